Background: an optimization exercise with open tools, aiming at small area, a short achievable clock period and few clock cycles per item. Do not read the settings as production practice.
Where RTL was checked, it was by simulation tests only, not by an equivalence proof against the original.
Order is by start time. A run may have started before the one above it ended, and the first run may already hold edits.
The series may have gaps, and a smaller design here may also do less where the tests do not look.
No functional check of the RTL was part of runs 1, 2, 7, 9 and 18.

===== design/flow/run.sh =====
#!/bin/bash
# synth_recipe.tcl (not shown) runs the flow's synth.tcl, then flattens the netlist and writes it again
# the make line also repeats each setting of config.mk as NAME=value (left out here)
make -C /OpenROAD-flow-scripts/flow DESIGN_CONFIG=/design/flow/config.mk WORK_HOME=/design/flow/orfs CLKGATE_MAP_FILE= SYNTH_SCRIPT=/design/flow/synth_recipe.tcl finish

===== design/flow/config.mk =====
export PLATFORM = sky130hd
export DESIGN_NAME = flow_hash
export DESIGN_NICKNAME = flow_hash
export VERILOG_FILES = /design/flow/design.v
export SDC_FILE = /design/flow/constraint.sdc
export NUM_CORES = 4
export LEC_CHECK = 0
export CAP_MARGIN = 30
export CORE_MARGIN = 2
export CORE_UTILIZATION = 40
export SLEW_MARGIN = 30

===== design/flow/constraint.sdc =====
create_clock -name core_clock -period 12.0 [get_ports {clk}]
set_input_delay 2.4000 -clock core_clock [delete_from_list [all_inputs] [get_ports {clk}]]
set_output_delay 2.4000 -clock core_clock [all_outputs]
set_load 0.01 [all_outputs]

===== design/flow/design.v =====
module flow_hash (
    input  wire         clk,
    input  wire         rst,
    input  wire         req_valid,
    output wire         req_ready,
    input  wire [319:0] req_key,
    input  wire [5:0]   req_len,
    input  wire [127:0] req_seed,
    input  wire [23:0]  req_nbuckets,
    output wire         resp_valid,
    input  wire         resp_ready,
    output wire [63:0]  resp_hash,
    output wire [23:0]  resp_bucket1,
    output wire [23:0]  resp_bucket2
);
    localparam [2:0] S_IDLE  = 3'd0;
    localparam [2:0] S_COMP  = 3'd1;
    localparam [2:0] S_FINAL = 3'd2;
    localparam [2:0] S_DIV   = 3'd3;
    localparam [2:0] S_OUT   = 3'd4;
    function [63:0] rotl(input [63:0] x, input integer b);
        rotl = (x << b) | (x >> (64 - b));
    endfunction
    function [255:0] sipround(input [255:0] v);
        reg [63:0] v0, v1, v2, v3;
        begin
            v0 = v[63:0];
            v1 = v[127:64];
            v2 = v[191:128];
            v3 = v[255:192];
            v0 = v0 + v1;  v1 = rotl(v1, 13);  v1 = v1 ^ v0;  v0 = rotl(v0, 32);
            v2 = v2 + v3;  v3 = rotl(v3, 16);  v3 = v3 ^ v2;
            v0 = v0 + v3;  v3 = rotl(v3, 21);  v3 = v3 ^ v0;
            v2 = v2 + v1;  v1 = rotl(v1, 17);  v1 = v1 ^ v2;  v2 = rotl(v2, 32);
            sipround = {v3, v2, v1, v0};
        end
    endfunction
    reg [2:0]   state;
    reg [63:0]  v0, v1, v2, v3;
    reg [319:0] key;         
    reg [5:0]   len;
    reg [2:0]   blocks;      
    reg         second;      
    reg [1:0]   fin_cnt;     
    reg [23:0]  nbuckets;
    reg [63:0]  hash;
    reg [31:0]  div_lo, div_hi;    
    reg [24:0]  rem_lo, rem_hi;
    reg [5:0]   div_cnt;
    wire        last_block = (blocks == 3'd1);
    wire [63:0] last_word;
    wire [63:0] m = last_block ? last_word : key[63:0];
    reg  [63:0] tail;
    integer i;
    always @(*) begin
        tail = 64'd0;
        for (i = 0; i < 7; i = i + 1)
            if (i < len[2:0]) tail[8*i +: 8] = key[8*i +: 8];
        tail[63:56] = {2'b00, len};
    end
    assign last_word = tail;
    wire [255:0] vin  = {v3, v2, v1, v0};
    wire         absorb = (state == S_COMP) && !second;
    wire [255:0] vrnd = sipround(absorb ? {v3 ^ m, v2, v1, v0} : vin);
    wire [24:0] try_lo = {rem_lo[23:0], div_lo[31]};
    wire [24:0] try_hi = {rem_hi[23:0], div_hi[31]};
    wire [24:0] sub_lo = try_lo - {1'b0, nbuckets};
    wire [24:0] sub_hi = try_hi - {1'b0, nbuckets};
    always @(posedge clk) begin
        if (rst) begin
            state <= S_IDLE;
        end else begin
            case (state)
                S_IDLE: begin
                    if (req_valid) begin
                        v0       <= req_seed[63:0]   ^ 64'h736F6D6570736575;
                        v1       <= req_seed[127:64] ^ 64'h646F72616E646F6D;
                        v2       <= req_seed[63:0]   ^ 64'h6C7967656E657261;
                        v3       <= req_seed[127:64] ^ 64'h7465646279746573;
                        key      <= req_key;
                        len      <= req_len;
                        blocks   <= req_len[5:3] + 3'd1;
                        second   <= 1'b0;
                        nbuckets <= req_nbuckets;
                        state    <= S_COMP;
                    end
                end
                S_COMP: begin
                    {v3, v2, v1, v0} <= vrnd;
                    second <= ~second;
                    if (second) begin
                        v0  <= vrnd[63:0] ^ m;
                        key <= key >> 64;
                        blocks <= blocks - 3'd1;
                        if (last_block) begin
                            v2      <= vrnd[191:128] ^ 64'hFF;
                            fin_cnt <= 2'd0;
                            state   <= S_FINAL;
                        end
                    end
                end
                S_FINAL: begin
                    {v3, v2, v1, v0} <= vrnd;
                    fin_cnt <= fin_cnt + 2'd1;
                    if (fin_cnt == 2'd3) begin
                        hash    <= vrnd[63:0] ^ vrnd[127:64] ^ vrnd[191:128] ^ vrnd[255:192];
                        div_lo  <= vrnd[31:0] ^ vrnd[95:64] ^ vrnd[159:128] ^ vrnd[223:192];
                        div_hi  <= vrnd[63:32] ^ vrnd[127:96] ^ vrnd[191:160] ^ vrnd[255:224];
                        rem_lo  <= 25'd0;
                        rem_hi  <= 25'd0;
                        div_cnt <= 6'd0;
                        state   <= S_DIV;
                    end
                end
                S_DIV: begin
                    rem_lo  <= sub_lo[24] ? try_lo : sub_lo;
                    rem_hi  <= sub_hi[24] ? try_hi : sub_hi;
                    div_lo  <= div_lo << 1;
                    div_hi  <= div_hi << 1;
                    div_cnt <= div_cnt + 6'd1;
                    if (div_cnt == 6'd31)
                        state <= S_OUT;
                end
                S_OUT: begin
                    if (resp_ready)
                        state <= S_IDLE;
                end
                default: state <= S_IDLE;
            endcase
        end
    end
    assign req_ready    = (state == S_IDLE);
    assign resp_valid   = (state == S_OUT);
    assign resp_hash    = hash;
    assign resp_bucket1 = rem_lo[23:0];
    assign resp_bucket2 = (rem_hi[23:0] == rem_lo[23:0]) ? (rem_lo[23:0] ^ 24'd1) : rem_hi[23:0];
endmodule

==> flow_metrics.tcl, run 1 <==
set metrics [dict create \
    outcome "no timing/DRC/antenna violations" \
    globalRoute.totalOverflow 0 \
    syn_to_final_growth_pct 22.06 \
    hold_violations 0 \
    grt_max_degree 199 \
    setup.worst_path.start_class "register" \
    cts_hold_buffers 0 \
    coreArea_sq_um 135600 \
    reg2reg_depth 34 \
    place_hpwl_um 245300 \
    met3WireLength_um 37390 \
    setup_violations 0 \
    start_util_pct 40.30 \
    r2r_slack_ns 1.40 \
    dp.cells 7990 \
    period_needed_ns 10.60 \
    grt_pass1_vias 46790 \
    finClkSkew_ns 0.06361 \
    path_clk_slew_ns 0.06 \
    grtUsageTotal_pct 41.64 \
    yosysSeqAreaShare_pct 43.73 \
    synth_top_area_share_pct 43.62 \
    worst_setup_path_end_kind "register" \
    yosysWarnings 1 \
    synth_edf_count 794 \
    wl_um 297500 \
    drt-vias-per-instance 6.180 \
    final_cells 8191 \
    fmax_mhz 94.33 \
    slowest_delay_ns 0.87 \
    yosysTopAreaCell "edfxtp_1" \
    drive_gt1_share_pct 6.967 \
    cp_common_cell "xnor2_1" \
    wl_per_cell_um 36.33 \
    synth-main-ff-cell "edfxtp_1" \
    post_cts_buffers 0 \
    synthCells 5785 \
    required_ns 12.50 \
    nets 7103 \
    hold_path_end "key[142]" \
    place_congestion 1.192 \
    cp_slowest_cell "xnor2_1" \
    clock_path_buffers 3 \
    critPathBufInv 3 \
    hold_start "key[206]" \
    rsz0062_at_grt "no" \
    syn_area_per_cell_sq_um 9.449 \
    drv_cap 0 \
    synth_cell_types 91 \
    yosysMostFrequentCell "nand2_1" \
    syn-cell-area_sq_um 54660 \
    post_cts_resized 0 \
    first_pass_iters 7 \
    critPathMaxFanout 25 \
    route.met2.wl_um 121000 \
    antenna_found_initial 51 \
    synthArstFlopShare_pct 0 \
    clock_latency_ns 0.76 \
    grt_pass1_wl_um 397400 \
    cts_tree "built" \
    slew-limit-headroom_pct 16.77 \
    crit_family "compound AO/OA/AOI/OAI gates" \
    cts_root_buf "clkbuf_16" \
    drcViolationCount 0 \
    die_x_um 373.7 \
    drt_iter0_markers 7439 \
    crit_type "register to register" \
    maxSlewViolCount 0 \
    ant_nets 0 \
    ys_top_cells_by_area "edfxtp_1 44%, nand2_1 8.1%, xnor2_1 7.0%" \
    rr_endpoint "div_hi[15]" \
    cp.arrival_ns 11.10 \
    fin_crit_sh_pct 88.35 \
    vias 50620 \
    die_y_um 373.7 \
    top_layer "met5" \
    synthTopCellsByCount "1185 x nand2_1, 794 x edfxtp_1, 438 x xnor2_1" \
    worstMarginPinSlew_ns 1.244 \
    ys_ff_latch 797 \
    portBuffers 595 \
    holdPathStages 2 \
    cts_buffers 95 \
    hp-class "register to register" \
    ios 596 \
    wl_met1_um 112100 \
    dieArea_sq_um 139600 \
    r2r-start "blocks[0]" \
    rows 135 \
    cts_htree_levels 3 \
    cts.sinks 797 \
    syn-num-nets 6578 \
]
how the worst max path moves through the flow:
stage,startpoint,endpoint,slack (ns),depth (start not counted)
CTS,blocks[0],v3[56],1.50,36
floorplan,rst,v0[0],-0.12,2
global placement,blocks[0],v3[56],1.53,36
detailed placement,blocks[0],v0[56],1.55,36
global route,blocks[0],v3[56],1.28,36
finish,blocks[0],div_hi[15],1.40,34
layout by cell type, fill, tap and decap left out, types with 13 or more instances in the layout:
master,n
diode_2,23
a21oi_1,406
mux2_2,46
clkinv_1,19
xnor2_2,29
a21o_1,196
o21a_1,41
nor3_1,49
a21boi_0,20
nand3_1,231
a211oi_1,28
buf_4,113
a31oi_1,44
inv_1,177
clkinv_2,14
or3_1,21
xnor2_1,409
nor2_1,256
clkdlybuf4s50_1,595
mux2i_1,45
and2_1,83
ha_1,305
and4_1,13
o31ai_1,14
nand2_1,1184
xor2_2,30
and3_1,32
nor2b_1,30
xor2_1,281
nand4_1,84
edfxtp_1,794
o211ai_1,40
nor4_1,15
o21ai_0,252
o221ai_1,37
o21bai_1,58
nand2b_1,32
clkbuf_16,95
layout make-up:
cell class              instances  area, sq um
clock inverters                67        817.0
multi-input cells            4517        29590
diodes                         23        57.56
well taps                    1781         2228
flip-flops and latches        797        23900
clock buffers                 107         2422
repair buffers                721         7036
inverters                     178        668.1
fillers                     12670        68910
kinds of logic after synthesis:
| group | count (synthesis) | synth area share [%] |
|---|---|---|
| mux | 92 | 1.799 |
| flops | 797 | 43.73 |
| simple gates | 2078 | 16.69 |
| xor+xnor | 760 | 12.40 |
| fa+ha+maj | 311 | 7.201 |
| buf+inv | 471 | 3.264 |
| compound gates | 1276 | 14.91 |
metal layers:
metal  up-vias  GRT usage (%)
li1      21650              -
met1     24480          52.04
met2      3638          59.04
met3       828          14.56
met4        32          31.04
met5         -              0
tightest hold or removal path, cell delays in order, from the launching register on:
cell and delay, ns:
edfxtp_1 0.32, nand2_1 0.04, nand2_1 0.06
metrics by stage:
stage / area [sq um] / utilization (%) / setup WS [ns] / hold slack (ns) / setup TNS (ns)
floorplan: 54670 / - / -0.1243 / 0.4836 / -31.83
CTS: 66420 / 48.97 / 1.499 / 0.4969 / 0
global route: 66660 / 49.15 / 1.279 / 0.5064 / 0
finish: 66720 / 49.19 / 1.398 / 0.4928 / 0
global placement: 62910 / 46.38 / 1.526 / 0.4859 / 0
detailed placement: 63180 / 46.58 / 1.554 / 0.4908 / 0
sequential cells by signal, summed over array words and instances, names as in the netlist, 24 cells and up:
| name | count |
|---|---|
| key | 320 |
| hash | 64 |
| v0 | 64 |
| v1 | 64 |
| v2 | 64 |
| v3 | 64 |
| div_hi | 32 |
| div_lo | 32 |
| nbuckets | 24 |
| rem_hi | 24 |
| rem_lo | 24 |
Power of run 1 is left out: the tool's default activity adds up to more than one toggle a clock period on the data nets, which glitch-free logic cannot reach.
==> run 2: changes to the inputs <==
==> design/flow/design.v (replaced) <==
module flow_hash (
    input  wire         clk,
    input  wire         rst,
    input  wire         req_valid,
    output wire         req_ready,
    input  wire [319:0] req_key,
    input  wire [5:0]   req_len,
    input  wire [127:0] req_seed,
    input  wire [23:0]  req_nbuckets,
    output wire         resp_valid,
    input  wire         resp_ready,
    output wire [63:0]  resp_hash,
    output wire [23:0]  resp_bucket1,
    output wire [23:0]  resp_bucket2
);
    localparam integer DIV_BITS  = 4;                        
    localparam integer DIV_STEPS = (32 + DIV_BITS - 1) / DIV_BITS;
    function [63:0] rotl(input [63:0] x, input integer b);
        rotl = (x << b) | (x >> (64 - b));
    endfunction
    wire [2:0] last_blk = req_len[5:3];
    function [63:0] msg_word(input [2:0] j, input [319:0] k, input [5:0] l);
        integer b;
        reg [63:0] w;
        begin
            case (j)
                3'd0: w = k[63:0];
                3'd1: w = k[127:64];
                3'd2: w = k[191:128];
                3'd3: w = k[255:192];
                3'd4: w = k[319:256];
                default: w = 64'd0;
            endcase
            if (j == l[5:3]) begin
                for (b = 0; b < 7; b = b + 1)
                    if (b >= l[2:0]) w[8*b +: 8] = 8'd0;
                w[63:56] = {2'b00, l};
            end
            msg_word = w;
        end
    endfunction
    reg         busy;        
    reg  [2:0]  blk;         
    reg         second;      
    reg         fin;         
    reg  [1:0]  fcnt;        
    reg  [63:0] v0, v1, v2, v3;
    wire [63:0] m_cur  = msg_word(blk, req_key, req_len);
    wire [63:0] m_next = msg_word(busy ? blk + 3'd1 : 3'd0, req_key, req_len);
    wire [63:0] a0 = v0 + v1;
    wire [63:0] b1 = rotl(v1, 13) ^ a0;
    wire [63:0] a2 = v2 + v3;
    wire [63:0] b3 = rotl(v3, 16) ^ a2;
    wire [63:0] c0 = rotl(a0, 32) + b3;             
    wire [63:0] c3 = rotl(b3, 21) ^ c0;             
    wire [63:0] c2 = a2 + b1;
    wire [63:0] c1 = rotl(b1, 17) ^ c2;             
    wire [63:0] n2 = rotl(c2, 32);                  
    wire [63:0] hash = c2 ^ n2 ^ rotl(b1, 17) ^ rotl(b3, 21);
    wire blk_end  = busy && !fin && second;
    wire last_end = blk_end && (blk == last_blk);
    wire done     = busy && fin && (fcnt == 2'd3);
    reg  [63:0] hash_r;
    reg  [23:0] nb;
    reg  [23:0] rem_lo, rem_hi;
    reg  [3:0]  dcnt;        
    reg         rvalid;
    wire slot_free = (dcnt == 4'd0) && (!rvalid || resp_ready);
    assign req_ready = done && slot_free;
    wire [4:0] rounds_to_done = {1'b0, last_blk, 1'b0} + 5'd6;
    wire       start = !busy && req_valid && ({1'b0, dcnt} <= rounds_to_done);
    always @(posedge clk) begin
        if (rst) begin
            busy <= 1'b0;
        end else if (start) begin
            busy   <= 1'b1;
            blk    <= 3'd0;
            second <= 1'b0;
            fin    <= 1'b0;
            fcnt   <= 2'd0;
        end else if (busy) begin
            second <= ~second;
            if (fin)
                fcnt <= fcnt + 2'd1;
            if (blk_end) begin
                blk <= blk + 3'd1;
                if (last_end)
                    fin <= 1'b1;
            end
            if (done)
                busy <= 1'b0;
        end
    end
    always @(posedge clk) begin
        if (start) begin
            v0 <= req_seed[63:0]   ^ 64'h736F6D6570736575;
            v1 <= req_seed[127:64] ^ 64'h646F72616E646F6D;
            v2 <= req_seed[63:0]   ^ 64'h6C7967656E657261;
            v3 <= req_seed[127:64] ^ 64'h7465646279746573 ^ m_next;
        end else begin
            v0 <= c0 ^ (blk_end ? m_cur : 64'd0);
            v1 <= c1;
            v2 <= n2 ^ (last_end ? 64'hFF : 64'd0);
            v3 <= c3 ^ ((blk_end && !last_end) ? m_next : 64'd0);
        end
    end
    reg [23:0] r_lo, r_hi;
    reg [24:0] t_lo, t_hi;
    reg [25:0] d_lo, d_hi;
    reg [DIV_STEPS*DIV_BITS-1:0] x_lo, x_hi;
    integer k;
    always @(*) begin
        x_lo = hash_r[31:0];
        x_hi = hash_r[63:32];
        r_lo = rem_lo;
        r_hi = rem_hi;
        for (k = 0; k < DIV_BITS; k = k + 1) begin
            t_lo = {r_lo, x_lo[(dcnt - 1) * DIV_BITS + DIV_BITS - 1 - k]};
            t_hi = {r_hi, x_hi[(dcnt - 1) * DIV_BITS + DIV_BITS - 1 - k]};
            d_lo = {1'b0, t_lo} - {2'b00, nb};
            d_hi = {1'b0, t_hi} - {2'b00, nb};
            r_lo = d_lo[25] ? t_lo[23:0] : d_lo[23:0];
            r_hi = d_hi[25] ? t_hi[23:0] : d_hi[23:0];
        end
    end
    always @(posedge clk) begin
        if (rst) begin
            dcnt   <= 4'd0;
            rvalid <= 1'b0;
        end else begin
            if (req_ready && req_valid) begin
                hash_r <= hash;
                nb     <= req_nbuckets;
                rem_lo <= 24'd0;
                rem_hi <= 24'd0;
                dcnt   <= DIV_STEPS;
                rvalid <= 1'b0;
            end else if (dcnt != 4'd0) begin
                rem_lo <= r_lo;
                rem_hi <= r_hi;
                dcnt   <= dcnt - 4'd1;
                if (dcnt == 4'd1)
                    rvalid <= 1'b1;
            end else if (rvalid && resp_ready) begin
                rvalid <= 1'b0;
            end
        end
    end
    assign resp_valid   = rvalid;
    assign resp_hash    = hash_r;
    assign resp_bucket1 = rem_lo;
    assign resp_bucket2 = (rem_hi == rem_lo) ? (rem_lo ^ 24'd1) : rem_hi;
endmodule
==> run 2 against run 1 <==
Via count grew 8.2%. Utilization increased by 2.6 points. Critical path depth is 26 higher. Non-clock buffer count increased by 353. Cell count grew 2.5%. Global-route usage is 7.6 points higher. Flip-flop and latch count is 392 lower. Clock-buffer cell count shrank 39. Critical path type unchanged. Critical endpoint is now rem_lo[0]. Largest cell class unchanged.
==> flow_metrics.tcl, run 2 <==
set metrics [dict create \
    mostFrequentLayoutCells "595 x clkdlybuf4s50_1, 586 x xnor2_1, 533 x a21oi_1" \
    ys_top_cells_by_area "ha_1 12%, xnor2_1 11%, dfxtp_1 11%" \
    cts_htree_levels 2 \
    synth-main-ff-cell "dfxtp_1" \
    path_clk_slew_ns 0.06 \
    yosysTopAreaCell "ha_1" \
    wl_per_cell_um 37.44 \
    coreArea_sq_um 118400 \
    die_x_um 350.1 \
    die_y_um 350.1 \
    syn_to_final_growth_pct 28.03 \
    clock_path_buffers 3 \
    required_ns 12.55 \
    vias 54780 \
    start_util_pct 40.48 \
    grtUsageTotal_pct 49.22 \
    slowest_delay_ns 0.39 \
    ys_ff_latch 405 \
    place_congestion 1.223 \
    drt_iter0_markers 8074 \
    slew-limit-headroom_pct 17.82 \
    final_common_cell "clkdlybuf4s50_1" \
    yosysWarnings 1 \
    final_cells 8395 \
    cts.sinks 405 \
    drcViolationCount 0 \
    drive_gt1_share_pct 13.52 \
    dp.cells 8255 \
    crit_type "register to register" \
    synth_edf_count 143 \
    period_needed_ns 11.56 \
    drt-vias-per-instance 6.526 \
    cts_tree "built" \
    synth_top_area_share_pct 11.91 \
    synth_cell_types 108 \
    worst_setup_path_end_kind "register" \
    yosysSeqAreaShare_pct 19.90 \
    synthCells 5876 \
    clock_latency_ns 0.74 \
    grt_pass1_vias 51260 \
    synthArstFlopShare_pct 0 \
    cp_slowest_cell "fa_2" \
    cp.arrival_ns 12.11 \
    worstMarginPinSlew_ns 1.228 \
    setup_violations 0 \
    r2r-start "dcnt[0]" \
    outcome "no timing/DRC/antenna violations" \
    wl_um 314300 \
    syn_area_per_cell_sq_um 8.156 \
    place_hpwl_um 265500 \
    cts_hold_buffers 0 \
    grt_pass1_wl_um 413900 \
    ant_nets 0 \
    rr_endpoint "rem_lo[0]" \
    grt_max_degree 146 \
    portBuffers 595 \
    syn-num-nets 6826 \
    nets 7691 \
    ios 596 \
    crit_start "dcnt[0]" \
    hp-class "register to register" \
    critPathMaxFanout 8 \
    fin_crit_sh_pct 96.33 \
    cts_root_buf "clkbuf_16" \
    syn-cell-area_sq_um 47920 \
    globalRoute.totalOverflow 0 \
    rows 126 \
    synthTopCellsByCount "603 x xnor2_1, 548 x a21oi_1, 456 x ha_1" \
    fillers 11210 \
    cp_common_cell "a21oi_2" \
    drv_cap 0 \
    r2r_slack_ns 0.44 \
    yosysMostFrequentCell "xnor2_1" \
    maxSlewViolCount 0 \
    antenna_found_initial 24 \
    finClkSkew_ns 0.05676 \
    setup.worst_path.start_class "register" \
    hold_violations 0 \
    first_pass_iters 13 \
    crit_end "rem_lo[0]" \
    reg2reg_depth 60 \
    cts_buffers 53 \
    dieArea_sq_um 122600 \
    fmax_mhz 86.51 \
]
## run 2: changes by cell type after synthesis, moves of 81 or more
cell,before,now
xnor2_1,438,603
mux2_2,46,127
nand3_1,231,117
nand2_1,1185,445
ha_1,305,456
edfxtp_1,794,143
dfxtp_1,3,262
a21oi_1,408,548
a22oi_1,0,127
nor2_1,260,438
a21o_1,197,289
xor2_1,312,421
a222oi_1,0,98
## run 2: how the worst min path moves through the flow
| stage | cells after the start | startpoint | to |
|---|---|---|---|
| final | 1 | second | second |
| after global routing | 1 | second | second |
| after CTS | 1 | second | second |
| after detailed placement | 1 | second | second |
| after global placement | 1 | second | second |
| after floorplan | 2 | dcnt[1] | dcnt[1] |
## run 2: worst max-delay path, delay by kind of cell, from the launching register on
| family | cells | cell delay [ns] |
|---|---|---|
| AOI/OAI and AO/OA | 30 | 5.38 |
| adders and majority gates | 6 | 1.53 |
| and+or+nand+nor | 9 | 1.38 |
| muxes | 4 | 1.28 |
| buffers and inverters | 9 | 1.12 |
| DFF | 1 | 0.34 |
| xor gates and xnor gates | 2 | 0.33 |
## run 2: logic make-up (layout without fill, tap and decap cells)
kind of cell / after synthesis / in the layout / synth area share (%)
other: 0 / 12 / 0
XOR/XNOR: 1034 / 1034 / 19.14
flip-flops: 405 / 405 / 19.90
AO/OA/AOI/OAI: 1960 / 1960 / 27.33
adder cells (fa/ha/maj): 468 / 468 / 12.41
multiplexers: 179 / 179 / 4.383
AND/OR/NAND/NOR: 1390 / 1390 / 13.19
buffers and inverters: 440 / 1347 / 3.652
## run 2: cell type report
cell class	instances	area [sq um]	area share, %
timing repair buffer	1074	9748	15.89
inverter	176	668.1	1.089
tap	1600	2002	3.263
multi-input combinational	5031	37590	61.26
clock inverter	29	327.8	0.5343
sequential	405	9540	15.55
antenna	12	30.03	0.04894
clock buffer	68	1453	2.367
## run 2: what timing repair did
action                                  in CTS  in global routing
pin swaps                                    9                 55
endpoints found under the setup margin      48                 48
setup buffers                                1                 23
gates resized for setup                     20                 96
gates cloned                                 0                  5
## run 2: per-layer routing
metal / part of all wire [%] / vias to the layer above / global-route usage (%)
li1: - / 23280 / -
met1: 36 / 26230 / 56.19
met2: 41 / 4053 / 72.15
met3: 12 / 1196 / 17.24
met4: 11 / 20 / 44.70
met5: 0.040 / - / 0
## run 2: through the flow
| step | setup TNS (ns) | instance area (sq um) | hold slack [ns] | setup slack (ns) | util, % |
|---|---|---|---|---|---|
| 2_1_floorplan | 0 | 47970 | 0.5252 | 0.01328 | - |
| 3_3_place_gp | -2.731 | 58410 | 0.5462 | -0.2332 | 49.33 |
| 3_5_place_dp | -8.531 | 58610 | 0.5494 | -0.3769 | 49.50 |
| 4_1_cts | 0 | 60470 | 0.5577 | 0.001296 | 51.07 |
| 5_1_grt | -1.222 | 61330 | 0.5937 | -0.09095 | 51.80 |
| 6_report | 0 | 61360 | 0.5629 | 0.4407 | 51.82 |
Power of run 2 is left out for the same reason.
==> run 3: changes to the inputs <==
--- a/design/flow/design.v
+++ b/design/flow/design.v
@@ -15,6 +15,24 @@
 );
-    localparam integer DIV_BITS  = 4;                        
-    localparam integer DIV_STEPS = (32 + DIV_BITS - 1) / DIV_BITS;
     function [63:0] rotl(input [63:0] x, input integer b);
         rotl = (x << b) | (x >> (64 - b));
+    endfunction
+    function [63:0] add64(input [63:0] a, input [63:0] b);
+        reg [63:0] g, p, gn, pn;
+        integer i, l;
+        begin
+            g = a & b;
+            p = a ^ b;
+            for (l = 0; l < 6; l = l + 1) begin
+                gn = g;
+                pn = p;
+                for (i = 0; i < 64; i = i + 1)
+                    if ((i >> l) & 1) begin
+                        gn[i] = g[i] | (p[i] & g[((i >> l) << l) - 1]);
+                        pn[i] = p[i] & p[((i >> l) << l) - 1];
+                    end
+                g = gn;
+                p = pn;
+            end
+            add64 = a ^ b ^ {g[62:0], 1'b0};
+        end
     endfunction
@@ -48,10 +66,10 @@
     wire [63:0] m_cur  = msg_word(blk, req_key, req_len);
-    wire [63:0] m_next = msg_word(busy ? blk + 3'd1 : 3'd0, req_key, req_len);
-    wire [63:0] a0 = v0 + v1;
+    wire [63:0] m_next = msg_word((busy && !fin) ? blk + 3'd1 : 3'd0, req_key, req_len);
+    wire [63:0] a0 = add64(v0, v1);
     wire [63:0] b1 = rotl(v1, 13) ^ a0;
-    wire [63:0] a2 = v2 + v3;
+    wire [63:0] a2 = add64(v2, v3);
     wire [63:0] b3 = rotl(v3, 16) ^ a2;
-    wire [63:0] c0 = rotl(a0, 32) + b3;             
+    wire [63:0] c0 = add64(rotl(a0, 32), b3);       
     wire [63:0] c3 = rotl(b3, 21) ^ c0;             
-    wire [63:0] c2 = a2 + b1;
+    wire [63:0] c2 = add64(a2, b1);
     wire [63:0] c1 = rotl(b1, 17) ^ c2;             
@@ -61,3 +79,5 @@
     wire last_end = blk_end && (blk == last_blk);
-    wire done     = busy && fin && (fcnt == 2'd3);
+    wire take_rnd = busy && fin && (fcnt == 2'd2);    
+    wire last_rnd = busy && fin && (fcnt == 2'd3);    
+    wire load     = !busy || last_rnd;                
     reg  [63:0] hash_r;
@@ -65,8 +85,33 @@
     reg  [23:0] rem_lo, rem_hi;
-    reg  [3:0]  dcnt;        
+    reg  [4:0]  dcnt;        
     reg         rvalid;
-    wire slot_free = (dcnt == 4'd0) && (!rvalid || resp_ready);
-    assign req_ready = done && slot_free;
-    wire [4:0] rounds_to_done = {1'b0, last_blk, 1'b0} + 5'd6;
-    wire       start = !busy && req_valid && ({1'b0, dcnt} <= rounds_to_done);
+    reg         pend;        
+    wire slot_free = (dcnt == 5'd0) && !rvalid && !pend;
+    assign req_ready = take_rnd && slot_free;
+    wire take = req_ready && req_valid;
+    wire        sk22 = |nb[23:22];
+    wire        sk18 = |nb[23:18];
+    wire        sk12 = |nb[23:12];
+    wire        sk6  = |nb[23:6];
+    reg  [23:0] below;
+    integer q;
+    always @(*) begin
+        below[23] = 1'b0;
+        for (q = 22; q >= 0; q = q - 1)
+            below[q] = below[q+1] | nb[q+1];
+    end
+    wire        pow2  = ~|(nb & below);
+    wire [4:0]  steps = pow2 ? 5'd0 : sk22 ? 5'd5 : sk18 ? 5'd7 : sk12 ? 5'd10 : sk6 ? 5'd13 : 5'd16;
+    function [23:0] rem_init(input [31:0] x, input p2, input [23:0] msk,
+                             input s22, input s18, input s12, input s6);
+        rem_init = p2  ? x[23:0] & msk :
+                   s22 ? {2'b0, x[31:10]} : s18 ? {6'b0, x[31:14]} :
+                   s12 ? {12'b0, x[31:20]} : s6 ? {18'b0, x[31:26]} : 24'd0;
+    endfunction
+    function [1:0] dig_init(input [31:0] x, input s22, input s18, input s12, input s6);
+        dig_init = s22 ? x[9:8] : s18 ? x[13:12] : s12 ? x[19:18] : s6 ? x[25:24] : x[31:30];
+    endfunction
+    wire [4:0] to_take = {1'b0, last_blk, 1'b0} + 5'd5;
+    wire [4:0] dwait   = last_rnd ? steps + 5'd2 : (dcnt != 5'd0 || rvalid) ? dcnt + 5'd1 : 5'd0;
+    wire       start   = load && req_valid && (dwait <= to_take);
     always @(posedge clk) begin
@@ -74,4 +119,4 @@
             busy <= 1'b0;
-        end else if (start) begin
-            busy   <= 1'b1;
+        end else if (load) begin
+            busy   <= start;
             blk    <= 3'd0;
@@ -80,3 +125,3 @@
             fcnt   <= 2'd0;
-        end else if (busy) begin
+        end else begin
             second <= ~second;
@@ -89,3 +134,3 @@
             end
-            if (done)
+            if (take_rnd && !slot_free)
                 busy <= 1'b0;
@@ -94,3 +139,3 @@
     always @(posedge clk) begin
-        if (start) begin
+        if (load) begin
             v0 <= req_seed[63:0]   ^ 64'h736F6D6570736575;
@@ -106,19 +151,41 @@
     end
-    reg [23:0] r_lo, r_hi;
-    reg [24:0] t_lo, t_hi;
-    reg [25:0] d_lo, d_hi;
-    reg [DIV_STEPS*DIV_BITS-1:0] x_lo, x_hi;
-    integer k;
+    function [23:0] div_step(input [23:0] r, input [1:0] d, input [23:0] n);
+        reg [24:0] t;
+        reg [25:0] s;
+        integer k;
+        begin
+            for (k = 1; k >= 0; k = k - 1) begin
+                t = {r, d[k]};
+                s = {1'b0, t} - {2'b00, n};
+                r = s[25] ? t[23:0] : s[23:0];
+            end
+            div_step = r;
+        end
+    endfunction
+    reg  [1:0] dig_lo, dig_hi;
+    reg  [1:0] ndig_lo, ndig_hi;
+    integer j;
     always @(*) begin
-        x_lo = hash_r[31:0];
-        x_hi = hash_r[63:32];
-        r_lo = rem_lo;
-        r_hi = rem_hi;
-        for (k = 0; k < DIV_BITS; k = k + 1) begin
-            t_lo = {r_lo, x_lo[(dcnt - 1) * DIV_BITS + DIV_BITS - 1 - k]};
-            t_hi = {r_hi, x_hi[(dcnt - 1) * DIV_BITS + DIV_BITS - 1 - k]};
-            d_lo = {1'b0, t_lo} - {2'b00, nb};
-            d_hi = {1'b0, t_hi} - {2'b00, nb};
-            r_lo = d_lo[25] ? t_lo[23:0] : d_lo[23:0];
-            r_hi = d_hi[25] ? t_hi[23:0] : d_hi[23:0];
+        ndig_lo = 2'd0;
+        ndig_hi = 2'd0;
+        for (j = 2; j <= 16; j = j + 1)
+            if (dcnt == j[4:0]) begin
+                ndig_lo = hash_r[2*j-3 -: 2];
+                ndig_hi = hash_r[32+2*j-3 -: 2];
+            end
+    end
+    always @(posedge clk) begin
+        if (take)
+            nb <= req_nbuckets;
+        if (pend) begin
+            hash_r <= hash;
+            rem_lo <= rem_init(hash[31:0],  pow2, below, sk22, sk18, sk12, sk6);
+            rem_hi <= rem_init(hash[63:32], pow2, below, sk22, sk18, sk12, sk6);
+            dig_lo <= dig_init(hash[31:0],  sk22, sk18, sk12, sk6);
+            dig_hi <= dig_init(hash[63:32], sk22, sk18, sk12, sk6);
+        end else if (dcnt != 5'd0) begin
+            rem_lo <= div_step(rem_lo, dig_lo, nb);
+            rem_hi <= div_step(rem_hi, dig_hi, nb);
+            dig_lo <= ndig_lo;
+            dig_hi <= ndig_hi;
         end
@@ -127,17 +194,13 @@
         if (rst) begin
-            dcnt   <= 4'd0;
+            pend   <= 1'b0;
+            dcnt   <= 5'd0;
             rvalid <= 1'b0;
         end else begin
-            if (req_ready && req_valid) begin
-                hash_r <= hash;
-                nb     <= req_nbuckets;
-                rem_lo <= 24'd0;
-                rem_hi <= 24'd0;
-                dcnt   <= DIV_STEPS;
-                rvalid <= 1'b0;
-            end else if (dcnt != 4'd0) begin
-                rem_lo <= r_lo;
-                rem_hi <= r_hi;
-                dcnt   <= dcnt - 4'd1;
-                if (dcnt == 4'd1)
+            pend <= take;
+            if (pend) begin
+                dcnt   <= steps;
+                rvalid <= pow2;
+            end else if (dcnt != 5'd0) begin
+                dcnt <= dcnt - 5'd1;
+                if (dcnt == 5'd1)
                     rvalid <= 1'b1;
--- a/design/flow/config.mk
+++ b/design/flow/config.mk
@@ -7,5 +7,6 @@
 export LEC_CHECK = 0
-export CAP_MARGIN = 30
+export ABC_AREA = 1
+export CAP_MARGIN = 20
 export CORE_MARGIN = 2
 export CORE_UTILIZATION = 40
-export SLEW_MARGIN = 30
+export SLEW_MARGIN = 20
==> run 3 against run 2 <==
Wire length shrank 7.5%. Synthesized area decreased by 1.7%. Non-clock buffer count fell by 421. Clock skew about the same. Setup slack better by 2.8 ns. Die area decreased by 1.7%. Still clean on timing, DRC and antenna. Flip-flop and latch count is 6 higher. Via count up 3.5%. Critical path depth fell by 25.
==> flow_metrics.tcl, run 3 <==
set metrics [dict create \
    syn_area_per_cell_sq_um 6.315 \
    die_y_um 347.2 \
    ys_ff_latch 411 \
    drv_cap 0 \
    rsz0062_at_grt "no" \
    required_ns 12.42 \
    synth_top_area_share_pct 17.45 \
    hold_violations 0 \
    post_cts_resized 0 \
    synth_cell_types 67 \
    synth-main-ff-cell "dfxtp_1" \
    cts_hold_buffers 0 \
    whs_ns 0.5818 \
    wl_per_cell_um 30.43 \
    synth_edf_count 147 \
    period_needed_ns 8.791 \
    coreArea_sq_um 116500 \
    synthTopCellsByCount "2191 x nand2_1, 1099 x inv_1, 521 x nand3_1" \
    fillers 12000 \
    drt_iter0_markers 6988 \
    place_hpwl_um 245900 \
    clock_latency_ns 0.70 \
    path_clk_slew_ns 0.06 \
    first_pass_iters 9 \
    setup_violations 0 \
    setup.worst_path.start_class "register" \
    final_core_util_pct 48.70 \
    clock_path_buffers 3 \
    dieArea_sq_um 120600 \
    drcViolationCount 0 \
    ant_nets 0 \
    ios 596 \
    critPathMaxFanout 25 \
    cts.sinks 411 \
    cts_htree_levels 2 \
    grtUsageTotal_pct 46.35 \
    grt_pass1_vias 51560 \
    slowest_delay_ns 0.81 \
    worstMarginPinSlew_ns 1.352 \
    slew-limit-headroom_pct 9.241 \
    vias 56680 \
    mostFrequentLayoutCells "2188 x nand2_1, 1094 x inv_1, 595 x clkdlybuf4s50_1" \
    finClkSkew_ns 0.05648 \
    grt_pass1_wl_um 392700 \
    fmax_mhz 113.7 \
    die_x_um 347.2 \
    crit_type "register to register" \
    yosysWarnings 1 \
    yosysTopAreaCell "nand2_1" \
    globalRoute.totalOverflow 0 \
    yosysSeqAreaShare_pct 20.58 \
    syn-num-nets 8334 \
    syn-cell-area_sq_um 47120 \
    cts_buffers 54 \
    cp_slowest_cell "xnor2_1" \
    synthCells 7461 \
    hp-class "register to register" \
    setup_tns_ns 0 \
    post_cts_buffers 0 \
    cp.arrival_ns 9.22 \
    place_congestion 1.146 \
    cp_common_cell "nand2_1" \
    portBuffers 595 \
    drt-vias-per-instance 5.930 \
    yosysMostFrequentCell "nand2_1" \
    drive_gt1_share_pct 3.805 \
    antenna_found_initial 30 \
    fin_crit_sh_pct 73.26 \
    wl_um 290900 \
    rows 125 \
    worst_setup_path_end_kind "register" \
    cts_root_buf "clkbuf_16" \
    start_util_pct 40.44 \
    maxSlewViolCount 0 \
    cts_tree "built" \
    final_common_cell "nand2_1" \
    outcome "no timing/DRC/antenna violations" \
    syn_to_final_growth_pct 20.43 \
    nets 8846 \
    grt_max_degree 175 \
    synthArstFlopShare_pct 0 \
    ys_top_cells_by_area "nand2_1 17%, dfxtp_1 11%, ha_1 9.6%" \
]
-- run 3: cell count changes in the layout (fill, tap and decap cells not counted), moves of 99 or more --
cell	previous run	this run
xnor2_1	586	183
a21oi_1	533	434
nand3_1	117	521
o21ai_0	287	425
a21o_1	288	31
xor2_1	400	301
inv_1	173	1094
a22oi_1	127	27
buf_4	460	56
nand2_1	444	2188
o22ai_1	8	182
mux2_2	124	0
-- run 3: final timing paths --
path / from / endpoint / slack, ns / cells after the start
worst min register to register: second / second / 0.58 / 1
worst min-delay path: second / second / 0.58 / 1
worst max register to register: v1[0] / rem_hi[1] / 3.21 / 35
worst max-delay path: v1[0] / rem_hi[1] / 3.21 / 35
-- run 3: cell type report --
| cell class | instances | area [sq um] | share of cell area [%] |
|---|---|---|---|
| clock buffer | 75 | 1534 | 2.703 |
| timing repair buffer | 653 | 6411 | 11.30 |
| inverter | 1111 | 4175 | 7.358 |
| multi-input combinational | 5742 | 32520 | 57.31 |
| clock inverter | 24 | 451.7 | 0.7960 |
| antenna | 18 | 45.04 | 0.07938 |
| sequential | 411 | 9703 | 17.10 |
| tap | 1524 | 1907 | 3.360 |
-- run 3: per-layer routing --
| metal | global-route usage [%] | part of all wire, % | vias up |
|---|---|---|---|
| met4 | 40.12 | 11 | 16 |
| met2 | 69.28 | 41 | 3925 |
| met3 | 12.34 | 12 | 947 |
| met5 | 0 | 0.039 | - |
| met1 | 54.94 | 36 | 26250 |
| li1 | - | - | 25540 |
-- run 3: cells by family (layout without fill, tap and decap cells) --
group / Yosys count / after routing / synth area share, %
simple gates: 3430 / 3430 / 30.54
compound gates: 1411 / 1411 / 17.52
buf+inv: 1308 / 1863 / 10.56
xor+xnor: 506 / 506 / 9.883
flops: 411 / 411 / 20.58
fa+ha+maj: 391 / 391 / 10.83
mux: 4 / 4 / 0.08498
other cells: 0 / 18 / 0
-- run 3: critical path, delay by kind of cell, from the launching register on --
kind | cells | cell delay (ns)
DFF | 1 | 0.59
AOI/OAI and AO/OA | 3 | 0.34
xor gates and xnor gates | 2 | 1.44
adders and majority gates | 3 | 1.08
buffers and inverters | 5 | 0.92
and+or+nand+nor | 22 | 4.11
-- run 3: stage by stage --
| step | setup slack (ns) | area (sq um) | cells |
|---|---|---|---|
| after floorplan | 6.637 | 47120 | 7461 |
| after global placement | 3.642 | 54690 | 9440 |
| after detailed placement | 3.646 | 54700 | 9440 |
| after CTS | 3.618 | 56690 | 9539 |
| after global routing | 3.234 | 56720 | 9547 |
| final | 3.209 | 56750 | 9558 |
Testbench counts for the RTL of run 3, summed over its fixed seeds: cycles 36,872, items 3,200.
Power of run 3 is left out for the same reason.
==> run 4: changes to the inputs <==
==> design/flow/flow/run.sh (new file) <==
#!/bin/bash
# The standard layout, with every port buffered by a plain buf_1 instead of
# the delay buffer that buffer_ports picks by default. Each ORFS step keeps
# its own log under orfs/logs; make's own output goes to standard.log.
set -euo pipefail
export BUFFER_PORTS_ARGS="-buffer_cell sky130_fd_sc_hd__buf_1"
bash standard.sh > standard.log 2>&1
==> design/flow/standard.sh (new file) <==
#!/bin/bash
# synth_recipe.tcl (not shown) runs the flow's synth.tcl, then flattens the netlist and writes it again
# the make line also repeats each setting of config.mk as NAME=value (left out here)
make -C /OpenROAD-flow-scripts/flow DESIGN_CONFIG=/design/flow/config.mk WORK_HOME=/design/flow/orfs CLKGATE_MAP_FILE= SYNTH_SCRIPT=/design/flow/synth_recipe.tcl "${@:-finish}"
removed: design/flow/run.sh
==> run 4 against run 3 <==
Still clean on timing, DRC and antenna. Cell area is 6.6% lower. Wire length increased by 1.5%. Setup slack got worse by 0.20 ns. Synthesized cell count stayed put. Cell count hardly changed. Synthesized area unchanged. Critical path type unchanged.
==> flow_metrics.tcl, run 4 <==
set metrics [dict create \
    mostFrequentLayoutCells "2187 x nand2_1, 1095 x inv_1, 595 x buf_1" \
    clock_path_buffers 3 \
    nets 8852 \
    post_cts_resized 0 \
    grt_max_degree 88 \
    whs_ns 0.5754 \
    yosysMostFrequentCell "nand2_1" \
    synth-main-ff-cell "dfxtp_1" \
    synth_edf_count 147 \
    synthTopCellsByCount "2191 x nand2_1, 1099 x inv_1, 521 x nand3_1" \
    slew-limit-headroom_pct 18.63 \
    die_x_um 347.2 \
    syn_to_final_growth_pct 12.46 \
    start_util_pct 40.44 \
    rsz0062_at_grt "no" \
    portBuffers 595 \
    outcome "no timing/DRC/antenna violations" \
    drcViolationCount 0 \
    post_dp_cell_area_sq_um 51020 \
    ys_ff_latch 411 \
    fin_crit_sh_pct 74.90 \
    rows 125 \
    cp_common_cell "nand2_1" \
    required_ns 12.42 \
    wl_um 295200 \
    vias 56280 \
    grt_pass1_wl_um 397000 \
    hold_violations 0 \
    crit_type "register to register" \
    cts_buffers 55 \
    antenna_found_initial 37 \
    hp-class "register to register" \
    yosysSeqAreaShare_pct 20.58 \
    synthCells 7461 \
    dp.cells 9445 \
    cts.sinks 411 \
    syn_area_per_cell_sq_um 6.315 \
    maxSlewViolCount 0 \
    cts_root_buf "clkbuf_16" \
    drv_cap 0 \
    first_pass_iters 7 \
    ys_top_cells_by_area "nand2_1 17%, dfxtp_1 11%, ha_1 9.6%" \
    globalRoute.totalOverflow 0 \
    crit_family "simple AND/OR/NAND/NOR gates" \
    slowest_delay_ns 0.75 \
    path_clk_slew_ns 0.06 \
    synthArstFlopShare_pct 0 \
    setup_tns_ns 0 \
    grt_pass1_vias 51220 \
    fin_area_sq_um 52990 \
    fmax_mhz 111.3 \
    drt_iter0_markers 7722 \
    die_y_um 347.2 \
    post_cts_buffers 0 \
    dieArea_sq_um 120600 \
    ios 596 \
    grtUsageTotal_pct 47.11 \
    yosysTopAreaCell "nand2_1" \
    critPathMaxFanout 25 \
    coreArea_sq_um 116500 \
    critPathBufInv 4 \
    wl_per_cell_um 30.88 \
    final_cells 9561 \
    period_needed_ns 8.988 \
    cts_hold_buffers 0 \
    ant_nets 0 \
    final_common_cell "nand2_1" \
    synth_cell_types 67 \
    cp_slowest_cell "xnor2_1" \
    synth_top_area_share_pct 17.45 \
    syn-num-nets 8334 \
    place_congestion 1.141 \
    yosysWarnings 1 \
    finClkSkew_ns 0.02070 \
    worst_setup_path_end_kind "register" \
    setup_violations 0 \
    cts_htree_levels 2 \
    cp.arrival_ns 9.41 \
    worstMarginPinSlew_ns 1.216 \
    setup.worst_path.start_class "register" \
    clock_latency_ns 0.69 \
    drive_gt1_share_pct 3.952 \
    syn-cell-area_sq_um 47120 \
    drt-vias-per-instance 5.886 \
    place_hpwl_um 250800 \
    cts_tree "built" \
]
==> run 4: cell types whose count changed in the layout (fill, tap and decap cells not counted), sizes merged <==
cell           delta
clkinv            +9
buf             +600
clkinvlp          +3
diode             -3
clkbuf            -9
clkdlybuf4s50   -595
bufinv            -2
==> run 4: final cells by class <==
cell class / count / area [sq um]
clock inverter: 34 / 440.4
sequential: 411 / 9703
timing repair buffer: 658 / 2714
tap: 1524 / 1907
fill: 12610 / 63530
multi-input combinational: 5742 / 32550
antenna: 15 / 37.54
clock buffer: 66 / 1459
inverter: 1111 / 4175
==> run 4: cell families after synthesis <==
kind of cell	count (synthesis)	synth area share, %
muxes	4	0.08498
buffers and inverters	1308	10.56
xor gates and xnor gates	506	9.883
AOI/OAI and AO/OA	1411	17.52
and+or+nand+nor	3430	30.54
adders and majority gates	391	10.83
DFF	411	20.58
==> run 4: through the flow <==
step                      util, %  setup slack, ns
after CTS                   45.42            3.329
after global routing        45.46            3.013
after global placement      43.76            3.226
final                       45.48            3.012
after detailed placement    43.79            3.373
after floorplan                 -            6.637
==> run 4: worst register-to-register path: cells and delay by family, from the launching register on <==
family | cells | cell delay (ns)
AO/OA/AOI/OAI | 2 | 0.38
XOR/XNOR | 3 | 1.66
adder cells (fa/ha/maj) | 4 | 1.73
buffers and inverters | 4 | 0.70
flip-flops | 1 | 0.37
AND/OR/NAND/NOR | 20 | 3.89
==> run 4: routing by layer <==
layer	up-vias	track usage, %	wire length, um
met4	26	39.94	30600
met5	-	0	168
li1	25550	-	-
met1	26110	55.76	108500
met3	898	11.79	32440
met2	3691	71.45	123500
==> run 4: final timing paths <==
path	start	to	slack [ns]	depth (start not counted)
setup / recovery	v1[0]	rem_lo[1]	3.01	33
hold / removal	busy	pend	0.58	2
setup reg to reg	v1[0]	rem_lo[1]	3.01	33
hold reg to reg	busy	pend	0.58	2
Power of run 4 is left out for the same reason.
==> run 5: changes to the inputs <==
==> design/flow/flow/run.sh (replaced) <==
#!/bin/bash
# The standard layout, with every port buffered by a plain buf_1 instead of
# the delay buffer that buffer_ports picks by default, and timing repair
# aiming for 5 ns of setup slack. Each ORFS step keeps its own log under
# orfs/logs; make's own output goes to standard.log.
set -euo pipefail
export BUFFER_PORTS_ARGS="-buffer_cell sky130_fd_sc_hd__buf_1"
bash standard.sh SETUP_SLACK_MARGIN=5 finish > standard.log 2>&1
==> run 5 against run 4 <==
Still clean on timing, DRC and antenna. Cell count increased by 0.23%. Worst hold slack improved by 0.0019 ns. Register-to-register slack better by 2.0 ns. Wire length rose by 0.30%. Synthesized area did not move. Sequential share of layout area is 0.22 points lower. Maximum frequency up 29%. Die area did not move. Flip-flop and latch count did not move. Critical path depth fell by 5. Clock-buffer cell count is the same. Non-clock buffer count grew 12. Critical endpoint unchanged.
==> flow_metrics.tcl, run 5 <==
set metrics [dict create \
    cts_buffers 55 \
    synth_cell_types 67 \
    grt_max_degree 88 \
    hold_start "busy" \
    portBuffers 595 \
    cts_tree "built" \
    worst_setup_path_end_kind "register" \
    yosysMostFrequentCell "nand2_1" \
    syn_to_final_growth_pct 13.85 \
    synthSimpleGateAreaFrac_pct 30.54 \
    syn-num-nets 8334 \
    cts_root_buf "clkbuf_16" \
    r2r-start "v1[0]" \
    required_ns 12.44 \
    yosysTopAreaCell "nand2_1" \
    final_common_cell "nand2_1" \
    fmax_mhz 143.5 \
    grt_pass1_wl_um 398400 \
    clock_latency_ns 0.70 \
    synth_comb_area_leader "simple AND/OR/NAND/NOR gates" \
    yosysWarnings 1 \
    pre_cts_slack_ns 3.373 \
    wl_um 296100 \
    finClkSkew_ns 0.02434 \
    hold_violations 0 \
    ant_nets 0 \
    drt-vias-per-instance 5.910 \
    cp.arrival_ns 7.40 \
    grt_pass1_vias 51440 \
    fin_crit_sh_pct 58.06 \
    fin_ws_ns 5.033 \
    ios 596 \
    wl_per_cell_um 30.90 \
    vias 56640 \
    globalRoute.totalOverflow 0 \
    r2r_slack_ns 5.03 \
    setup.worst_path.start_class "register" \
    drcViolationCount 0 \
    coreArea_sq_um 116500 \
    synth-adder-area-share_pct 10.83 \
    synth_edf_count 147 \
    drv_cap 0 \
    cp_slowest_cell "xor2_1" \
    first_pass_iters 9 \
    outcome "no timing/DRC/antenna violations" \
    place_congestion 1.141 \
    cts.sinks 411 \
    cp_common_cell "nand2_1" \
    synth-main-ff-cell "dfxtp_1" \
    fillers 12550 \
    clock_path_buffers 3 \
    setup_violations 0 \
    dieArea_sq_um 120600 \
    holdPathStages 2 \
    yosysSeqAreaShare_pct 20.58 \
    synthTopCellsByCount "2191 x nand2_1, 1099 x inv_1, 521 x nand3_1" \
    cts_htree_levels 2 \
    synthCells 7461 \
    hp-class "register to register" \
    crit_type "register to register" \
    drt_iter0_markers 7550 \
    place_hpwl_um 250800 \
    final_core_util_pct 46.04 \
    start_util_pct 40.44 \
    die_y_um 347.2 \
    nets 8866 \
    path_clk_slew_ns 0.07 \
    syn-cell-area_sq_um 47120 \
    ys_ff_latch 411 \
    syn_area_per_cell_sq_um 6.315 \
    ys_top_cells_by_area "nand2_1 17%, dfxtp_1 11%, ha_1 9.6%" \
    antenna_found_initial 34 \
    synth-xor-area-share_pct 9.883 \
    hold_path_end "pend" \
    rr_endpoint "rem_lo[1]" \
    worstMarginPinSlew_ns 1.219 \
    drive_gt1_share_pct 5.226 \
    synth_mux_area_share_pct 0.08497 \
    rows 125 \
    synthArstFlopShare_pct 0 \
    period_needed_ns 6.967 \
    slowest_delay_ns 0.62 \
    reg2reg_depth 28 \
    critPathMaxFanout 13 \
    mostFrequentLayoutCells "2166 x nand2_1, 1089 x inv_1, 595 x buf_1" \
    synth_compound_area_share_pct 17.52 \
    synth_top_area_share_pct 17.45 \
    slew-limit-headroom_pct 18.43 \
    maxSlewViolCount 0 \
    rsz0062_at_grt "yes" \
    grtUsageTotal_pct 47.26 \
    die_x_um 347.2 \
    setup_tns_ns 0 \
]
-- run 5: changes by cell type in the layout (fill, tap and decap cells not counted), moves of 8 or more --
cell and change:
a21oi_1 -11, a21oi_2 +9, buf_4 +12, diode_2 +8, nand2_1 -21, nand2_2 +14
o21ai_0 -9, xnor2_1 -10, xnor2_2 +9, xor2_1 -14, xor2_2 +12
-- run 5: kinds of logic after synthesis --
kind of cell               after synthesis
muxes                                    4
xor gates and xnor gates               506
DFF                                    411
adders and majority gates              391
AOI/OAI and AO/OA                     1411
buffers and inverters                 1308
and+or+nand+nor                       3430
-- run 5: stage by stage --
step	area (sq um)	hold slack, ns	cells
final	53650	0.5773	9583
after global routing	53610	0.6223	9568
after CTS	53130	0.5749	9548
after detailed placement	51020	0.5638	9445
after global placement	50990	0.5538	9444
after floorplan	47120	0.5106	7461
-- run 5: layout make-up --
type	count	area, sq um	area share (%)
Timing Repair Buffer	670	2804	5.227
Antenna cell	23	57.56	0.1073
Sequential cell	411	9706	18.09
Clock buffer	66	1459	2.719
Clock inverter	34	440.4	0.8210
Multi-Input combinational cell	5744	33080	61.66
Inverter	1111	4197	7.823
Tap cell	1524	1907	3.554
-- run 5: repair_timing --
item                       CTS  global route
setup buffers                1            12
setup endpoints to repair  111            67
cloned                       2             0
pin swaps                    3             4
gates resized for setup     43            82
hold buffers                 0             0
-- run 5: critical path: cells and delay by family, from the launching register on --
kind                     cells  cell delay, ns
AND/OR/NAND/NOR             17            2.90
adder cells (fa/ha/maj)      5            1.85
flip-flops                   1            0.36
XOR/XNOR                     3            1.19
buffers and inverters        3            0.33
-- run 5: worst max path at each step --
| stage | start | end | slack [ns] | depth (start not counted) |
|---|---|---|---|---|
| 2_1_floorplan | v1[0] | rem_hi[1] | 6.64 | 32 |
| 3_3_place_gp | v1[0] | rem_lo[1] | 3.23 | 33 |
| 3_5_place_dp | v1[0] | rem_lo[1] | 3.37 | 33 |
| 4_1_cts | v1[0] | rem_lo[1] | 4.83 | 34 |
| 5_1_grt | v1[4] | rem_lo[8] | 4.87 | 32 |
| 6_report | v1[0] | rem_lo[1] | 5.03 | 28 |
-- run 5: routing by layer --
| metal | global-route usage (%) | part of all wire (%) | up-vias |
|---|---|---|---|
| met5 | 0 | 0.021 | - |
| met4 | 40.83 | 11 | 10 |
| met3 | 11.34 | 11 | 936 |
| met2 | 71.27 | 42 | 3877 |
| met1 | 56.29 | 37 | 26250 |
| li1 | - | - | 25570 |
Power of run 5 is left out for the same reason.
==> run 6: changes to the inputs <==
==> design/flow/flow/run.sh (replaced) <==
#!/bin/bash
# The standard layout, with every port buffered by a plain buf_1 instead of
# the delay buffer that buffer_ports picks by default, and timing repair
# aiming for 7 ns of setup slack. Each ORFS step keeps its own log under
# orfs/logs; make's own output goes to standard.log.
set -euo pipefail
export BUFFER_PORTS_ARGS="-buffer_cell sky130_fd_sc_hd__buf_1"
bash standard.sh SETUP_SLACK_MARGIN=7 finish > standard.log 2>&1
==> run 6 against run 5 <==
Critical endpoint is now rem_hi[8]. Clock skew up 0.022 ns. Still clean on timing, DRC and antenna. First-iteration DRC count stayed put. Flip-flop and latch count unchanged.
==> flow_metrics.tcl, run 6 <==
set metrics [dict create \
    fillers 10820 \
    mostFrequentLayoutCells "1548 x nand2_1, 955 x inv_1, 593 x buf_1" \
    antenna_found_initial 33 \
    worstSetupPathDepth 38 \
    dieArea_sq_um 120600 \
    drive_gt1_share_pct 30.98 \
    cts_hold_buffers 0 \
    globalRoute.totalOverflow 0 \
    syn-num-nets 8334 \
    first_pass_iters 7 \
    outcome "no timing/DRC/antenna violations" \
    synth_cell_types 67 \
    setup_tns_ns 0 \
    die_y_um 347.2 \
    cts_tree "built" \
    cts.sinks 411 \
    slowest_delay_ns 0.41 \
    ys_top_cells_by_area "nand2_1 17%, dfxtp_1 11%, ha_1 9.6%" \
    wl_um 313400 \
    vias 61390 \
    multiInputGateArea_sq_um 43530 \
    synth_top_area_share_pct 17.45 \
    grt_pass1_wl_um 415600 \
    place_hpwl_um 243700 \
    crit_type "register to register" \
    drt_iter0_markers 7550 \
    period_needed_ns 5.823 \
    yosysWarnings 1 \
    start_util_pct 40.44 \
    setup_violations 0 \
    final_core_util_pct 60.59 \
    clock_path_buffers 3 \
    ios 596 \
    wl_per_cell_um 30.69 \
    synthCells 7461 \
    grt_max_degree 139 \
    path_clk_slew_ns 0.06 \
    cp_slowest_cell "fa_2" \
    reg2reg_depth 38 \
    yosysSeqAreaShare_pct 20.58 \
    drv_cap 0 \
    yosysTopAreaCell "nand2_1" \
    cts_root_buf "clkbuf_16" \
    synth_edf_count 147 \
    setup.worst_path.start_class "register" \
    maxSlewViolCount 0 \
    required_ns 12.44 \
    hold_violations 0 \
    slew-limit-headroom_pct 12.99 \
    critPathMaxFanout 7 \
    grtUsageTotal_pct 48.94 \
    clock_latency_ns 0.73 \
    cp_common_cell "nand2_2" \
    coreArea_sq_um 116500 \
    seq_area_sq_um 9787 \
    fmax_mhz 171.7 \
    cts_htree_levels 2 \
    final_common_cell "nand2_1" \
    die_x_um 347.2 \
    portBuffers 595 \
    synth-main-ff-cell "dfxtp_1" \
    worstMarginPinSlew_ns 1.300 \
    yosysMostFrequentCell "nand2_1" \
    grt_pass1_vias 55750 \
    syn_to_final_growth_pct 49.82 \
    place_congestion 1.117 \
    syn-cell-area_sq_um 47120 \
    critPathBufInv 6 \
    ant_nets 0 \
    crit_family "simple AND/OR/NAND/NOR gates" \
    syn_area_per_cell_sq_um 6.315 \
    fin_crit_sh_pct 48.52 \
    hp-class "register to register" \
    synthTopCellsByCount "2191 x nand2_1, 1099 x inv_1, 521 x nand3_1" \
    synthArstFlopShare_pct 0 \
    cp.arrival_ns 6.26 \
    cts_buffers 54 \
    rsz0062_at_grt "yes" \
    holdPathStages 1 \
    drcViolationCount 0 \
    whs_ns 0.5691 \
    nets 9492 \
    finClkSkew_ns 0.04656 \
    ys_ff_latch 411 \
    rows 125 \
    drt-vias-per-instance 6.013 \
    worst_setup_path_end_kind "register" \
]
run 6: cell counts after synthesis:
No cell type changed its count.
run 6: final timing paths:
kind	slack (ns)	end	from
setup reg to reg	6.18	rem_hi[8]	v1[0]
setup / recovery	6.18	rem_hi[8]	v1[0]
hold / removal	0.57	second	second
hold reg to reg	0.57	second	second
run 6: final cells by class:
cell class,instances,area share [%]
clock inverters,28,0.5991
clock buffers,73,2.173
multi-input cells,5752,61.67
well taps,1524,2.701
repair buffers,1288,12.59
diodes,23,0.08153
repair inverters,1,0.01241
flip-flops and latches,411,13.86
inverters,1111,6.315
run 6: logic make-up after synthesis:
family,Yosys count,synth area share (%)
and+or+nand+nor,3430,30.54
AOI/OAI and AO/OA,1411,17.52
buffers and inverters,1308,10.56
xor gates and xnor gates,506,9.883
DFF,411,20.58
adders and majority gates,391,10.83
muxes,4,0.08498
run 6: worst register-to-register path, delay by kind of cell (launching register included):
| family | cells | cell delay [ns] |
|---|---|---|
| and+or+nand+nor | 28 | 3.15 |
| xor gates and xnor gates | 1 | 0.34 |
| adders and majority gates | 3 | 0.88 |
| buffers and inverters | 6 | 0.81 |
| DFF | 1 | 0.36 |
run 6: through the flow:
| step | setup WS (ns) | area (sq um) | cells |
|---|---|---|---|
| after CTS | 6.437 | 64930 | 9983 |
| after detailed placement | 4.239 | 51090 | 9443 |
| after global placement | 4.186 | 51070 | 9442 |
| after floorplan | 7.017 | 47200 | 7461 |
| after global routing | 6.126 | 70560 | 10200 |
| final | 6.177 | 70590 | 10210 |
run 6: layer usage:
metal	vias up	GRT usage [%]	wire (um)
met2	4461	72.08	128200
met3	1335	14.44	38860
met5	-	0.08003	210
li1	26800	-	-
met4	26	47.42	37770
met1	28780	56.15	108400
run 6: what timing repair did:
action	4_1_cts	5_1_grt
setup buffers	425	205
pin swaps	440	500
gates cloned	14	0
endpoints found under the setup margin	338	305
resized for setup	1923	941
Power of run 6 is left out for the same reason.
==> run 7: changes to the inputs <==
--- a/design/flow/design.v
+++ b/design/flow/design.v
@@ -88,3 +88,4 @@
     reg         pend;        
-    wire slot_free = (dcnt == 5'd0) && !rvalid && !pend;
+    reg         pend2;       
+    wire slot_free = (dcnt == 5'd0) && !rvalid && !pend && !pend2;
     assign req_ready = take_rnd && slot_free;
@@ -114,3 +115,3 @@
     wire [4:0] to_take = {1'b0, last_blk, 1'b0} + 5'd5;
-    wire [4:0] dwait   = last_rnd ? steps + 5'd2 : (dcnt != 5'd0 || rvalid) ? dcnt + 5'd1 : 5'd0;
+    wire [4:0] dwait   = last_rnd ? steps + 5'd3 : pend2 ? steps + 5'd2 : (dcnt != 5'd0 || rvalid) ? dcnt + 5'd1 : 5'd0;
     wire       start   = load && req_valid && (dwait <= to_take);
@@ -179,8 +180,9 @@
             nb <= req_nbuckets;
-        if (pend) begin
+        if (pend)
             hash_r <= hash;
-            rem_lo <= rem_init(hash[31:0],  pow2, below, sk22, sk18, sk12, sk6);
-            rem_hi <= rem_init(hash[63:32], pow2, below, sk22, sk18, sk12, sk6);
-            dig_lo <= dig_init(hash[31:0],  sk22, sk18, sk12, sk6);
-            dig_hi <= dig_init(hash[63:32], sk22, sk18, sk12, sk6);
+        if (pend2) begin
+            rem_lo <= rem_init(hash_r[31:0],  pow2, below, sk22, sk18, sk12, sk6);
+            rem_hi <= rem_init(hash_r[63:32], pow2, below, sk22, sk18, sk12, sk6);
+            dig_lo <= dig_init(hash_r[31:0],  sk22, sk18, sk12, sk6);
+            dig_hi <= dig_init(hash_r[63:32], sk22, sk18, sk12, sk6);
         end else if (dcnt != 5'd0) begin
@@ -195,2 +197,3 @@
             pend   <= 1'b0;
+            pend2  <= 1'b0;
             dcnt   <= 5'd0;
@@ -198,4 +201,5 @@
         end else begin
-            pend <= take;
-            if (pend) begin
+            pend  <= take;
+            pend2 <= pend;
+            if (pend2) begin
                 dcnt   <= steps;
==> design/flow/flow/run.sh (replaced) <==
#!/bin/bash
# The standard layout, with every port buffered by a plain buf_1 instead of
# the delay buffer that buffer_ports picks by default, and timing repair
# aiming for 6 ns of setup slack. Each ORFS step keeps its own log under
# orfs/logs; make's own output goes to standard.log.
set -euo pipefail
export BUFFER_PORTS_ARGS="-buffer_cell sky130_fd_sc_hd__buf_1"
bash standard.sh SETUP_SLACK_MARGIN=6 finish > standard.log 2>&1
==> run 7 against run 6 <==
Critical path type unchanged. Worst hold slack worse by 0.040 ns. First-iteration DRC count down 2.0%. Still clean on timing, DRC and antenna. Setup slack worse by 0.18 ns. Wire length down 1.4%. Non-clock buffer count down 579.
==> flow_metrics.tcl, run 7 <==
set metrics [dict create \
    yosysTopAreaCell "nand2_1" \
    synth_edf_count 147 \
    hold_violations 0 \
    place_hpwl_um 259300 \
    worst_setup_path_end_kind "register" \
    cp.arrival_ns 6.55 \
    dieArea_sq_um 124000 \
    cts_root_buf "clkbuf_16" \
    drv_cap 0 \
    synth-main-ff-cell "dfxtp_1" \
    yosysMostFrequentCell "nand2_1" \
    syn-num-nets 8693 \
    fin_crit_sh_pct 50.02 \
    ios 596 \
    start_util_pct 40.37 \
    setup.worst_path.start_class "register" \
    ant_nets 0 \
    reg2reg_depth 26 \
    syn_to_final_growth_pct 15.59 \
    grt_pass1_vias 53790 \
    ys_top_cells_by_area "nand2_1 18%, dfxtp_1 11%, ha_1 9.4%" \
    critPathMaxFanout 7 \
    yosysWarnings 1 \
    grt_pass1_wl_um 413200 \
    synthArstFlopShare_pct 0 \
    syn_area_per_cell_sq_um 6.204 \
    antenna_found_initial 36 \
    globalRoute.totalOverflow 0 \
    hp-class "register to register" \
    grtUsageTotal_pct 47.33 \
    path_clk_slew_ns 0.06 \
    synth_cell_types 73 \
    rows 127 \
    clock_path_buffers 3 \
    yosysSeqAreaShare_pct 20.04 \
    wl_um 309100 \
    mostFrequentLayoutCells "2263 x nand2_1, 1191 x inv_1, 630 x nand3_1" \
    portBuffers 595 \
    holdPathStages 2 \
    die_y_um 352.2 \
    slew-limit-headroom_pct 18.51 \
    rr_endpoint "v0[59]" \
    place_congestion 1.129 \
    hold_path_end "rvalid" \
    setup_violations 0 \
    synthTopCellsByCount "2328 x nand2_1, 1207 x inv_1, 632 x nand3_1" \
    drive_gt1_share_pct 6.615 \
    setup_tns_ns 0 \
    cts_tree "built" \
    clock_latency_ns 0.70 \
    outcome "no timing/DRC/antenna violations" \
    wl_per_cell_um 30.74 \
    cts.sinks 412 \
    drt-vias-per-instance 5.874 \
    coreArea_sq_um 120100 \
    worstMarginPinSlew_ns 1.212 \
    cts_buffers 55 \
    grt_max_degree 90 \
    nets 9250 \
    syn-cell-area_sq_um 48490 \
    r2r_slack_ns 6.00 \
    cts_htree_levels 2 \
    maxSlewViolCount 0 \
    die_x_um 352.2 \
    crit_type "register to register" \
    synth_top_area_share_pct 18.02 \
    r2r-start "v3[39]" \
    hold_start "rvalid" \
    finClkSkew_ns 0.03307 \
    required_ns 12.55 \
    synthCells 7817 \
    drt_iter0_markers 7400 \
    first_pass_iters 9 \
    fmax_mhz 166.6 \
    final_common_cell "nand2_1" \
    rsz0062_at_grt "yes" \
    drcViolationCount 0 \
    ys_ff_latch 412 \
    vias 59070 \
    period_needed_ns 6.002 \
]
-- run 7: cell count changes in the layout (fill, tap and decap cells not counted), sizes merged, moves of 25 or more --
cell	change
inv	+133
nor2	-28
xor2	-42
nand3	+113
o21ai	+36
a21oi	-25
nor3	+29
nand2	+130
buf	-575
-- run 7: worst max-delay path by stage --
stage	end	from	depth (start not counted)	slack, ns
global route	rem_lo[12]	nb[16]	28	5.90
CTS	hash_r[1]	v1[0]	33	6.00
floorplan	hash_r[33]	v1[0]	32	6.98
finish	v0[59]	v3[39]	26	6.00
global placement	v3[33]	v3[0]	32	4.74
detailed placement	v3[33]	v3[0]	32	4.71
-- run 7: cell families after synthesis --
kind of cell	count (synthesis)	synth area share (%)
compound gates	1445	17.50
xor+xnor	442	8.308
fa+ha+maj	394	10.60
buf+inv	1441	11.44
flops	412	20.04
mux	2	0.04128
simple gates	3681	32.07
-- run 7: layer usage --
metal	vias to the layer above	global-route usage [%]	wire, um
met2	3951	72.48	129700
met4	18	47.54	38900
li1	26740	-	-
met3	1075	11.18	32540
met1	27280	53.10	107800
met5	-	0	128
-- run 7: area by class of cell --
| type | instances | area [sq um] |
|---|---|---|
| Fill cell | 12910 | 64080 |
| Multi-Input combinational cell | 5970 | 34480 |
| Sequential cell | 412 | 9732 |
| Inverter | 1226 | 4633 |
| Timing Repair Buffer | 709 | 3204 |
| Tap cell | 1612 | 2017 |
| Clock buffer | 70 | 1545 |
| Clock inverter | 33 | 380.4 |
| Antenna cell | 23 | 57.56 |
-- run 7: timing repair --
item,4_1_cts,5_1_grt
setup endpoints to repair,234,208
endpoints found under the hold margin,0,0
hold buffers,0,0
resized for setup,87,176
cloned,3,3
pin swaps,6,34
setup buffers,4,36
-- run 7: worst max-delay path: stages, from the launching register on --
cell	delay (ns)
dfxtp_1	0.66
ha_1	0.38
nand2_1	0.10
nor2_1	0.06
nand2_2	0.24
inv_1	0.20
nand2_1	0.23
clkinvlp_4	0.31
a21oi_4	0.39
buf_4	0.18
nor2_1	0.03
nor2_1	0.07
nand2_1	0.07
nand2_1	0.09
nand2_1	0.06
nand2_1	0.35
inv_1	0.36
ha_1	0.51
nand2_1	0.10
nor2_1	0.18
nand2_2	0.16
nor3_1	0.27
nand3_1	0.12
nand2_1	0.12
xor2_2	0.28
xor2_1	0.20
a21oi_1	0.09
-- run 7: per-stage QoR --
stage	cell area (sq um)	hold WS [ns]	std cells	setup WS, ns	utilization [%]
2_1_floorplan	48490	0.5243	7817	6.976	-
3_3_place_gp	52410	0.5071	9883	4.744	43.62
3_5_place_dp	52420	0.5131	9883	4.706	43.63
4_1_cts	54860	0.5329	9993	6.001	45.67
5_1_grt	56030	0.5670	10040	5.900	46.64
6_report	56050	0.5295	10060	5.998	46.66
Power of run 7 is left out for the same reason.
==> run 8: changes to the inputs <==
--- a/design/flow/design.v
+++ b/design/flow/design.v
@@ -88,4 +88,3 @@
     reg         pend;        
-    reg         pend2;       
-    wire slot_free = (dcnt == 5'd0) && !rvalid && !pend && !pend2;
+    wire slot_free = (dcnt == 5'd0) && !rvalid && !pend;
     assign req_ready = take_rnd && slot_free;
@@ -115,3 +114,3 @@
     wire [4:0] to_take = {1'b0, last_blk, 1'b0} + 5'd5;
-    wire [4:0] dwait   = last_rnd ? steps + 5'd3 : pend2 ? steps + 5'd2 : (dcnt != 5'd0 || rvalid) ? dcnt + 5'd1 : 5'd0;
+    wire [4:0] dwait   = last_rnd ? steps + 5'd2 : (dcnt != 5'd0 || rvalid) ? dcnt + 5'd1 : 5'd0;
     wire       start   = load && req_valid && (dwait <= to_take);
@@ -180,9 +179,8 @@
             nb <= req_nbuckets;
-        if (pend)
+        if (pend) begin
             hash_r <= hash;
-        if (pend2) begin
-            rem_lo <= rem_init(hash_r[31:0],  pow2, below, sk22, sk18, sk12, sk6);
-            rem_hi <= rem_init(hash_r[63:32], pow2, below, sk22, sk18, sk12, sk6);
-            dig_lo <= dig_init(hash_r[31:0],  sk22, sk18, sk12, sk6);
-            dig_hi <= dig_init(hash_r[63:32], sk22, sk18, sk12, sk6);
+            rem_lo <= rem_init(hash[31:0],  pow2, below, sk22, sk18, sk12, sk6);
+            rem_hi <= rem_init(hash[63:32], pow2, below, sk22, sk18, sk12, sk6);
+            dig_lo <= dig_init(hash[31:0],  sk22, sk18, sk12, sk6);
+            dig_hi <= dig_init(hash[63:32], sk22, sk18, sk12, sk6);
         end else if (dcnt != 5'd0) begin
@@ -197,3 +195,2 @@
             pend   <= 1'b0;
-            pend2  <= 1'b0;
             dcnt   <= 5'd0;
@@ -201,5 +198,4 @@
         end else begin
-            pend  <= take;
-            pend2 <= pend;
-            if (pend2) begin
+            pend <= take;
+            if (pend) begin
                 dcnt   <= steps;
==> run 8 against run 7 <==
Critical endpoint is now v3[2]. Cell area increased by 2.9%. Maximum frequency decreased by 1.3%. Worst hold slack improved by 0.048 ns. Setup slack got worse by 0.077 ns. Flip-flop and latch count decreased by 1. Wire length decreased by 2.6%. Synthesized area decreased by 2.8%. Clock-buffer cell count decreased by 4. Sequential share of layout area decreased by 0.51 points. Cell count decreased by 3.4%.
==> flow_metrics.tcl, run 8 <==
set metrics [dict create \
    synthArstFlopShare_pct 0 \
    seq_area_sq_um 9722 \
    finClkSkew_ns 0.03501 \
    drcViolationCount 0 \
    cp_common_cell "nand2_1" \
    clock_path_buffers 3 \
    fmax_mhz 164.5 \
    antenna_found_initial 30 \
    syn-cell-area_sq_um 47120 \
    top_usage_layer "met2" \
    required_ns 12.51 \
    portBuffers 595 \
    final_common_cell "nand2_1" \
    vias 57540 \
    syn_to_final_growth_pct 22.46 \
    ios 596 \
    gr-usage-met1_pct 56.53 \
    dieArea_sq_um 120600 \
    pre_cts_slack_ns 3.373 \
    synth-main-ff-cell "dfxtp_1" \
    yosysWarnings 1 \
    yosysSeqAreaShare_pct 20.58 \
    hp-class "register to register" \
    fin_crit_sh_pct 50.66 \
    start_util_pct 40.44 \
    ys_ff_latch 411 \
    grt_pass1_wl_um 402400 \
    grtUsageTotal_pct 47.72 \
    cts.sinks 411 \
    slew-limit-headroom_pct 20.01 \
    rsz0062_at_grt "yes" \
    ant_nets 0 \
    synthTopCellsByCount "2191 x nand2_1, 1099 x inv_1, 521 x nand3_1" \
    cts_root_buf "clkbuf_16" \
    grt_max_degree 88 \
    crit_type "input pin to register" \
    die_x_um 347.2 \
    syn_area_per_cell_sq_um 6.315 \
    synthCells 7461 \
    setup.worst_path.start_class "input pin" \
    drive_gt1_share_pct 12.28 \
    mostFrequentLayoutCells "2000 x nand2_1, 1048 x inv_1, 595 x buf_1" \
    outcome "no timing/DRC/antenna violations" \
    die_y_um 347.2 \
    gr-usage-met3_pct 11.40 \
    synth_cell_types 67 \
    synth_edf_count 147 \
    fillers 12210 \
    setup_violations 0 \
    drt-vias-per-instance 5.922 \
    use_met2_pct 72.05 \
    cts_tree "built" \
    ys_top_cells_by_area "nand2_1 17%, dfxtp_1 11%, ha_1 9.6%" \
    globalRoute.totalOverflow 0 \
    yosysMostFrequentCell "nand2_1" \
    multiInputGateArea_sq_um 35880 \
    reg2reg_depth 30 \
    syn-num-nets 8334 \
    cp_slowest_cell "o21ai_0" \
    maxSlewViolCount 0 \
    drt_iter0_markers 7766 \
    crit_family "compound AO/OA/AOI/OAI gates" \
    wl_um 300900 \
    place_hpwl_um 250800 \
    slowest_delay_ns 0.70 \
    holdPathStages 2 \
    hold_violations 0 \
    cp.arrival_ns 6.59 \
    synth_top_area_share_pct 17.45 \
    fin_ws_ns 5.921 \
    drv_cap 0 \
    critPathBufInv 4 \
    path_clk_slew_ns 0.06 \
    worst_setup_path_end_kind "register" \
    critPathMaxFanout 15 \
    period_needed_ns 6.079 \
    wl_per_cell_um 30.97 \
    place_congestion 1.141 \
    nets 9006 \
    grt_pass1_vias 52030 \
    cts_buffers 55 \
    worstMarginPinSlew_ns 1.187 \
    yosysTopAreaCell "nand2_1" \
    setup_tns_ns 0 \
    worstSetupPathDepth 14 \
    cts_htree_levels 2 \
    first_pass_iters 6 \
    clock_latency_ns 0.70 \
    cts_hold_buffers 0 \
    coreArea_sq_um 116500 \
    crit_path_cell_trace "buf_1 -> buf_6 -> inv_1 -> nand2_1 -> a21oi_1 -> nand2_1 -> inv_2 -> nand2_1 -> nand2_1 -> a21oi_1 -> nand2_1 -> xnor2_1 -> xor2_1 -> o21ai_0" \
    rows 125 \
]
[run 8: worst reg2reg max path, delay by kind of cell, from the launching register on]
| kind | cells | cell delay (ns) |
|---|---|---|
| AND/OR/NAND/NOR | 16 | 2.51 |
| adder cells (fa/ha/maj) | 4 | 1.73 |
| buffers and inverters | 4 | 0.51 |
| AO/OA/AOI/OAI | 4 | 0.51 |
| XOR/XNOR | 2 | 0.36 |
| flip-flops | 1 | 0.32 |
[run 8: metrics by stage]
stage	hold WS (ns)	instances	area, sq um	util [%]
after floorplan	0.5106	7461	47120	-
after global placement	0.5538	9444	50990	43.76
after detailed placement	0.5638	9445	51020	43.79
after CTS	0.5749	9607	55080	47.27
after global routing	0.6223	9707	57680	49.50
final	0.5777	9716	57700	49.52
[run 8: logic make-up (layout without fill, tap and decap cells)]
group	Yosys count	after routing	share of synthesized area [%]
flops	411	411	20.58
other cells	0	16	0
buf+inv	1308	2015	10.56
compound gates	1411	1411	17.52
mux	4	4	0.08498
fa+ha+maj	391	391	10.83
simple gates	3430	3438	30.54
xor+xnor	506	506	9.883
[run 8: timing repair]
action / 4_1_cts / 5_1_grt
setup buffers: 56 / 90
gates resized for setup: 369 / 426
pin swaps: 42 / 90
gates cloned: 6 / 3
endpoints found under the setup margin: 290 / 188
[run 8: layer usage]
layer	vias to the layer above	share of wire [%]	routed length [um]
li1	25810	-	-
met4	12	11	32210
met2	3935	42	126100
met3	984	11	33640
met1	26800	36	108800
met5	-	0.027	82
[run 8: area by class of cell]
type,count,area share (%)
Multi-Input combinational cell,5750,62.18
Sequential cell,411,16.85
Inverter,1111,7.409
Timing Repair Buffer,804,6.893
Tap cell,1524,3.304
Clock buffer,66,2.528
Clock inverter,34,0.7632
Antenna cell,16,0.06939
[run 8: final timing paths]
kind / startpoint / to / slack [ns]
min reg2reg: busy / pend / 0.58
min: busy / pend / 0.58
max reg2reg: v3[0] / v3[33] / 5.95
max: req_len[4] / v3[2] / 5.92
Testbench counts for the RTL of run 8, summed over its fixed seeds: cycles 36,872, items 3,200.
Power of run 8 is left out for the same reason.
==> run 9: changes to the inputs <==
--- a/design/flow/design.v
+++ b/design/flow/design.v
@@ -65,4 +65,6 @@
     reg  [63:0] v0, v1, v2, v3;
-    wire [63:0] m_cur  = msg_word(blk, req_key, req_len);
-    wire [63:0] m_next = msg_word((busy && !fin) ? blk + 3'd1 : 3'd0, req_key, req_len);
+    reg  [63:0] m_cur;
+    wire [63:0] m_next = msg_word((busy && !fin) ? blk + {2'b00, second} : 3'd0, req_key, req_len);
+    always @(posedge clk)
+        m_cur <= m_next;
     wire [63:0] a0 = add64(v0, v1);
@@ -88,3 +90,4 @@
     reg         pend;        
-    wire slot_free = (dcnt == 5'd0) && !rvalid && !pend;
+    reg         pend2;       
+    wire slot_free = (dcnt == 5'd0) && !rvalid && !pend && !pend2;
     assign req_ready = take_rnd && slot_free;
@@ -114,3 +117,3 @@
     wire [4:0] to_take = {1'b0, last_blk, 1'b0} + 5'd5;
-    wire [4:0] dwait   = last_rnd ? steps + 5'd2 : (dcnt != 5'd0 || rvalid) ? dcnt + 5'd1 : 5'd0;
+    wire [4:0] dwait   = last_rnd ? steps + 5'd3 : pend2 ? steps + 5'd2 : (dcnt != 5'd0 || rvalid) ? dcnt + 5'd1 : 5'd0;
     wire       start   = load && req_valid && (dwait <= to_take);
@@ -179,8 +182,9 @@
             nb <= req_nbuckets;
-        if (pend) begin
+        if (pend)
             hash_r <= hash;
-            rem_lo <= rem_init(hash[31:0],  pow2, below, sk22, sk18, sk12, sk6);
-            rem_hi <= rem_init(hash[63:32], pow2, below, sk22, sk18, sk12, sk6);
-            dig_lo <= dig_init(hash[31:0],  sk22, sk18, sk12, sk6);
-            dig_hi <= dig_init(hash[63:32], sk22, sk18, sk12, sk6);
+        if (pend2) begin
+            rem_lo <= rem_init(hash_r[31:0],  pow2, below, sk22, sk18, sk12, sk6);
+            rem_hi <= rem_init(hash_r[63:32], pow2, below, sk22, sk18, sk12, sk6);
+            dig_lo <= dig_init(hash_r[31:0],  sk22, sk18, sk12, sk6);
+            dig_hi <= dig_init(hash_r[63:32], sk22, sk18, sk12, sk6);
         end else if (dcnt != 5'd0) begin
@@ -195,2 +199,3 @@
             pend   <= 1'b0;
+            pend2  <= 1'b0;
             dcnt   <= 5'd0;
@@ -198,4 +203,5 @@
         end else begin
-            pend <= take;
-            if (pend) begin
+            pend  <= take;
+            pend2 <= pend;
+            if (pend2) begin
                 dcnt   <= steps;
--- a/design/flow/config.mk
+++ b/design/flow/config.mk
@@ -10,3 +10,3 @@
 export CORE_MARGIN = 2
-export CORE_UTILIZATION = 40
+export CORE_UTILIZATION = 55
 export SLEW_MARGIN = 20
==> run 9 against run 8 <==
Maximum frequency decreased by 0.32%. Sequential share of layout area increased by 2.8 points. Cell count is 3.4% lower. Wire length decreased by 8.9%. Synthesized cell count is 1.2% higher. First-iteration DRC count increased by 23%. Global-route usage increased by 11 points. Critical path depth up 16. Utilization grew 15 points. Critical endpoint is now hash_r[41].
==> flow_metrics.tcl, run 9 <==
set metrics [dict create \
    clock_path_buffers 3 \
    first_pass_iters 10 \
    rsz0062_at_grt "no" \
    place_congestion 1.195 \
    synth_edf_count 147 \
    cts.sinks 476 \
    ios 596 \
    synthCells 7551 \
    syn_area_per_cell_sq_um 6.339 \
    yosysTopAreaCell "nand2_1" \
    yosysMostFrequentCell "nand2_1" \
    cts_htree_levels 2 \
    fin_crit_sh_pct 50.82 \
    maxSlewViolCount 0 \
    grtUsageTotal_pct 58.39 \
    cts_buffers 59 \
    syn-num-nets 8425 \
    fmax_mhz 164.0 \
    period_needed_ns 6.099 \
    die_y_um 299 \
    ant_nets 0 \
    grt_max_degree 165 \
    path_clk_slew_ns 0.07 \
    yosysSeqAreaShare_pct 22.98 \
    synth_top_area_share_pct 18.35 \
    crit_family "simple AND/OR/NAND/NOR gates" \
    drt-vias-per-instance 6.328 \
    drt_iter0_markers 9534 \
    portBuffers 595 \
    cts_root_buf "clkbuf_16" \
    gr-usage-met1_pct 65.83 \
    final_common_cell "nand2_1" \
    rows 108 \
    synthTopCellsByCount "2340 x nand2_1, 1058 x inv_1, 627 x nand3_1" \
    coreArea_sq_um 86480 \
    nets 9031 \
    holdPathStages 2 \
    grt_pass1_vias 52760 \
    required_ns 12.41 \
    outcome "no timing/DRC/antenna violations" \
    wl_per_cell_um 29.23 \
    setup_violations 0 \
    ys_top_cells_by_area "nand2_1 18%, dfxtp_1 14%, ha_1 9.5%" \
    drcViolationCount 0 \
    antenna_found_initial 24 \
    gr-usage-met3_pct 27.25 \
    cp_slowest_cell "dfxtp_4" \
    syn-cell-area_sq_um 47860 \
    yosysWarnings 1 \
    cp_common_cell "nand2_1" \
    critPathMaxFanout 7 \
    finClkSkew_ns 0.04083 \
    slowest_delay_ns 0.48 \
    drv_cap 0 \
    place_hpwl_um 220000 \
    cp.arrival_ns 6.51 \
    vias 59380 \
    setup.worst_path.start_class "register" \
    globalRoute.totalOverflow 0 \
    top_usage_layer "met2" \
    synthArstFlopShare_pct 0 \
    worst_setup_path_end_kind "register" \
    worstMarginPinSlew_ns 1.355 \
    slew-limit-headroom_pct 9.657 \
    dieArea_sq_um 89400 \
    setup_tns_ns 0 \
    ys_ff_latch 476 \
    fillers 8083 \
    cts_tree "built" \
    crit_type "register to register" \
    use_met2_pct 79.64 \
    die_x_um 299 \
    reg2reg_depth 30 \
    hp-class "register to register" \
    wl_um 274200 \
    mostFrequentLayoutCells "2258 x nand2_1, 1032 x inv_1, 619 x nand3_1" \
    start_util_pct 55.34 \
    syn_to_final_growth_pct 17.01 \
    grt_pass1_wl_um 371600 \
    worstSetupPathDepth 30 \
    synth_cell_types 71 \
    hold_violations 0 \
    synth-main-ff-cell "dfxtp_1" \
    cts_hold_buffers 0 \
    critPathBufInv 6 \
    drive_gt1_share_pct 8.164 \
    clock_latency_ns 0.69 \
]
[run 9: cell types whose count changed in the layout (fill, tap and decap cells not counted), sizes merged, moves of 19 or more]
cell    change
inv        -30
o21ai      +85
nand3     +105
xnor2      -32
nand2     +142
a22oi      -26
o22ai     -169
buf        -70
xor2       -40
a211oi     -27
dfxtp      +65
nor2       -22
and2       -19
[run 9: routing by layer]
metal	share of wire, %	vias up	wire length, um
met3	17	1492	46000
met1	33	26720	89600
met5	0.033	-	91
met4	13	16	34970
met2	38	5324	103600
li1	-	25830	-
[run 9: path summary, 6_finish.rpt]
check	slack, ns	start	end
hold / removal	0.49	pend	pend2
setup reg to reg	5.90	v1[0]	hash_r[41]
setup / recovery	5.90	v1[0]	hash_r[41]
hold reg to reg	0.49	pend	pend2
[run 9: kinds of logic (layout without fill, tap and decap cells)]
kind of cell / count (synthesis) / in the layout / share of synthesized area (%)
XOR/XNOR: 431 / 431 / 8.237
flip-flops: 476 / 476 / 22.98
AND/OR/NAND/NOR: 3683 / 3691 / 32.41
adder cells (fa/ha/maj): 392 / 392 / 10.69
AO/OA/AOI/OAI: 1290 / 1290 / 15.43
other: 0 / 21 / 0
multiplexers: 4 / 4 / 0.08365
buffers and inverters: 1275 / 1923 / 10.17
[run 9: timing repair]
| item | in CTS | in global routing |
|---|---|---|
| pin swaps | 25 | 45 |
| setup endpoints to repair | 299 | 233 |
| setup buffers | 41 | 47 |
| resized for setup | 176 | 221 |
| cloned | 3 | 6 |
[run 9: area by class of cell]
cell class,count,area [sq um],share of cell area (%)
multi-input cells,5808,33870,60.47
flip-flops and latches,476,11020,19.67
inverters,1077,4089,7.301
repair buffers,735,3493,6.237
clock buffers,75,1617,2.886
well taps,1155,1445,2.580
clock inverters,36,424.2,0.7573
diodes,21,52.55,0.09383
[run 9: tightest hold or removal path, cell delays in order, from the launching register on]
cell and delay [ns]:
dfxtp_2 0.36, inv_1 0.07, nor2_1 0.03
[run 9: stage by stage]
step	instances	hold WS [ns]	utilization, %	area [sq um]	setup WS (ns)
final	9383	0.4897	64.76	56010	5.901
after global routing	9365	0.5065	64.71	55960	5.896
after CTS	9309	0.4889	62.96	54450	5.971
after global placement	9154	0.4746	59.18	51180	3.999
after floorplan	7551	0.4896	-	47860	6.678
after detailed placement	9154	0.4906	59.18	51180	4.066
Power of run 9 is left out for the same reason.
==> run 10: changes to the inputs <==
--- a/design/flow/design.v
+++ b/design/flow/design.v
@@ -91,3 +91,3 @@
     reg         pend2;       
-    wire slot_free = (dcnt == 5'd0) && !rvalid && !pend && !pend2;
+    wire slot_free = (dcnt == 5'd0) && !pend && !pend2 && (!rvalid || resp_ready);
     assign req_ready = take_rnd && slot_free;
@@ -117,3 +117,3 @@
     wire [4:0] to_take = {1'b0, last_blk, 1'b0} + 5'd5;
-    wire [4:0] dwait   = last_rnd ? steps + 5'd3 : pend2 ? steps + 5'd2 : (dcnt != 5'd0 || rvalid) ? dcnt + 5'd1 : 5'd0;
+    wire [4:0] dwait   = last_rnd ? steps + 5'd2 : pend2 ? steps + 5'd1 : dcnt;
     wire       start   = load && req_valid && (dwait <= to_take);
--- a/design/flow/config.mk
+++ b/design/flow/config.mk
@@ -10,3 +10,4 @@
 export CORE_MARGIN = 2
-export CORE_UTILIZATION = 55
+export CORE_UTILIZATION = 40
+export CTS_BUF_LIST = sky130_fd_sc_hd__clkbuf_8
 export SLEW_MARGIN = 20
==> run 10 against run 9 <==
Still clean. Global-route usage fell by 12 points. Setup slack improved by 0.051 ns. Cell count increased by 2.4%. Critical endpoint is now hash_r[28].
==> flow_metrics.tcl, run 10 <==
set metrics [dict create \
    synthTopCellsByCount "2262 x nand2_1, 976 x inv_1, 612 x nand3_1" \
    period_needed_ns 6.047 \
    setup_violations 0 \
    cts_tree "built" \
    crit_family "simple AND/OR/NAND/NOR gates" \
    reg2reg_depth 29 \
    die_y_um 347.4 \
    ys_top_cells_by_area "nand2_1 18%, dfxtp_1 14%, ha_1 9.6%" \
    crit_type "register to register" \
    synth_top_area_share_pct 18.00 \
    multiInputGateArea_sq_um 33470 \
    worstMarginPinSlew_ns 1.285 \
    hold_start "m_cur[36]" \
    r2r-start "v1[0]" \
    wl_um 292500 \
    maxSlewViolCount 0 \
    cp.arrival_ns 6.58 \
    place_congestion 1.120 \
    nets 8863 \
    cts_htree_levels 3 \
    rows 125 \
    outcome "no timing/DRC/antenna violations" \
    fmax_mhz 165.4 \
    drt_iter0_markers 8129 \
    synthArstFlopShare_pct 0 \
    die_x_um 347.4 \
    grtUsageTotal_pct 46.69 \
    drive_gt1_share_pct 9.657 \
    first_pass_iters 7 \
    worstSetupPathDepth 29 \
    drv_cap 0 \
    antenna_found_initial 24 \
    synth_edf_count 147 \
    hold_violations 0 \
    setup.worst_path.start_class "register" \
    worst_setup_path_end_kind "register" \
    seq_area_sq_um 11010 \
    synth-main-ff-cell "dfxtp_1" \
    grt_pass1_wl_um 392800 \
    portBuffers 595 \
    hp-class "register to register" \
    wl_per_cell_um 30.44 \
    coreArea_sq_um 116500 \
    ios 596 \
    cp_common_cell "nand2_1" \
    final_common_cell "nand2_1" \
    ys_ff_latch 476 \
    yosysMostFrequentCell "nand2_1" \
    place_hpwl_um 245100 \
    yosysWarnings 1 \
    critPathBufInv 5 \
    ant_nets 0 \
    start_util_pct 40.48 \
    globalRoute.totalOverflow 0 \
    drt-vias-per-instance 5.854 \
    mostFrequentLayoutCells "2191 x nand2_1, 967 x inv_1, 609 x nand3_1" \
    cts_root_buf "clkbuf_8" \
    drcViolationCount 0 \
    path_clk_slew_ns 0.06 \
    r2r_slack_ns 5.95 \
    syn-cell-area_sq_um 47160 \
    slew-limit-headroom_pct 13.93 \
    cts_buffers 92 \
    holdPathStages 3 \
    cts_hold_buffers 0 \
    slowest_delay_ns 0.45 \
    cts.sinks 476 \
    fin_crit_sh_pct 50.40 \
    syn_to_final_growth_pct 18.77 \
    critPathMaxFanout 7 \
    fillers 12210 \
    setup_tns_ns 0 \
    finClkSkew_ns 0.06706 \
    grt_max_degree 153 \
    clock_path_buffers 3 \
    rsz0062_at_grt "yes" \
    yosysSeqAreaShare_pct 23.32 \
    hold_path_end "v0[36]" \
    synthCells 7324 \
    syn-num-nets 8195 \
    dieArea_sq_um 120700 \
    syn_area_per_cell_sq_um 6.439 \
    vias 56240 \
    cp_slowest_cell "fa_1" \
    required_ns 12.53 \
    rr_endpoint "hash_r[28]" \
    synth_cell_types 71 \
    clock_latency_ns 0.82 \
    grt_pass1_vias 51260 \
    yosysTopAreaCell "nand2_1" \
]
[run 10: what timing repair did]
item,4_1_cts,5_1_grt
resized for setup,212,182
setup buffers,48,52
endpoints found under the hold margin,0,0
setup endpoints to repair,321,231
pin swaps,27,39
cloned,1,2
[run 10: layer usage]
metal | track usage, % | part of all wire [%] | vias up
li1 | - | - | 25280
met1 | 54.27 | 35 | 25980
met2 | 71.12 | 42 | 3997
met3 | 11.18 | 11 | 958
met4 | 42.67 | 11 | 16
met5 | 0 | 0.035 | -
[run 10: metrics by stage]
stage	utilization [%]	std cells	instance area [sq um]	setup WS [ns]	hold slack, ns
after detailed placement	43.87	9319	51120	3.991	0.5104
after global placement	43.86	9319	51110	3.916	0.5104
after global routing	48.05	9596	55990	5.954	0.5865
after CTS	46.92	9537	54670	5.963	0.5291
after floorplan	-	7324	47160	6.711	0.4895
final	48.07	9607	56010	5.953	0.5300
[run 10: worst max-delay path by stage]
stage / startpoint / endpoint / slack, ns
6_report: v1[0] / hash_r[28] / 5.95
5_1_grt: v3[0] / v3[45] / 5.95
4_1_cts: v1[0] / v3[41] / 5.96
3_5_place_dp: v1[0] / hash_r[31] / 3.99
3_3_place_gp: v1[0] / hash_r[31] / 3.92
2_1_floorplan: resp_ready / req_ready / 6.71
[run 10: layout make-up]
cell class | instances | area share [%]
Antenna cell | 16 | 0.07148
Clock buffer | 115 | 2.826
Clock inverter | 54 | 0.7036
Inverter | 999 | 6.846
Multi-Input combinational cell | 5657 | 59.75
Sequential cell | 476 | 19.66
Tap cell | 1524 | 3.404
Timing Repair Buffer | 766 | 6.739
[run 10: tightest hold or removal path: stages (launching register included)]
cell	delay, ns
dfxtp_1	0.30
nand2_1	0.07
o21ai_0	0.08
nand2_1	0.05
[run 10: kinds of logic after synthesis]
group	synth area share [%]
flip-flops	23.32
multiplexers	0.1565
buffers and inverters	9.718
adder cells (fa/ha/maj)	10.77
AND/OR/NAND/NOR	32.22
AO/OA/AOI/OAI	15.28
XOR/XNOR	8.532
Testbench counts for the RTL of run 10, summed over its fixed seeds: cycles 36,880, items 3,200.
Power of run 10 is left out for the same reason.
==> run 11: changes to the inputs <==
--- a/design/flow/config.mk
+++ b/design/flow/config.mk
@@ -7,3 +7,3 @@
 export LEC_CHECK = 0
-export ABC_AREA = 1
+export ABC_AREA = 0
 export CAP_MARGIN = 20
==> run 11 against run 10 <==
Still clean. Register-to-register slack got worse by 0.97 ns. Synthesized area fell by 13%. Flip-flop and latch count is the same. Cell area grew 0.74%. Non-clock buffer count is 286 higher. Die area decreased by 13%. Maximum frequency shrank 14%. Worst hold slack better by 0.012 ns. Clock skew is 0.013 ns higher. Wire length is 25% lower. Critical path type unchanged.
==> flow_metrics.tcl, run 11 <==
set metrics [dict create \
    syn_to_final_growth_pct 37.29 \
    yosysTopAreaCell "dfxtp_1" \
    cp_common_cell "buf_6" \
    yosysSeqAreaShare_pct 26.76 \
    worst_setup_path_end_kind "register" \
    wl_um 218900 \
    yosysWarnings 1 \
    setup_violations 0 \
    synth_mux_area_share_pct 3.619 \
    first_pass_iters 9 \
    synth-xor-area-share_pct 18.98 \
    slew-limit-headroom_pct 16.57 \
    dieArea_sq_um 105300 \
    synthArstFlopShare_pct 0 \
    syn-cell-area_sq_um 41100 \
    antenna_found_initial 16 \
    drt_iter0_markers 5517 \
    drv_cap 0 \
    critPathMaxFanout 4 \
    nets 6744 \
    crit_type "register to register" \
    synth_top_area_share_pct 16.02 \
    period_needed_ns 7.014 \
    synth_comb_area_leader "compound AO/OA/AOI/OAI gates" \
    finClkSkew_ns 0.08051 \
    fmax_mhz 142.6 \
    clock_path_buffers 3 \
    rsz0062_at_grt "yes" \
    fillers 9201 \
    hold_path_end "pend2" \
    hp-class "register to register" \
    cts_hold_buffers 0 \
    setup.worst_path.start_class "register" \
    cts_root_buf "clkbuf_8" \
    place_congestion 1.097 \
    slowest_delay_ns 0.58 \
    place_hpwl_um 169900 \
    ios 596 \
    rows 117 \
    holdPathStages 1 \
    final_common_cell "nand2_1" \
    maxSlewViolCount 0 \
    cts_tree "built" \
    synth-adder-area-share_pct 12.45 \
    vias 43670 \
    outcome "no timing/DRC/antenna violations" \
    drt-vias-per-instance 5.961 \
    mostFrequentLayoutCells "597 x nand2_1, 595 x buf_1, 342 x xnor2_1" \
    synth_cell_types 106 \
    synth_edf_count 147 \
    start_util_pct 40.34 \
    cts_htree_levels 3 \
    rr_endpoint "v1[63]" \
    globalRoute.totalOverflow 0 \
    fin_crit_sh_pct 58.45 \
    ys_top_cells_by_area "dfxtp_1 16%, ha_1 11%, xnor2_1 11%" \
    cts.sinks 476 \
    synth-main-ff-cell "dfxtp_1" \
    die_x_um 324.6 \
    synth_compound_area_share_pct 20.19 \
    syn_area_per_cell_sq_um 8.338 \
    path_clk_slew_ns 0.06 \
    coreArea_sq_um 101900 \
    grt_max_degree 84 \
    die_y_um 324.6 \
    ant_nets 0 \
    cp_slowest_cell "or4_4" \
    r2r_slack_ns 4.99 \
    portBuffers 595 \
    ys_ff_latch 476 \
    reg2reg_depth 32 \
    drcViolationCount 0 \
    required_ns 12.59 \
    hold_start "pend" \
    grt_pass1_vias 42110 \
    drive_gt1_share_pct 24.07 \
    grt_pass1_wl_um 300000 \
    synthSimpleGateAreaFrac_pct 14.52 \
    worstMarginPinSlew_ns 1.247 \
    r2r-start "v1[0]" \
    syn-num-nets 5801 \
    cp.arrival_ns 7.60 \
    setup_tns_ns 0 \
    wl_per_cell_um 29.88 \
    synthCells 4930 \
    grtUsageTotal_pct 39.61 \
    yosysMostFrequentCell "nand2_1" \
    cts_buffers 90 \
    synthTopCellsByCount "613 x nand2_1, 514 x xnor2_1, 407 x a21oi_1" \
    clock_latency_ns 0.81 \
    hold_violations 0 \
]
run 11: cell count changes in the layout (fill, tap and decap cells not counted), moves of 68 or more:
cell	previous run	this run
nand2_1	2191	597
inv_1	967	192
nand3_1	609	55
xnor2_1	116	342
o21ai_0	385	212
buf_4	149	320
buf_6	2	114
xnor2_2	31	135
or2_2	96	6
a21o_1	33	105
nand3b_1	71	3
run 11: final cells by class:
cell class / instances / area [sq um] / share of cell area, %
Clock buffer: 109 / 1500 / 2.658
Multi-Input combinational cell: 4080 / 34700 / 61.49
Tap cell: 1368 / 1712 / 3.033
Antenna cell: 13 / 32.53 / 0.05765
Clock inverter: 54 / 351.6 / 0.6230
Timing Repair Buffer: 1052 / 6440 / 11.41
Sequential cell: 476 / 11030 / 19.55
Inverter: 173 / 664.4 / 1.177
run 11: logic make-up (layout without fill, tap and decap cells):
family | count (synthesis) | count (layout)
compound gates | 1292 | 1292
xor+xnor | 878 | 878
flops | 476 | 476
fa+ha+maj | 393 | 393
buf+inv | 376 | 1388
simple gates | 1375 | 1377
other cells | 0 | 13
mux | 140 | 140
run 11: per-stage QoR:
stage	worst slack [ns]	cells	util [%]	hold slack (ns)	instance area [sq um]
floorplan	5.723	4930	-	0.5148	41300
global placement	4.061	6755	44.18	0.5413	45020
detailed placement	4.030	6755	44.18	0.5387	45020
CTS	5.143	7218	53.41	0.5470	54410
global route	4.903	7316	55.36	0.5649	56410
finish	4.986	7325	55.38	0.5422	56430
run 11: worst max path at each step:
stage | start | end | cells after the start
after floorplan | nb[7] | rem_lo[5] | 29
after global placement | v1[0] | v1[63] | 28
after detailed placement | v1[0] | hash_r[28] | 27
after CTS | nb[7] | rem_lo[5] | 29
after global routing | v1[0] | v1[63] | 32
final | v1[0] | v1[63] | 32
run 11: metal layers:
metal / track usage [%] / vias to the layer above / routed length (um)
li1: - / 19190 / -
met1: 46.75 / 20830 / 78520
met2: 61.17 / 2840 / 94790
met3: 10.85 / 807 / 24500
met4: 30.29 / 6 / 21030
met5: 0.04529 / - / 41
run 11: critical path: cells and delay by family, from the launching register on:
family	cells	cell delay [ns]
AOI/OAI and AO/OA	12	2.24
and+or+nand+nor	7	1.38
xor gates and xnor gates	5	1.27
adders and majority gates	3	0.77
buffers and inverters	5	0.74
DFF	1	0.36
run 11: repair_timing:
| item | 4_1_cts | 5_1_grt |
|---|---|---|
| resized for setup | 892 | 228 |
| setup endpoints to repair | 304 | 297 |
| pin swaps | 366 | 196 |
| gates cloned | 8 | 1 |
| setup buffers | 292 | 93 |
Power of run 11 is left out for the same reason.
==> run 12: changes to the inputs <==
--- a/design/flow/config.mk
+++ b/design/flow/config.mk
@@ -7,7 +7,8 @@
 export LEC_CHECK = 0
-export ABC_AREA = 0
+export ABC_AREA = 1
 export CAP_MARGIN = 20
 export CORE_MARGIN = 2
-export CORE_UTILIZATION = 40
-export CTS_BUF_LIST = sky130_fd_sc_hd__clkbuf_8
+export CORE_UTILIZATION = 47
+export CTS_CLUSTER_DIAMETER = 70
+export CTS_CLUSTER_SIZE = 25
 export SLEW_MARGIN = 20
==> run 12 against run 11 <==
Worst hold slack got worse by 0.043 ns. Synthesized cell count increased by 49%. Utilization decreased by 0.76 points. Clock-buffer cell count decreased by 59. Critical endpoint is now v2[26]. Critical path depth decreased by 9. Maximum frequency increased by 16%. Flip-flop and latch count unchanged. Sequential share of layout area increased by 0.66 points. Die area decreased by 2.3%.
==> flow_metrics.tcl, run 12 <==
set metrics [dict create \
    outcome "no timing/DRC/antenna violations" \
    seq_area_sq_um 11010 \
    drcViolationCount 0 \
    syn_to_final_growth_pct 15.49 \
    drv_cap 0 \
    globalRoute.totalOverflow 0 \
    worstMarginPinSlew_ns 1.174 \
    cts.sinks 476 \
    clock_path_buffers 3 \
    slew-limit-headroom_pct 21.35 \
    period_needed_ns 6.045 \
    portBuffers 595 \
    grtUsageTotal_pct 51.78 \
    dieArea_sq_um 102900 \
    drt-vias-per-instance 6.095 \
    setup.worst_path.start_class "register" \
    setup_violations 0 \
    synth_cell_types 71 \
    final_common_cell "nand2_1" \
    cp.arrival_ns 6.56 \
    grt_max_degree 144 \
    wl_per_cell_um 29.88 \
    rsz0062_at_grt "yes" \
    wl_met1_um 94100 \
    fin_crit_sh_pct 50.37 \
    drive_gt1_share_pct 7.641 \
    hold_violations 0 \
    coreArea_sq_um 99710 \
    finClkSkew_ns 0.05171 \
    fillers 10000 \
    place_congestion 1.151 \
    cts_htree_levels 2 \
    nets 8791 \
    antenna_found_initial 24 \
    synthCells 7324 \
    setup_tns_ns 0 \
    synthTopCellsByCount "2262 x nand2_1, 976 x inv_1, 612 x nand3_1" \
    synth_edf_count 147 \
    ios 596 \
    path_clk_slew_ns 0.08 \
    syn-num-nets 8195 \
    met3WireLength_um 36870 \
    synthArstFlopShare_pct 0 \
    multiInputGateArea_sq_um 32880 \
    top_layer "met5" \
    hp-class "register to register" \
    syn-cell-area_sq_um 47160 \
    synth_top_area_share_pct 18.00 \
    grt_pass1_wl_um 373800 \
    yosysWarnings 1 \
    start_util_pct 47.30 \
    wl_um 277200 \
    die_x_um 320.8 \
    cts_hold_buffers 0 \
    synth-main-ff-cell "dfxtp_1" \
    worst_setup_path_end_kind "register" \
    maxSlewViolCount 0 \
    ant_nets 0 \
    first_pass_iters 9 \
    die_y_um 320.8 \
    required_ns 12.51 \
    cts_tree "built" \
    ys_ff_latch 476 \
    fmax_mhz 165.4 \
    rows 116 \
    drt_iter0_markers 8189 \
    yosysSeqAreaShare_pct 23.32 \
    vias 56560 \
    cts_buffers 45 \
    yosysTopAreaCell "nand2_1" \
    grt_pass1_vias 50580 \
    critPathMaxFanout 20 \
    mostFrequentLayoutCells "2208 x nand2_1, 957 x inv_1, 609 x nand3_1" \
    yosysMostFrequentCell "nand2_1" \
    cts_root_buf "clkbuf_16" \
    syn_area_per_cell_sq_um 6.439 \
    reg2reg_depth 23 \
    crit_type "register to register" \
    route.met2.wl_um 112400 \
    clock_latency_ns 0.69 \
    ys_top_cells_by_area "nand2_1 18%, dfxtp_1 14%, ha_1 9.6%" \
    holdPathStages 2 \
    place_hpwl_um 230200 \
]
[run 12: metrics by stage]
step | cells | hold slack (ns) | util (%) | area (sq um) | worst slack (ns)
final | 9279 | 0.4989 | 54.63 | 54470 | 5.955
after global placement | 9100 | 0.4709 | 51.03 | 50880 | 4.302
after CTS | 9207 | 0.5074 | 53.37 | 53220 | 5.999
after floorplan | 7324 | 0.4895 | - | 47160 | 6.711
after global routing | 9260 | 0.5170 | 54.58 | 54420 | 5.933
after detailed placement | 9100 | 0.4937 | 51.03 | 50880 | 4.348
[run 12: area by class of cell]
class                      instances  share of cell area, %
antenna                           24                 0.1103
inverter                         999                  6.983
clock buffer                      50                  2.198
clock inverter                    34                 0.7902
sequential                       476                  20.21
timing repair buffer             743                  6.363
multi-input combinational       5655                  60.36
tap                             1298                  2.982
[run 12: final timing paths]
| path | slack [ns] | start | endpoint |
|---|---|---|---|
| worst max-delay path | 5.96 | v3[26] | v2[26] |
| worst min-delay path | 0.50 | pend | pend2 |
| worst max register to register | 5.96 | v3[26] | v2[26] |
| worst min register to register | 0.50 | pend | pend2 |
[run 12: what timing repair did]
| action | CTS | global route |
|---|---|---|
| resized for setup | 114 | 172 |
| pin swaps | 9 | 29 |
| endpoints found under the setup margin | 306 | 227 |
| gates cloned | 0 | 2 |
| setup buffers | 23 | 46 |
[run 12: logic make-up after synthesis]
family,synth area share [%]
AO/OA/AOI/OAI,15.28
XOR/XNOR,8.532
adder cells (fa/ha/maj),10.77
buffers and inverters,9.718
flip-flops,23.32
multiplexers,0.1565
AND/OR/NAND/NOR,32.22
[run 12: critical path, stage by stage, from the launching register on]
cell        delay (ns)
dfxtp_1           0.47
ha_1              0.44
nand2_1           0.16
o21ai_0           0.57
nand2_1           0.10
nand3_1           0.10
a21oi_1           0.04
nand2_1           0.10
buf_8             0.22
inv_1             0.09
fa_1              0.41
xnor2_2           0.18
ha_2              0.42
nand2_1           0.15
nor3_4            0.24
nand2_2           0.21
inv_1             0.24
nand2_2           0.19
clkinvlp_4        0.19
buf_4             0.17
nand3_1           0.10
nand3_1           0.13
nand3_1           0.42
o21ai_0           0.47
[run 12: routing by layer]
metal	vias to the layer above	GRT usage [%]
met5	-	0.8983
met1	25970	59.24
li1	25150	-
met3	1157	15.65
met2	4269	75.82
met4	10	50.94
Power of run 12 is left out for the same reason.
==> run 13: changes to the inputs <==
--- a/design/flow/design.v
+++ b/design/flow/design.v
@@ -154,2 +154,23 @@
     end
+    function [25:0] sub25(input [24:0] t, input [24:0] nn);
+        reg [24:0] g, p, gn, pn;
+        integer i, l;
+        begin
+            g = t & nn;
+            p = t ^ nn;
+            g[0] = t[0] | nn[0];
+            for (l = 0; l < 5; l = l + 1) begin
+                gn = g;
+                pn = p;
+                for (i = 0; i < 25; i = i + 1)
+                    if ((i >> l) & 1) begin
+                        gn[i] = g[i] | (p[i] & g[((i >> l) << l) - 1]);
+                        pn[i] = p[i] & p[((i >> l) << l) - 1];
+                    end
+                g = gn;
+                p = pn;
+            end
+            sub25 = {g[24], t ^ nn ^ {g[23:0], 1'b1}};
+        end
+    endfunction
     function [23:0] div_step(input [23:0] r, input [1:0] d, input [23:0] n);
@@ -161,4 +182,4 @@
                 t = {r, d[k]};
-                s = {1'b0, t} - {2'b00, n};
-                r = s[25] ? t[23:0] : s[23:0];
+                s = sub25(t, {1'b1, ~n});
+                r = s[25] ? s[23:0] : t[23:0];
             end
==> run 13 against run 12 <==
Global-route usage decreased by 1.6 points. Synthesized cell count down 2.2%. Cell count is 2.4% lower. Wire length decreased by 4.5%. Cell area shrank 1.6%. Utilization grew 0.055 points. Setup slack worse by 0.030 ns. Non-clock buffer count down 43.
==> flow_metrics.tcl, run 13 <==
set metrics [dict create \
    setup_violations 0 \
    drt-vias-per-instance 5.980 \
    syn_area_per_cell_sq_um 6.472 \
    mostFrequentLayoutCells "2208 x nand2_1, 962 x inv_1, 659 x nand3_1" \
    fin_ws_ns 5.925 \
    final_common_cell "nand2_1" \
    fin_crit_sh_pct 50.63 \
    synthCells 7160 \
    ant_nets 0 \
    syn-num-nets 8043 \
    wl_per_cell_um 29.23 \
    synthTopCellsByCount "2276 x nand2_1, 976 x inv_1, 663 x nand3_1" \
    ys_ff_latch 476 \
    syn-cell-area_sq_um 46340 \
    yosysMostFrequentCell "nand2_1" \
    setup.worst_path.start_class "register" \
    path_clk_slew_ns 0.09 \
    portBuffers 595 \
    synth_top_area_share_pct 18.44 \
    required_ns 12.55 \
    nets 8597 \
    yosysSeqAreaShare_pct 23.74 \
    cts_htree_levels 2 \
    syn_to_final_growth_pct 15.63 \
    drv_cap 0 \
    rsz0062_at_grt "yes" \
    wl_um 264700 \
    worst_setup_path_end_kind "register" \
    grtUsageTotal_pct 50.19 \
    die_y_um 318.0 \
    yosysTopAreaCell "nand2_1" \
    slowest_delay_ns 0.67 \
    cts_tree "built" \
    synth_edf_count 147 \
    synth_cell_types 64 \
    yosysWarnings 1 \
    synthArstFlopShare_pct 0 \
    hold_violations 0 \
    ios 596 \
    drt_iter0_markers 7376 \
    place_congestion 1.146 \
    coreArea_sq_um 97990 \
    drcViolationCount 0 \
    crit_type "register to register" \
    worstMarginPinSlew_ns 1.267 \
    clock_path_buffers 3 \
    cp_common_cell "nand2_1" \
    pre_cts_slack_ns 4.537 \
    place_hpwl_um 220100 \
    critPathMaxFanout 20 \
    finClkSkew_ns 0.05550 \
    first_pass_iters 8 \
    globalRoute.totalOverflow 0 \
    vias 54150 \
    rows 115 \
    grt_max_degree 86 \
    antenna_found_initial 20 \
    grt_pass1_vias 48640 \
    cts_buffers 50 \
    hp-class "register to register" \
    fmax_mhz 164.6 \
    cp.arrival_ns 6.63 \
    drive_gt1_share_pct 7.453 \
    setup_tns_ns 0 \
    clock_latency_ns 0.71 \
    period_needed_ns 6.075 \
    cts_hold_buffers 0 \
    maxSlewViolCount 0 \
    ys_top_cells_by_area "nand2_1 18%, dfxtp_1 14%, ha_1 9.6%" \
    synth-main-ff-cell "dfxtp_1" \
    grt_pass1_wl_um 357600 \
    cp_slowest_cell "dfxtp_1" \
    start_util_pct 47.29 \
    outcome "no timing/DRC/antenna violations" \
    dieArea_sq_um 101100 \
    die_x_um 318.0 \
    slew-limit-headroom_pct 15.45 \
    cts.sinks 476 \
    cts_root_buf "clkbuf_16" \
]
[run 13: final timing paths]
kind,from,end,slack [ns],cells past startpoint
worst min register to register,m_cur[33],v0[33],0.52,3
worst max-delay path,v3[22],v0[52],5.92,29
worst max register to register,v3[22],v0[52],5.92,29
worst min-delay path,m_cur[33],v0[33],0.52,3
[run 13: kinds of logic (layout without fill, tap and decap cells)]
group	after synthesis	count (layout)	share of synthesized area, %
adders and majority gates	401	401	11.54
DFF	476	476	23.74
buffers and inverters	1197	1791	9.966
and+or+nand+nor	3579	3580	32.65
xor gates and xnor gates	447	447	8.665
other	0	13	0
muxes	4	4	0.08641
AOI/OAI and AO/OA	1056	1056	13.35
[run 13: through the flow]
stage                     cells  hold slack, ns  instance area [sq um]  utilization (%)
after floorplan            7160          0.4896                  46340                -
after global placement     8904          0.5046                  49810            50.83
after detailed placement   8904          0.5067                  49810            50.83
after CTS                  9021          0.5228                  52650            53.74
after global routing       9046          0.5805                  53560            54.66
final                      9055          0.5247                  53580            54.68
[run 13: area by class of cell]
cell class | instances | area [sq um]
fillers | 9846 | 44410
multi-input cells | 5488 | 32130
flip-flops and latches | 476 | 11010
inverters | 998 | 3780
repair buffers | 700 | 3144
well taps | 1287 | 1610
clock buffers | 57 | 1371
clock inverters | 36 | 509.2
diodes | 13 | 32.53
[run 13: repair_timing]
| action | 4_1_cts | 5_1_grt |
|---|---|---|
| gates cloned | 0 | 2 |
| pin swaps | 12 | 23 |
| setup buffers | 24 | 17 |
| resized for setup | 155 | 167 |
| endpoints found under the setup margin | 275 | 217 |
[run 13: routing by layer]
| layer | vias up | part of all wire, % | track usage (%) |
|---|---|---|---|
| li1 | 24320 | - | - |
| met1 | 25030 | 36 | 60.44 |
| met2 | 3790 | 39 | 71.39 |
| met3 | 983 | 14 | 18.12 |
| met4 | 18 | 10 | 41.16 |
| met5 | - | 0.077 | 0.9929 |
[run 13: critical path: cells and delay by family, from the launching register on]
kind,cells,cell delay (ns)
AND/OR/NAND/NOR,15,2.36
buffers and inverters,7,1.06
adder cells (fa/ha/maj),2,0.73
flip-flops,1,0.67
AO/OA/AOI/OAI,3,0.55
XOR/XNOR,2,0.52
Testbench counts for the RTL of run 13, summed over its fixed seeds: cycles 36,880, items 3,200.
Power of run 13 is left out for the same reason.
==> run 14: changes to the inputs <==
==> design/flow/flow/run.sh (replaced) <==
#!/bin/bash
# The standard layout, with every port buffered by a plain buf_1 instead of
# the delay buffer that buffer_ports picks by default, and timing repair
# aiming for 6.6 ns of setup slack. Each ORFS step keeps its own log under
# orfs/logs; make's own output goes to standard.log.
set -euo pipefail
export BUFFER_PORTS_ARGS="-buffer_cell sky130_fd_sc_hd__buf_1"
bash standard.sh SETUP_SLACK_MARGIN=6.6 finish > standard.log 2>&1
==> run 14 against run 13 <==
Utilization is 5.6 points higher. Setup slack gained 0.58 ns. Sequential share of layout area decreased by 1.8 points. Maximum frequency rose by 11%. Synthesized area is the same. Die area stayed put. Register-to-register slack improved by 0.58 ns. Cell area up 10%. Clock-buffer cell count stayed put. Global-route usage is 1.3 points higher. Cell count grew 1.9%. Largest cell class unchanged.
==> flow_metrics.tcl, run 14 <==
set metrics [dict create \
    dieArea_sq_um 101100 \
    hold_violations 0 \
    period_needed_ns 5.494 \
    grt_max_degree 86 \
    slowest_delay_ns 0.38 \
    grt_pass1_wl_um 366300 \
    cts.sinks 476 \
    cts_hold_buffers 0 \
    setup.worst_path.start_class "register" \
    cts_buffers 50 \
    yosysTopAreaCell "nand2_1" \
    yosysMostFrequentCell "nand2_1" \
    synth_edf_count 147 \
    drive_gt1_share_pct 16.02 \
    rsz0062_at_grt "yes" \
    grtUsageTotal_pct 51.48 \
    yosysWarnings 1 \
    hp-class "register to register" \
    portBuffers 595 \
    grt_pass1_vias 49870 \
    fmax_mhz 182.0 \
    syn_area_per_cell_sq_um 6.472 \
    synthCells 7160 \
    mostFrequentLayoutCells "2044 x nand2_1, 908 x inv_1, 633 x nand3_1" \
    final_core_util_pct 60.24 \
    setup_tns_ns 0 \
    ant_nets 0 \
    drcViolationCount 0 \
    start_util_pct 47.29 \
    syn_to_final_growth_pct 27.38 \
    cp.arrival_ns 5.93 \
    synth_cell_types 64 \
    antenna_found_initial 20 \
    nets 8768 \
    synthArstFlopShare_pct 0 \
    outcome "no timing/DRC/antenna violations" \
    wl_per_cell_um 30.08 \
    clock_latency_ns 0.72 \
    drt_iter0_markers 8057 \
    cp_common_cell "nand2_1" \
    drv_cap 0 \
    rows 115 \
    finClkSkew_ns 0.05770 \
    first_pass_iters 8 \
    drt-vias-per-instance 6.106 \
    yosysSeqAreaShare_pct 23.74 \
    worstMarginPinSlew_ns 1.379 \
    critPathMaxFanout 8 \
    place_congestion 1.146 \
    slew-limit-headroom_pct 8.097 \
    cp_slowest_cell "fa_2" \
    synthTopCellsByCount "2276 x nand2_1, 976 x inv_1, 663 x nand3_1" \
    globalRoute.totalOverflow 0 \
    vias 56370 \
    ys_ff_latch 476 \
    die_y_um 318.0 \
    fin_crit_sh_pct 45.79 \
    syn-num-nets 8043 \
    clock_path_buffers 3 \
    wl_um 277700 \
    worst_setup_path_end_kind "register" \
    crit_type "register to register" \
    required_ns 12.44 \
    cts_htree_levels 2 \
    maxSlewViolCount 0 \
    path_clk_slew_ns 0.08 \
    cts_root_buf "clkbuf_16" \
    place_hpwl_um 220100 \
    synth-main-ff-cell "dfxtp_1" \
    coreArea_sq_um 97990 \
    syn-cell-area_sq_um 46340 \
    final_common_cell "nand2_1" \
    synth_top_area_share_pct 18.44 \
    cts_tree "built" \
    ys_top_cells_by_area "nand2_1 18%, dfxtp_1 14%, ha_1 9.6%" \
    die_x_um 318.0 \
    setup_violations 0 \
    ios 596 \
    whs_ns 0.5223 \
]
[run 14: area by class of cell]
class	count	area [sq um]
clock inverter	36	509.2
antenna	18	45.04
timing repair buffer	864	4868
sequential	476	11060
timing repair inverter	1	8.758
clock buffer	57	1371
inverter	998	3856
multi-input combinational	5494	35700
tap	1287	1610
fill	9229	38960
[run 14: worst paths after layout]
| check | startpoint | endpoint | slack (ns) | cells past startpoint |
|---|---|---|---|---|
| worst max-delay path | v1[0] | hash_r[11] | 6.51 | 33 |
| worst min-delay path | m_cur[33] | v0[33] | 0.52 | 3 |
| worst max register to register | v1[0] | hash_r[11] | 6.51 | 33 |
| worst min register to register | m_cur[33] | v0[33] | 0.52 | 3 |
[run 14: cells by family (layout without fill, tap and decap cells)]
group	count (synthesis)	count (layout)	synth area share [%]
AOI/OAI and AO/OA	1056	1056	13.35
xor gates and xnor gates	447	447	8.665
adders and majority gates	401	401	11.54
buffers and inverters	1197	1956	9.966
DFF	476	476	23.74
muxes	4	4	0.08641
other	0	18	0
and+or+nand+nor	3579	3586	32.65
[run 14: metrics by stage]
step / setup slack [ns] / std cells / cell area (sq um)
2_1_floorplan: 6.712 / 7160 / 46340
4_1_cts: 6.564 / 9093 / 55140
3_5_place_dp: 4.537 / 8904 / 49810
6_report: 6.506 / 9231 / 59030
3_3_place_gp: 4.619 / 8904 / 49810
5_1_grt: 6.416 / 9216 / 58990
[run 14: worst max-delay path: cells and delay by family (launching register included)]
kind | cells | cell delay, ns
simple gates | 21 | 2.45
fa+ha+maj | 3 | 0.88
buf+inv | 6 | 0.87
xor+xnor | 2 | 0.59
flops | 1 | 0.35
compound gates | 1 | 0.09
[run 14: layer usage]
| layer | routed length [um] | global-route usage, % |
|---|---|---|
| met1 | 96910 | 61.82 |
| met2 | 109600 | 72.79 |
| met3 | 40130 | 18.00 |
| met4 | 30850 | 44.63 |
| met5 | 192 | 0.9929 |
[run 14: repair_timing]
action | CTS | global route
setup endpoints to repair | 329 | 246
setup buffers | 84 | 111
cloned | 12 | 9
pin swaps | 99 | 188
resized for setup | 534 | 578
Power of run 14 is left out for the same reason.
==> run 15: changes to the inputs <==
==> design/flow/flow/run.sh (replaced) <==
#!/bin/bash
# The standard layout, with every port buffered by a plain buf_1 instead of
# the delay buffer that buffer_ports picks by default, and timing repair
# aiming for 6.3 ns of setup slack. Each ORFS step keeps its own log under
# orfs/logs; make's own output goes to standard.log.
set -euo pipefail
export BUFFER_PORTS_ARGS="-buffer_cell sky130_fd_sc_hd__buf_1"
bash standard.sh SETUP_SLACK_MARGIN=6.3 finish > standard.log 2>&1
==> run 15 against run 14 <==
Highest routed layer unchanged. First-iteration DRC count decreased by 8.3%. Clock-buffer cell count unchanged. Flip-flop and latch count unchanged. Wire length fell by 2.3%. Register-to-register slack got worse by 0.26 ns.
==> flow_metrics.tcl, run 15 <==
set metrics [dict create \
    syn-num-nets 8043 \
    drive_gt1_share_pct 10.94 \
    start_util_pct 47.29 \
    rows 115 \
    worstMarginPinSlew_ns 1.192 \
    maxSlewViolCount 0 \
    required_ns 12.60 \
    cp.arrival_ns 6.35 \
    ios 596 \
    cts_tree "built" \
    drt_iter0_markers 7385 \
    drcViolationCount 0 \
    period_needed_ns 5.754 \
    synthArstFlopShare_pct 0 \
    synth_edf_count 147 \
    holdPathStages 3 \
    grt_pass1_wl_um 359100 \
    synth_cell_types 64 \
    yosysWarnings 1 \
    ys_ff_latch 476 \
    rsz0062_at_grt "yes" \
    slowest_delay_ns 0.91 \
    synth-main-ff-cell "dfxtp_1" \
    hold_violations 0 \
    syn_to_final_growth_pct 20.49 \
    globalRoute.totalOverflow 0 \
    syn_area_per_cell_sq_um 6.472 \
    first_pass_iters 7 \
    yosysMostFrequentCell "nand2_1" \
    antenna_found_initial 27 \
    slew-limit-headroom_pct 20.52 \
    drv_cap 0 \
    synthTopCellsByCount "2276 x nand2_1, 976 x inv_1, 663 x nand3_1" \
    finClkSkew_ns 0.05247 \
    wl_um 271400 \
    coreArea_sq_um 97990 \
    fmax_mhz 173.8 \
    die_y_um 318.0 \
    grt_pass1_vias 49040 \
    nets 8675 \
    cp_slowest_cell "xor2_2" \
    yosysSeqAreaShare_pct 23.74 \
    grtUsageTotal_pct 50.44 \
    clock_latency_ns 0.71 \
    cts_buffers 50 \
    setup_tns_ns 0 \
    cts_htree_levels 2 \
    mostFrequentLayoutCells "2148 x nand2_1, 944 x inv_1, 650 x nand3_1" \
    wl_per_cell_um 29.70 \
    dieArea_sq_um 101100 \
    crit_type "register to register" \
    fin_crit_sh_pct 47.95 \
    cp_common_cell "nand2_1" \
    worst_setup_path_end_kind "register" \
    synth_top_area_share_pct 18.44 \
    place_hpwl_um 220100 \
    yosysTopAreaCell "nand2_1" \
    setup_violations 0 \
    cts.sinks 476 \
    syn-cell-area_sq_um 46340 \
    portBuffers 595 \
    outcome "no timing/DRC/antenna violations" \
    vias 55240 \
    clock_path_buffers 3 \
    cts_hold_buffers 0 \
    reg2reg_depth 27 \
    die_x_um 318.0 \
    grt_max_degree 86 \
    ys_top_cells_by_area "nand2_1 18%, dfxtp_1 14%, ha_1 9.6%" \
    place_congestion 1.146 \
    ant_nets 0 \
    final_common_cell "nand2_1" \
    path_clk_slew_ns 0.08 \
    critPathMaxFanout 7 \
    synthCells 7160 \
    drt-vias-per-instance 6.046 \
    setup.worst_path.start_class "register" \
    hp-class "register to register" \
    cts_root_buf "clkbuf_16" \
]
run 15: cell counts after synthesis:
Identical to the previous run, type by type.
run 15: worst max-delay path: cells and delay by family (launching register included):
| kind | cells | cell delay, ns |
|---|---|---|
| AOI/OAI and AO/OA | 2 | 0.40 |
| xor gates and xnor gates | 3 | 1.34 |
| adders and majority gates | 4 | 1.49 |
| buffers and inverters | 3 | 0.44 |
| DFF | 1 | 0.34 |
| and+or+nand+nor | 15 | 1.66 |
run 15: cells by family after synthesis:
kind of cell             synth area share, %
AO/OA/AOI/OAI                          13.35
XOR/XNOR                               8.665
adder cells (fa/ha/maj)                11.54
buffers and inverters                  9.966
flip-flops                             23.74
multiplexers                         0.08641
AND/OR/NAND/NOR                        32.65
run 15: layer usage:
layer / routed length, um / vias up / global-route usage (%)
li1: - / 24500 / -
met1: 95010 / 25580 / 60.52
met2: 106700 / 4071 / 71.81
met3: 39530 / 1075 / 18.16
met4: 30020 / 20 / 42.19
met5: 131 / - / 0
run 15: area by class of cell:
cell class / instances / area, sq um
Sequential cell: 476 / 11020
Tap cell: 1287 / 1610
Timing Repair inverter: 1 / 5.005
Inverter: 998 / 3797
Antenna cell: 16 / 40.04
Clock buffer: 57 / 1371
Timing Repair Buffer: 773 / 3928
Fill cell: 9648 / 42150
Clock inverter: 36 / 509.2
Multi-Input combinational cell: 5492 / 33560
run 15: path summary, 6_finish.rpt:
check | from | to | slack (ns)
worst max-delay path | v3[0] | v3[33] | 6.25
worst min-delay path | m_cur[33] | v0[33] | 0.53
worst max register to register | v3[0] | v3[33] | 6.25
worst min register to register | m_cur[33] | v0[33] | 0.53
run 15: timing repair:
item / CTS / global route
resized for setup: 280 / 345
gates cloned: 4 / 12
setup endpoints to repair: 305 / 232
pin swaps: 37 / 86
hold endpoints to repair: 0 / 0
setup buffers: 39 / 67
run 15: metrics by stage:
step | cells | cell area, sq um | worst slack, ns | hold slack [ns] | util (%)
4_1_cts | 9040 | 53400 | 6.233 | 0.5228 | 54.49
6_report | 9136 | 55830 | 6.246 | 0.5263 | 56.98
2_1_floorplan | 7160 | 46340 | 6.712 | 0.4896 | -
3_5_place_dp | 8904 | 49810 | 4.537 | 0.5067 | 50.83
5_1_grt | 9123 | 55800 | 6.204 | 0.5841 | 56.95
3_3_place_gp | 8904 | 49810 | 4.619 | 0.5046 | 50.83
Power of run 15 is left out for the same reason.
==> run 16: changes to the inputs <==
--- a/design/flow/config.mk
+++ b/design/flow/config.mk
@@ -13,2 +13,3 @@
 export CTS_CLUSTER_SIZE = 25
+export PLACE_DENSITY = 0.72
 export SLEW_MARGIN = 20
==> run 16 against run 15 <==
Still clean. Clock skew is 0.014 ns lower. Sequential share of layout area is essentially flat. Global-route usage up 1.5 points. Setup slack lost 0.048 ns. Cell count is essentially flat. Maximum frequency fell by 0.83%. Critical endpoint is now hash_r[58].
==> flow_metrics.tcl, run 16 <==
set metrics [dict create \
    synth-main-ff-cell "dfxtp_1" \
    yosysMostFrequentCell "nand2_1" \
    grt_pass1_wl_um 369900 \
    synthCells 7160 \
    fillers 9565 \
    worst_setup_path_end_kind "register" \
    wl_per_cell_um 30.51 \
    vias 55640 \
    syn_to_final_growth_pct 20.25 \
    whs_ns 0.5416 \
    start_util_pct 47.29 \
    cts_buffers 50 \
    mostFrequentLayoutCells "2159 x nand2_1, 944 x inv_1, 643 x nand3_1" \
    clock_path_buffers 3 \
    synth_cell_types 64 \
    cts_tree "built" \
    synth_compound_area_share_pct 13.35 \
    drt-vias-per-instance 6.093 \
    dieArea_sq_um 101100 \
    ios 596 \
    syn-num-nets 8043 \
    crit_type "register to register" \
    fin_crit_sh_pct 48.35 \
    seq_area_sq_um 11020 \
    synth_top_area_share_pct 18.44 \
    grt_max_degree 105 \
    synth_mux_area_share_pct 0.08640 \
    portBuffers 595 \
    outcome "no timing/DRC/antenna violations" \
    synthArstFlopShare_pct 0 \
    globalRoute.totalOverflow 0 \
    synthSimpleGateAreaFrac_pct 32.65 \
    drive_gt1_share_pct 10.91 \
    maxSlewViolCount 0 \
    drv_cap 0 \
    synth_comb_area_leader "simple AND/OR/NAND/NOR gates" \
    first_pass_iters 7 \
    rows 115 \
    synthTopCellsByCount "2276 x nand2_1, 976 x inv_1, 663 x nand3_1" \
    hp-class "register to register" \
    syn_area_per_cell_sq_um 6.472 \
    cp.arrival_ns 6.23 \
    nets 8670 \
    ant_nets 0 \
    drt_iter0_markers 8063 \
    place_congestion 1.164 \
    wl_um 278600 \
    period_needed_ns 5.802 \
    worstMarginPinSlew_ns 1.231 \
    cts_root_buf "clkbuf_16" \
    antenna_found_initial 31 \
    multiInputGateArea_sq_um 33530 \
    fmax_mhz 172.4 \
    grt_pass1_vias 49720 \
    rsz0062_at_grt "yes" \
    coreArea_sq_um 97990 \
    synth_edf_count 147 \
    cts.sinks 476 \
    yosysTopAreaCell "nand2_1" \
    required_ns 12.43 \
    critPathMaxFanout 8 \
    final_common_cell "nand2_1" \
    place_hpwl_um 225800 \
    cp_slowest_cell "dfxtp_1" \
    ys_ff_latch 476 \
    syn-cell-area_sq_um 46340 \
    ys_top_cells_by_area "nand2_1 18%, dfxtp_1 14%, ha_1 9.6%" \
    yosysSeqAreaShare_pct 23.74 \
    cp_common_cell "nand2_1" \
    setup_violations 0 \
    synth-adder-area-share_pct 11.54 \
    yosysWarnings 1 \
    die_x_um 318.0 \
    clock_latency_ns 0.68 \
    finClkSkew_ns 0.03809 \
    cts_htree_levels 2 \
    synth-xor-area-share_pct 8.665 \
    path_clk_slew_ns 0.08 \
    drcViolationCount 0 \
    setup.worst_path.start_class "register" \
    grtUsageTotal_pct 51.96 \
    setup_tns_ns 0 \
    die_y_um 318.0 \
    slowest_delay_ns 0.66 \
    slew-limit-headroom_pct 17.90 \
    hold_violations 0 \
]
## run 16: cell count changes in the layout (fill, tap and decap cells not counted), moves of 7 or more
cell,delta
o21ai_0,-12
nand2_4,-7
o21ai_2,+8
nand2_1,+11
nand3_1,-7
buf_12,+8
## run 16: timing repair
item,in CTS,in global routing
hold buffers,0,0
cloned,4,10
setup buffers,50,61
pin swaps,30,69
setup endpoints to repair,328,251
resized for setup,306,313
## run 16: path summary, 6_finish.rpt
| kind | from | to | slack, ns | cells after the start |
|---|---|---|---|---|
| worst max-delay path | v1[32] | hash_r[58] | 6.20 | 30 |
| worst min-delay path | pend | pend2 | 0.54 | 2 |
| worst max register to register | v1[32] | hash_r[58] | 6.20 | 30 |
| worst min register to register | pend | pend2 | 0.54 | 2 |
## run 16: routing by layer
metal	share of wire (%)	routed length [um]	GRT usage, %	vias up
met1	34	94200	59.94	25660
met4	12	34670	50.13	20
met3	14	38060	16.11	1252
li1	-	-	-	24480
met2	40	111600	75.79	4232
met5	0.047	131	0	-
## run 16: critical path: cells and delay by family, from the launching register on
family / cells / cell delay (ns)
and+or+nand+nor: 23 / 3.28
adders and majority gates: 2 / 0.80
DFF: 1 / 0.66
AOI/OAI and AO/OA: 3 / 0.44
buffers and inverters: 2 / 0.31
## run 16: final cells by class
class	count	area share, %
repair buffers	770	7.176
flip-flops and latches	476	19.78
repair inverters	1	0.008982
multi-input cells	5490	60.18
inverters	998	6.795
diodes	18	0.08083
clock inverters	39	0.7679
well taps	1287	2.890
clock buffers	53	2.322
## run 16: metrics by stage
stage               utilization, %  setup slack, ns  cell area [sq um]  std cells
finish                       56.87            6.198              55720       9132
CTS                          54.62            6.302              53520       9043
detailed placement           50.82            4.573              49800       8897
floorplan                        -            6.712              46340       7160
global route                 56.82            6.131              55680       9115
global placement             50.80            4.570              49780       8897
## run 16: kinds of logic (layout without fill, tap and decap cells)
kind of cell / count (synthesis) / after routing
muxes: 4 / 4
other: 0 / 18
and+or+nand+nor: 3579 / 3582
DFF: 476 / 476
xor gates and xnor gates: 447 / 447
AOI/OAI and AO/OA: 1056 / 1056
adders and majority gates: 401 / 401
buffers and inverters: 1197 / 1861
Power of run 16 is left out for the same reason.
==> run 17: changes to the inputs <==
--- a/design/flow/config.mk
+++ b/design/flow/config.mk
@@ -10,6 +10,5 @@
 export CORE_MARGIN = 2
-export CORE_UTILIZATION = 47
+export CORE_UTILIZATION = 50
 export CTS_CLUSTER_DIAMETER = 70
 export CTS_CLUSTER_SIZE = 25
-export PLACE_DENSITY = 0.72
 export SLEW_MARGIN = 20
==> run 17 against run 16 <==
Maximum frequency up 0.39%. Worst hold slack worse by 0.012 ns. Critical path type unchanged. Still clean on timing, DRC and antenna. Setup slack gained 0.023 ns. Largest cell class unchanged. Utilization increased by 3.7 points. Synthesized area unchanged. Synthesized cell count did not move. Critical path depth down 2. Clock-buffer cell count is 1 lower. Flip-flop and latch count unchanged. Highest routed layer unchanged. Cell area down 0.28%.
==> flow_metrics.tcl, run 17 <==
set metrics [dict create \
    cp.arrival_ns 6.21 \
    finClkSkew_ns 0.04210 \
    critPathBufInv 5 \
    place_hpwl_um 215700 \
    grt_pass1_vias 49420 \
    final_cells 9079 \
    drive_gt1_share_pct 10.89 \
    worst_setup_path_end_kind "register" \
    die_x_um 308.4 \
    required_ns 12.43 \
    mostFrequentLayoutCells "2138 x nand2_1, 943 x inv_1, 645 x nand3_1" \
    drv_cap 0 \
    r2r_slack_ns 6.22 \
    wl_per_cell_um 29.52 \
    start_util_pct 50.48 \
    wl_um 268000 \
    crit_type "register to register" \
    setup_tns_ns 0 \
    die_y_um 308.4 \
    synthArstFlopShare_pct 0 \
    coreArea_sq_um 91800 \
    grt_pass1_wl_um 358900 \
    setup_violations 0 \
    worstMarginPinSlew_ns 1.256 \
    dieArea_sq_um 95130 \
    syn-cell-area_sq_um 46340 \
    cts_tree "built" \
    critPathMaxFanout 8 \
    synthCells 7160 \
    cts.sinks 476 \
    portBuffers 595 \
    synth-main-ff-cell "dfxtp_1" \
    holdPathStages 3 \
    synth_edf_count 147 \
    cp_slowest_cell "xor2_2" \
    synth_cell_types 64 \
    vias 55640 \
    hp-class "register to register" \
    period_needed_ns 5.780 \
    hold_path_end "v0[55]" \
    dp.cells 8846 \
    cp_common_cell "nand2_1" \
    yosysMostFrequentCell "nand2_1" \
    place_congestion 1.143 \
    path_clk_slew_ns 0.09 \
    first_pass_iters 10 \
    yosysWarnings 1 \
    syn-num-nets 8043 \
    antenna_found_initial 25 \
    synthTopCellsByCount "2276 x nand2_1, 976 x inv_1, 663 x nand3_1" \
    outcome "no timing/DRC/antenna violations" \
    hold_violations 0 \
    drt-vias-per-instance 6.128 \
    drcViolationCount 0 \
    setup.worst_path.start_class "register" \
    multiInputGateArea_sq_um 33510 \
    crit_family "adder cells" \
    clock_path_buffers 3 \
    cts_hold_buffers 0 \
    cts_buffers 47 \
    ys_top_cells_by_area "nand2_1 18%, dfxtp_1 14%, ha_1 9.6%" \
    rr_endpoint "hash_r[28]" \
    rows 111 \
    fillers 8702 \
    clock_latency_ns 0.70 \
    rsz0062_at_grt "yes" \
    ant_nets 0 \
    reg2reg_depth 28 \
    grtUsageTotal_pct 53.96 \
    nets 8669 \
    cts_root_buf "clkbuf_16" \
    r2r-start "v0[0]" \
    final_core_util_pct 60.53 \
    yosysSeqAreaShare_pct 23.74 \
    final_common_cell "nand2_1" \
    drt_iter0_markers 8214 \
    cts_htree_levels 2 \
    slowest_delay_ns 0.51 \
    yosysTopAreaCell "nand2_1" \
    synth_top_area_share_pct 18.44 \
    syn_area_per_cell_sq_um 6.472 \
    grt_max_degree 136 \
    globalRoute.totalOverflow 0 \
    syn_to_final_growth_pct 19.91 \
    hold_start "m_cur[55]" \
    ys_ff_latch 476 \
    fmax_mhz 173.0 \
    fin_crit_sh_pct 48.16 \
    maxSlewViolCount 0 \
    slew-limit-headroom_pct 15.94 \
    ios 596 \
    seq_area_sq_um 11010 \
]
[run 17: cells by family after synthesis]
logic type / count (synthesis) / share of synthesized area [%]
and+or+nand+nor: 3579 / 32.65
buffers and inverters: 1197 / 9.966
AOI/OAI and AO/OA: 1056 / 13.35
DFF: 476 / 23.74
xor gates and xnor gates: 447 / 8.665
adders and majority gates: 401 / 11.54
muxes: 4 / 0.08641
[run 17: metrics by stage]
stage	setup slack, ns	hold WS, ns	area [sq um]
2_1_floorplan	6.712	0.4896	46340
3_3_place_gp	4.337	0.5019	49670
3_5_place_dp	4.306	0.5185	49680
4_1_cts	6.244	0.5335	53380
5_1_grt	6.156	0.5691	55540
6_report	6.220	0.5296	55570
[run 17: worst max path at each step]
stage / startpoint / to / slack, ns / cells after the start
after floorplan: resp_ready / req_ready / 6.71 / 4
after global placement: v1[0] / hash_r[33] / 4.34 / 28
after detailed placement: v1[0] / hash_r[46] / 4.31 / 31
after CTS: v1[0] / hash_r[58] / 6.24 / 38
after global routing: v0[0] / hash_r[28] / 6.16 / 36
final: v0[0] / hash_r[28] / 6.22 / 28
[run 17: worst register-to-register path, delay by kind of cell, from the launching register on]
family	cells	cell delay [ns]
adder cells (fa/ha/maj)	4	1.39
XOR/XNOR	3	1.31
AND/OR/NAND/NOR	11	1.14
AO/OA/AOI/OAI	5	0.71
buffers and inverters	5	0.67
flip-flops	1	0.33
[run 17: what timing repair did]
action / in CTS / in global routing
setup buffers: 51 / 73
endpoints found under the setup margin: 310 / 265
hold endpoints to repair: 0 / 0
resized for setup: 294 / 314
pin swaps: 31 / 76
gates cloned: 5 / 5
[run 17: cell type report]
class                   count  area share (%)
well taps                1243           2.799
clock inverters            34          0.7949
repair inverters            1         0.01126
repair buffers            773           7.116
multi-input cells        5489           60.30
diodes                     13         0.05855
inverters                 998           6.836
clock buffers              52           2.263
flip-flops and latches    476           19.82
[run 17: per-layer routing]
layer  GRT usage, %  up-vias  share of wire, %
met5              0        -             0.026
met4          48.43       10                12
met3          21.14     1150                16
met2          75.13     4497                39
met1          63.71    25510                34
li1               -    24470                 -
Power of run 17 is left out for the same reason.
==> run 18: changes to the inputs <==
--- a/design/flow/design.v
+++ b/design/flow/design.v
@@ -94,6 +94,6 @@
     wire take = req_ready && req_valid;
-    wire        sk22 = |nb[23:22];
-    wire        sk18 = |nb[23:18];
-    wire        sk12 = |nb[23:12];
-    wire        sk6  = |nb[23:6];
+    wire        sk22c = |nb[23:22];
+    wire        sk18c = |nb[23:18];
+    wire        sk12c = |nb[23:12];
+    wire        sk6c  = |nb[23:6];
     reg  [23:0] below;
@@ -106,3 +106,12 @@
     wire        pow2  = ~|(nb & below);
-    wire [4:0]  steps = pow2 ? 5'd0 : sk22 ? 5'd5 : sk18 ? 5'd7 : sk12 ? 5'd10 : sk6 ? 5'd13 : 5'd16;
+    wire [4:0]  steps = pow2 ? 5'd0 : sk22c ? 5'd5 : sk18c ? 5'd7 : sk12c ? 5'd10 : sk6c ? 5'd13 : 5'd16;
+    reg         sk22, sk18, sk12, sk6, pw2;
+    always @(posedge clk)
+        if (pend) begin
+            sk22 <= sk22c;
+            sk18 <= sk18c;
+            sk12 <= sk12c;
+            sk6  <= sk6c;
+            pw2  <= pow2;
+        end
     function [23:0] rem_init(input [31:0] x, input p2, input [23:0] msk,
@@ -116,4 +125,8 @@
     endfunction
+    function [1:0] dig_next(input [31:0] x, input s22, input s18, input s12, input s6);
+        dig_next = s22 ? x[7:6] : s18 ? x[11:10] : s12 ? x[17:16] : s6 ? x[23:22] : x[29:28];
+    endfunction
     wire [4:0] to_take = {1'b0, last_blk, 1'b0} + 5'd5;
-    wire [4:0] dwait   = last_rnd ? steps + 5'd2 : pend2 ? steps + 5'd1 : dcnt;
+    wire [4:0] dfirst  = pow2 ? 5'd1 : steps;
+    wire [4:0] dwait   = last_rnd ? dfirst + 5'd1 : pend2 ? dfirst : dcnt;
     wire       start   = load && req_valid && (dwait <= to_take);
@@ -205,12 +218,12 @@
             hash_r <= hash;
-        if (pend2) begin
-            rem_lo <= rem_init(hash_r[31:0],  pow2, below, sk22, sk18, sk12, sk6);
-            rem_hi <= rem_init(hash_r[63:32], pow2, below, sk22, sk18, sk12, sk6);
-            dig_lo <= dig_init(hash_r[31:0],  sk22, sk18, sk12, sk6);
-            dig_hi <= dig_init(hash_r[63:32], sk22, sk18, sk12, sk6);
-        end else if (dcnt != 5'd0) begin
-            rem_lo <= div_step(rem_lo, dig_lo, nb);
-            rem_hi <= div_step(rem_hi, dig_hi, nb);
-            dig_lo <= ndig_lo;
-            dig_hi <= ndig_hi;
+        if (pend2 && pw2) begin
+            rem_lo <= hash_r[23:0] & below;
+            rem_hi <= hash_r[55:32] & below;
+        end else if (pend2 || dcnt != 5'd0) begin
+            rem_lo <= div_step(pend2 ? rem_init(hash_r[31:0], 1'b0, below, sk22, sk18, sk12, sk6) : rem_lo,
+                               pend2 ? dig_init(hash_r[31:0], sk22, sk18, sk12, sk6) : dig_lo, nb);
+            rem_hi <= div_step(pend2 ? rem_init(hash_r[63:32], 1'b0, below, sk22, sk18, sk12, sk6) : rem_hi,
+                               pend2 ? dig_init(hash_r[63:32], sk22, sk18, sk12, sk6) : dig_hi, nb);
+            dig_lo <= pend2 ? dig_next(hash_r[31:0],  sk22, sk18, sk12, sk6) : ndig_lo;
+            dig_hi <= pend2 ? dig_next(hash_r[63:32], sk22, sk18, sk12, sk6) : ndig_hi;
         end
@@ -227,3 +240,3 @@
             if (pend2) begin
-                dcnt   <= steps;
+                dcnt   <= pow2 ? 5'd0 : steps - 5'd1;
                 rvalid <= pow2;
--- a/design/flow/config.mk
+++ b/design/flow/config.mk
@@ -10,3 +10,3 @@
 export CORE_MARGIN = 2
-export CORE_UTILIZATION = 50
+export CORE_UTILIZATION = 47
 export CTS_CLUSTER_DIAMETER = 70
==> run 18 against run 17 <==
First-iteration DRC count fell by 1.0%. Highest routed layer unchanged. Synthesized area is 2.4% higher. Sequential share of layout area shrank 1.0 points. Largest cell class unchanged. Register-to-register slack worse by 0.28 ns. Clock-buffer cell count rose by 5. Non-clock buffer count increased by 132. Critical endpoint is now rem_hi[15].
==> flow_metrics.tcl, run 18 <==
set metrics [dict create \
    drive_gt1_share_pct 14.93 \
    cp_common_cell "nand2_2" \
    setup_violations 0 \
    synth_top_area_share_pct 18.65 \
    synth-adder-area-share_pct 11.32 \
    coreArea_sq_um 100100 \
    hold_start "pend" \
    crit_start "hash_r[63]" \
    required_ns 12.45 \
    setup_tns_ns 0 \
    maxSlewViolCount 0 \
    finClkSkew_ns 0.03315 \
    cts_tree "built" \
    ys_ff_latch 481 \
    synthCells 7384 \
    hold_violations 0 \
    final_common_cell "nand2_1" \
    synth-xor-area-share_pct 8.338 \
    mostFrequentLayoutCells "2159 x nand2_1, 968 x inv_1, 684 x nand3_1" \
    dp.cells 9147 \
    drt_iter0_markers 8132 \
    synth_comb_area_leader "simple AND/OR/NAND/NOR gates" \
    cp.arrival_ns 6.51 \
    drt-vias-per-instance 6.002 \
    die_y_um 321.8 \
    hp-class "register to register" \
    cts_htree_levels 2 \
    yosysSeqAreaShare_pct 23.49 \
    die_x_um 321.8 \
    grt_pass1_wl_um 368400 \
    grt_pass1_vias 50970 \
    antenna_found_initial 17 \
    yosysTopAreaCell "nand2_1" \
    syn_to_final_growth_pct 25.35 \
    grtUsageTotal_pct 50.77 \
    yosysMostFrequentCell "nand2_1" \
    ios 596 \
    rows 116 \
    setup.worst_path.start_class "register" \
    rsz0062_at_grt "yes" \
    synthSimpleGateAreaFrac_pct 33.33 \
    place_hpwl_um 215900 \
    outcome "no timing/DRC/antenna violations" \
    synth_mux_area_share_pct 0.1054 \
    cp_slowest_cell "edfxtp_1" \
    syn_area_per_cell_sq_um 6.428 \
    synth_edf_count 152 \
    first_pass_iters 9 \
    drcViolationCount 0 \
    vias 57060 \
    final_cells 9507 \
    portBuffers 595 \
    cts_hold_buffers 0 \
    cts.sinks 481 \
    fmax_mhz 164.9 \
    clock_latency_ns 0.71 \
    yosysWarnings 1 \
    synth_cell_types 72 \
    place_congestion 1.143 \
    worst_setup_path_end_kind "register" \
    wl_um 273600 \
    critPathMaxFanout 6 \
    slowest_delay_ns 0.62 \
    syn-cell-area_sq_um 47460 \
    worstMarginPinSlew_ns 1.178 \
    fin_crit_sh_pct 50.52 \
    cts_root_buf "clkbuf_16" \
    synthArstFlopShare_pct 0 \
    r2r-start "hash_r[63]" \
    path_clk_slew_ns 0.08 \
    grt_max_degree 82 \
    dieArea_sq_um 103500 \
    start_util_pct 47.39 \
    wl_per_cell_um 28.78 \
    globalRoute.totalOverflow 0 \
    syn-num-nets 8269 \
    nets 9040 \
    slew-limit-headroom_pct 20.65 \
    synth_compound_area_share_pct 13.33 \
    ys_top_cells_by_area "nand2_1 19%, dfxtp_1 14%, edfxtp_1 9.6%" \
    ant_nets 0 \
    crit_type "register to register" \
    synth-main-ff-cell "dfxtp_1" \
    period_needed_ns 6.063 \
    clock_path_buffers 3 \
    cts_buffers 52 \
    synthTopCellsByCount "2358 x nand2_1, 1028 x inv_1, 736 x nand3_1" \
    drv_cap 0 \
]
==> run 18: per-stage QoR <==
| stage | util (%) | setup WS, ns | hold slack (ns) | area [sq um] |
|---|---|---|---|---|
| detailed placement | 51.01 | 3.988 | 0.5047 | 51090 |
| global route | 59.38 | 5.821 | 0.5495 | 59460 |
| global placement | 51.01 | 4.028 | 0.5023 | 51090 |
| CTS | 56.57 | 6.191 | 0.5184 | 56660 |
| finish | 59.41 | 5.937 | 0.5243 | 59490 |
| floorplan | - | 6.302 | 0.4881 | 47490 |
==> run 18: logic make-up after synthesis <==
| group | after synthesis |
|---|---|
| buf+inv | 1246 |
| mux | 5 |
| compound gates | 1085 |
| flops | 481 |
| simple gates | 3739 |
| xor+xnor | 425 |
| fa+ha+maj | 403 |
==> run 18: layer usage <==
| metal | part of all wire (%) | vias to the layer above | track usage [%] |
|---|---|---|---|
| met5 | 0.027 | - | 0 |
| met3 | 13 | 1065 | 15.44 |
| met1 | 35 | 26360 | 60.11 |
| met2 | 40 | 4097 | 73.88 |
| li1 | - | 25530 | - |
| met4 | 12 | 4 | 45.44 |
==> run 18: critical path: cells and delay by family, from the launching register on <==
kind,cells,cell delay [ns]
simple gates,26,2.12
fa+ha+maj,3,0.79
buf+inv,5,0.71
flops,1,0.62
compound gates,10,1.51
==> run 18: final cells by class <==
cell class,count,area (sq um)
repair buffers,905,5305
flip-flops and latches,481,11190
diodes,12,30.03
clock buffers,57,1351
repair inverters,5,63.81
inverters,1048,4025
well taps,1298,1624
clock inverters,39,538.0
fillers,9639,40650
multi-input cells,5662,35370
==> run 18: what timing repair did <==
item	4_1_cts	5_1_grt
setup buffers	141	87
gates resized for setup	472	471
cloned	20	3
hold endpoints to repair	0	0
setup endpoints to repair	288	237
pin swaps	72	155
==> run 18: path summary, 6_finish.rpt <==
path                            cells after the start  slack, ns          to
worst max register to register                     44       5.94  rem_hi[15]
worst min register to register                      2       0.52       pend2
worst max-delay path                               44       5.94  rem_hi[15]
worst min-delay path                                2       0.52       pend2
Power of run 18 is left out for the same reason.
==> run 19: changes to the inputs <==
==> design/flow/design.v: back to that of run 13 <==
==> design/flow/flow/run.sh (replaced) <==
#!/bin/bash
# The standard layout, with every port buffered by a plain buf_1 instead of
# the delay buffer that buffer_ports picks by default, clock tree synthesis
# without dummy loads, and timing repair aiming for 6.4 ns of setup slack.
# Each ORFS step keeps its own log under orfs/logs; make's own output goes to
# standard.log.
set -euo pipefail
export BUFFER_PORTS_ARGS="-buffer_cell sky130_fd_sc_hd__buf_1"
export CTS_ARGS="-sink_clustering_enable -repair_clock_nets -sink_clustering_size 25 -sink_clustering_max_diameter 70 -dont_use_dummy_load"
bash standard.sh SETUP_SLACK_MARGIN=6.4 finish > standard.log 2>&1
--- a/design/flow/config.mk
+++ b/design/flow/config.mk
@@ -10,5 +10,3 @@
 export CORE_MARGIN = 2
-export CORE_UTILIZATION = 47
-export CTS_CLUSTER_DIAMETER = 70
-export CTS_CLUSTER_SIZE = 25
+export CORE_UTILIZATION = 50
 export SLEW_MARGIN = 20
==> run 19 against run 18 <==
Still clean on timing, DRC and antenna. Via count down 2.0%. First-iteration DRC count up 2.9%. Synthesized area down 2.4%. Register-to-register slack better by 0.39 ns. Wire length down 1.3%. Synthesized cell count down 3.0%. Cell area down 6.4%. Maximum frequency up 6.8%. Critical path depth down 18. Clock-buffer cell count down 10. Clock skew up 0.030 ns.
==> flow_metrics.tcl, run 19 <==
set metrics [dict create \
    syn_to_final_growth_pct 20.15 \
    clock_path_buffers 3 \
    crit_type "register to register" \
    top_usage_layer "met2" \
    synth_top_area_share_pct 18.44 \
    drcViolationCount 0 \
    r2r-start "v3[33]" \
    critPathMaxFanout 10 \
    cts_htree_levels 2 \
    nets 8691 \
    drt-vias-per-instance 6.171 \
    hold_violations 0 \
    die_x_um 308.4 \
    start_util_pct 50.48 \
    synth-main-ff-cell "dfxtp_1" \
    clock_latency_ns 0.69 \
    coreArea_sq_um 91800 \
    grtUsageTotal_pct 54.48 \
    wl_um 269900 \
    cts_buffers 47 \
    final_common_cell "nand2_1" \
    ys_top_cells_by_area "nand2_1 18%, dfxtp_1 14%, ha_1 9.6%" \
    cts_tree "built" \
    outcome "no timing/DRC/antenna violations" \
    finClkSkew_ns 0.06338 \
    multiInputGateArea_sq_um 33910 \
    whs_ns 0.5348 \
    r2r_slack_ns 6.33 \
    portBuffers 595 \
    wl_per_cell_um 29.78 \
    slew-limit-headroom_pct 23.95 \
    cts.sinks 476 \
    setup.worst_path.start_class "register" \
    cp.arrival_ns 6.23 \
    gr-usage-met3_pct 22.13 \
    vias 55940 \
    drv_cap 0 \
    fin_crit_sh_pct 47.29 \
    synth_edf_count 147 \
    globalRoute.totalOverflow 0 \
    place_congestion 1.143 \
    gr-usage-met1_pct 64.13 \
    period_needed_ns 5.675 \
    use_met2_pct 75.38 \
    grt_max_degree 136 \
    maxSlewViolCount 0 \
    worst_setup_path_end_kind "register" \
    yosysMostFrequentCell "nand2_1" \
    drive_gt1_share_pct 11.44 \
    rsz0062_at_grt "yes" \
    seq_area_sq_um 11020 \
    grt_pass1_vias 49620 \
    dieArea_sq_um 95130 \
    first_pass_iters 8 \
    place_hpwl_um 215700 \
    ios 596 \
    die_y_um 308.4 \
    ys_ff_latch 476 \
    hold_start "m_cur[55]" \
    syn_area_per_cell_sq_um 6.472 \
    setup_tns_ns 0 \
    syn-cell-area_sq_um 46340 \
    ant_nets 0 \
    rows 111 \
    synthTopCellsByCount "2276 x nand2_1, 976 x inv_1, 663 x nand3_1" \
    syn-num-nets 8043 \
    synthArstFlopShare_pct 0 \
    setup_violations 0 \
    required_ns 12.56 \
    yosysTopAreaCell "nand2_1" \
    mostFrequentLayoutCells "2125 x nand2_1, 934 x inv_1, 641 x nand3_1" \
    fmax_mhz 176.2 \
    synth_cell_types 64 \
    cts_hold_buffers 0 \
    drt_iter0_markers 8367 \
    worstMarginPinSlew_ns 1.133 \
    synthCells 7160 \
    yosysWarnings 1 \
    yosysSeqAreaShare_pct 23.74 \
    antenna_found_initial 22 \
    cts_root_buf "clkbuf_16" \
    grt_pass1_wl_um 362200 \
    path_clk_slew_ns 0.08 \
    crit_start "v3[33]" \
    hp-class "register to register" \
    fillers 8723 \
]
==> run 19: cell type report <==
cell class	instances	share of cell area (%)
Multi-Input combinational cell	5490	60.90
Sequential cell	476	19.79
Tap cell	1243	2.793
Inverter	998	6.888
Clock buffer	47	2.112
Timing Repair inverter	3	0.04944
Timing Repair Buffer	792	7.402
Antenna cell	15	0.06742
==> run 19: logic make-up after synthesis <==
logic type      share of synthesized area [%]
mux                                   0.08641
xor+xnor                                8.665
simple gates                            32.65
buf+inv                                 9.966
fa+ha+maj                               11.54
compound gates                          13.35
flops                                   23.74
==> run 19: metal layers <==
layer  share of wire, %  up-vias
met5              0.054        -
met4                 12       14
met3                 16     1203
met2                 38     4471
met1                 34    25780
li1                   -    24470
==> run 19: path summary, 6_finish.rpt <==
kind / end / cells past startpoint
worst max-delay path: v0[61] / 26
worst min register to register: v0[55] / 3
worst min-delay path: v0[55] / 3
worst max register to register: v0[61] / 26
==> run 19: per-stage QoR <==
stage | setup slack, ns | util (%) | cell area [sq um] | cells
after floorplan | 6.712 | - | 46340 | 7160
after global placement | 4.337 | 54.11 | 49670 | 8846
after detailed placement | 4.306 | 54.11 | 49680 | 8846
after CTS | 6.378 | 58.02 | 53260 | 8962
after global routing | 6.250 | 60.62 | 55650 | 9054
final | 6.325 | 60.65 | 55680 | 9064
==> run 19: timing repair <==
item                                    CTS  global route
cloned                                    7             8
setup buffers                            62            78
endpoints found under the setup margin  315           262
pin swaps                                48            77
gates resized for setup                 369           337
==> run 19: critical path, stage by stage, from the launching register on <==
cell	delay [ns]
dfxtp_1	0.41
ha_1	0.43
nand2_1	0.18
nor2_4	0.31
nand2_2	0.26
inv_2	0.26
nand2_1	0.16
clkinv_2	0.25
nand3_1	0.12
nand2_1	0.12
xnor3_2	0.45
clkinvlp_4	0.32
ha_1	0.48
nand2_1	0.11
nand2_1	0.11
a221oi_4	0.31
o21ai_4	0.17
a21oi_1	0.16
a21boi_2	0.19
nand2_1	0.06
nand2_1	0.12
nand2_1	0.06
nand2_1	0.07
nand2_2	0.13
xor2_1	0.17
nand2_1	0.06
nand2_1	0.06
Testbench counts for the RTL of run 19, summed over its fixed seeds: cycles 36,880, items 3,200.
Power of run 19 is left out for the same reason.
==> run 20: changes to the inputs <==
==> design/flow/flow/run.sh (replaced) <==
#!/bin/bash
# The standard layout, with every port buffered by a plain buf_1 instead of
# the delay buffer that buffer_ports picks by default, clock tree synthesis
# without dummy loads, and timing repair aiming for 6.3 ns of setup slack.
# Each ORFS step keeps its own log under orfs/logs; make's own output goes to
# standard.log.
set -euo pipefail
export BUFFER_PORTS_ARGS="-buffer_cell sky130_fd_sc_hd__buf_1"
export CTS_ARGS="-sink_clustering_enable -repair_clock_nets -sink_clustering_size 25 -sink_clustering_max_diameter 70 -dont_use_dummy_load"
bash standard.sh SETUP_SLACK_MARGIN=6.3 finish > standard.log 2>&1
--- a/design/flow/config.mk
+++ b/design/flow/config.mk
@@ -10,3 +10,3 @@
 export CORE_MARGIN = 2
-export CORE_UTILIZATION = 50
+export CORE_UTILIZATION = 47
 export SLEW_MARGIN = 20
==> run 20 against run 19 <==
Largest cell class unchanged. Register-to-register slack worse by 0.09 ns. Synthesized cell count is the same. Die area up 6.3%. Flip-flop and latch count unchanged. Sequential share of layout area rose by 0.23 points. Global-route usage down 4.2 points. Non-clock buffer count fell by 31. Critical path depth is the same. Via count decreased by 1.9%. Cell count grew 0.12%.
==> flow_metrics.tcl, run 20 <==
set metrics [dict create \
    outcome "no timing/DRC/antenna violations" \
    cp.arrival_ns 6.32 \
    hp-class "register to register" \
    hold_violations 0 \
    cts_root_buf "clkbuf_16" \
    holdPathStages 3 \
    rsz0062_at_grt "yes" \
    grt_pass1_vias 48710 \
    nets 8661 \
    cp_common_cell "nand2_1" \
    required_ns 12.55 \
    maxSlewViolCount 0 \
    worstMarginPinSlew_ns 1.330 \
    synth-main-ff-cell "dfxtp_1" \
    syn_area_per_cell_sq_um 6.472 \
    path_clk_slew_ns 0.09 \
    rows 115 \
    ys_top_cells_by_area "nand2_1 18%, dfxtp_1 14%, ha_1 9.6%" \
    synthTopCellsByCount "2276 x nand2_1, 976 x inv_1, 663 x nand3_1" \
    die_x_um 318.0 \
    drt-vias-per-instance 6.045 \
    cts_htree_levels 2 \
    cts_hold_buffers 0 \
    grt_max_degree 86 \
    ys_ff_latch 476 \
    drive_gt1_share_pct 10.08 \
    yosysWarnings 1 \
    dieArea_sq_um 101100 \
    yosysMostFrequentCell "nand2_1" \
    synth_compound_area_share_pct 13.35 \
    cp_slowest_cell "dfxtp_1" \
    wl_um 270700 \
    fin_crit_sh_pct 48.08 \
    slowest_delay_ns 0.65 \
    yosysTopAreaCell "nand2_1" \
    clock_latency_ns 0.72 \
    start_util_pct 47.29 \
    grt_pass1_wl_um 357800 \
    portBuffers 595 \
    wl_per_cell_um 29.83 \
    cts.sinks 476 \
    syn_to_final_growth_pct 18.75 \
    synthSimpleGateAreaFrac_pct 32.65 \
    crit_type "register to register" \
    synth-xor-area-share_pct 8.665 \
    cts_buffers 50 \
    final_common_cell "nand2_1" \
    finClkSkew_ns 0.08488 \
    reg2reg_depth 26 \
    vias 54860 \
    cts_tree "built" \
    clock_path_buffers 3 \
    synth_comb_area_leader "simple AND/OR/NAND/NOR gates" \
    globalRoute.totalOverflow 0 \
    setup_tns_ns 0 \
    setup_violations 0 \
    synth_mux_area_share_pct 0.08640 \
    period_needed_ns 5.769 \
    critPathMaxFanout 7 \
    coreArea_sq_um 97990 \
    ios 596 \
    drv_cap 0 \
    synth_top_area_share_pct 18.44 \
    synth-adder-area-share_pct 11.54 \
    ant_nets 0 \
    place_congestion 1.146 \
    fmax_mhz 173.3 \
    drt_iter0_markers 7812 \
    drcViolationCount 0 \
    first_pass_iters 9 \
    synth_edf_count 147 \
    place_hpwl_um 220100 \
    slew-limit-headroom_pct 11.32 \
    synthCells 7160 \
    mostFrequentLayoutCells "2147 x nand2_1, 948 x inv_1, 654 x nand3_1" \
    antenna_found_initial 19 \
    worst_setup_path_end_kind "register" \
    syn-cell-area_sq_um 46340 \
    setup.worst_path.start_class "register" \
    grtUsageTotal_pct 50.29 \
    yosysSeqAreaShare_pct 23.74 \
    synthArstFlopShare_pct 0 \
    syn-num-nets 8043 \
    die_y_um 318.0 \
    synth_cell_types 64 \
]
-- run 20: cell types whose count changed in the layout (fill, tap and decap cells not counted), sizes merged --
cell	previous run	this run
clkbuf	54	58
clkinv	9	10
bufbuf	2	1
buf	783	752
inv	980	981
clkinvlp	12	8
diode	15	12
-- run 20: repair_timing --
| item | 4_1_cts | 5_1_grt |
|---|---|---|
| setup endpoints to repair | 305 | 234 |
| setup buffers | 38 | 57 |
| gates resized for setup | 253 | 352 |
| pin swaps | 30 | 79 |
| cloned | 3 | 11 |
-- run 20: per-layer routing --
| metal | GRT usage (%) | part of all wire, % | vias up |
|---|---|---|---|
| li1 | - | - | 24400 |
| met1 | 60.61 | 35 | 25430 |
| met2 | 72.01 | 39 | 3986 |
| met3 | 17.72 | 15 | 1032 |
| met4 | 41.04 | 11 | 14 |
| met5 | 0.04728 | 0.034 | - |
-- run 20: layout make-up --
type                            count  area, sq um
Fill cell                        9699        42960
Multi-Input combinational cell   5490        33460
Sequential cell                   476        11010
Timing Repair Buffer              761         3862
Inverter                          998         3795
Tap cell                         1287         1610
Clock buffer                       50         1251
Antenna cell                       12        30.03
Timing Repair inverter              1        5.005
-- run 20: final timing paths --
check / from / endpoint / slack [ns]
worst max-delay path: v2[23] / v0[52] / 6.23
worst min register to register: m_cur[33] / v0[33] / 0.53
worst min-delay path: m_cur[33] / v0[33] / 0.53
worst max register to register: v2[23] / v0[52] / 6.23
-- run 20: logic make-up (layout without fill, tap and decap cells) --
family	count (synthesis)	in the layout
buffers and inverters	1197	1810
XOR/XNOR	447	447
AO/OA/AOI/OAI	1056	1056
multiplexers	4	4
adder cells (fa/ha/maj)	401	401
other	0	12
flip-flops	476	476
AND/OR/NAND/NOR	3579	3582
-- run 20: metrics by stage --
stage / instances / setup WS [ns] / cell area [sq um] / utilization [%] / hold WS (ns)
floorplan: 7160 / 6.712 / 46340 / - / 0.4896
global placement: 8904 / 4.619 / 49810 / 50.83 / 0.5046
detailed placement: 8904 / 4.537 / 49810 / 50.83 / 0.5067
CTS: 8995 / 6.279 / 52640 / 53.72 / 0.5227
global route: 9065 / 6.199 / 55000 / 56.13 / 0.5807
finish: 9075 / 6.231 / 55030 / 56.16 / 0.5267
-- run 20: worst max-delay path: cells and delay by family, from the launching register on --
kind | cells | cell delay (ns)
AOI/OAI and AO/OA | 7 | 1.35
xor gates and xnor gates | 2 | 0.61
adders and majority gates | 2 | 0.69
buffers and inverters | 4 | 0.82
DFF | 1 | 0.65
and+or+nand+nor | 11 | 1.53
Power of run 20 is left out for the same reason.
==> run 21: changes to the inputs <==
--- a/design/flow/flow/run.sh
+++ b/design/flow/flow/run.sh
@@ -8,3 +8,3 @@
 export BUFFER_PORTS_ARGS="-buffer_cell sky130_fd_sc_hd__buf_1"
-export CTS_ARGS="-sink_clustering_enable -repair_clock_nets -sink_clustering_size 25 -sink_clustering_max_diameter 70 -dont_use_dummy_load"
+export CTS_ARGS="-sink_clustering_enable -repair_clock_nets -sink_clustering_size 30 -sink_clustering_max_diameter 60 -dont_use_dummy_load"
 bash standard.sh SETUP_SLACK_MARGIN=6.3 finish > standard.log 2>&1
==> run 21 against run 20 <==
Still clean on timing, DRC and antenna. Utilization rose by 0.20 points. Via count grew 0.13%. Synthesized area is the same. Wire length down 0.45%. Critical path depth did not move. Maximum frequency decreased by 0.64%. Clock skew down 0.0099 ns. Cell area increased by 0.36%. Synthesized cell count stayed put. Worst hold slack worse by 0.0086 ns. Cell count up 0.15%. Largest cell class unchanged. Highest routed layer unchanged.
==> flow_metrics.tcl, run 21 <==
set metrics [dict create \
    hold_path_end "v0[33]" \
    cts_buffers 66 \
    holdPathStages 3 \
    synth_edf_count 147 \
    synth_top_area_share_pct 18.44 \
    cts_tree "built" \
    coreArea_sq_um 97990 \
    wl_per_cell_um 29.65 \
    yosysWarnings 1 \
    r2r-start "v3[25]" \
    setup.worst_path.start_class "register" \
    ys_top_cells_by_area "nand2_1 18%, dfxtp_1 14%, ha_1 9.6%" \
    syn_area_per_cell_sq_um 6.472 \
    antenna_found_initial 25 \
    wl_met1_um 95530 \
    first_pass_iters 9 \
    worst_setup_path_end_kind "register" \
    worstMarginPinSlew_ns 1.346 \
    mostFrequentLayoutCells "2146 x nand2_1, 948 x inv_1, 654 x nand3_1" \
    route.met2.wl_um 106200 \
    synth_cell_types 64 \
    ys_ff_latch 476 \
    fin_crit_sh_pct 48.39 \
    hp-class "register to register" \
    rows 115 \
    outcome "no timing/DRC/antenna violations" \
    clock_path_buffers 3 \
    slew-limit-headroom_pct 10.25 \
    vias 54940 \
    maxSlewViolCount 0 \
    yosysSeqAreaShare_pct 23.74 \
    cts_root_buf "clkbuf_16" \
    syn_to_final_growth_pct 19.18 \
    fmax_mhz 172.2 \
    wl_um 269500 \
    crit_type "register to register" \
    whs_ns 0.5182 \
    drive_gt1_share_pct 10.17 \
    met3WireLength_um 38860 \
    reg2reg_depth 26 \
    period_needed_ns 5.807 \
    required_ns 12.47 \
    yosysTopAreaCell "nand2_1" \
    grt_pass1_wl_um 360200 \
    place_congestion 1.146 \
    nets 8670 \
    die_x_um 318.0 \
    fillers 9664 \
    ios 596 \
    grt_max_degree 86 \
    portBuffers 595 \
    ant_nets 0 \
    synth-main-ff-cell "dfxtp_1" \
    dp.cells 8904 \
    start_util_pct 47.29 \
    synthArstFlopShare_pct 0 \
    cts_hold_buffers 0 \
    setup_tns_ns 0 \
    final_common_cell "nand2_1" \
    globalRoute.totalOverflow 0 \
    cts_htree_levels 3 \
    cts.sinks 476 \
    drt_iter0_markers 7591 \
    finClkSkew_ns 0.07498 \
    drt-vias-per-instance 6.044 \
    syn-cell-area_sq_um 46340 \
    die_y_um 318.0 \
    dieArea_sq_um 101100 \
    hold_start "m_cur[33]" \
    final_cells 9089 \
    clock_latency_ns 0.67 \
    r2r_slack_ns 6.19 \
    yosysMostFrequentCell "nand2_1" \
    syn-num-nets 8043 \
    critPathMaxFanout 9 \
    grtUsageTotal_pct 50.64 \
    place_hpwl_um 220100 \
    drv_cap 0 \
    drcViolationCount 0 \
    cp.arrival_ns 6.27 \
    setup_violations 0 \
    synthTopCellsByCount "2276 x nand2_1, 976 x inv_1, 663 x nand3_1" \
    synthCells 7160 \
    top_layer "met5" \
    rr_endpoint "v3[52]" \
    path_clk_slew_ns 0.07 \
    rsz0062_at_grt "yes" \
    hold_violations 0 \
    grt_pass1_vias 49170 \
]
==> run 21: cell counts after synthesis <==
Identical to the previous run, type by type.
==> run 21: kinds of logic after synthesis <==
group                    Yosys count  synth area share [%]
AND/OR/NAND/NOR                 3579                 32.65
flip-flops                       476                 23.74
adder cells (fa/ha/maj)          401                 11.54
buffers and inverters           1197                 9.966
XOR/XNOR                         447                 8.665
multiplexers                       4               0.08641
AO/OA/AOI/OAI                   1056                 13.35
==> run 21: cell type report <==
cell class / count / area (sq um) / area share (%)
multi-input cells: 5491 / 33360 / 60.41
well taps: 1287 / 1610 / 2.916
inverters: 998 / 3800 / 6.881
clock buffers: 66 / 1652 / 2.991
repair buffers: 753 / 3735 / 6.763
repair inverters: 1 / 5.005 / 0.009063
diodes: 17 / 42.54 / 0.07703
flip-flops and latches: 476 / 11020 / 19.96
==> run 21: worst max-delay path by stage <==
stage / start / slack, ns / end / cells after the start
after floorplan: resp_ready / 6.71 / req_ready / 4
after global placement: v1[37] / 4.62 / v3[33] / 28
after detailed placement: v1[37] / 4.54 / v3[33] / 28
after CTS: v1[0] / 6.27 / v3[33] / 35
after global routing: nb[12] / 6.19 / busy / 28
final: v3[25] / 6.19 / v3[52] / 26
==> run 21: routing by layer <==
layer | track usage [%] | vias up
met2 | 72.14 | 3928
met3 | 18.60 | 1040
met4 | 42.10 | 16
met5 | 0 | -
met1 | 60.56 | 25510
li1 | - | 24440
==> run 21: per-stage QoR <==
| stage | setup slack [ns] | util, % | area, sq um |
|---|---|---|---|
| 2_1_floorplan | 6.712 | - | 46340 |
| 3_3_place_gp | 4.619 | 50.83 | 49810 |
| 3_5_place_dp | 4.537 | 50.83 | 49810 |
| 4_1_cts | 6.268 | 54.22 | 53130 |
| 5_1_grt | 6.190 | 56.32 | 55190 |
| 6_report | 6.193 | 56.36 | 55220 |
==> run 21: what timing repair did <==
action	CTS	global route
cloned	4	7
setup endpoints to repair	306	225
gates resized for setup	274	318
pin swaps	34	75
setup buffers	36	55
==> run 21: worst max-delay path, cell delays in order, from the launching register on <==
cell	delay (ns)
dfxtp_1	0.55
ha_1	0.35
a21oi_1	0.31
o21ai_0	0.20
inv_1	0.16
o21ai_0	0.12
a221oi_1	0.46
nand3_1	0.19
nand2_1	0.23
nand2_1	0.26
nand2_1	0.20
inv_2	0.14
ha_1	0.36
nand2_1	0.14
a21oi_1	0.06
a211oi_1	0.18
nand2_1	0.10
a21oi_2	0.23
nand2_8	0.10
buf_8	0.17
buf_4	0.16
nand3_1	0.07
nand3_1	0.12
xor2_2	0.30
nand3_1	0.12
nand3_1	0.09
nand2_1	0.21
Power of run 21 is left out for the same reason.

==> separate check: timing with driven ports <==
How much do the figures lean on ideal ports? The routed layouts below were timed once more, with nothing changed but the port constraints.
Step 1, drivers: a clkbuf_16 drives clk and a buf_2 each remaining input, both assumed.
Step 2, shift: input delay + t, output delay - t, t = (earliest + latest rising clock arrival at the registers) / 2. This alone moves slack from input paths to output paths.
Three values: no drivers, after step 1, after step 2; two values: the first two.
run	t (ns)	slack for setup (ns)	hold WS [ns]	clock arrival spread, ns	worst slew at a driven data input, ns
run 1	0.815	1.398 / 1.398 / 1.398	0.493 / 0.493 / 0.493	0.064 / 0.063	0.09
run 2	0.793	0.441 / 0.441 / 0.441	0.563 / 0.563 / 0.563	0.058 / 0.058	0.27
run 3	0.754	3.209 / 3.209 / 3.209	0.582 / 0.582 / 0.582	0.056 / 0.057	0.20
run 4	0.768	3.012 / 3.012 / 3.012	0.575 / 0.575 / 0.575	0.022 / 0.021	0.21
run 5	0.780	5.033 / 5.033 / 4.720	0.577 / 0.577 / 0.577	0.025 / 0.024	0.22
run 6	0.789	6.177 / 6.177 / 5.900	0.569 / 0.569 / 0.569	0.048 / 0.049	0.21
run 7	0.764	5.998 / 5.998 / 5.361	0.529 / 0.529 / 0.529	0.040 / 0.040	0.23
run 8	0.773	5.921 / 5.952 / 5.207	0.578 / 0.578 / 0.578	0.036 / 0.036	0.23
run 9	0.752	5.901 / 5.901 / 5.812	0.490 / 0.490 / 0.490	0.041 / 0.041	0.20
run 10	0.873	5.953 / 5.953 / 5.953	0.530 / 0.530 / 0.530	0.067 / 0.067	0.17
run 11	0.841	4.986 / 4.986 / 4.986	0.542 / 0.542 / 0.542	0.082 / 0.082	0.13
run 12	0.750	5.955 / 5.955 / 5.835	0.499 / 0.499 / 0.499	0.054 / 0.053	0.16
run 13	0.768	5.925 / 5.925 / 5.779	0.525 / 0.525 / 0.525	0.055 / 0.056	0.24
run 14	0.776	6.506 / 6.506 / 5.825	0.522 / 0.522 / 0.522	0.057 / 0.058	0.22
run 15	0.769	6.246 / 6.246 / 5.853	0.526 / 0.526 / 0.526	0.052 / 0.052	0.22
run 16	0.747	6.198 / 6.198 / 6.136	0.542 / 0.542 / 0.542	0.039 / 0.038	0.19
run 17	0.755	6.220 / 6.220 / 5.966	0.530 / 0.530 / 0.530	0.042 / 0.042	0.19
run 18	0.782	5.937 / 5.937 / 5.937	0.524 / 0.524 / 0.524	0.033 / 0.033	0.11
run 19	0.738	6.325 / 6.325 / 6.257	0.535 / 0.535 / 0.535	0.064 / 0.063	0.21
run 20	0.762	6.231 / 6.231 / 5.803	0.527 / 0.527 / 0.527	0.085 / 0.085	0.21
run 21	0.713	6.193 / 6.193 / 5.804	0.518 / 0.518 / 0.518	0.081 / 0.081	0.22
After both steps every run listed still meets setup and hold. The setup slack of run 8, which loses most, moves by +0.031 ns with the drivers and by -0.714 ns with both steps.
